From an optimization exercise on the open Yosys and OpenROAD flow, aimed at small area, a short achievable clock period and few clock cycles per item; shortcuts taken in it are not production practice.
At most, simulation tests tie the RTL to the original design; equivalence was not proved.
Runs are listed by start time; runs that overlapped did not see each other's results, and the first one shown may already differ from the original design.
Some runs may be left out. An edit can pass the tests and still lose a function that they never use.
No functional check of the RTL was part of run 1.

==> flow/config.mk <==
export PLATFORM = sky130hd
export DESIGN_NAME = ce_blend
export DESIGN_NICKNAME = ce_blend
export VERILOG_FILES = /design/flow/design.v
export SDC_FILE = /design/flow/constraint.sdc
export NUM_CORES = 4
export LEC_CHECK = 0
export CAP_MARGIN = 20
export CORE_MARGIN = 2
export CORE_UTILIZATION = 40
export SLEW_MARGIN = 20
==> flow/constraint.sdc <==
create_clock -name core_clock -period 22.0 [get_ports {clk}]
set_input_delay 4.4000 -clock core_clock [delete_from_list [all_inputs] [get_ports {clk}]]
set_output_delay 4.4000 -clock core_clock [all_outputs]
set_load 0.01 [all_outputs]
==> flow/run.sh <==
#!/bin/bash
# synth_recipe.tcl (not shown) runs the flow's synth.tcl, then flattens the netlist and writes it again
# the make line also repeats each setting of config.mk as NAME=value (left out here)
make -C /OpenROAD-flow-scripts/flow DESIGN_CONFIG=/design/flow/config.mk WORK_HOME=/design/flow/orfs CLKGATE_MAP_FILE= SYNTH_SCRIPT=/design/flow/synth_recipe.tcl finish
==> flow/design.v <==
module ce_blend (
    input  wire        clk,
    input  wire        rst,
    input  wire        in_valid,
    output wire        in_ready,
    input  wire [1:0]  in_mode,      
    input  wire [7:0]  in_alpha,     
    input  wire [63:0] in_s,         
    input  wire [63:0] in_d,         
    output reg         out_valid,
    output reg  [63:0] out_d         
);
    localparam [15:0] FP16_ONE = 16'h3C00;
    function [10:0] sig(input [15:0] h);
        sig = {h[13:10] != 4'd0, h[9:0]};
    endfunction
    function [3:0] expo(input [15:0] h);
        expo = (h[13:10] == 4'd0) ? 4'd1 : h[13:10];
    endfunction
    function [15:0] k_of_alpha(input [7:0] a);
        reg [2:0]  b;
        reg [23:0] rep;
        reg [11:0] top;
        reg [11:0] m;
        integer    i;
        begin
            b = 3'd0;
            for (i = 0; i < 8; i = i + 1)
                if (a[i]) b = i[2:0];
            rep = {a, a, a} << (3'd7 - b);       
            top = rep[23:12];                    
            m   = {1'b0, top[11:1]} + {11'd0, top[0]};
            if (a == 8'd0)
                k_of_alpha = 16'h0000;
            else
                k_of_alpha = {1'b0, {2'b0, b} + 5'd7, 10'd0} + {5'd0, m} - 16'd1024;
        end
    endfunction
    function [15:0] mul16(input [15:0] c, input [10:0] mk, input [3:0] ek);
        reg [21:0] p;
        reg [5:0]  u;
        reg [5:0]  r;
        reg [21:0] q;
        reg        guard;
        reg        sticky;
        begin
            p = sig(c) * mk;
            u = 6'd26 - {2'b0, expo(c)} - {2'b0, ek};
            if (!u[5] && u > {5'd0, p[21]} + 6'd10)
                r = u;
            else
                r = {5'd0, p[21]} + 6'd10;
            q = p >> r;
            guard  = (r > 6'd22) ? 1'b0 : p[r - 6'd1];
            sticky = |(p & ((22'd1 << (r - 6'd1)) - 22'd1));
            mul16 = {1'b0, r - u, 10'd0} + q[15:0] + {15'd0, guard & (sticky | q[0])};
        end
    endfunction
    function [27:0] over_sub(input [15:0] s, input [10:0] ma, input [3:0] ea, input [15:0] d);
        reg [10:0] md;
        reg [3:0]  ed;
        reg [25:0] x;
        reg [21:0] q;
        reg [4:0]  j;
        reg [51:0] w;
        reg [24:0] pint;
        reg        f1;
        reg        frest;
        reg [25:0] th;
        begin
            md = sig(d);
            ed = expo(d);
            x  = ({15'd0, sig(s)} << (expo(s) - 4'd1)) + ({15'd0, md} << (ed - 4'd1));
            q  = md * ma;
            j  = {1'b0, ed} + {1'b0, ea};
            w  = {30'd0, q} << j;               
            pint  = w[50:26];
            f1    = w[25];
            frest = |w[24:0];
            th = x - {1'b0, pint} - {25'd0, f1 | frest};
            over_sub = {th, f1 ^ frest, frest};
        end
    endfunction
    function [15:0] round_th(input [27:0] v);
        reg [25:0] th;
        reg        g;
        reg        st;
        reg [4:0]  lp;
        reg [3:0]  sh;
        reg [25:0] q;
        reg        guard;
        reg        sticky;
        integer    i;
        begin
            th = v[27:2];
            g  = v[1];
            st = v[0];
            lp = 5'd0;
            for (i = 0; i < 24; i = i + 1)
                if (th[i]) lp = i[4:0];
            sh = (lp > 5'd10) ? lp - 5'd10 : 4'd0;
            q  = th >> sh;
            if (sh == 4'd0) begin
                guard  = g;
                sticky = st;
            end else begin
                guard  = th[sh - 4'd1];
                sticky = st | g | |(th & ((26'd1 << (sh - 4'd1)) - 26'd1));
            end
            if (th[25:24] != 2'd0)
                round_th = FP16_ONE;
            else
                round_th = {2'b0, sh, 10'd0} + q[15:0] + {15'd0, guard & (sticky | q[0])};
        end
    endfunction
    assign in_ready = 1'b1;
    reg        r1_valid;
    reg [1:0]  r1_mode;
    reg [15:0] r1_k;
    reg [63:0] r1_s;
    reg [63:0] r1_d;
    always @(posedge clk) begin
        if (rst)
            r1_valid <= 1'b0;
        else
            r1_valid <= in_valid;
        r1_mode <= in_mode;
        r1_k    <= k_of_alpha(in_alpha);
        r1_s    <= in_s;
        r1_d    <= in_d;
    end
    wire [10:0] mk = sig(r1_k);
    wire [3:0]  ek = expo(r1_k);
    wire [15:0] kr = mul16(r1_s[15:0],  mk, ek);
    wire [15:0] kg = mul16(r1_s[31:16], mk, ek);
    wire [15:0] kb = mul16(r1_s[47:32], mk, ek);
    wire [15:0] ka = mul16(r1_s[63:48], mk, ek);
    reg  [63:0] s7;
    always @(*) begin
        case (r1_mode)
            2'd0: s7 = {FP16_ONE, r1_s[47:0]};
            2'd1: s7 = {r1_k, kb, kg, kr};
            2'd2: s7 = r1_s;
            default: s7 = {ka, kb, kg, kr};
        endcase
    end
    reg        r2_valid;
    reg [63:0] r2_s;
    reg [63:0] r2_d;
    always @(posedge clk) begin
        if (rst)
            r2_valid <= 1'b0;
        else
            r2_valid <= r1_valid;
        r2_s <= s7;
        r2_d <= r1_d;
    end
    wire [10:0] ma = sig(r2_s[63:48]);
    wire [3:0]  ea = expo(r2_s[63:48]);
    reg         r3_valid;
    reg [111:0] r3_t;
    always @(posedge clk) begin
        if (rst)
            r3_valid <= 1'b0;
        else
            r3_valid <= r2_valid;
        r3_t <= {over_sub(r2_s[63:48], ma, ea, r2_d[63:48]),
                 over_sub(r2_s[47:32], ma, ea, r2_d[47:32]),
                 over_sub(r2_s[31:16], ma, ea, r2_d[31:16]),
                 over_sub(r2_s[15:0],  ma, ea, r2_d[15:0])};
    end
    always @(posedge clk) begin
        if (rst)
            out_valid <= 1'b0;
        else
            out_valid <= r3_valid;
        out_d <= {round_th(r3_t[111:84]), round_th(r3_t[83:56]),
                  round_th(r3_t[55:28]),  round_th(r3_t[27:0])};
    end
endmodule
==> results of run 1 <==
routing by layer:
layer  track usage [%]  vias to the layer above
met5                 0                        -
met4             6.328                        0
met3             2.363                      330
met2             37.77                     2060
met1             31.88                    35540
li1                  -                    34650
cells in the final DEF, fill, tap and decap left out, drive strengths merged, types with 28 or more instances in the layout:
cell	instances
a211oi	80
a21boi	32
a21o	111
a21oi	560
a221oi	30
a22oi	48
a31oi	105
and2	464
and3	82
buf	115
clkbuf	65
clkdlybuf4s50	189
clkinv	28
dfxtp	420
fa	752
ha	847
inv	1279
mux2	77
mux2i	458
mux4	75
nand2	1277
nand2b	93
nand3	188
nand4	46
nor2	802
nor2b	81
nor3	203
nor4	57
o211ai	85
o21a	55
o21ai	423
o21bai	36
o22ai	51
o31ai	54
or2	50
or3	42
xnor2	273
xor2	155
stage by stage:
stage	hold WS (ns)	worst slack, ns
after global routing	0.3246	7.458
final	0.3167	8.269
after detailed placement	0.3132	8.443
after global placement	0.3121	8.592
after CTS	0.3181	8.440
after floorplan	0.3096	10.95
flip-flops by register name, summed over array words and instances, names as in the netlist:
| name | cells |
|---|---|
| r1_s | 56 |
| r1_d | 56 |
| r1_k | 14 |
| r3_t | 112 |
| r1_valid | 1 |
| r2_valid | 1 |
| r3_valid | 1 |
| out_valid | 1 |
| r1_mode | 2 |
| r2_s | 56 |
| r2_d | 56 |
| out_d | 64 |
synth_stat cells (all sizes together) (17+ instances only):
cell | count | area, um2
a2111oi | 19 | 180.2
a211oi | 80 | 600.6
a21boi | 32 | 247.7
a21o | 111 | 833.3
a21oi | 560 | 2810
a221oi | 30 | 262.8
a22o | 22 | 192.7
a22oi | 48 | 360.4
a31oi | 105 | 693.2
a41oi | 21 | 191.4
and2 | 464 | 2903
and3 | 82 | 513.0
buf | 71 | 324.1
clkbuf | 505 | 1896
dfxtp | 420 | 8408
fa | 752 | 15050
ha | 847 | 10600
inv | 1272 | 4777
mux2 | 77 | 867.1
mux2i | 458 | 4601
mux4 | 75 | 1697
nand2 | 1277 | 4803
nand2b | 93 | 581.8
nand3 | 188 | 940.9
nand4 | 46 | 287.8
nor2 | 802 | 3015
nor2b | 81 | 506.7
nor3 | 203 | 1021
nor3b | 21 | 157.7
nor4 | 57 | 399.1
o2111ai | 17 | 148.9
o211ai | 85 | 643.1
o21a | 55 | 412.9
o21ai | 423 | 2147
o21bai | 36 | 285.3
o22ai | 51 | 319.1
o31a | 27 | 237.7
o31ai | 54 | 419.2
or2 | 50 | 312.8
or3 | 42 | 262.8
or4 | 23 | 172.7
xnor2 | 273 | 2391
xor2 | 155 | 1358
area by class of cell:
| cell class | count | area (um2) |
|---|---|---|
| antenna | 9 | 22.52 |
| clock buffer | 65 | 1474 |
| clock inverter | 38 | 539.3 |
| fill | 20240 | 114700 |
| inverter | 1281 | 4811 |
| multi-input combinational | 8116 | 66040 |
| sequential | 420 | 8433 |
| tap | 2672 | 3343 |
| timing repair buffer | 304 | 2755 |
kinds of logic (layout without fill, tap and decap cells):
logic type / count (synthesis) / after routing / synth area share, %
AND/OR/NAND/NOR: 3490 / 3490 / 20.21
AO/OA/AOI/OAI: 1974 / 1974 / 15.80
buffers and inverters: 1857 / 1688 / 8.645
adder cells (fa/ha/maj): 1600 / 1600 / 31.55
multiplexers: 610 / 610 / 8.809
XOR/XNOR: 429 / 429 / 4.637
flip-flops: 420 / 420 / 10.34
other: 2 / 22 / 0.009234
worst max path at each step:
stage | end | from | slack, ns | depth (start not counted)
2_1_floorplan | r3_t[110]$_DFF_P_ | r2_s[60]$_DFF_P_ | 10.95 | 49
3_3_place_gp | r2_s[28]$_DFF_P_ | r1_k[13]$_SDFF_PN0_ | 8.59 | 38
3_5_place_dp | r2_s[28]$_DFF_P_ | r1_k[13]$_SDFF_PN0_ | 8.44 | 38
4_1_cts | r2_s[28]$_DFF_P_ | r1_k[13]$_SDFF_PN0_ | 8.44 | 38
5_1_grt | r2_s[28]$_DFF_P_ | r1_k[13]$_SDFF_PN0_ | 7.46 | 38
6_report | r2_s[28]$_DFF_P_ | r1_k[13]$_SDFF_PN0_ | 8.27 | 38
critical path: cells and delay by family (launching register included):
kind,cells,cell delay [ns]
buf+inv,7,1.37
simple gates,8,3.33
mux,2,0.66
xor+xnor,1,0.12
fa+ha+maj,9,3.58
compound gates,11,4.24
flops,1,0.29
==> run notes, run 1 <==
outcome=complete, no violations; fin crit share=62.41%; Nets=11920; Max stage delay on crit path=0.91 ns; Clock Skew=0.05054 ns; drt pass-1 iters=6; drt initial violations=5668; yosys warns=1; antenna-violating nets left=0; Core Region=202100 um2; Worst Reg-to-Reg Cells=38; Hold Path Class=reg2reg; min Tclk post-route=13.73 ns; Tot GR Track Use=22.96%; CTS tree=built; Worst Hold Path EP=r2_d[4]$_DFF_P_; ys flop type=dfxtp_1; Clock Latency Late Sink=0.73 ns; Initial Util=40.24%; DRC violations left=0; EDFF count, synth=0; final hold vios=0; # port buffers=189; share of cells above drive strength 1=5.096%; met2 WL=112.2 mm; Critical Path Sink Type=flop; initial antenna violation count=8; max_cap viols=0; unrepaired setup endpoints after global routing=false; die width=454.9 um; Syn Area/Cell=7.833 um2; vias in the first global route=71790; largest net degree at the start of global routing=53; hold path cells=0; reg2reg end=r2_s[28]$_DFF_P_; WL per Instance=18.64 um; Async SR Flop Fraction=0%; worst setup path class=reg2reg; CP Launch Type=flop; Overflow after GRT=0; die area=206900 um2; Std-Cell Rows=165; CTS resizes=0; Seq/Total Area, Yosys=10.34%; Worst R2R Setup Slack=8.27 ns; clock root buffer=clkbuf_16; Req. time, crit path=22.57 ns; Fmax=72.83 MHz; dpl hpwl=189.4 mm; reg2reg start=r1_k[13]$_SDFF_PN0_; Post-Syn Area=81330 um2; Synth Register Bits=420; Least-Margin Pin Slew=1.115 ns; routed wire length=240.6 mm; Reg clk slew, reported paths=0.07 ns; Max Slew Vio Count=0; Setup Buffers After CTS=0; final cell count without fillers=12910; Final Util=43.25%; Num CTS Buffers=55; distinct cell type count after synthesis=120; Syn-to-layout area delta=7.492%; Placed Cells=12790; slowest CP cell=a31oi_1; Slew headroom=25.53%; wl on met1=109.5 mm; via count=72570; HP Start=r1_d[4]$_DFF_P_; I/O pin count=207; Met3 Wirelength=12.55 mm; clock buffer depth=3; Top Layer Used=met4; H-tree depth=2; clk sinks=420; Final GP Congestion=0.9494; setup violators final=0; Die Y=454.9 um; Gate Count Post-Synth=10380; Critical Path AT=14.30 ns; global-route wire length before repair=389.0 mm; Total Neg Setup Slack=0 ns; crit-path max FO=21; Placed Area=85380 um2; Hold Buf Count CTS=0; cell area after layout=87420 um2; via/cell ratio=5.624
Power of run 1 is not shown: default switching activity piles up to over one toggle a cycle in this logic, so the estimate is an artifact.
==> inputs of run 2 (changes only) <==
==> flow/design.v (replaced) <==
module ce_blend (
    input  wire        clk,
    input  wire        rst,
    input  wire        in_valid,
    output wire        in_ready,
    input  wire [1:0]  in_mode,      
    input  wire [7:0]  in_alpha,     
    input  wire [63:0] in_s,         
    input  wire [63:0] in_d,         
    output reg         out_valid,
    output reg  [63:0] out_d         
);
    localparam [15:0] FP16_ONE = 16'h3C00;
    function [10:0] sig(input [15:0] h);
        sig = {h[13:10] != 4'd0, h[9:0]};
    endfunction
    function [3:0] expo(input [15:0] h);
        expo = (h[13:10] == 4'd0) ? 4'd1 : h[13:10];
    endfunction
    function [14:0] unp(input [15:0] h);
        unp = {expo(h), sig(h)};
    endfunction
    function [10:0] um(input [14:0] v);
        um = v[10:0];
    endfunction
    function [3:0] ue(input [14:0] v);
        ue = v[14:11];
    endfunction
    function [3:0] tz11(input [10:0] m);
        integer i;
        begin
            tz11 = 4'd0;
            for (i = 10; i >= 0; i = i - 1)
                if (m[i]) tz11 = i[3:0];
        end
    endfunction
    function [15:0] k_of_alpha(input [7:0] a);
        begin
            case (a)
      8'd0: k_of_alpha = 16'h0000;
      8'd1: k_of_alpha = 16'h1C04;
      8'd2: k_of_alpha = 16'h2004;
      8'd3: k_of_alpha = 16'h2206;
      8'd4: k_of_alpha = 16'h2404;
      8'd5: k_of_alpha = 16'h2505;
      8'd6: k_of_alpha = 16'h2606;
      8'd7: k_of_alpha = 16'h2707;
      8'd8: k_of_alpha = 16'h2804;
      8'd9: k_of_alpha = 16'h2885;
      8'd10: k_of_alpha = 16'h2905;
      8'd11: k_of_alpha = 16'h2986;
      8'd12: k_of_alpha = 16'h2A06;
      8'd13: k_of_alpha = 16'h2A87;
      8'd14: k_of_alpha = 16'h2B07;
      8'd15: k_of_alpha = 16'h2B88;
      8'd16: k_of_alpha = 16'h2C04;
      8'd17: k_of_alpha = 16'h2C44;
      8'd18: k_of_alpha = 16'h2C85;
      8'd19: k_of_alpha = 16'h2CC5;
      8'd20: k_of_alpha = 16'h2D05;
      8'd21: k_of_alpha = 16'h2D45;
      8'd22: k_of_alpha = 16'h2D86;
      8'd23: k_of_alpha = 16'h2DC6;
      8'd24: k_of_alpha = 16'h2E06;
      8'd25: k_of_alpha = 16'h2E46;
      8'd26: k_of_alpha = 16'h2E87;
      8'd27: k_of_alpha = 16'h2EC7;
      8'd28: k_of_alpha = 16'h2F07;
      8'd29: k_of_alpha = 16'h2F47;
      8'd30: k_of_alpha = 16'h2F88;
      8'd31: k_of_alpha = 16'h2FC8;
      8'd32: k_of_alpha = 16'h3004;
      8'd33: k_of_alpha = 16'h3024;
      8'd34: k_of_alpha = 16'h3044;
      8'd35: k_of_alpha = 16'h3064;
      8'd36: k_of_alpha = 16'h3085;
      8'd37: k_of_alpha = 16'h30A5;
      8'd38: k_of_alpha = 16'h30C5;
      8'd39: k_of_alpha = 16'h30E5;
      8'd40: k_of_alpha = 16'h3105;
      8'd41: k_of_alpha = 16'h3125;
      8'd42: k_of_alpha = 16'h3145;
      8'd43: k_of_alpha = 16'h3165;
      8'd44: k_of_alpha = 16'h3186;
      8'd45: k_of_alpha = 16'h31A6;
      8'd46: k_of_alpha = 16'h31C6;
      8'd47: k_of_alpha = 16'h31E6;
      8'd48: k_of_alpha = 16'h3206;
      8'd49: k_of_alpha = 16'h3226;
      8'd50: k_of_alpha = 16'h3246;
      8'd51: k_of_alpha = 16'h3266;
      8'd52: k_of_alpha = 16'h3287;
      8'd53: k_of_alpha = 16'h32A7;
      8'd54: k_of_alpha = 16'h32C7;
      8'd55: k_of_alpha = 16'h32E7;
      8'd56: k_of_alpha = 16'h3307;
      8'd57: k_of_alpha = 16'h3327;
      8'd58: k_of_alpha = 16'h3347;
      8'd59: k_of_alpha = 16'h3367;
      8'd60: k_of_alpha = 16'h3388;
      8'd61: k_of_alpha = 16'h33A8;
      8'd62: k_of_alpha = 16'h33C8;
      8'd63: k_of_alpha = 16'h33E8;
      8'd64: k_of_alpha = 16'h3404;
      8'd65: k_of_alpha = 16'h3414;
      8'd66: k_of_alpha = 16'h3424;
      8'd67: k_of_alpha = 16'h3434;
      8'd68: k_of_alpha = 16'h3444;
      8'd69: k_of_alpha = 16'h3454;
      8'd70: k_of_alpha = 16'h3464;
      8'd71: k_of_alpha = 16'h3474;
      8'd72: k_of_alpha = 16'h3485;
      8'd73: k_of_alpha = 16'h3495;
      8'd74: k_of_alpha = 16'h34A5;
      8'd75: k_of_alpha = 16'h34B5;
      8'd76: k_of_alpha = 16'h34C5;
      8'd77: k_of_alpha = 16'h34D5;
      8'd78: k_of_alpha = 16'h34E5;
      8'd79: k_of_alpha = 16'h34F5;
      8'd80: k_of_alpha = 16'h3505;
      8'd81: k_of_alpha = 16'h3515;
      8'd82: k_of_alpha = 16'h3525;
      8'd83: k_of_alpha = 16'h3535;
      8'd84: k_of_alpha = 16'h3545;
      8'd85: k_of_alpha = 16'h3555;
      8'd86: k_of_alpha = 16'h3565;
      8'd87: k_of_alpha = 16'h3575;
      8'd88: k_of_alpha = 16'h3586;
      8'd89: k_of_alpha = 16'h3596;
      8'd90: k_of_alpha = 16'h35A6;
      8'd91: k_of_alpha = 16'h35B6;
      8'd92: k_of_alpha = 16'h35C6;
      8'd93: k_of_alpha = 16'h35D6;
      8'd94: k_of_alpha = 16'h35E6;
      8'd95: k_of_alpha = 16'h35F6;
      8'd96: k_of_alpha = 16'h3606;
      8'd97: k_of_alpha = 16'h3616;
      8'd98: k_of_alpha = 16'h3626;
      8'd99: k_of_alpha = 16'h3636;
      8'd100: k_of_alpha = 16'h3646;
      8'd101: k_of_alpha = 16'h3656;
      8'd102: k_of_alpha = 16'h3666;
      8'd103: k_of_alpha = 16'h3676;
      8'd104: k_of_alpha = 16'h3687;
      8'd105: k_of_alpha = 16'h3697;
      8'd106: k_of_alpha = 16'h36A7;
      8'd107: k_of_alpha = 16'h36B7;
      8'd108: k_of_alpha = 16'h36C7;
      8'd109: k_of_alpha = 16'h36D7;
      8'd110: k_of_alpha = 16'h36E7;
      8'd111: k_of_alpha = 16'h36F7;
      8'd112: k_of_alpha = 16'h3707;
      8'd113: k_of_alpha = 16'h3717;
      8'd114: k_of_alpha = 16'h3727;
      8'd115: k_of_alpha = 16'h3737;
      8'd116: k_of_alpha = 16'h3747;
      8'd117: k_of_alpha = 16'h3757;
      8'd118: k_of_alpha = 16'h3767;
      8'd119: k_of_alpha = 16'h3777;
      8'd120: k_of_alpha = 16'h3788;
      8'd121: k_of_alpha = 16'h3798;
      8'd122: k_of_alpha = 16'h37A8;
      8'd123: k_of_alpha = 16'h37B8;
      8'd124: k_of_alpha = 16'h37C8;
      8'd125: k_of_alpha = 16'h37D8;
      8'd126: k_of_alpha = 16'h37E8;
      8'd127: k_of_alpha = 16'h37F8;
      8'd128: k_of_alpha = 16'h3804;
      8'd129: k_of_alpha = 16'h380C;
      8'd130: k_of_alpha = 16'h3814;
      8'd131: k_of_alpha = 16'h381C;
      8'd132: k_of_alpha = 16'h3824;
      8'd133: k_of_alpha = 16'h382C;
      8'd134: k_of_alpha = 16'h3834;
      8'd135: k_of_alpha = 16'h383C;
      8'd136: k_of_alpha = 16'h3844;
      8'd137: k_of_alpha = 16'h384C;
      8'd138: k_of_alpha = 16'h3854;
      8'd139: k_of_alpha = 16'h385C;
      8'd140: k_of_alpha = 16'h3864;
      8'd141: k_of_alpha = 16'h386C;
      8'd142: k_of_alpha = 16'h3874;
      8'd143: k_of_alpha = 16'h387C;
      8'd144: k_of_alpha = 16'h3885;
      8'd145: k_of_alpha = 16'h388D;
      8'd146: k_of_alpha = 16'h3895;
      8'd147: k_of_alpha = 16'h389D;
      8'd148: k_of_alpha = 16'h38A5;
      8'd149: k_of_alpha = 16'h38AD;
      8'd150: k_of_alpha = 16'h38B5;
      8'd151: k_of_alpha = 16'h38BD;
      8'd152: k_of_alpha = 16'h38C5;
      8'd153: k_of_alpha = 16'h38CD;
      8'd154: k_of_alpha = 16'h38D5;
      8'd155: k_of_alpha = 16'h38DD;
      8'd156: k_of_alpha = 16'h38E5;
      8'd157: k_of_alpha = 16'h38ED;
      8'd158: k_of_alpha = 16'h38F5;
      8'd159: k_of_alpha = 16'h38FD;
      8'd160: k_of_alpha = 16'h3905;
      8'd161: k_of_alpha = 16'h390D;
      8'd162: k_of_alpha = 16'h3915;
      8'd163: k_of_alpha = 16'h391D;
      8'd164: k_of_alpha = 16'h3925;
      8'd165: k_of_alpha = 16'h392D;
      8'd166: k_of_alpha = 16'h3935;
      8'd167: k_of_alpha = 16'h393D;
      8'd168: k_of_alpha = 16'h3945;
      8'd169: k_of_alpha = 16'h394D;
      8'd170: k_of_alpha = 16'h3955;
      8'd171: k_of_alpha = 16'h395D;
      8'd172: k_of_alpha = 16'h3965;
      8'd173: k_of_alpha = 16'h396D;
      8'd174: k_of_alpha = 16'h3975;
      8'd175: k_of_alpha = 16'h397D;
      8'd176: k_of_alpha = 16'h3986;
      8'd177: k_of_alpha = 16'h398E;
      8'd178: k_of_alpha = 16'h3996;
      8'd179: k_of_alpha = 16'h399E;
      8'd180: k_of_alpha = 16'h39A6;
      8'd181: k_of_alpha = 16'h39AE;
      8'd182: k_of_alpha = 16'h39B6;
      8'd183: k_of_alpha = 16'h39BE;
      8'd184: k_of_alpha = 16'h39C6;
      8'd185: k_of_alpha = 16'h39CE;
      8'd186: k_of_alpha = 16'h39D6;
      8'd187: k_of_alpha = 16'h39DE;
      8'd188: k_of_alpha = 16'h39E6;
      8'd189: k_of_alpha = 16'h39EE;
      8'd190: k_of_alpha = 16'h39F6;
      8'd191: k_of_alpha = 16'h39FE;
      8'd192: k_of_alpha = 16'h3A06;
      8'd193: k_of_alpha = 16'h3A0E;
      8'd194: k_of_alpha = 16'h3A16;
      8'd195: k_of_alpha = 16'h3A1E;
      8'd196: k_of_alpha = 16'h3A26;
      8'd197: k_of_alpha = 16'h3A2E;
      8'd198: k_of_alpha = 16'h3A36;
      8'd199: k_of_alpha = 16'h3A3E;
      8'd200: k_of_alpha = 16'h3A46;
      8'd201: k_of_alpha = 16'h3A4E;
      8'd202: k_of_alpha = 16'h3A56;
      8'd203: k_of_alpha = 16'h3A5E;
      8'd204: k_of_alpha = 16'h3A66;
      8'd205: k_of_alpha = 16'h3A6E;
      8'd206: k_of_alpha = 16'h3A76;
      8'd207: k_of_alpha = 16'h3A7E;
      8'd208: k_of_alpha = 16'h3A87;
      8'd209: k_of_alpha = 16'h3A8F;
      8'd210: k_of_alpha = 16'h3A97;
      8'd211: k_of_alpha = 16'h3A9F;
      8'd212: k_of_alpha = 16'h3AA7;
      8'd213: k_of_alpha = 16'h3AAF;
      8'd214: k_of_alpha = 16'h3AB7;
      8'd215: k_of_alpha = 16'h3ABF;
      8'd216: k_of_alpha = 16'h3AC7;
      8'd217: k_of_alpha = 16'h3ACF;
      8'd218: k_of_alpha = 16'h3AD7;
      8'd219: k_of_alpha = 16'h3ADF;
      8'd220: k_of_alpha = 16'h3AE7;
      8'd221: k_of_alpha = 16'h3AEF;
      8'd222: k_of_alpha = 16'h3AF7;
      8'd223: k_of_alpha = 16'h3AFF;
      8'd224: k_of_alpha = 16'h3B07;
      8'd225: k_of_alpha = 16'h3B0F;
      8'd226: k_of_alpha = 16'h3B17;
      8'd227: k_of_alpha = 16'h3B1F;
      8'd228: k_of_alpha = 16'h3B27;
      8'd229: k_of_alpha = 16'h3B2F;
      8'd230: k_of_alpha = 16'h3B37;
      8'd231: k_of_alpha = 16'h3B3F;
      8'd232: k_of_alpha = 16'h3B47;
      8'd233: k_of_alpha = 16'h3B4F;
      8'd234: k_of_alpha = 16'h3B57;
      8'd235: k_of_alpha = 16'h3B5F;
      8'd236: k_of_alpha = 16'h3B67;
      8'd237: k_of_alpha = 16'h3B6F;
      8'd238: k_of_alpha = 16'h3B77;
      8'd239: k_of_alpha = 16'h3B7F;
      8'd240: k_of_alpha = 16'h3B88;
      8'd241: k_of_alpha = 16'h3B90;
      8'd242: k_of_alpha = 16'h3B98;
      8'd243: k_of_alpha = 16'h3BA0;
      8'd244: k_of_alpha = 16'h3BA8;
      8'd245: k_of_alpha = 16'h3BB0;
      8'd246: k_of_alpha = 16'h3BB8;
      8'd247: k_of_alpha = 16'h3BC0;
      8'd248: k_of_alpha = 16'h3BC8;
      8'd249: k_of_alpha = 16'h3BD0;
      8'd250: k_of_alpha = 16'h3BD8;
      8'd251: k_of_alpha = 16'h3BE0;
      8'd252: k_of_alpha = 16'h3BE8;
      8'd253: k_of_alpha = 16'h3BF0;
      8'd254: k_of_alpha = 16'h3BF8;
      8'd255: k_of_alpha = 16'h3C00;
            endcase
        end
    endfunction
    function [5:0] m7_u(input [3:0] ex, input [3:0] ey);
        m7_u = 6'd26 - {2'b0, ex} - {2'b0, ey};
    endfunction
    function [15:0] m7_round(input [21:0] p, input [5:0] u);
        reg [21:0] lo;
        reg        nrm;
        reg [21:0] q;
        reg        guard;
        reg        sticky;
        reg [3:0]  shg;
        integer    i;
        begin
            lo[0] = p[0];
            for (i = 1; i < 22; i = i + 1)
                lo[i] = lo[i - 1] | p[i];
            nrm = u[5] || (u <= 6'd10);
            if (nrm) begin
                if (p[21]) begin
                    q = {11'd0, p[21:11]}; guard = p[10]; sticky = lo[9];
                end else begin
                    q = {11'd0, p[20:10]}; guard = p[9];  sticky = lo[8];
                end
                shg = 4'd10 - u[3:0] + {3'd0, p[21]};
            end else begin
                q      = p >> u;
                guard  = (u > 6'd22) ? 1'b0 : p[u - 6'd1];
                sticky = (u > 6'd23) ? lo[21] : lo[u - 6'd2];
                shg    = 4'd0;
            end
            m7_round = {2'b0, shg, 10'd0} + q[15:0] + {15'd0, guard & (sticky | q[0])};
        end
    endfunction
    function [24:0] fix(input [14:0] v);
        fix = {14'd0, um(v)} << (ue(v) - 4'd1);
    endfunction
    function fr_of(input [10:0] md, input [10:0] ma, input [4:0] j);
        reg [4:0] tz;
        begin
            tz    = {1'b0, tz11(md)} + {1'b0, tz11(ma)};
            fr_of = (md != 11'd0) && (ma != 11'd0) && ({1'b0, tz} + {1'b0, j} < 6'd25);
        end
    endfunction
    function [53:0] over_sub(input [14:0] s, input [14:0] d, input [21:0] q, input [4:0] j, input frest);
        reg [51:0] w;
        reg        f1;
        reg        b;
        reg [25:0] xs;
        reg [25:0] xd;
        reg [25:0] xn;
        reg [25:0] sv;
        reg [25:0] cv;
        reg [25:0] th;
        begin
            w  = {30'd0, q} << j;               
            f1 = w[25];
            b  = f1 | frest;
            xs = {1'b0, fix(s)};
            xd = {1'b0, fix(d)};
            xn = ~{1'b0, w[50:26]};
            sv = xs ^ xd ^ xn;
            cv = (xs & xd) | (xs & xn) | (xd & xn);
            over_sub = {sv, cv[24:0], ~b, f1 ^ frest, frest};
        end
    endfunction
    function [15:0] round_th(input [27:0] v);
        reg [25:0] th;
        reg [23:0] lo;
        reg [4:0]  lp;
        reg [3:0]  sh;
        reg [25:0] q;
        reg        guard;
        reg        sticky;
        integer    i;
        begin
            th = v[27:2];
            lp = 5'd0;
            for (i = 0; i < 24; i = i + 1)
                if (th[i]) lp = i[4:0];
            lo[0] = th[0];
            for (i = 1; i < 24; i = i + 1)
                lo[i] = lo[i - 1] | th[i];
            sh = (lp > 5'd10) ? lp - 5'd10 : 4'd0;
            q  = th >> sh;
            if (sh == 4'd0) begin
                guard  = v[1];
                sticky = v[0];
            end else if (sh == 4'd1) begin
                guard  = th[0];
                sticky = v[1] | v[0];
            end else begin
                guard  = th[sh - 4'd1];
                sticky = v[1] | v[0] | lo[sh - 4'd2];
            end
            if (th[25:24] != 2'd0)
                round_th = FP16_ONE;
            else
                round_th = {2'b0, sh, 10'd0} + q[15:0] + {15'd0, guard & (sticky | q[0])};
        end
    endfunction
    assign in_ready = 1'b1;
    wire [15:0] k_in = k_of_alpha(in_alpha);
    wire [15:0] kc_in = in_mode[0] ? k_in : FP16_ONE;
    wire [15:0] aa_in = in_mode[1] ? in_s[63:48] : FP16_ONE;
    reg        r1_valid;
    reg [14:0] r1_kc;
    reg [14:0] r1_aa;
    reg [44:0] r1_s;
    reg [59:0] r1_d;
    always @(posedge clk) begin
        if (rst)
            r1_valid <= 1'b0;
        else
            r1_valid <= in_valid;
        r1_kc <= unp(kc_in);
        r1_aa <= unp(aa_in);
        r1_s  <= {unp(in_s[47:32]), unp(in_s[31:16]), unp(in_s[15:0])};
        r1_d  <= {unp(in_d[63:48]), unp(in_d[47:32]), unp(in_d[31:16]), unp(in_d[15:0])};
    end
    wire [21:0] p0, p1, p2, p3;
    mul11 u_p0 (.a(um(r1_s[14:0])),  .b(um(r1_kc)), .p(p0));
    mul11 u_p1 (.a(um(r1_s[29:15])), .b(um(r1_kc)), .p(p1));
    mul11 u_p2 (.a(um(r1_s[44:30])), .b(um(r1_kc)), .p(p2));
    mul11 u_p3 (.a(um(r1_aa)),       .b(um(r1_kc)), .p(p3));
    reg        r2_valid;
    reg [87:0] r2_p;
    reg [23:0] r2_u;
    reg [59:0] r2_d;
    always @(posedge clk) begin
        if (rst)
            r2_valid <= 1'b0;
        else
            r2_valid <= r1_valid;
        r2_p <= {p3, p2, p1, p0};
        r2_u <= {m7_u(ue(r1_aa), ue(r1_kc)), m7_u(ue(r1_s[44:30]), ue(r1_kc)),
                 m7_u(ue(r1_s[29:15]), ue(r1_kc)), m7_u(ue(r1_s[14:0]), ue(r1_kc))};
        r2_d <= r1_d;
    end
    reg        r3_valid;
    reg [59:0] r3_s;
    reg [59:0] r3_d;
    always @(posedge clk) begin
        if (rst)
            r3_valid <= 1'b0;
        else
            r3_valid <= r2_valid;
        r3_s <= {unp(m7_round(r2_p[87:66], r2_u[23:18])), unp(m7_round(r2_p[65:44], r2_u[17:12])),
                 unp(m7_round(r2_p[43:22], r2_u[11:6])),  unp(m7_round(r2_p[21:0],  r2_u[5:0]))};
        r3_d <= r2_d;
    end
    wire [10:0] ma = um(r3_s[59:45]);
    wire [3:0]  ea = ue(r3_s[59:45]);
    wire [21:0] q0, q1, q2, q3;
    mul11 u_q0 (.a(um(r3_d[14:0])),  .b(ma), .p(q0));
    mul11 u_q1 (.a(um(r3_d[29:15])), .b(ma), .p(q1));
    mul11 u_q2 (.a(um(r3_d[44:30])), .b(ma), .p(q2));
    mul11 u_q3 (.a(um(r3_d[59:45])), .b(ma), .p(q3));
    wire [4:0] j0 = {1'b0, ue(r3_d[14:0])}  + {1'b0, ea};
    wire [4:0] j1 = {1'b0, ue(r3_d[29:15])} + {1'b0, ea};
    wire [4:0] j2 = {1'b0, ue(r3_d[44:30])} + {1'b0, ea};
    wire [4:0] j3 = {1'b0, ue(r3_d[59:45])} + {1'b0, ea};
    reg         r4_valid;
    reg [87:0]  r4_q;
    reg [59:0]  r4_s;
    reg [59:0]  r4_d;
    reg [19:0]  r4_j;
    reg [3:0]   r4_fr;
    always @(posedge clk) begin
        if (rst)
            r4_valid <= 1'b0;
        else
            r4_valid <= r3_valid;
        r4_q  <= {q3, q2, q1, q0};
        r4_s  <= r3_s;
        r4_d  <= r3_d;
        r4_j  <= {j3, j2, j1, j0};
        r4_fr <= {fr_of(um(r3_d[59:45]), ma, j3), fr_of(um(r3_d[44:30]), ma, j2),
                  fr_of(um(r3_d[29:15]), ma, j1), fr_of(um(r3_d[14:0]),  ma, j0)};
    end
    wire [53:0] cs0 = over_sub(r4_s[14:0],  r4_d[14:0],  r4_q[21:0],  r4_j[4:0],   r4_fr[0]);
    wire [53:0] cs1 = over_sub(r4_s[29:15], r4_d[29:15], r4_q[43:22], r4_j[9:5],   r4_fr[1]);
    wire [53:0] cs2 = over_sub(r4_s[44:30], r4_d[44:30], r4_q[65:44], r4_j[14:10], r4_fr[2]);
    wire [53:0] cs3 = over_sub(r4_s[59:45], r4_d[59:45], r4_q[87:66], r4_j[19:15], r4_fr[3]);
    wire [25:0] th0, th1, th2, th3;
    wire [3:0]  thc;
    add26 u_t0 (.a(cs0[53:28]), .b(cs0[27:2]), .ci(1'b0), .s(th0), .co(thc[0]));
    add26 u_t1 (.a(cs1[53:28]), .b(cs1[27:2]), .ci(1'b0), .s(th1), .co(thc[1]));
    add26 u_t2 (.a(cs2[53:28]), .b(cs2[27:2]), .ci(1'b0), .s(th2), .co(thc[2]));
    add26 u_t3 (.a(cs3[53:28]), .b(cs3[27:2]), .ci(1'b0), .s(th3), .co(thc[3]));
    reg         r5_valid;
    reg [111:0] r5_t;
    always @(posedge clk) begin
        if (rst)
            r5_valid <= 1'b0;
        else
            r5_valid <= r4_valid;
        r5_t <= {th3, cs3[1:0], th2, cs2[1:0], th1, cs1[1:0], th0, cs0[1:0]};
    end
    always @(posedge clk) begin
        if (rst)
            out_valid <= 1'b0;
        else
            out_valid <= r5_valid;
        out_d <= {round_th(r5_t[111:84]), round_th(r5_t[83:56]),
                  round_th(r5_t[55:28]),  round_th(r5_t[27:0])};
    end
endmodule
module mul11(input wire [10:0] a, input wire [10:0] b, output wire [21:0] p);
    wire pp0_0 = a[0] & b[0];
    wire pp0_1 = a[0] & b[1];
    wire pp0_2 = a[0] & b[2];
    wire pp0_3 = a[0] & b[3];
    wire pp0_4 = a[0] & b[4];
    wire pp0_5 = a[0] & b[5];
    wire pp0_6 = a[0] & b[6];
    wire pp0_7 = a[0] & b[7];
    wire pp0_8 = a[0] & b[8];
    wire pp0_9 = a[0] & b[9];
    wire pp0_10 = a[0] & b[10];
    wire pp1_0 = a[1] & b[0];
    wire pp1_1 = a[1] & b[1];
    wire pp1_2 = a[1] & b[2];
    wire pp1_3 = a[1] & b[3];
    wire pp1_4 = a[1] & b[4];
    wire pp1_5 = a[1] & b[5];
    wire pp1_6 = a[1] & b[6];
    wire pp1_7 = a[1] & b[7];
    wire pp1_8 = a[1] & b[8];
    wire pp1_9 = a[1] & b[9];
    wire pp1_10 = a[1] & b[10];
    wire pp2_0 = a[2] & b[0];
    wire pp2_1 = a[2] & b[1];
    wire pp2_2 = a[2] & b[2];
    wire pp2_3 = a[2] & b[3];
    wire pp2_4 = a[2] & b[4];
    wire pp2_5 = a[2] & b[5];
    wire pp2_6 = a[2] & b[6];
    wire pp2_7 = a[2] & b[7];
    wire pp2_8 = a[2] & b[8];
    wire pp2_9 = a[2] & b[9];
    wire pp2_10 = a[2] & b[10];
    wire pp3_0 = a[3] & b[0];
    wire pp3_1 = a[3] & b[1];
    wire pp3_2 = a[3] & b[2];
    wire pp3_3 = a[3] & b[3];
    wire pp3_4 = a[3] & b[4];
    wire pp3_5 = a[3] & b[5];
    wire pp3_6 = a[3] & b[6];
    wire pp3_7 = a[3] & b[7];
    wire pp3_8 = a[3] & b[8];
    wire pp3_9 = a[3] & b[9];
    wire pp3_10 = a[3] & b[10];
    wire pp4_0 = a[4] & b[0];
    wire pp4_1 = a[4] & b[1];
    wire pp4_2 = a[4] & b[2];
    wire pp4_3 = a[4] & b[3];
    wire pp4_4 = a[4] & b[4];
    wire pp4_5 = a[4] & b[5];
    wire pp4_6 = a[4] & b[6];
    wire pp4_7 = a[4] & b[7];
    wire pp4_8 = a[4] & b[8];
    wire pp4_9 = a[4] & b[9];
    wire pp4_10 = a[4] & b[10];
    wire pp5_0 = a[5] & b[0];
    wire pp5_1 = a[5] & b[1];
    wire pp5_2 = a[5] & b[2];
    wire pp5_3 = a[5] & b[3];
    wire pp5_4 = a[5] & b[4];
    wire pp5_5 = a[5] & b[5];
    wire pp5_6 = a[5] & b[6];
    wire pp5_7 = a[5] & b[7];
    wire pp5_8 = a[5] & b[8];
    wire pp5_9 = a[5] & b[9];
    wire pp5_10 = a[5] & b[10];
    wire pp6_0 = a[6] & b[0];
    wire pp6_1 = a[6] & b[1];
    wire pp6_2 = a[6] & b[2];
    wire pp6_3 = a[6] & b[3];
    wire pp6_4 = a[6] & b[4];
    wire pp6_5 = a[6] & b[5];
    wire pp6_6 = a[6] & b[6];
    wire pp6_7 = a[6] & b[7];
    wire pp6_8 = a[6] & b[8];
    wire pp6_9 = a[6] & b[9];
    wire pp6_10 = a[6] & b[10];
    wire pp7_0 = a[7] & b[0];
    wire pp7_1 = a[7] & b[1];
    wire pp7_2 = a[7] & b[2];
    wire pp7_3 = a[7] & b[3];
    wire pp7_4 = a[7] & b[4];
    wire pp7_5 = a[7] & b[5];
    wire pp7_6 = a[7] & b[6];
    wire pp7_7 = a[7] & b[7];
    wire pp7_8 = a[7] & b[8];
    wire pp7_9 = a[7] & b[9];
    wire pp7_10 = a[7] & b[10];
    wire pp8_0 = a[8] & b[0];
    wire pp8_1 = a[8] & b[1];
    wire pp8_2 = a[8] & b[2];
    wire pp8_3 = a[8] & b[3];
    wire pp8_4 = a[8] & b[4];
    wire pp8_5 = a[8] & b[5];
    wire pp8_6 = a[8] & b[6];
    wire pp8_7 = a[8] & b[7];
    wire pp8_8 = a[8] & b[8];
    wire pp8_9 = a[8] & b[9];
    wire pp8_10 = a[8] & b[10];
    wire pp9_0 = a[9] & b[0];
    wire pp9_1 = a[9] & b[1];
    wire pp9_2 = a[9] & b[2];
    wire pp9_3 = a[9] & b[3];
    wire pp9_4 = a[9] & b[4];
    wire pp9_5 = a[9] & b[5];
    wire pp9_6 = a[9] & b[6];
    wire pp9_7 = a[9] & b[7];
    wire pp9_8 = a[9] & b[8];
    wire pp9_9 = a[9] & b[9];
    wire pp9_10 = a[9] & b[10];
    wire pp10_0 = a[10] & b[0];
    wire pp10_1 = a[10] & b[1];
    wire pp10_2 = a[10] & b[2];
    wire pp10_3 = a[10] & b[3];
    wire pp10_4 = a[10] & b[4];
    wire pp10_5 = a[10] & b[5];
    wire pp10_6 = a[10] & b[6];
    wire pp10_7 = a[10] & b[7];
    wire pp10_8 = a[10] & b[8];
    wire pp10_9 = a[10] & b[9];
    wire pp10_10 = a[10] & b[10];
    wire s0, c0;
    assign {c0, s0} = pp0_9 + pp1_8;
    wire s1, c1;
    assign {c1, s1} = pp0_10 + pp1_9 + pp2_8;
    wire s2, c2;
    assign {c2, s2} = pp3_7 + pp4_6;
    wire s3, c3;
    assign {c3, s3} = pp1_10 + pp2_9 + pp3_8;
    wire s4, c4;
    assign {c4, s4} = pp4_7 + pp5_6;
    wire s5, c5;
    assign {c5, s5} = pp2_10 + pp3_9 + pp4_8;
    wire s6, c6;
    assign {c6, s6} = pp0_6 + pp1_5;
    wire s7, c7;
    assign {c7, s7} = pp0_7 + pp1_6 + pp2_5;
    wire s8, c8;
    assign {c8, s8} = pp3_4 + pp4_3;
    wire s9, c9;
    assign {c9, s9} = pp0_8 + pp1_7 + pp2_6;
    wire s10, c10;
    assign {c10, s10} = pp3_5 + pp4_4 + pp5_3;
    wire s11, c11;
    assign {c11, s11} = pp6_2 + pp7_1;
    wire s12, c12;
    assign {c12, s12} = pp2_7 + pp3_6 + pp4_5;
    wire s13, c13;
    assign {c13, s13} = pp5_4 + pp6_3 + pp7_2;
    wire s14, c14;
    assign {c14, s14} = pp8_1 + pp9_0 + s0;
    wire s15, c15;
    assign {c15, s15} = pp5_5 + pp6_4 + pp7_3;
    wire s16, c16;
    assign {c16, s16} = pp8_2 + pp9_1 + pp10_0;
    wire s17, c17;
    assign {c17, s17} = s1 + s2 + c0;
    wire s18, c18;
    assign {c18, s18} = pp6_5 + pp7_4 + pp8_3;
    wire s19, c19;
    assign {c19, s19} = pp9_2 + pp10_1 + s3;
    wire s20, c20;
    assign {c20, s20} = s4 + c1 + c2;
    wire s21, c21;
    assign {c21, s21} = pp5_7 + pp6_6 + pp7_5;
    wire s22, c22;
    assign {c22, s22} = pp8_4 + pp9_3 + pp10_2;
    wire s23, c23;
    assign {c23, s23} = s5 + c3 + c4;
    wire s24, c24;
    assign {c24, s24} = pp3_10 + pp4_9 + pp5_8;
    wire s25, c25;
    assign {c25, s25} = pp6_7 + pp7_6 + pp8_5;
    wire s26, c26;
    assign {c26, s26} = pp9_4 + pp10_3 + c5;
    wire s27, c27;
    assign {c27, s27} = pp4_10 + pp5_9 + pp6_8;
    wire s28, c28;
    assign {c28, s28} = pp7_7 + pp8_6 + pp9_5;
    wire s29, c29;
    assign {c29, s29} = pp5_10 + pp6_9 + pp7_8;
    wire s30, c30;
    assign {c30, s30} = pp0_4 + pp1_3;
    wire s31, c31;
    assign {c31, s31} = pp0_5 + pp1_4 + pp2_3;
    wire s32, c32;
    assign {c32, s32} = pp3_2 + pp4_1;
    wire s33, c33;
    assign {c33, s33} = pp2_4 + pp3_3 + pp4_2;
    wire s34, c34;
    assign {c34, s34} = pp5_1 + pp6_0 + s6;
    wire s35, c35;
    assign {c35, s35} = pp5_2 + pp6_1 + pp7_0;
    wire s36, c36;
    assign {c36, s36} = s7 + s8 + c6;
    wire s37, c37;
    assign {c37, s37} = pp8_0 + s9 + s10;
    wire s38, c38;
    assign {c38, s38} = s11 + c7 + c8;
    wire s39, c39;
    assign {c39, s39} = s12 + s13 + s14;
    wire s40, c40;
    assign {c40, s40} = c9 + c10 + c11;
    wire s41, c41;
    assign {c41, s41} = s15 + s16 + s17;
    wire s42, c42;
    assign {c42, s42} = c12 + c13 + c14;
    wire s43, c43;
    assign {c43, s43} = s18 + s19 + s20;
    wire s44, c44;
    assign {c44, s44} = c15 + c16 + c17;
    wire s45, c45;
    assign {c45, s45} = s21 + s22 + s23;
    wire s46, c46;
    assign {c46, s46} = c18 + c19 + c20;
    wire s47, c47;
    assign {c47, s47} = s24 + s25 + s26;
    wire s48, c48;
    assign {c48, s48} = c21 + c22 + c23;
    wire s49, c49;
    assign {c49, s49} = pp10_4 + s27 + s28;
    wire s50, c50;
    assign {c50, s50} = c24 + c25 + c26;
    wire s51, c51;
    assign {c51, s51} = pp8_7 + pp9_6 + pp10_5;
    wire s52, c52;
    assign {c52, s52} = s29 + c27 + c28;
    wire s53, c53;
    assign {c53, s53} = pp6_10 + pp7_9 + pp8_8;
    wire s54, c54;
    assign {c54, s54} = pp9_7 + pp10_6 + c29;
    wire s55, c55;
    assign {c55, s55} = pp7_10 + pp8_9 + pp9_8;
    wire s56, c56;
    assign {c56, s56} = pp0_3 + pp1_2;
    wire s57, c57;
    assign {c57, s57} = pp2_2 + pp3_1 + pp4_0;
    wire s58, c58;
    assign {c58, s58} = pp5_0 + s31 + s32;
    wire s59, c59;
    assign {c59, s59} = s33 + s34 + c31;
    wire s60, c60;
    assign {c60, s60} = s35 + s36 + c33;
    wire s61, c61;
    assign {c61, s61} = s37 + s38 + c35;
    wire s62, c62;
    assign {c62, s62} = s39 + s40 + c37;
    wire s63, c63;
    assign {c63, s63} = s41 + s42 + c39;
    wire s64, c64;
    assign {c64, s64} = s43 + s44 + c41;
    wire s65, c65;
    assign {c65, s65} = s45 + s46 + c43;
    wire s66, c66;
    assign {c66, s66} = s47 + s48 + c45;
    wire s67, c67;
    assign {c67, s67} = s49 + s50 + c47;
    wire s68, c68;
    assign {c68, s68} = s51 + s52 + c49;
    wire s69, c69;
    assign {c69, s69} = s53 + s54 + c51;
    wire s70, c70;
    assign {c70, s70} = pp10_7 + s55 + c53;
    wire s71, c71;
    assign {c71, s71} = pp8_10 + pp9_9 + pp10_8;
    wire s72, c72;
    assign {c72, s72} = pp0_2 + pp1_1;
    wire s73, c73;
    assign {c73, s73} = pp2_1 + pp3_0 + s56;
    wire s74, c74;
    assign {c74, s74} = s30 + s57 + c56;
    wire s75, c75;
    assign {c75, s75} = c30 + s58 + c57;
    wire s76, c76;
    assign {c76, s76} = c32 + s59 + c58;
    wire s77, c77;
    assign {c77, s77} = c34 + s60 + c59;
    wire s78, c78;
    assign {c78, s78} = c36 + s61 + c60;
    wire s79, c79;
    assign {c79, s79} = c38 + s62 + c61;
    wire s80, c80;
    assign {c80, s80} = c40 + s63 + c62;
    wire s81, c81;
    assign {c81, s81} = c42 + s64 + c63;
    wire s82, c82;
    assign {c82, s82} = c44 + s65 + c64;
    wire s83, c83;
    assign {c83, s83} = c46 + s66 + c65;
    wire s84, c84;
    assign {c84, s84} = c48 + s67 + c66;
    wire s85, c85;
    assign {c85, s85} = c50 + s68 + c67;
    wire s86, c86;
    assign {c86, s86} = c52 + s69 + c68;
    wire s87, c87;
    assign {c87, s87} = c54 + s70 + c69;
    wire s88, c88;
    assign {c88, s88} = c55 + s71 + c70;
    wire s89, c89;
    assign {c89, s89} = pp9_10 + pp10_9 + c71;
    wire [21:0] x = {1'b0, pp10_10, s89, s88, s87, s86, s85, s84, s83, s82, s81, s80, s79, s78, s77, s76, s75, s74, s73, pp2_0, pp0_1, pp0_0};
    wire [21:0] y = {1'b0, c89, c88, c87, c86, c85, c84, c83, c82, c81, c80, c79, c78, c77, c76, c75, c74, c73, c72, s72, pp1_0, 1'b0};
    assign p = x + y;
endmodule
module add26(input wire [25:0] a, input wire [25:0] b, input wire ci, output wire [25:0] s, output wire co);
    wire [25:0] p0 = a ^ b;
    wire [25:0] g0 = a & b;
    wire gc0 = g0[0] | (p0[0] & ci);
    wire gg0 = g0[1] | (p0[1] & gc0);
    wire gg1 = g0[3] | (p0[3] & g0[2]);
    wire pp1 = p0[3] & p0[2];
    wire gg2 = g0[5] | (p0[5] & g0[4]);
    wire pp2 = p0[5] & p0[4];
    wire gg3 = g0[7] | (p0[7] & g0[6]);
    wire pp3 = p0[7] & p0[6];
    wire gg4 = g0[9] | (p0[9] & g0[8]);
    wire pp4 = p0[9] & p0[8];
    wire gg5 = g0[11] | (p0[11] & g0[10]);
    wire pp5 = p0[11] & p0[10];
    wire gg6 = g0[13] | (p0[13] & g0[12]);
    wire pp6 = p0[13] & p0[12];
    wire gg7 = g0[15] | (p0[15] & g0[14]);
    wire pp7 = p0[15] & p0[14];
    wire gg8 = g0[17] | (p0[17] & g0[16]);
    wire pp8 = p0[17] & p0[16];
    wire gg9 = g0[19] | (p0[19] & g0[18]);
    wire pp9 = p0[19] & p0[18];
    wire gg10 = g0[21] | (p0[21] & g0[20]);
    wire pp10 = p0[21] & p0[20];
    wire gg11 = g0[23] | (p0[23] & g0[22]);
    wire pp11 = p0[23] & p0[22];
    wire gg12 = g0[25] | (p0[25] & g0[24]);
    wire pp12 = p0[25] & p0[24];
    wire gg13 = g0[2] | (p0[2] & gg0);
    wire gg14 = gg1 | (pp1 & gg0);
    wire gg15 = g0[6] | (p0[6] & gg2);
    wire pp15 = p0[6] & pp2;
    wire gg16 = gg3 | (pp3 & gg2);
    wire pp16 = pp3 & pp2;
    wire gg17 = g0[10] | (p0[10] & gg4);
    wire pp17 = p0[10] & pp4;
    wire gg18 = gg5 | (pp5 & gg4);
    wire pp18 = pp5 & pp4;
    wire gg19 = g0[14] | (p0[14] & gg6);
    wire pp19 = p0[14] & pp6;
    wire gg20 = gg7 | (pp7 & gg6);
    wire pp20 = pp7 & pp6;
    wire gg21 = g0[18] | (p0[18] & gg8);
    wire pp21 = p0[18] & pp8;
    wire gg22 = gg9 | (pp9 & gg8);
    wire pp22 = pp9 & pp8;
    wire gg23 = g0[22] | (p0[22] & gg10);
    wire pp23 = p0[22] & pp10;
    wire gg24 = gg11 | (pp11 & gg10);
    wire pp24 = pp11 & pp10;
    wire gg25 = g0[4] | (p0[4] & gg14);
    wire gg26 = gg2 | (pp2 & gg14);
    wire gg27 = gg15 | (pp15 & gg14);
    wire gg28 = gg16 | (pp16 & gg14);
    wire gg29 = g0[12] | (p0[12] & gg18);
    wire pp29 = p0[12] & pp18;
    wire gg30 = gg6 | (pp6 & gg18);
    wire pp30 = pp6 & pp18;
    wire gg31 = gg19 | (pp19 & gg18);
    wire pp31 = pp19 & pp18;
    wire gg32 = gg20 | (pp20 & gg18);
    wire pp32 = pp20 & pp18;
    wire gg33 = g0[20] | (p0[20] & gg22);
    wire pp33 = p0[20] & pp22;
    wire gg34 = gg10 | (pp10 & gg22);
    wire pp34 = pp10 & pp22;
    wire gg35 = gg23 | (pp23 & gg22);
    wire pp35 = pp23 & pp22;
    wire gg36 = gg24 | (pp24 & gg22);
    wire pp36 = pp24 & pp22;
    wire gg37 = g0[8] | (p0[8] & gg28);
    wire gg38 = gg4 | (pp4 & gg28);
    wire gg39 = gg17 | (pp17 & gg28);
    wire gg40 = gg18 | (pp18 & gg28);
    wire gg41 = gg29 | (pp29 & gg28);
    wire gg42 = gg30 | (pp30 & gg28);
    wire gg43 = gg31 | (pp31 & gg28);
    wire gg44 = gg32 | (pp32 & gg28);
    wire gg45 = g0[24] | (p0[24] & gg36);
    wire pp45 = p0[24] & pp36;
    wire gg46 = gg12 | (pp12 & gg36);
    wire pp46 = pp12 & pp36;
    wire gg47 = g0[16] | (p0[16] & gg44);
    wire gg48 = gg8 | (pp8 & gg44);
    wire gg49 = gg21 | (pp21 & gg44);
    wire gg50 = gg22 | (pp22 & gg44);
    wire gg51 = gg33 | (pp33 & gg44);
    wire gg52 = gg34 | (pp34 & gg44);
    wire gg53 = gg35 | (pp35 & gg44);
    wire gg54 = gg36 | (pp36 & gg44);
    wire gg55 = gg45 | (pp45 & gg44);
    wire gg56 = gg46 | (pp46 & gg44);
    assign s = p0 ^ {gg55, gg54, gg53, gg52, gg51, gg50, gg49, gg48, gg47, gg44, gg43, gg42, gg41, gg40, gg39, gg38, gg37, gg28, gg27, gg26, gg25, gg14, gg13, gg0, gc0, ci};
    assign co = gg56;
endmodule
==> flow/flow/run.sh (new file) <==
#!/bin/bash
# Layout: the standard flow (standard synthesis, floorplan, placement,
# CTS, routing) with timing repair run against a setup margin, so the
# resizer also works on paths that already meet the 22 ns clock. make's
# full output goes to flow_make.log; ORFS keeps each step's log in orfs/logs.
set -euo pipefail
cd "$(dirname "$0")/.."
bash standard.sh SETUP_SLACK_MARGIN=17 TNS_END_PERCENT=100 finish > flow_make.log 2>&1
==> flow/standard.sh (new file) <==
#!/bin/bash
# synth_recipe.tcl (not shown) runs the flow's synth.tcl, then flattens the netlist and writes it again
# the make line also repeats each setting of config.mk as NAME=value (left out here)
make -C /OpenROAD-flow-scripts/flow DESIGN_CONFIG=/design/flow/config.mk WORK_HOME=/design/flow/orfs CLKGATE_MAP_FILE= SYNTH_SCRIPT=/design/flow/synth_recipe.tcl "${@:-finish}"
--- a/flow/config.mk
+++ b/flow/config.mk
@@ -5,7 +5,8 @@
 export SDC_FILE = /design/flow/constraint.sdc
 export NUM_CORES = 4
 export LEC_CHECK = 0
+export ABC_AREA = 1
 export CAP_MARGIN = 20
-export CORE_MARGIN = 2
+export CORE_MARGIN = 4
 export CORE_UTILIZATION = 40
 export SLEW_MARGIN = 20
removed: flow/run.sh
==> run 2 against run 1 <==
Against the previous run:
- register-to-register slack better by 8.7 ns
- critical endpoint is now out_d[32]
- global-route usage shrank 1.3 points
- design area rose by 10%
- sequential share of layout area increased by 8.1 points
- still clean
- clock skew down 0.014 ns
- worst setup slack improved by 8.1 ns
- routed wire length is 2.5% higher
- cell count increased by 15%
- core utilization up 3.7 points
- flip-flop and latch count is 421 higher
- non-clock buffer count up 269
==> run notes, run 2 <==
outcome=complete, no violations; Worst Reg-to-Reg Cells=27 (-29%); Slew headroom=35.96% (+10 points); dpl hpwl=173.7 mm (-8.3%); Hold Buf Count CTS=0 (unchanged); Clock Latency Late Sink=0.76 ns (+0.03 ns); leading cell type by number of instances after synthesis=nand2_1; unrepaired setup endpoints after global routing=true; Req. time, crit path=17.60 ns (-4.97 ns); CP Launch Type=flop; largest net degree at the start of global routing=60 (+13%); fin crit share=25.37% (-37 points); Syn Area/Cell=6.989 um2 (-11%); crit-path leading delay family=flip-flops; Max stage delay on crit path=0.32 ns (-0.59 ns); antenna-violating nets left=0 (unchanged); register bank with the most flops=r5_t; drt initial violations=5431 (-4.2%); via/cell ratio=5.045 (-10%); Fmax=179.2 MHz (+150%); final cell count without fillers=14840 (+15%); clk sinks=841 (+100%); top flop regs=r5_t (112), r2_p (88), r4_q (88); crit path buf inv count=1 (-6); hold path cells=0 (unchanged); yosys warns=1 (unchanged); clock buffer depth=3 (unchanged); Gate Count Post-Synth=11860 (+14%); cell taking the most area after synthesis=dfxtp_1; die area=214500 um2 (+3.6%); die width=463.1 um (+1.8%); Num CTS Buffers=102 (+85%); top post-synthesis cells by count=3089 x nand2_1, 2558 x inv_1, 841 x dfxtp_1; Clock Skew=0.03628 ns (-0.01426 ns); commonest cells after routing, fill and taps aside=3036 x nand2_1, 2470 x inv_1, 776 x fa_1; Max Slew Vio Count=0 (unchanged); Die Y=463.1 um (+1.8%); WL per Instance=16.61 um (-11%); distinct cell type count after synthesis=78 (-35%); Core Region=205400 um2 (+1.6%); critical path depth in cells=1 (-97%); DRC violations left=0 (unchanged); Least-Margin Pin Slew=0.9570 ns (-0.1577 ns); Synth Register Bits=841 (+100%); ys flop type=dfxtp_1; min Tclk post-route=5.581 ns (-8.150 ns); Std-Cell Rows=166 (+0.61%); Tot GR Track Use=21.64% (-1.3 points); Overflow after GRT=0 (unchanged); via count=74870 (+3.2%); global-route wire length before repair=382.2 mm (-1.8%); EDFF count, synth=0 (unchanged); Async SR Flop Fraction=0% (unchanged); Total Neg Setup Slack=0 ns (unchanged); Final GP Congestion=0.9458 (-0.38%); Seq/Total Area, Yosys=20.32% (+10 points); Nets=13500 (+13%); Critical Path Sink Type=output pin; I/O pin count=207 (unchanged); worst setup path class=reg2out; vias in the first global route=73200 (+2.0%); Placed Cells=14300 (+12%); GR peak layer=met2; slowest CP cell=dfxtp_2; max_cap viols=0 (unchanged); Yosys top cell area share=20.32% (+1.8 points); H-tree depth=3 (+1); # port buffers=189 (unchanged); slack of the critical path=16.42 ns (+8.150 ns); met2 GRT Util=36.56% (-1.2 points); share of cells above drive strength 1=11.75% (+6.7 points); drt pass-1 iters=6 (unchanged); Syn-to-layout area delta=16.46%; worst hold margin=0.3064 ns (-0.01030 ns); final hold vios=0 (unchanged); Initial Util=40.33% (+0.095 points); met3 usage=2.829% (+0.47 points); Hold Path Class=reg2reg; initial antenna violation count=7 (-1); Post-Syn Area=82850 um2 (+1.9%); CTS tree=built; Reg clk slew, reported paths=0.06 ns (about the same); routed wire length=246.5 mm (+2.5%); max FFs per register=112 (unchanged); crit path cell chain=buf_6; Place WS=15.43 ns (+6.990 ns); largest cells by area after synthesis=dfxtp_1 20%, fa_1 19%, nand2_1 14%; clock root buffer=clkbuf_16; setup violators final=0 (unchanged); most common cell after layout, fill and taps aside=nand2_1; Critical Path AT=1.18 ns (-13.12 ns); crit-path max FO=1 (-95%); GR Layer Usage met1=28.44% (-3.4 points)
run 2: changes by cell type in the layout (fill, tap and decap cells not counted), sizes merged, moves of 188 or more:
cell   previous run  this run
dfxtp           420       841
ha              847       508
inv            1279      2568
and2            464         4
buf             115       415
mux2i           458        67
nand3           188       622
nor2            802       614
o21ai           423       795
nand2          1277      3116
run 2: what timing repair did:
action / 4_1_cts / 5_1_grt
gates cloned: 37 / 30
endpoints found under the hold margin: 0 / 0
setup buffers: 112 / 165
gates resized for setup: 721 / 505
setup endpoints to repair: 216 / 188
pin swaps: 60 / 246
run 2: through the flow:
step / area [um2] / util (%)
floorplan: 83120 / -
global placement: 86630 / 42.17
detailed placement: 86630 / 42.17
CTS: 92880 / 45.22
global route: 96480 / 46.97
finish: 96490 / 46.97
run 2: path summary, 6_finish.rpt:
path	from	to	slack [ns]
worst max-delay path	out_d[32]$_SDFF_PP0_	out_d[32]	16.42
worst min-delay path	r3_s[9]$_DFF_P_	r4_s[9]$_DFF_P_	0.31
worst max register to register	r4_d[26]$_DFF_P_	r5_t[53]$_DFF_P_	16.92
worst min register to register	r3_s[9]$_DFF_P_	r4_s[9]$_DFF_P_	0.31
run 2: kinds of logic (layout without fill, tap and decap cells):
| kind of cell | Yosys count | count (layout) | synth area share [%] |
|---|---|---|---|
| and+or+nand+nor | 4554 | 4562 | 22.69 |
| buffers and inverters | 3109 | 3393 | 14.47 |
| AOI/OAI and AO/OA | 1634 | 1634 | 11.14 |
| adders and majority gates | 1304 | 1304 | 26.91 |
| DFF | 841 | 841 | 20.32 |
| xor gates and xnor gates | 345 | 345 | 3.665 |
| muxes | 67 | 67 | 0.8095 |
| other | 1 | 7 | 0.004526 |
run 2: layout make-up:
cell class,instances,area [um2]
fill,20390,108900
clock inverter,67,855.8
timing repair inverter,21,135.1
clock buffer,125,2811
multi-input combinational,7913,56290
antenna,6,15.01
tap,2688,3363
sequential,841,17110
inverter,2607,9995
timing repair buffer,573,5907
run 2: layer usage:
metal	up-vias	wire length, um
li1	36670	-
met1	35500	106200
met2	2245	116700
met3	458	14620
met4	0	9094
met5	-	0
Testbench counts for the RTL of run 2, summed over its fixed seeds: cycles 24,048, items 24,000.
Power of run 2 is left out for the same reason.
==> inputs of run 3 (changes only) <==
--- a/flow/config.mk
+++ b/flow/config.mk
@@ -8,5 +8,5 @@
 export ABC_AREA = 1
 export CAP_MARGIN = 20
 export CORE_MARGIN = 4
-export CORE_UTILIZATION = 40
+export CORE_UTILIZATION = 55
 export SLEW_MARGIN = 20
==> run 3 against run 2 <==
Against the previous run:
- core utilization increased by 18 points
- critical path depth did not move
- first-iteration DRC count up 1.0%
- area after synthesis unchanged
- routed wire length shrank 2.1%
- largest cell class unchanged
==> run notes, run 3 <==
outcome=complete, no violations; routed wire length=241.4 mm (-2.1%); yosys warns=1 (unchanged); top flop regs=r5_t (112), r2_p (88), r4_q (88); Fmax=179.9 MHz (+0.42%); Nets=13600 (+0.68%); Max stage delay on crit path=0.33 ns (about the same); share of cells above drive strength 1=13.15% (+1.4 points); Gate Count Post-Synth=11860 (unchanged); fillers=13280 (-35%); largest cells by area after synthesis=dfxtp_1 20%, fa_1 19%, nand2_1 14%; Final GP Congestion=0.9576 (+1.2%); Die Y=396.1 um (-14%); Req. time, crit path=17.60 ns (about the same); fin crit share=25.26% (-0.10 points); Placed Area=85760 um2 (-1.0%); Clock Latency Late Sink=0.71 ns (-0.05 ns); dpl hpwl=167.6 mm (-3.5%); Least-Margin Pin Slew=1.145 ns (+0.1876 ns); H-tree depth=3 (unchanged); commonest cells after routing, fill and taps aside=3009 x nand2_1, 2463 x inv_1, 768 x fa_1; unrepaired setup endpoints after global routing=true; die width=396.1 um (-14%); drt pass-1 iters=6 (unchanged); Overflow after GRT=0 (unchanged); Post-Syn Area=82850 um2 (unchanged); Tot GR Track Use=29.15% (+7.5 points); clock buffer depth=3 (unchanged); CP Launch Type=flop; most common cell after layout, fill and taps aside=nand2_1; Reg clk slew, reported paths=0.06 ns (about the same); crit-path max FO=1 (unchanged); global-route wire length before repair=374.6 mm (-2.0%); DRC violations left=0 (unchanged); leading cell type by number of instances after synthesis=nand2_1; crit-path leading delay family=flip-flops; Seq/Total Area, Yosys=20.32% (unchanged); Syn-to-layout area delta=16.59%; clk sinks=841 (unchanged); Hold Buf Count CTS=0 (unchanged); vias in the first global route=73240 (+0.051%); Hold Path Class=reg2reg; distinct cell type count after synthesis=78 (unchanged); via/cell ratio=5.299 (+5.0%); CTS tree=built; ys flop type=dfxtp_1; slowest CP cell=dfxtp_2; EDFF count, synth=0 (unchanged); top post-synthesis cells by count=3089 x nand2_1, 2558 x inv_1, 841 x dfxtp_1; max FFs per register=112 (unchanged); Critical Path Sink Type=output pin; final hold vios=0 (unchanged); Initial Util=55.32% (+15 points); crit path cell chain=buf_6; register bank with the most flops=r5_t; Syn Area/Cell=6.989 um2 (unchanged); worst setup path class=reg2out; drt initial violations=5486 (+1.0%); Max Slew Vio Count=0 (unchanged); I/O pin count=207 (unchanged); initial antenna violation count=3 (-4); min Tclk post-route=5.558 ns (-0.02310 ns); clock root buffer=clkbuf_16; antenna-violating nets left=0 (unchanged); Clock Skew=0.03316 ns (-0.003123 ns); Yosys top cell area share=20.32% (unchanged); ANT cells=0 (-6); multi-input logic area=56800 um2 (+0.89%); Synth Register Bits=841 (unchanged); via count=75490 (+0.82%); Core Region=149800 um2 (-27%); WL per Instance=16.95 um (+2.0%); Num CTS Buffers=95 (-6.9%); Critical Path AT=1.16 ns (-0.02 ns); Async SR Flop Fraction=0% (unchanged); largest net degree at the start of global routing=60 (unchanged); cell area after layout=96590 um2 (+0.11%); Total Neg Setup Slack=0 ns (unchanged); crit path buf inv count=1 (unchanged); Reg area=17110 um2 (about the same); cell taking the most area after synthesis=dfxtp_1; die area=156900 um2 (-27%); max_cap viols=0 (unchanged); setup violators final=0 (unchanged); # port buffers=189 (unchanged); Std-Cell Rows=142 (-14%); Slew headroom=23.41% (-13 points)
==> run 3: cell counts after synthesis <==
No cell type changed its count.
==> run 3: area by class of cell <==
type,instances,share of cell area (%)
Clock buffer,113,2.658
Clock inverter,63,0.7591
Inverter,2607,10.37
Multi-Input combinational cell,7912,58.80
Sequential cell,841,17.72
Tap cell,2016,2.611
Timing Repair Buffer,674,6.955
Timing Repair inverter,20,0.1347
==> run 3: routing by layer <==
metal / routed length [um] / GRT usage [%] / up-vias
met1: 100600 / 38.30 / 35460
met5: 0 / 0 / -
met4: 10910 / 10.67 / 0
met3: 16290 / 3.594 / 570
met2: 113600 / 49.41 / 2609
li1: - / - / 36850
==> run 3: worst paths after layout <==
kind,slack [ns],start,endpoint,cells past startpoint
worst max-delay path,16.44,out_d[26]$_SDFF_PP1_,out_d[26],1
worst min-delay path,0.30,r1_d[48]$_DFF_P_,r2_d[48]$_DFF_P_,0
worst max register to register,16.83,r1_kc[9]$_SDFF_PN0_,r2_p[64]$_DFF_P_,24
worst min register to register,0.30,r1_d[48]$_DFF_P_,r2_d[48]$_DFF_P_,0
==> run 3: cells by family (layout without fill, tap and decap cells) <==
logic type                 Yosys count  after routing  synth area share [%]
and+or+nand+nor                   4554           4561                 22.69
adders and majority gates         1304           1304                 26.91
buffers and inverters             3109           3477                 14.47
muxes                               67             67                0.8095
xor gates and xnor gates           345            345                 3.665
other                                1              1              0.004526
AOI/OAI and AO/OA                 1634           1634                 11.14
DFF                                841            841                 20.32
==> run 3: through the flow <==
step	std cells	utilization (%)	setup slack (ns)	hold slack [ns]
global placement	13620	57.26	15.34	0.3096
CTS	14000	61.55	16.38	0.3046
global route	14250	64.49	16.39	0.3238
finish	14250	64.49	16.44	0.3040
floorplan	11860	-	16.62	0.3096
detailed placement	13620	57.26	15.40	0.3121
==> run 3: what timing repair did <==
item	in CTS	in global routing
setup buffers	163	226
setup endpoints to repair	205	210
pin swaps	99	339
cloned	34	25
resized for setup	763	655
Power of run 3 is left out for the same reason.
==> inputs of run 4 (changes only) <==
--- a/flow/design.v
+++ b/flow/design.v
@@ -806,7 +806,66 @@
     assign {c89, s89} = pp9_10 + pp10_9 + c71;
     wire [21:0] x = {1'b0, pp10_10, s89, s88, s87, s86, s85, s84, s83, s82, s81, s80, s79, s78, s77, s76, s75, s74, s73, pp2_0, pp0_1, pp0_0};
     wire [21:0] y = {1'b0, c89, c88, c87, c86, c85, c84, c83, c82, c81, c80, c79, c78, c77, c76, c75, c74, c73, c72, s72, pp1_0, 1'b0};
-    assign p = x + y;
+    wire co;
+    add22 u_add (.a(x), .b(y), .ci(1'b0), .s(p), .co(co));
+endmodule
+module add22(input wire [21:0] a, input wire [21:0] b, input wire ci, output wire [21:0] s, output wire co);
+    wire [21:0] p0 = a ^ b;
+    wire [21:0] g0 = a & b;
+    wire gc0 = g0[0] | (p0[0] & ci);
+    wire gg0 = g0[1] | (p0[1] & gc0);
+    wire gg1 = g0[3] | (p0[3] & g0[2]);
+    wire pp1 = p0[3] & p0[2];
+    wire gg2 = g0[5] | (p0[5] & g0[4]);
+    wire pp2 = p0[5] & p0[4];
+    wire gg3 = g0[7] | (p0[7] & g0[6]);
+    wire pp3 = p0[7] & p0[6];
+    wire gg4 = g0[9] | (p0[9] & g0[8]);
+    wire pp4 = p0[9] & p0[8];
+    wire gg5 = g0[11] | (p0[11] & g0[10]);
+    wire pp5 = p0[11] & p0[10];
+    wire gg6 = g0[13] | (p0[13] & g0[12]);
+    wire pp6 = p0[13] & p0[12];
+    wire gg7 = g0[15] | (p0[15] & g0[14]);
+    wire pp7 = p0[15] & p0[14];
+    wire gg8 = g0[17] | (p0[17] & g0[16]);
+    wire pp8 = p0[17] & p0[16];
+    wire gg9 = g0[19] | (p0[19] & g0[18]);
+    wire pp9 = p0[19] & p0[18];
+    wire gg10 = g0[21] | (p0[21] & g0[20]);
+    wire pp10 = p0[21] & p0[20];
+    wire gg11 = gg1 | (pp1 & gg0);
+    wire gg12 = gg3 | (pp3 & gg2);
+    wire pp12 = pp3 & pp2;
+    wire gg13 = gg5 | (pp5 & gg4);
+    wire pp13 = pp5 & pp4;
+    wire gg14 = gg7 | (pp7 & gg6);
+    wire pp14 = pp7 & pp6;
+    wire gg15 = gg9 | (pp9 & gg8);
+    wire pp15 = pp9 & pp8;
+    wire gg16 = gg12 | (pp12 & gg11);
+    wire gg17 = gg14 | (pp14 & gg13);
+    wire pp17 = pp14 & pp13;
+    wire gg18 = gg17 | (pp17 & gg16);
+    wire gg19 = gg13 | (pp13 & gg16);
+    wire gg20 = gg15 | (pp15 & gg18);
+    wire gg21 = gg2 | (pp2 & gg11);
+    wire gg22 = gg4 | (pp4 & gg16);
+    wire gg23 = gg6 | (pp6 & gg19);
+    wire gg24 = gg8 | (pp8 & gg18);
+    wire gg25 = gg10 | (pp10 & gg20);
+    wire gg26 = g0[2] | (p0[2] & gg0);
+    wire gg27 = g0[4] | (p0[4] & gg11);
+    wire gg28 = g0[6] | (p0[6] & gg21);
+    wire gg29 = g0[8] | (p0[8] & gg16);
+    wire gg30 = g0[10] | (p0[10] & gg22);
+    wire gg31 = g0[12] | (p0[12] & gg19);
+    wire gg32 = g0[14] | (p0[14] & gg23);
+    wire gg33 = g0[16] | (p0[16] & gg18);
+    wire gg34 = g0[18] | (p0[18] & gg24);
+    wire gg35 = g0[20] | (p0[20] & gg20);
+    assign s = p0 ^ {gg35, gg20, gg34, gg24, gg33, gg18, gg32, gg23, gg31, gg19, gg30, gg22, gg29, gg16, gg28, gg21, gg27, gg11, gg26, gg0, gc0, ci};
+    assign co = gg25;
 endmodule
 module add26(input wire [25:0] a, input wire [25:0] b, input wire ci, output wire [25:0] s, output wire co);
     wire [25:0] p0 = a ^ b;
@@ -837,70 +896,44 @@
     wire pp11 = p0[23] & p0[22];
     wire gg12 = g0[25] | (p0[25] & g0[24]);
     wire pp12 = p0[25] & p0[24];
-    wire gg13 = g0[2] | (p0[2] & gg0);
-    wire gg14 = gg1 | (pp1 & gg0);
-    wire gg15 = g0[6] | (p0[6] & gg2);
-    wire pp15 = p0[6] & pp2;
-    wire gg16 = gg3 | (pp3 & gg2);
-    wire pp16 = pp3 & pp2;
-    wire gg17 = g0[10] | (p0[10] & gg4);
-    wire pp17 = p0[10] & pp4;
-    wire gg18 = gg5 | (pp5 & gg4);
-    wire pp18 = pp5 & pp4;
-    wire gg19 = g0[14] | (p0[14] & gg6);
-    wire pp19 = p0[14] & pp6;
-    wire gg20 = gg7 | (pp7 & gg6);
-    wire pp20 = pp7 & pp6;
-    wire gg21 = g0[18] | (p0[18] & gg8);
-    wire pp21 = p0[18] & pp8;
-    wire gg22 = gg9 | (pp9 & gg8);
-    wire pp22 = pp9 & pp8;
-    wire gg23 = g0[22] | (p0[22] & gg10);
-    wire pp23 = p0[22] & pp10;
-    wire gg24 = gg11 | (pp11 & gg10);
-    wire pp24 = pp11 & pp10;
-    wire gg25 = g0[4] | (p0[4] & gg14);
-    wire gg26 = gg2 | (pp2 & gg14);
-    wire gg27 = gg15 | (pp15 & gg14);
-    wire gg28 = gg16 | (pp16 & gg14);
-    wire gg29 = g0[12] | (p0[12] & gg18);
-    wire pp29 = p0[12] & pp18;
-    wire gg30 = gg6 | (pp6 & gg18);
-    wire pp30 = pp6 & pp18;
-    wire gg31 = gg19 | (pp19 & gg18);
-    wire pp31 = pp19 & pp18;
-    wire gg32 = gg20 | (pp20 & gg18);
-    wire pp32 = pp20 & pp18;
-    wire gg33 = g0[20] | (p0[20] & gg22);
-    wire pp33 = p0[20] & pp22;
-    wire gg34 = gg10 | (pp10 & gg22);
-    wire pp34 = pp10 & pp22;
-    wire gg35 = gg23 | (pp23 & gg22);
-    wire pp35 = pp23 & pp22;
-    wire gg36 = gg24 | (pp24 & gg22);
-    wire pp36 = pp24 & pp22;
-    wire gg37 = g0[8] | (p0[8] & gg28);
-    wire gg38 = gg4 | (pp4 & gg28);
-    wire gg39 = gg17 | (pp17 & gg28);
-    wire gg40 = gg18 | (pp18 & gg28);
-    wire gg41 = gg29 | (pp29 & gg28);
-    wire gg42 = gg30 | (pp30 & gg28);
-    wire gg43 = gg31 | (pp31 & gg28);
-    wire gg44 = gg32 | (pp32 & gg28);
-    wire gg45 = g0[24] | (p0[24] & gg36);
-    wire pp45 = p0[24] & pp36;
-    wire gg46 = gg12 | (pp12 & gg36);
-    wire pp46 = pp12 & pp36;
-    wire gg47 = g0[16] | (p0[16] & gg44);
-    wire gg48 = gg8 | (pp8 & gg44);
-    wire gg49 = gg21 | (pp21 & gg44);
-    wire gg50 = gg22 | (pp22 & gg44);
-    wire gg51 = gg33 | (pp33 & gg44);
-    wire gg52 = gg34 | (pp34 & gg44);
-    wire gg53 = gg35 | (pp35 & gg44);
-    wire gg54 = gg36 | (pp36 & gg44);
-    wire gg55 = gg45 | (pp45 & gg44);
-    wire gg56 = gg46 | (pp46 & gg44);
-    assign s = p0 ^ {gg55, gg54, gg53, gg52, gg51, gg50, gg49, gg48, gg47, gg44, gg43, gg42, gg41, gg40, gg39, gg38, gg37, gg28, gg27, gg26, gg25, gg14, gg13, gg0, gc0, ci};
-    assign co = gg56;
+    wire gg13 = gg1 | (pp1 & gg0);
+    wire gg14 = gg3 | (pp3 & gg2);
+    wire pp14 = pp3 & pp2;
+    wire gg15 = gg5 | (pp5 & gg4);
+    wire pp15 = pp5 & pp4;
+    wire gg16 = gg7 | (pp7 & gg6);
+    wire pp16 = pp7 & pp6;
+    wire gg17 = gg9 | (pp9 & gg8);
+    wire pp17 = pp9 & pp8;
+    wire gg18 = gg11 | (pp11 & gg10);
+    wire pp18 = pp11 & pp10;
+    wire gg19 = gg14 | (pp14 & gg13);
+    wire gg20 = gg16 | (pp16 & gg15);
+    wire pp20 = pp16 & pp15;
+    wire gg21 = gg18 | (pp18 & gg17);
+    wire pp21 = pp18 & pp17;
+    wire gg22 = gg20 | (pp20 & gg19);
+    wire gg23 = gg21 | (pp21 & gg22);
+    wire gg24 = gg15 | (pp15 & gg19);
+    wire gg25 = gg17 | (pp17 & gg22);
+    wire gg26 = gg2 | (pp2 & gg13);
+    wire gg27 = gg4 | (pp4 & gg19);
+    wire gg28 = gg6 | (pp6 & gg24);
+    wire gg29 = gg8 | (pp8 & gg22);
+    wire gg30 = gg10 | (pp10 & gg25);
+    wire gg31 = gg12 | (pp12 & gg23);
+    wire gg32 = g0[2] | (p0[2] & gg0);
+    wire gg33 = g0[4] | (p0[4] & gg13);
+    wire gg34 = g0[6] | (p0[6] & gg26);
+    wire gg35 = g0[8] | (p0[8] & gg19);
+    wire gg36 = g0[10] | (p0[10] & gg27);
+    wire gg37 = g0[12] | (p0[12] & gg24);
+    wire gg38 = g0[14] | (p0[14] & gg28);
+    wire gg39 = g0[16] | (p0[16] & gg22);
+    wire gg40 = g0[18] | (p0[18] & gg29);
+    wire gg41 = g0[20] | (p0[20] & gg25);
+    wire gg42 = g0[22] | (p0[22] & gg30);
+    wire gg43 = g0[24] | (p0[24] & gg23);
+    assign s = p0 ^ {gg43, gg23, gg42, gg30, gg41, gg25, gg40, gg29, gg39, gg22, gg38, gg28, gg37, gg24, gg36, gg27, gg35, gg19, gg34, gg26, gg33, gg13, gg32, gg0, gc0, ci};
+    assign co = gg31;
 endmodule
--- a/flow/flow/run.sh
+++ b/flow/flow/run.sh
@@ -5,4 +5,4 @@
 # full output goes to flow_make.log; ORFS keeps each step's log in orfs/logs.
 set -euo pipefail
 cd "$(dirname "$0")/.."
-bash standard.sh SETUP_SLACK_MARGIN=17 TNS_END_PERCENT=100 finish > flow_make.log 2>&1
+bash standard.sh SETUP_SLACK_MARGIN=16.45 TNS_END_PERCENT=100 finish > flow_make.log 2>&1
==> run 4 against run 3 <==
Against the previous run:
- die area down 0.70%
- count of clock-buffer cells in the layout increased by 4
- via count down 3.8%
- routed wire length fell by 1.8%
- core utilization decreased by 2.0 points
- still clean on timing, DRC and antenna
- highest routed layer unchanged
- global-route usage down 0.47 points
- clock skew about the same
- first-iteration DRC count up 9.5%
- worst hold slack better by 0.016 ns
==> run notes, run 4 <==
Core Region=148200 um2 (-1.1%); H-tree depth=3 (unchanged); Final GP Congestion=0.9743 (+1.7%); largest cells by area after synthesis=fa_1 22%, dfxtp_1 20%, nand2_1 14%; CTS tree=built; Total Neg Setup Slack=0 ns (unchanged); Slew headroom=28.35% (+4.9 points); initial antenna violation count=9 (+6); Overflow after GRT=0 (unchanged); Reg clk slew, reported paths=0.06 ns (about the same); unrepaired setup endpoints after global routing=true; Syn Area/Cell=7.130 um2 (+2.0%); clk sinks=841 (unchanged); critical path endpoint=out_d[18]; largest net degree at the start of global routing=51 (-15%); Initial Util=55.51% (+0.19 points); top flop regs=r5_t (112), r2_p (88), r4_q (88); drt initial violations=6006 (+9.5%); drt pass-1 iters=8 (+2); crit path buf inv count=1 (unchanged); clock buffer depth=3 (unchanged); max FFs per register=112 (unchanged); via/cell ratio=5.311 (+0.23%); multi-input logic area=54730 um2 (-3.6%); cell taking the most area after synthesis=fa_1; Max stage delay on crit path=0.35 ns (+0.02 ns); Num CTS Buffers=97 (+2.1%); yosys warns=1 (unchanged); leading cell type by number of instances after synthesis=nand2_1; Critical Path Sink Type=output pin; top post-synthesis cells by count=2988 x nand2_1, 2522 x inv_1, 900 x fa_1; clock root buffer=clkbuf_16; setup violators final=0 (unchanged); distinct cell type count after synthesis=76 (-2.6%); hold path cells=0 (unchanged); share of cells above drive strength 1=8.960% (-4.2 points); Die Y=394.7 um (-0.35%); max_cap viols=0 (unchanged); register bank with the most flops=r5_t; Clock Skew=0.03347 ns (+0.0003053 ns); fillers=13670 (+3.0%); Critical Path AT=1.15 ns (about the same); Worst Reg-to-Reg Cells=24 (unchanged); final hold vios=0 (unchanged); crit-path max FO=1 (unchanged); # port buffers=189 (unchanged); crit path cell chain=buf_6; worst setup path class=reg2out; vias in the first global route=69590 (-5.0%); Least-Margin Pin Slew=1.063 ns (-0.08118 ns); Clock Latency Late Sink=0.71 ns (about the same); Reg area=17090 um2 (-0.15%); Req. time, crit path=17.60 ns (about the same); Worst R2R Setup Slack=16.58 ns (-0.25 ns); Hold Buf Count CTS=0 (unchanged); outcome=complete, no violations; die width=394.7 um (-0.35%); Async SR Flop Fraction=0% (unchanged); Tot GR Track Use=28.68% (-0.47 points); fin crit share=25.25% (about the same); via count=72610 (-3.8%); Nets=13200 (-2.9%); Std-Cell Rows=141 (-0.70%); Post-Syn Area=82260 um2 (-0.71%); DRC violations left=0 (unchanged); most common cell after layout, fill and taps aside=nand2_1; reg2reg end=r4_q[20]$_DFF_P_; routed wire length=237.0 mm (-1.8%); Max Slew Vio Count=0 (unchanged); CP Launch Type=flop; crit-path leading delay family=flip-flops; commonest cells after routing, fill and taps aside=2946 x nand2_1, 2480 x inv_1, 889 x fa_1; Critical Path Start=out_d[18]$_SDFF_PP0_; die area=155800 um2 (-0.70%); Syn-to-layout area delta=12.64%; critical path depth in cells=1 (unchanged); WL per Instance=17.33 um (+2.3%); I/O pin count=207 (unchanged); ys flop type=dfxtp_1; Fmax=180.0 MHz (about the same); Hold Path Class=reg2reg; Gate Count Post-Synth=11540 (-2.7%); EDFF count, synth=0 (unchanged); antenna-violating nets left=0 (unchanged); Synth Register Bits=841 (unchanged); slowest CP cell=dfxtp_2; min Tclk post-route=5.555 ns (-0.002700 ns); Yosys top cell area share=21.90% (+1.6 points); dpl hpwl=171.8 mm (+2.5%); Seq/Total Area, Yosys=20.47% (+0.15 points); global-route wire length before repair=364.7 mm (-2.7%); reg2reg start=r3_s[53]$_DFF_P_
==> run 4: changes by cell type after synthesis, sizes merged, moves of 12 or more <==
cell    before   now
a21oi      455   363
ha         508   496
nand3      620   646
o21bai      31    45
inv       2593  2554
nand2     3112  3011
clkbuf     343   364
a21o        39    10
nor2       612   544
buf        159   137
xnor2       87    49
fa         796   900
xor2       258   184
==> run 4: final cells by class <==
cell class              instances  area share, %
multi-input cells            7620          59.07
flip-flops and latches        841          18.44
inverters                    2576          10.69
repair buffers                517          5.492
clock buffers                 117          2.857
well taps                    1930          2.606
clock inverters                58         0.7603
repair inverters               12        0.07832
diodes                          1       0.002701
==> run 4: per-layer routing <==
metal  global-route usage (%)  vias up  wire, um
met1                    40.07    34460    104600
li1                         -    35450         -
met2                    46.90     2290    109100
met3                    3.388      410     15260
met5                        0        -         0
met4                    8.493        0      7991
==> run 4: logic make-up after synthesis <==
kind of cell / after synthesis / share of synthesized area (%)
AO/OA/AOI/OAI: 1527 / 10.46
XOR/XNOR: 233 / 2.481
multiplexers: 70 / 0.8518
AND/OR/NAND/NOR: 4392 / 21.97
adder cells (fa/ha/maj): 1396 / 29.45
flip-flops: 841 / 20.47
other: 1 / 0.004559
buffers and inverters: 3077 / 14.32
==> run 4: worst min-delay path by stage <==
stage | end | slack (ns) | startpoint
final | r3_d[54]$_DFF_P_ | 0.32 | r2_d[54]$_DFF_P_
after global routing | r2_d[29]$_DFF_P_ | 0.33 | r1_d[29]$_SDFF_PN0_
after CTS | r3_d[54]$_DFF_P_ | 0.32 | r2_d[54]$_DFF_P_
after detailed placement | r2_d[25]$_DFF_P_ | 0.31 | r1_d[25]$_DFF_P_
after global placement | r3_d[10]$_DFF_P_ | 0.31 | r2_d[10]$_DFF_P_
after floorplan | r2_d[0]$_DFF_P_ | 0.31 | r1_d[0]$_DFF_P_
==> run 4: stage by stage <==
stage / setup slack, ns / hold WS, ns / util, % / area, um2 / instances
after floorplan: 16.46 / 0.3096 / - / 82300 / 11540
after global placement: 15.07 / 0.3097 / 57.38 / 85030 / 13220
after detailed placement: 14.94 / 0.3121 / 57.38 / 85030 / 13220
after CTS: 16.30 / 0.3182 / 60.53 / 89700 / 13470
after global routing: 16.20 / 0.3283 / 62.52 / 92650 / 13670
final: 16.45 / 0.3204 / 62.52 / 92650 / 13670
==> run 4: repair_timing <==
action / 4_1_cts / 5_1_grt
setup buffers: 64 / 176
cloned: 13 / 22
setup endpoints to repair: 168 / 160
pin swaps: 36 / 162
resized for setup: 555 / 351
Testbench counts for the RTL of run 4, summed over its fixed seeds: cycles 24,048, items 24,000.
Power of run 4 is left out for the same reason.
==> inputs of run 5 (changes only) <==
==> flow/design.v: back to that of run 2 <==
--- a/flow/config.mk
+++ b/flow/config.mk
@@ -8,5 +8,7 @@
 export ABC_AREA = 1
 export CAP_MARGIN = 20
 export CORE_MARGIN = 4
-export CORE_UTILIZATION = 55
+export CORE_UTILIZATION = 40
+export CTS_CLUSTER_DIAMETER = 150
+export CTS_CLUSTER_SIZE = 30
 export SLEW_MARGIN = 20
==> run 5 against run 4 <==
Against the previous run:
- via count is 0.56% lower
- core utilization decreased by 19 points
- design area fell by 3.3%
- highest routed layer is now met5
- global-route usage fell by 8.0 points
- critical endpoint is now out_d[15]
- first-iteration DRC count decreased by 20%
- critical path type unchanged
- clock skew increased by 0.014 ns
- area after synthesis is 0.72% higher
- critical path depth stayed put
- worst hold slack worse by 0.021 ns
- flip-flop and latch count stayed put
- non-clock buffer count shrank 147
- worst setup slack got worse by 0.0061 ns
- still clean on timing, DRC and antenna
==> run notes, run 5 <==
slowest CP cell=dfxtp_1; leading cell type by number of instances after synthesis=nand2_1; worst setup path class=reg2out; clock root buffer=clkbuf_16; largest net degree at the start of global routing=60 (+18%); Gate Count Post-Synth=11860 (+2.8%); crit path cell chain=buf_2; Syn Area/Cell=6.989 um2 (-2.0%); via/cell ratio=4.984 (-6.2%); Max stage delay on crit path=0.33 ns (-0.02 ns); Yosys top cell area share=20.32% (-1.6 points); ys flop type=dfxtp_1; initial antenna violation count=8 (-1); Hold Path Class=reg2reg; HP Start=r3_s[5]$_DFF_P_; cell area after layout=89610 um2 (-3.3%); Die Y=463.1 um (+17%); crit-path leading delay family=flip-flops; # port buffers=189 (unchanged); reg2reg start=r1_s[3]$_DFF_P_; Post-Syn Area=82850 um2 (+0.72%); dpl hpwl=174.3 mm (+1.5%); most common cell after layout, fill and taps aside=nand2_1; drt pass-1 iters=6 (-2); CP Launch Type=flop; worst hold margin=0.2997 ns (-0.02074 ns); Clock Latency Late Sink=0.72 ns (about the same); clk sinks=841 (unchanged); drt initial violations=4803 (-20%); max_cap viols=0 (unchanged); vias in the first global route=71100 (+2.2%); Initial Util=40.33% (-15 points); Clock Skew=0.04750 ns (+0.01403 ns); crit path buf inv count=1 (unchanged); Seq/Total Area, Yosys=20.32% (-0.15 points); setup violators final=0 (unchanged); cell taking the most area after synthesis=dfxtp_1; DRC violations left=0 (unchanged); outcome=complete, no violations; max FFs per register=112 (unchanged); Async SR Flop Fraction=0% (unchanged); largest cells by area after synthesis=dfxtp_1 20%, fa_1 19%, nand2_1 14%; via count=72200 (-0.56%); crit-path max FO=1 (unchanged); die width=463.1 um (+17%); Req. time, crit path=17.60 ns (about the same); Total Neg Setup Slack=0 ns (unchanged); Critical Path Sink Type=output pin; register bank with the most flops=r5_t; multi-input logic area=54440 um2 (-0.52%); distinct cell type count after synthesis=78 (+2.6%); fin crit share=25.28% (+0.028 points); global-route wire length before repair=367.6 mm (+0.79%); Tot GR Track Use=20.64% (-8.0 points); Overflow after GRT=0 (unchanged); Critical Path AT=1.16 ns (about the same); fillers=21080 (+54%); I/O pin count=207 (unchanged); Reg area=17010 um2 (-0.45%); unrepaired setup endpoints after global routing=true; Nets=13220 (+0.17%); Core Region=205400 um2 (+39%); H-tree depth=2 (-1); WL per Instance=15.82 um (-8.7%); share of cells above drive strength 1=5.688% (-3.3 points); Std-Cell Rows=166 (+18%); Syn-to-layout area delta=8.161%; top flop regs=r5_t (112), r2_p (88), r4_q (88); Critical Path Start=out_d[15]$_SDFF_PP0_; EDFF count, synth=0 (unchanged); Max Slew Vio Count=0 (unchanged); final hold vios=0 (unchanged); yosys warns=1 (unchanged); antenna-violating nets left=0 (unchanged); Reg clk slew, reported paths=0.11 ns (+0.05 ns); Num CTS Buffers=37 (-62%); Fmax=179.8 MHz (-0.11%); die area=214500 um2 (+38%); top post-synthesis cells by count=3089 x nand2_1, 2558 x inv_1, 841 x dfxtp_1; Placed Area=86550 um2 (+1.8%); min Tclk post-route=5.561 ns (+0.006100 ns); Slew headroom=25.44% (-2.9 points); clock buffer depth=3 (unchanged); Final GP Congestion=0.9211 (-5.5%); CTS tree=built; commonest cells after routing, fill and taps aside=3086 x nand2_1, 2527 x inv_1, 796 x fa_1; Least-Margin Pin Slew=1.117 ns (+0.05346 ns); Synth Register Bits=841 (unchanged); routed wire length=229.2 mm (-3.3%)
[run 5: cell types whose count changed after synthesis, moves of 29 or more]
cell,previous run,this run
a21o_1,10,39
a21oi_1,362,452
fa_1,900,796
inv_1,2522,2558
nand2_1,2988,3089
nand3_1,632,597
nor2_1,519,578
xnor2_1,49,85
xor2_1,184,258
[run 5: worst paths after layout]
path	slack, ns	end	depth (start not counted)
max	16.44	out_d[15]	1
min	0.30	r4_s[5]$_DFF_P_	0
max reg2reg	16.65	r2_p[21]$_DFF_P_	23
min reg2reg	0.30	r4_s[5]$_DFF_P_	0
[run 5: per-layer routing]
layer	part of all wire, %	global-route usage, %
met1	45	27.61
met2	47	35.34
met3	5.0	2.039
met4	3.2	6.014
met5	0.021	0
[run 5: cells by family (layout without fill, tap and decap cells)]
group / count (synthesis) / count (layout) / synth area share [%]
mux: 67 / 67 / 0.8095
flops: 841 / 841 / 20.32
compound gates: 1634 / 1634 / 11.14
xor+xnor: 345 / 345 / 3.665
fa+ha+maj: 1304 / 1304 / 26.91
simple gates: 4554 / 4556 / 22.69
other cells: 1 / 4 / 0.004526
buf+inv: 3109 / 3048 / 14.47
[run 5: cell type report]
class                           count  area share (%)
Inverter                         2607           11.08
Sequential cell                   841           18.98
Antenna cell                        3        0.008377
Timing Repair Buffer              370           3.928
Timing Repair inverter             15          0.1033
Clock buffer                       43           1.104
Tap cell                         2688           3.753
Clock inverter                     13          0.2792
Multi-Input combinational cell   7907           60.76
[run 5: what timing repair did]
action,4_1_cts,5_1_grt
cloned,9,19
setup endpoints to repair,134,164
hold buffers,0,0
pin swaps,1,13
setup buffers,4,83
gates resized for setup,411,244
[run 5: through the flow]
| stage | utilization (%) | setup WS, ns | std cells |
|---|---|---|---|
| final | 43.63 | 16.44 | 14490 |
| after global routing | 43.63 | 16.36 | 14490 |
| after CTS | 42.83 | 16.36 | 14380 |
| after detailed placement | 42.13 | 15.34 | 14310 |
| after global placement | 42.13 | 15.32 | 14310 |
| after floorplan | - | 16.51 | 11860 |
[run 5: worst register-to-register path: stages, from the launching register on]
cell and delay [ns]:
dfxtp_1 0.77, nand2_1 0.11, inv_1 0.09, fa_1 0.45, fa_1 0.55, inv_1 0.06, fa_1 0.50, fa_1 0.52
fa_1 0.50, inv_1 0.05, ha_1 0.36, a21oi_1 0.16, nand2_1 0.10, nand3_1 0.07, nand2_1 0.08, a21o_1 0.17
a21oi_2 0.15, nor2_1 0.05, o21ai_0 0.15, nand2_1 0.09, nand2_1 0.06, inv_1 0.04, o21ai_0 0.14, nand2_1 0.06
Testbench counts for the RTL of run 5, summed over its fixed seeds: cycles 24,048, items 24,000.
Power of run 5 is left out for the same reason.
==> inputs of run 6 (changes only) <==
--- a/flow/config.mk
+++ b/flow/config.mk
@@ -6,9 +6,9 @@
 export NUM_CORES = 4
 export LEC_CHECK = 0
 export ABC_AREA = 1
-export CAP_MARGIN = 20
+export CAP_MARGIN = 10
 export CORE_MARGIN = 4
 export CORE_UTILIZATION = 40
-export CTS_CLUSTER_DIAMETER = 150
-export CTS_CLUSTER_SIZE = 30
-export SLEW_MARGIN = 20
+export CTS_CLUSTER_DIAMETER = 120
+export CTS_CLUSTER_SIZE = 25
+export SLEW_MARGIN = 10
==> run 6 against run 5 <==
Against the previous run:
- cell count increased by 0.14%
- via count about the same
- sequential share of layout area fell by 0.056 points
- fmax barely moved
- flip-flop and latch count unchanged
- synthesized cell count unchanged
- critical path type unchanged
- largest cell class unchanged
==> run notes, run 6 <==
slowest CP cell=dfxtp_2; initial antenna violation count=8 (unchanged); yosys warns=1 (unchanged); EDFF count, synth=0 (unchanged); Seq/Total Area, Yosys=20.32% (unchanged); Final Util=43.76% (+0.14 points); most common cell after layout, fill and taps aside=nand2_1; largest cells by area after synthesis=dfxtp_1 20%, fa_1 19%, nand2_1 14%; commonest cells after routing, fill and taps aside=3087 x nand2_1, 2526 x inv_1, 796 x fa_1; drt pass-1 iters=5 (-1); top post-synthesis cells by count=3089 x nand2_1, 2558 x inv_1, 841 x dfxtp_1; Final GP Congestion=0.9211 (unchanged); Critical Path Start=out_d[17]$_SDFF_PP0_; Reg area=17020 um2 (about the same); crit-path leading delay family=flip-flops; Worst R2R Setup Slack=16.73 ns (+0.08 ns); die width=463.1 um (unchanged); outcome=complete, no violations; via count=72220 (+0.018%); Syn-to-layout area delta=8.499%; Yosys top cell area share=20.32% (unchanged); min Tclk post-route=5.560 ns (-0.0008000 ns); global-route wire length before repair=367.9 mm (about the same); Max Slew Vio Count=0 (unchanged); worst hold margin=0.3187 ns (+0.01904 ns); register bank with the most flops=r5_t; Die Y=463.1 um (unchanged); Gate Count Post-Synth=11860 (unchanged); ys flop type=dfxtp_1; Std-Cell Rows=166 (unchanged); Hold Buf Count CTS=0 (unchanged); Tot GR Track Use=20.66% (about the same); CTS tree=built; reg2reg start=r1_s[4]$_DFF_P_; Total Neg Setup Slack=0 ns (unchanged); dpl hpwl=174.3 mm (unchanged); unrepaired setup endpoints after global routing=true; antenna-violating nets left=0 (unchanged); clock buffer depth=3 (unchanged); Hold Path Class=reg2reg; top flop regs=r5_t (112), r2_p (88), r4_q (88); Reg clk slew, reported paths=0.11 ns (about the same); worst setup path class=reg2out; vias in the first global route=71250 (+0.20%); max_cap viols=0 (unchanged); Slew headroom=23.37% (-2.1 points); # port buffers=189 (unchanged); Req. time, crit path=17.60 ns (about the same); Syn Area/Cell=6.989 um2 (unchanged); final hold vios=0 (unchanged); H-tree depth=2 (unchanged); setup violators final=0 (unchanged); Fmax=179.9 MHz (about the same); share of cells above drive strength 1=5.798% (+0.11 points); max FFs per register=112 (unchanged); clock root buffer=clkbuf_16; Place WS=15.34 ns (unchanged); Nets=13240 (+0.091%); I/O pin count=207 (unchanged); crit path buf inv count=1 (unchanged); Clock Latency Late Sink=0.73 ns (about the same); Max stage delay on crit path=0.33 ns (about the same); Post-Syn Area=82850 um2 (unchanged); via/cell ratio=4.978 (-0.12%); Core Region=205400 um2 (unchanged); fin crit share=25.27% (about the same); cell taking the most area after synthesis=dfxtp_1; Overflow after GRT=0 (unchanged); CP Launch Type=flop; clk sinks=841 (unchanged); distinct cell type count after synthesis=78 (unchanged); Critical Path AT=1.16 ns (about the same); Critical Path Sink Type=output pin; crit path cell chain=buf_6; crit-path max FO=1 (unchanged); largest net degree at the start of global routing=60 (unchanged); slack of the critical path=16.44 ns (+0.0008000 ns); multi-input logic area=54430 um2 (about the same); fillers=21050 (-0.18%); Num CTS Buffers=47 (+27%); Async SR Flop Fraction=0% (unchanged); routed wire length=229.1 mm (about the same); drt initial violations=4605 (-4.1%); die area=214500 um2 (unchanged); leading cell type by number of instances after synthesis=nand2_1; Initial Util=40.33% (unchanged); Least-Margin Pin Slew=1.145 ns (+0.02832 ns); HP Start=r1_d[11]$_SDFF_PN1_; Synth Register Bits=841 (unchanged); WL per Instance=15.79 um (-0.17%); DRC violations left=0 (unchanged); Clock Skew=0.04555 ns (-0.001951 ns)
[run 6: cell counts after synthesis]
Identical to the previous run, type by type.
[run 6: final timing paths]
check / end / cells after the start
max: out_d[17] / 1
min: r2_d[11]$_DFF_P_ / 0
max reg2reg: r2_p[21]$_DFF_P_ / 23
min reg2reg: r2_d[11]$_DFF_P_ / 0
[run 6: kinds of logic after synthesis]
group                      count (synthesis)  share of synthesized area, %
and+or+nand+nor                         4554                         22.69
DFF                                      841                         20.32
other                                      1                      0.004526
muxes                                     67                        0.8095
xor gates and xnor gates                 345                         3.665
AOI/OAI and AO/OA                       1634                         11.14
buffers and inverters                   3109                         14.47
adders and majority gates               1304                         26.91
[run 6: per-layer routing]
metal | GRT usage (%) | share of wire (%) | up-vias | wire, um
met4 | 6.241 | 3.3 | 6 | 7582
met1 | 27.55 | 45 | 34000 | 102000
met2 | 35.29 | 47 | 1803 | 108000
li1 | - | - | 36050 | -
met3 | 2.117 | 5.0 | 363 | 11430
met5 | 0 | 0.018 | - | 41
[run 6: repair_timing]
| action | in CTS | in global routing |
|---|---|---|
| endpoints found under the setup margin | 133 | 173 |
| cloned | 9 | 17 |
| resized for setup | 402 | 245 |
| pin swaps | 1 | 16 |
| setup buffers | 3 | 88 |
[run 6: through the flow]
stage | instances | instance area [um2]
final | 14510 | 89890
after global routing | 14510 | 89890
after CTS | 14400 | 88230
after detailed placement | 14310 | 86550
after global placement | 14310 | 86550
after floorplan | 11860 | 82850
[run 6: area by class of cell]
type                            count  share of cell area (%)
Multi-Input combinational cell   7907                   60.55
Inverter                         2607                   11.05
Tap cell                         2688                   3.741
Timing Repair inverter             14                 0.09743
Clock inverter                     21                  0.3521
Timing Repair Buffer              373                   3.928
Clock buffer                       52                   1.340
Sequential cell                   841                   18.93
Antenna cell                        4                 0.01114
Power of run 6 is left out for the same reason.
==> inputs of run 7 (changes only) <==
--- a/flow/design.v
+++ b/flow/design.v
@@ -18,10 +18,10 @@
         expo = (h[13:10] == 4'd0) ? 4'd1 : h[13:10];
     endfunction
     function [14:0] unp(input [15:0] h);
-        unp = {expo(h), sig(h)};
+        unp = {expo(h), ~sig(h)};
     endfunction
     function [10:0] um(input [14:0] v);
-        um = v[10:0];
+        um = ~v[10:0];
     endfunction
     function [3:0] ue(input [14:0] v);
         ue = v[14:11];
--- a/flow/config.mk
+++ b/flow/config.mk
@@ -6,9 +6,9 @@
 export NUM_CORES = 4
 export LEC_CHECK = 0
 export ABC_AREA = 1
-export CAP_MARGIN = 10
+export CAP_MARGIN = 20
 export CORE_MARGIN = 4
 export CORE_UTILIZATION = 40
 export CTS_CLUSTER_DIAMETER = 120
 export CTS_CLUSTER_SIZE = 25
-export SLEW_MARGIN = 10
+export SLEW_MARGIN = 20
==> run 7 against run 6 <==
Against the previous run:
- design area shrank 3.1%
- fmax shrank 0.40%
- sequential share of layout area grew 0.64 points
- via count shrank 2.5%
- routed wire length grew 0.65%
- highest routed layer unchanged
==> run notes, run 7 <==
met3 usage=2.869% (+0.75 points); clk sinks=841 (unchanged); dpl hpwl=178.2 mm (+2.2%); ys flop type=dfxtp_1; Slew headroom=31.58% (+8.2 points); Synth Register Bits=841 (unchanged); Max stage delay on crit path=0.34 ns (about the same); share of cells above drive strength 1=6.722% (+0.92 points); antenna-violating nets left=0 (unchanged); Worst Reg-to-Reg Cells=21 (-8.7%); Core Region=198200 um2 (-3.5%); fin crit share=25.37% (+0.10 points); Critical Path AT=1.18 ns (+0.02 ns); vias in the first global route=69630 (-2.3%); Max Slew Vio Count=0 (unchanged); global-route wire length before repair=367.3 mm (-0.15%); die area=207500 um2 (-3.3%); final hold vios=0 (unchanged); Hold Path Class=reg2reg; Std-Cell Rows=163 (-1.8%); unrepaired setup endpoints after global routing=true; Seq/Total Area, Yosys=21.02% (+0.70 points); I/O pin count=207 (unchanged); crit-path leading delay family=flip-flops; cell taking the most area after synthesis=dfxtp_1; Tot GR Track Use=21.48% (+0.82 points); met2 GRT Util=36.47% (+1.2 points); largest net degree at the start of global routing=49 (-18%); initial antenna violation count=4 (-4); EDFF count, synth=0 (unchanged); max_cap viols=0 (unchanged); clock buffer depth=3 (unchanged); Req. time, crit path=17.60 ns (about the same); Worst R2R Setup Slack=16.68 ns (-0.05 ns); Num CTS Buffers=46 (-2.1%); Initial Util=40.40% (+0.069 points); Post-Syn Area=80090 um2 (-3.3%); top flop regs=r5_t (112), r2_p (88), r4_q (88); Syn Area/Cell=7.214 um2 (+3.2%); setup violators final=0 (unchanged); via count=70420 (-2.5%); Final GP Congestion=0.9563 (+3.8%); reg2reg end=r2_p[20]$_DFF_P_; Yosys top cell area share=21.02% (+0.70 points); Async SR Flop Fraction=0% (unchanged); crit path cell chain=buf_6; Die Y=455.5 um (-1.6%); clock root buffer=clkbuf_16; hold path cells=0 (unchanged); GR peak layer=met2; crit path buf inv count=1 (unchanged); max FFs per register=112 (unchanged); Clock Latency Late Sink=0.73 ns (about the same); Reg clk slew, reported paths=0.10 ns (about the same); HP Start=r2_d[31]$_DFF_P_; crit-path max FO=1 (unchanged); Syn-to-layout area delta=8.737%; min Tclk post-route=5.582 ns (+0.02210 ns); leading cell type by number of instances after synthesis=nand2_1; DRC violations left=0 (unchanged); CP Launch Type=flop; Critical Path Sink Type=output pin; Hold Buf Count CTS=0 (unchanged); distinct cell type count after synthesis=78 (unchanged); routed wire length=230.6 mm (+0.65%); Least-Margin Pin Slew=1.023 ns (-0.1227 ns); Total Neg Setup Slack=0 ns (unchanged); WL per Instance=16.82 um (+6.5%); register bank with the most flops=r5_t; Clock Skew=0.04276 ns (-0.002794 ns); # port buffers=189 (unchanged); via/cell ratio=5.136 (+3.2%); critical path depth in cells=1 (unchanged); top post-synthesis cells by count=2115 x nand2_1, 1813 x inv_1, 1435 x nor2_1; Gate Count Post-Synth=11100 (-6.3%); yosys warns=1 (unchanged); Worst Hold Path EP=r3_d[31]$_DFF_P_; drt initial violations=5001 (+8.6%); outcome=complete, no violations; worst setup path class=reg2out; reg2reg start=r1_s[2]$_DFF_P_; GR Layer Usage met1=27.93% (+0.38 points); most common cell after layout, fill and taps aside=nand2_1; CTS tree=built; die width=455.5 um (-1.6%); largest cells by area after synthesis=dfxtp_1 21%, fa_1 20%, nand2_1 9.9%; Overflow after GRT=0 (unchanged); Fmax=179.1 MHz (-0.40%); drt pass-1 iters=6 (+1); Nets=12490 (-5.6%); commonest cells after routing, fill and taps aside=2112 x nand2_1, 1784 x inv_1, 1428 x nor2_1; H-tree depth=2 (unchanged); slowest CP cell=dfxtp_2
## run 7: cell count changes in the layout (fill, tap and decap cells not counted), moves of 13 or more
cell	previous run	this run
a21o_1	39	23
buf_6	39	54
clkinvlp_4	41	28
inv_1	2526	1784
mux2i_1	67	44
nand2_1	3087	2112
nand3_1	596	706
nor2_1	569	1428
nor3_1	79	94
o211ai_1	76	101
o21ai_0	682	635
or2_2	16	58
## run 7: area by class of cell
| class | count | area [um2] |
|---|---|---|
| timing repair inverter | 3 | 15.01 |
| sequential | 841 | 17040 |
| multi-input combinational | 7912 | 54580 |
| fill | 20400 | 111100 |
| inverter | 1875 | 7223 |
| timing repair buffer | 363 | 3468 |
| clock inverter | 20 | 222.7 |
| clock buffer | 54 | 1232 |
| antenna | 2 | 5.005 |
| tap | 2640 | 3303 |
## run 7: through the flow
step	cells	setup slack [ns]	hold WS [ns]	cell area, um2	utilization (%)
after floorplan	11100	16.45	0.3096	80100	-
after global placement	13530	15.17	0.3103	83780	42.26
after detailed placement	13530	15.06	0.3121	83780	42.26
after CTS	13620	16.34	0.3121	85480	43.12
after global routing	13710	16.33	0.3134	87090	43.93
final	13710	16.42	0.3163	87090	43.93
## run 7: logic make-up after synthesis
kind of cell	count (synthesis)	share of synthesized area [%]
AND/OR/NAND/NOR	4601	23.94
buffers and inverters	2351	11.35
AO/OA/AOI/OAI	1611	11.44
adder cells (fa/ha/maj)	1306	27.86
flip-flops	841	21.02
XOR/XNOR	340	3.727
multiplexers	52	0.6499
other	1	0.004682
## run 7: worst max-delay path by stage
stage | end | from | slack (ns)
after global placement | r5_t[81]$_DFF_P_ | r4_s[41]$_DFF_P_ | 15.17
final | out_d[5] | out_d[5]$_SDFF_PP0_ | 16.42
after CTS | out_d[3] | out_d[3]$_SDFF_PP0_ | 16.34
after global routing | out_d[3] | out_d[3]$_SDFF_PP0_ | 16.33
after detailed placement | r5_t[81]$_DFF_P_ | r4_s[41]$_DFF_P_ | 15.06
after floorplan | r1_kc[1]$_DFF_P_ | in_alpha[2] | 16.45
## run 7: timing repair
action / in CTS / in global routing
resized for setup: 420 / 298
pin swaps: 1 / 32
endpoints found under the setup margin: 149 / 148
cloned: 1 / 10
setup buffers: 19 / 79
## run 7: per-layer routing
metal	vias to the layer above	part of all wire, %
met2	1950	47
met4	2	3.9
met1	33400	43
met5	-	0.0078
li1	34660	-
met3	412	5.5
Testbench counts for the RTL of run 7, summed over its fixed seeds: cycles 24,048, items 24,000.
Power of run 7 is left out for the same reason.
==> inputs of run 8 (changes only) <==
--- a/flow/design.v
+++ b/flow/design.v
@@ -299,13 +299,14 @@
     function [5:0] m7_u(input [3:0] ex, input [3:0] ey);
         m7_u = 6'd26 - {2'b0, ex} - {2'b0, ey};
     endfunction
-    function [15:0] m7_round(input [21:0] p, input [5:0] u);
+    function [14:0] m7_round(input [21:0] p, input [5:0] u);
         reg [21:0] lo;
         reg        nrm;
         reg [21:0] q;
         reg        guard;
         reg        sticky;
-        reg [3:0]  shg;
+        reg [11:0] m;
+        reg [3:0]  e;
         integer    i;
         begin
             lo[0] = p[0];
@@ -318,14 +319,17 @@
                 end else begin
                     q = {11'd0, p[20:10]}; guard = p[9];  sticky = lo[8];
                 end
-                shg = 4'd10 - u[3:0] + {3'd0, p[21]};
             end else begin
                 q      = p >> u;
                 guard  = (u > 6'd22) ? 1'b0 : p[u - 6'd1];
                 sticky = (u > 6'd23) ? lo[21] : lo[u - 6'd2];
-                shg    = 4'd0;
             end
-            m7_round = {2'b0, shg, 10'd0} + q[15:0] + {15'd0, guard & (sticky | q[0])};
+            m = {1'b0, q[10:0]} + {11'd0, guard & (sticky | q[0])};
+            if (nrm)
+                e = 4'd11 - u[3:0] + {3'd0, p[21]} + {3'd0, m[11]};
+            else
+                e = 4'd1;
+            m7_round = {e, ~{m[11] | m[10], m[9:0]}};
         end
     endfunction
     function [24:0] fix(input [14:0] v);
@@ -362,37 +366,28 @@
     endfunction
     function [15:0] round_th(input [27:0] v);
         reg [25:0] th;
-        reg [23:0] lo;
-        reg [4:0]  lp;
+        reg [25:0] t;
+        reg [3:0]  n;
         reg [3:0]  sh;
-        reg [25:0] q;
         reg        guard;
         reg        sticky;
-        integer    i;
+        reg [11:0] m;
         begin
             th = v[27:2];
-            lp = 5'd0;
-            for (i = 0; i < 24; i = i + 1)
-                if (th[i]) lp = i[4:0];
-            lo[0] = th[0];
-            for (i = 1; i < 24; i = i + 1)
-                lo[i] = lo[i - 1] | th[i];
-            sh = (lp > 5'd10) ? lp - 5'd10 : 4'd0;
-            q  = th >> sh;
-            if (sh == 4'd0) begin
-                guard  = v[1];
-                sticky = v[0];
-            end else if (sh == 4'd1) begin
-                guard  = th[0];
-                sticky = v[1] | v[0];
-            end else begin
-                guard  = th[sh - 4'd1];
-                sticky = v[1] | v[0] | lo[sh - 4'd2];
-            end
+            t = {th[23:0], v[1], 1'b0};    
+            n = 4'd0;
+            if (t[25:18] == 8'd0) begin t = t << 8; n = n + 4'd8; end
+            if (t[25:22] == 4'd0 && n <= 4'd9) begin t = t << 4; n = n + 4'd4; end
+            if (t[25:24] == 2'd0 && n <= 4'd11) begin t = t << 2; n = n + 4'd2; end
+            if (t[25] == 1'b0 && n <= 4'd12) begin t = t << 1; n = n + 4'd1; end
+            sh = 4'd13 - n;
+            guard  = t[14];
+            sticky = (|t[13:0]) | v[0];
+            m = {1'b0, t[25:15]} + {11'd0, guard & (sticky | t[15])};
             if (th[25:24] != 2'd0)
                 round_th = FP16_ONE;
             else
-                round_th = {2'b0, sh, 10'd0} + q[15:0] + {15'd0, guard & (sticky | q[0])};
+                round_th = {2'b0, sh, 10'd0} + {4'd0, m};
         end
     endfunction
     assign in_ready = 1'b1;
@@ -441,8 +436,8 @@
             r3_valid <= 1'b0;
         else
             r3_valid <= r2_valid;
-        r3_s <= {unp(m7_round(r2_p[87:66], r2_u[23:18])), unp(m7_round(r2_p[65:44], r2_u[17:12])),
-                 unp(m7_round(r2_p[43:22], r2_u[11:6])),  unp(m7_round(r2_p[21:0],  r2_u[5:0]))};
+        r3_s <= {m7_round(r2_p[87:66], r2_u[23:18]), m7_round(r2_p[65:44], r2_u[17:12]),
+                 m7_round(r2_p[43:22], r2_u[11:6]),  m7_round(r2_p[21:0],  r2_u[5:0])};
         r3_d <= r2_d;
     end
     wire [10:0] ma = um(r3_s[59:45]);
--- a/flow/config.mk
+++ b/flow/config.mk
@@ -9,6 +9,6 @@
 export CAP_MARGIN = 20
 export CORE_MARGIN = 4
 export CORE_UTILIZATION = 40
-export CTS_CLUSTER_DIAMETER = 120
-export CTS_CLUSTER_SIZE = 25
+export CTS_CLUSTER_DIAMETER = 150
+export CTS_CLUSTER_SIZE = 30
 export SLEW_MARGIN = 20
==> run 8 against run 7 <==
Against the previous run:
- worst setup slack better by 0.032 ns
- die area down 4.5%
- core utilization down 0.94 points
- area after synthesis down 4.6%
- cell count down 6.2%
- critical endpoint is now out_d[4]
- fmax up 0.58%
- routed wire length down 9.7%
- sequential share of layout area up 1.0 points
- count of clock-buffer cells in the layout down 13
- global-route usage down 0.82 points
- register-to-register slack better by 0.03 ns
==> run notes, run 8 <==
outcome=complete, no violations; Yosys top cell area share=21.92% (+0.90 points); fin crit share=25.23% (-0.15 points); top post-synthesis cells by count=1982 x nand2_1, 1709 x inv_1, 1368 x nor2_1; Gate Count Post-Synth=10440 (-6.0%); global-route wire length before repair=335.6 mm (-8.6%); die area=198200 um2 (-4.5%); Std-Cell Rows=160 (-1.8%); max FFs per register=112 (unchanged); vias in the first global route=64300 (-7.6%); # port buffers=185 (-2.1%); Die Y=445.2 um (-2.3%); routed wire length=208.2 mm (-9.7%); via/cell ratio=5.071 (-1.3%); drt initial violations=4308 (-14%); Num CTS Buffers=38 (-17%); Max Slew Vio Count=0 (unchanged); Req. time, crit path=17.60 ns (about the same); fillers=19630 (-3.8%); Clock Latency Late Sink=0.69 ns (-0.04 ns); initial antenna violation count=4 (unchanged); largest net degree at the start of global routing=48 (-2.0%); clk sinks=837 (-0.48%); Total Neg Setup Slack=0 ns (unchanged); setup violators final=0 (unchanged); max_cap viols=0 (unchanged); Critical Path AT=1.15 ns (-0.03 ns); drt pass-1 iters=9 (+3); worst setup path class=reg2out; clock buffer depth=3 (unchanged); dpl hpwl=162.0 mm (-9.1%); share of cells above drive strength 1=5.087% (-1.6 points); Overflow after GRT=0 (unchanged); antenna-violating nets left=0 (unchanged); Async SR Flop Fraction=0% (unchanged); EDFF count, synth=0 (unchanged); WL per Instance=16.19 um (-3.7%); Hold Buf Count CTS=0 (unchanged); crit path buf inv count=1 (unchanged); H-tree depth=2 (unchanged); Critical Path Sink Type=output pin; CP Launch Type=flop; Seq/Total Area, Yosys=21.92% (+0.90 points); most common cell after layout, fill and taps aside=nand2_1; largest cells by area after synthesis=dfxtp_1 22%, fa_1 21%, nand2_1 9.7%; leading cell type by number of instances after synthesis=nand2_1; Reg clk slew, reported paths=0.11 ns (about the same); Place WS=15.36 ns (+0.3040 ns); I/O pin count=207 (unchanged); Nets=11740 (-6.0%); commonest cells after routing, fill and taps aside=1981 x nand2_1, 1700 x inv_1, 1366 x nor2_1; min Tclk post-route=5.550 ns (-0.03230 ns); Fmax=180.2 MHz (+0.58%); crit-path max FO=1 (unchanged); die width=445.2 um (-2.3%); Tot GR Track Use=20.66% (-0.82 points); final hold vios=0 (unchanged); register bank with the most flops=r5_t; Syn Area/Cell=7.321 um2 (+1.5%); Hold Path Class=reg2reg; Final GP Congestion=0.9347 (-2.3%); ys flop type=dfxtp_1; via count=65190 (-7.4%); distinct cell type count after synthesis=68 (-13%); crit-path leading delay family=flip-flops; Post-Syn Area=76440 um2 (-4.6%); Initial Util=40.19% (-0.21 points); Clock Skew=0.04597 ns (+0.003215 ns); unrepaired setup endpoints after global routing=true; CTS tree=built; Max stage delay on crit path=0.32 ns (-0.02 ns); cell taking the most area after synthesis=dfxtp_1; Least-Margin Pin Slew=1.085 ns (+0.06267 ns); DRC violations left=0 (unchanged); clock root buffer=clkbuf_16; Core Region=190200 um2 (-4.1%); Slew headroom=27.65% (-3.9 points); slowest CP cell=dfxtp_1; Syn-to-layout area delta=6.968%; top flop regs=r5_t (112), r2_p (88), r4_q (88); slack of the critical path=16.45 ns (+0.03230 ns); Synth Register Bits=837 (-0.48%); crit path cell chain=buf_2; yosys warns=1 (unchanged)
run 8: changes by cell type after synthesis, sizes merged, moves of 24 or more:
| cell | delta |
|---|---|
| nand3 | -139 |
| ha | -41 |
| xor2 | -54 |
| clkbuf | -24 |
| nand2 | -121 |
| o211ai | -57 |
| inv | -108 |
| nor2 | -62 |
| a21oi | -38 |
run 8: per-layer routing:
metal	vias to the layer above	share of wire (%)	track usage [%]
met5	-	0	0
met4	0	2.4	5.331
met3	264	4.6	2.103
met2	1483	47	35.07
met1	31210	46	28.17
li1	32230	-	-
run 8: cell type report:
cell class	count	area [um2]	share of cell area (%)
Antenna cell	2	5.005	0.006121
Clock buffer	41	1003	1.227
Clock inverter	12	214.0	0.2617
Inverter	1767	6711	8.208
Multi-Input combinational cell	7389	51260	62.69
Sequential cell	837	16850	20.60
Tap cell	2511	3142	3.842
Timing Repair Buffer	291	2567	3.140
Timing Repair inverter	4	22.52	0.02754
run 8: cells by family after synthesis:
| kind of cell | share of synthesized area (%) |
|---|---|
| flip-flops | 21.92 |
| other | 0.009824 |
| AND/OR/NAND/NOR | 23.09 |
| AO/OA/AOI/OAI | 10.99 |
| buffers and inverters | 11.21 |
| XOR/XNOR | 3.483 |
| adder cells (fa/ha/maj) | 28.63 |
| multiplexers | 0.6809 |
run 8: path summary, 6_finish.rpt:
check                          end                start  slack (ns)  cells past startpoint
hold reg to reg    r2_d[3]$_DFF_P_      r1_d[3]$_DFF_P_        0.31                      0
setup reg to reg  r4_q[86]$_DFF_P_     r3_s[46]$_DFF_P_       16.71                     19
setup / recovery          out_d[4]  out_d[4]$_SDFF_PP0_       16.45                      1
hold / removal     r2_d[3]$_DFF_P_      r1_d[3]$_DFF_P_        0.31                      0
run 8: repair_timing:
action	4_1_cts	5_1_grt
pin swaps	0	2
cloned	0	4
resized for setup	291	145
setup buffers	4	30
setup endpoints to repair	133	147
run 8: per-stage QoR:
| stage | cells | area (um2) | util (%) | hold slack, ns |
|---|---|---|---|---|
| after floorplan | 10450 | 76460 | - | 0.3096 |
| after global placement | 12760 | 80080 | 42.11 | 0.3118 |
| after detailed placement | 12760 | 80090 | 42.11 | 0.3121 |
| after CTS | 12820 | 81160 | 42.68 | 0.2931 |
| after global routing | 12850 | 81770 | 42.99 | 0.3091 |
| final | 12850 | 81770 | 42.99 | 0.3058 |
Testbench counts for the RTL of run 8, summed over its fixed seeds: cycles 24,048, items 24,000.
Power of run 8 is not shown: the default activity estimate is doubtful for this run.
==> inputs of run 9 (changes only) <==
--- a/flow/flow/run.sh
+++ b/flow/flow/run.sh
@@ -5,4 +5,4 @@
 # full output goes to flow_make.log; ORFS keeps each step's log in orfs/logs.
 set -euo pipefail
 cd "$(dirname "$0")/.."
-bash standard.sh SETUP_SLACK_MARGIN=16.45 TNS_END_PERCENT=100 finish > flow_make.log 2>&1
+bash standard.sh SETUP_SLACK_MARGIN=16.5 TNS_END_PERCENT=100 finish > flow_make.log 2>&1
--- a/flow/config.mk
+++ b/flow/config.mk
@@ -9,6 +9,6 @@
 export CAP_MARGIN = 20
 export CORE_MARGIN = 4
 export CORE_UTILIZATION = 40
-export CTS_CLUSTER_DIAMETER = 150
-export CTS_CLUSTER_SIZE = 30
+export CTS_CLUSTER_DIAMETER = 120
+export CTS_CLUSTER_SIZE = 25
 export SLEW_MARGIN = 20
==> run 9 against run 8 <==
Against the previous run:
- largest cell class unchanged
- highest routed layer is now met5
- non-clock buffer count fell by 10
- die area did not move
- critical path type unchanged
- core utilization rose by 0.099 points
- routed wire length rose by 0.56%
- via count rose by 0.69%
- first-iteration DRC count rose by 4.9%
- clock skew fell by 0.0049 ns
- critical path depth did not move
- fmax fell by 0.18%
- sequential share of layout area barely moved
- cell count barely moved
==> run notes, run 9 <==
outcome=complete, no violations; I/O pin count=207 (unchanged); Worst Hold Path EP=r3_d[3]$_DFF_P_; ys flop type=dfxtp_1; Critical Path Sink Type=output pin; Syn-to-layout area delta=7.215%; commonest cells after routing, fill and taps aside=1981 x nand2_1, 1700 x inv_1, 1366 x nor2_1; EDFF count, synth=0 (unchanged); GR Layer Usage met1=28.42% (+0.25 points); largest family of logic cells by synthesized area=adder cells; min Tclk post-route=5.560 ns (+0.009900 ns); crit-path leading delay family=flip-flops; Post-Syn Area=76440 um2 (unchanged); GR peak layer=met2; Std-Cell Rows=160 (unchanged); slowest CP cell=dfxtp_2; via count=65640 (+0.69%); Seq/Total Area, Yosys=21.92% (unchanged); crit-path max FO=1 (unchanged); Clock Latency Late Sink=0.71 ns (+0.02 ns); Async SR Flop Fraction=0% (unchanged); hold path cells=0 (unchanged); Worst R2R Setup Slack=16.77 ns (+0.06 ns); reg2reg start=r3_d[18]$_DFF_P_; Overflow after GRT=0 (unchanged); Core Region=190200 um2 (unchanged); top post-synthesis cells by count=1982 x nand2_1, 1709 x inv_1, 1368 x nor2_1; share of cells above drive strength 1=5.115% (+0.029 points); Yosys top cell area share=21.92% (unchanged); Slew headroom=27.91% (+0.26 points); antenna-violating nets left=0 (unchanged); distinct cell type count after synthesis=68 (unchanged); drt pass-1 iters=6 (-3); global-route wire length before repair=338.4 mm (+0.82%); top flop regs=r5_t (112), r2_p (88), r4_q (88); Req. time, crit path=17.60 ns (about the same); crit path cell chain=buf_6; largest cells by area after synthesis=dfxtp_1 22%, fa_1 21%, nand2_1 9.7%; Die Y=445.2 um (unchanged); Hold Path Class=reg2reg; max_cap viols=0 (unchanged); Max Slew Vio Count=0 (unchanged); register bank with the most flops=r5_t; Hold Buf Count CTS=0 (unchanged); dpl hpwl=162.6 mm (+0.38%); worst hold margin=0.3181 ns (+0.01233 ns); # port buffers=185 (unchanged); met2 GRT Util=34.61% (-0.47 points); reg2reg end=r4_q[40]$_DFF_P_; unrepaired setup endpoints after global routing=true; worst setup path class=reg2out; clk sinks=837 (unchanged); Initial Util=40.19% (unchanged); Syn Area/Cell=7.321 um2 (unchanged); final hold vios=0 (unchanged); WL per Instance=16.28 um (+0.54%); Clock Skew=0.04107 ns (-0.004903 ns); Final GP Congestion=0.9335 (-0.13%); HP Start=r2_d[3]$_DFF_P_; post-synthesis mux area share=0.6809% (unchanged); Num CTS Buffers=46 (+21%); setup violators final=0 (unchanged); Critical Path AT=1.16 ns (about the same); max FFs per register=112 (unchanged); leading cell type by number of instances after synthesis=nand2_1; drt initial violations=4521 (+4.9%); compound-cell area share of the yosys netlist=10.99% (unchanged); H-tree depth=2 (unchanged); crit path buf inv count=1 (unchanged); clock root buffer=clkbuf_16; Total Neg Setup Slack=0 ns (unchanged); Placed Cells=12760 (+0.024%); slack of the critical path=16.44 ns (-0.009900 ns); Tot GR Track Use=20.83% (+0.17 points); fin crit share=25.27% (+0.045 points); DRC violations left=0 (unchanged); Worst Reg-to-Reg Cells=18 (-1); Nets=11740 (-0.017%); die width=445.2 um (unchanged); Synth Register Bits=837 (unchanged); via/cell ratio=5.105 (+0.67%); yosys warns=1 (unchanged); XOR/XNOR Fraction of Synth Area=3.483% (unchanged); Max stage delay on crit path=0.33 ns (about the same); CTS tree=built; largest net degree at the start of global routing=48 (unchanged); Place WS=15.43 ns (+0.06920 ns); met3 usage=2.589% (+0.49 points); die area=198200 um2 (unchanged); vias in the first global route=65130 (+1.3%); Simple-Gate Fraction of Synth Area=23.09% (unchanged); Reg clk slew, reported paths=0.10 ns (about the same); Adder-Cell Fraction of Synth Area=28.63% (unchanged); cell taking the most area after synthesis=dfxtp_1; Fmax=179.9 MHz (-0.18%); Least-Margin Pin Slew=1.081 ns (-0.003943 ns); clock buffer depth=3 (unchanged); CP Launch Type=flop; initial antenna violation count=10 (+6); most common cell after layout, fill and taps aside=nand2_1; final cell count without fillers=12860 (+0.023%); routed wire length=209.3 mm (+0.56%); Gate Count Post-Synth=10440 (unchanged)
[run 9: changes by cell type in the layout (fill, tap and decap cells not counted), moves of 4 or more]
cell	change
dfxtp_1	-4
o21ai_0	-4
dfxtp_2	+4
buf_4	-14
inv_12	+4
clkinv_1	-5
o21ai_1	+5
clkbuf_16	+9
a21boi_0	-4
a21boi_1	+4
[run 9: final cells by class]
class | count | area [um2]
antenna | 4 | 10.01
clock buffer | 48 | 1190
clock inverter | 16 | 250.2
fill | 19610 | 108200
inverter | 1767 | 6724
multi-input combinational | 7389 | 51190
sequential | 837 | 16850
tap | 2511 | 3142
timing repair buffer | 281 | 2574
timing repair inverter | 4 | 22.52
[run 9: how the worst max path moves through the flow]
stage	slack, ns	from	endpoint	cells past startpoint
2_1_floorplan	16.48	in_alpha[2]	r1_kc[1]$_DFF_P_	9
3_3_place_gp	15.40	in_alpha[4]	r1_kc[10]$_DFF_P_	8
3_5_place_dp	15.43	in_alpha[4]	r1_kc[10]$_DFF_P_	8
4_1_cts	16.36	out_d[6]$_SDFF_PP0_	out_d[6]	1
5_1_grt	16.36	out_d[7]$_SDFF_PP0_	out_d[7]	1
6_report	16.44	out_d[3]$_SDFF_PP0_	out_d[3]	1
[run 9: cell families after synthesis]
group           after synthesis
xor+xnor                    304
mux                          52
flops                       837
simple gates               4264
buf+inv                    2219
fa+ha+maj                  1269
compound gates             1495
other cells                   2
[run 9: stage by stage]
stage          area (um2)  utilization (%)
2_1_floorplan       76460                -
3_3_place_gp        80100            42.12
3_5_place_dp        80100            42.12
4_1_cts             81430            42.82
5_1_grt             81950            43.09
6_report            81960            43.09
[run 9: layer usage]
| layer | share of wire, % | wire length, um |
|---|---|---|
| met5 | 0.0057 | 12 |
| met4 | 3.1 | 6583 |
| met3 | 5.4 | 11370 |
| met2 | 46 | 96700 |
| met1 | 45 | 94660 |
[run 9: repair_timing]
action / 4_1_cts / 5_1_grt
endpoints found under the setup margin: 136 / 153
pin swaps: 0 / 1
gates resized for setup: 306 / 146
gates cloned: 1 / 4
setup buffers: 5 / 15
Power of run 9 is not shown: the default activity estimate is doubtful for this run.
==> inputs of run 10 (changes only) <==
--- a/flow/design.v
+++ b/flow/design.v
@@ -832,70 +832,44 @@
     wire pp11 = p0[23] & p0[22];
     wire gg12 = g0[25] | (p0[25] & g0[24]);
     wire pp12 = p0[25] & p0[24];
-    wire gg13 = g0[2] | (p0[2] & gg0);
-    wire gg14 = gg1 | (pp1 & gg0);
-    wire gg15 = g0[6] | (p0[6] & gg2);
-    wire pp15 = p0[6] & pp2;
-    wire gg16 = gg3 | (pp3 & gg2);
-    wire pp16 = pp3 & pp2;
-    wire gg17 = g0[10] | (p0[10] & gg4);
-    wire pp17 = p0[10] & pp4;
-    wire gg18 = gg5 | (pp5 & gg4);
-    wire pp18 = pp5 & pp4;
-    wire gg19 = g0[14] | (p0[14] & gg6);
-    wire pp19 = p0[14] & pp6;
-    wire gg20 = gg7 | (pp7 & gg6);
-    wire pp20 = pp7 & pp6;
-    wire gg21 = g0[18] | (p0[18] & gg8);
-    wire pp21 = p0[18] & pp8;
-    wire gg22 = gg9 | (pp9 & gg8);
-    wire pp22 = pp9 & pp8;
-    wire gg23 = g0[22] | (p0[22] & gg10);
-    wire pp23 = p0[22] & pp10;
-    wire gg24 = gg11 | (pp11 & gg10);
-    wire pp24 = pp11 & pp10;
-    wire gg25 = g0[4] | (p0[4] & gg14);
-    wire gg26 = gg2 | (pp2 & gg14);
-    wire gg27 = gg15 | (pp15 & gg14);
-    wire gg28 = gg16 | (pp16 & gg14);
-    wire gg29 = g0[12] | (p0[12] & gg18);
-    wire pp29 = p0[12] & pp18;
-    wire gg30 = gg6 | (pp6 & gg18);
-    wire pp30 = pp6 & pp18;
-    wire gg31 = gg19 | (pp19 & gg18);
-    wire pp31 = pp19 & pp18;
-    wire gg32 = gg20 | (pp20 & gg18);
-    wire pp32 = pp20 & pp18;
-    wire gg33 = g0[20] | (p0[20] & gg22);
-    wire pp33 = p0[20] & pp22;
-    wire gg34 = gg10 | (pp10 & gg22);
-    wire pp34 = pp10 & pp22;
-    wire gg35 = gg23 | (pp23 & gg22);
-    wire pp35 = pp23 & pp22;
-    wire gg36 = gg24 | (pp24 & gg22);
-    wire pp36 = pp24 & pp22;
-    wire gg37 = g0[8] | (p0[8] & gg28);
-    wire gg38 = gg4 | (pp4 & gg28);
-    wire gg39 = gg17 | (pp17 & gg28);
-    wire gg40 = gg18 | (pp18 & gg28);
-    wire gg41 = gg29 | (pp29 & gg28);
-    wire gg42 = gg30 | (pp30 & gg28);
-    wire gg43 = gg31 | (pp31 & gg28);
-    wire gg44 = gg32 | (pp32 & gg28);
-    wire gg45 = g0[24] | (p0[24] & gg36);
-    wire pp45 = p0[24] & pp36;
-    wire gg46 = gg12 | (pp12 & gg36);
-    wire pp46 = pp12 & pp36;
-    wire gg47 = g0[16] | (p0[16] & gg44);
-    wire gg48 = gg8 | (pp8 & gg44);
-    wire gg49 = gg21 | (pp21 & gg44);
-    wire gg50 = gg22 | (pp22 & gg44);
-    wire gg51 = gg33 | (pp33 & gg44);
-    wire gg52 = gg34 | (pp34 & gg44);
-    wire gg53 = gg35 | (pp35 & gg44);
-    wire gg54 = gg36 | (pp36 & gg44);
-    wire gg55 = gg45 | (pp45 & gg44);
-    wire gg56 = gg46 | (pp46 & gg44);
-    assign s = p0 ^ {gg55, gg54, gg53, gg52, gg51, gg50, gg49, gg48, gg47, gg44, gg43, gg42, gg41, gg40, gg39, gg38, gg37, gg28, gg27, gg26, gg25, gg14, gg13, gg0, gc0, ci};
-    assign co = gg56;
+    wire gg13 = gg1 | (pp1 & gg0);
+    wire gg14 = gg3 | (pp3 & gg2);
+    wire pp14 = pp3 & pp2;
+    wire gg15 = gg5 | (pp5 & gg4);
+    wire pp15 = pp5 & pp4;
+    wire gg16 = gg7 | (pp7 & gg6);
+    wire pp16 = pp7 & pp6;
+    wire gg17 = gg9 | (pp9 & gg8);
+    wire pp17 = pp9 & pp8;
+    wire gg18 = gg11 | (pp11 & gg10);
+    wire pp18 = pp11 & pp10;
+    wire gg19 = gg14 | (pp14 & gg13);
+    wire gg20 = gg16 | (pp16 & gg15);
+    wire pp20 = pp16 & pp15;
+    wire gg21 = gg18 | (pp18 & gg17);
+    wire pp21 = pp18 & pp17;
+    wire gg22 = gg20 | (pp20 & gg19);
+    wire gg23 = gg21 | (pp21 & gg22);
+    wire gg24 = gg15 | (pp15 & gg19);
+    wire gg25 = gg17 | (pp17 & gg22);
+    wire gg26 = gg2 | (pp2 & gg13);
+    wire gg27 = gg4 | (pp4 & gg19);
+    wire gg28 = gg6 | (pp6 & gg24);
+    wire gg29 = gg8 | (pp8 & gg22);
+    wire gg30 = gg10 | (pp10 & gg25);
+    wire gg31 = gg12 | (pp12 & gg23);
+    wire gg32 = g0[2] | (p0[2] & gg0);
+    wire gg33 = g0[4] | (p0[4] & gg13);
+    wire gg34 = g0[6] | (p0[6] & gg26);
+    wire gg35 = g0[8] | (p0[8] & gg19);
+    wire gg36 = g0[10] | (p0[10] & gg27);
+    wire gg37 = g0[12] | (p0[12] & gg24);
+    wire gg38 = g0[14] | (p0[14] & gg28);
+    wire gg39 = g0[16] | (p0[16] & gg22);
+    wire gg40 = g0[18] | (p0[18] & gg29);
+    wire gg41 = g0[20] | (p0[20] & gg25);
+    wire gg42 = g0[22] | (p0[22] & gg30);
+    wire gg43 = g0[24] | (p0[24] & gg23);
+    assign s = p0 ^ {gg43, gg23, gg42, gg30, gg41, gg25, gg40, gg29, gg39, gg22, gg38, gg28, gg37, gg24, gg36, gg27, gg35, gg19, gg34, gg26, gg33, gg13, gg32, gg0, gc0, ci};
+    assign co = gg31;
 endmodule
==> run 10 against run 9 <==
Against the previous run:
- sequential share of layout area barely moved
- global-route usage rose by 0.12 points
- non-clock buffer count rose by 7
- worst hold slack got worse by 0.0088 ns
- critical path depth did not move
- critical path type unchanged
- cell count fell by 0.82%
- count of clock-buffer cells in the layout rose by 3
- register-to-register slack barely moved
- flip-flop and latch count did not move
- first-iteration DRC count fell by 3.4%
==> run notes, run 10 <==
outcome=complete, no violations; register bank with the most flops=r5_t; unrepaired setup endpoints after global routing=true; Total Neg Setup Slack=0 ns (unchanged); Clock Skew=0.03562 ns (-0.005450 ns); Least-Margin Pin Slew=1.092 ns (+0.01067 ns); largest net degree at the start of global routing=49 (+2.1%); global-route wire length before repair=340.5 mm (+0.63%); Core Region=188600 um2 (-0.83%); Max stage delay on crit path=0.32 ns (about the same); Yosys top cell area share=21.99% (+0.068 points); Final GP Congestion=0.9418 (+0.89%); # port buffers=185 (unchanged); top flop regs=r5_t (112), r2_p (88), r4_q (88); Reg clk slew, reported paths=0.10 ns (about the same); drt pass-1 iters=6 (unchanged); slowest CP cell=dfxtp_1; via/cell ratio=5.122 (+0.33%); die area=197600 um2 (-0.30%); Num CTS Buffers=47 (+2.2%); worst setup path class=reg2out; commonest cells after routing, fill and taps aside=1987 x nand2_1, 1662 x inv_1, 1347 x nor2_1; Max Slew Vio Count=0 (unchanged); Syn-to-layout area delta=7.631%; hold path cells=0 (unchanged); fillers=19270 (-1.7%); reg2reg end=r4_q[87]$_DFF_P_; crit path cell chain=buf_2; fin crit share=25.30% (+0.028 points); largest cells by area after synthesis=dfxtp_1 22%, fa_1 22%, nand2_1 9.8%; Worst Hold Path EP=r4_s[5]$_DFF_P_; initial antenna violation count=7 (-3); multi-input logic area=51230 um2 (about the same); Slew headroom=26.93% (-0.98 points); antenna-violating nets left=0 (unchanged); setup violators final=0 (unchanged); cell taking the most area after synthesis=dfxtp_1; CTS tree=built; vias in the first global route=65150 (+0.035%); Nets=11670 (-0.59%); I/O pin count=207 (unchanged); Tot GR Track Use=20.95% (+0.12 points); Gate Count Post-Synth=10340 (-0.94%); Critical Path Sink Type=output pin; Synth Register Bits=837 (unchanged); Fmax=179.7 MHz (-0.11%); most common cell after layout, fill and taps aside=nand2_1; Clock Latency Late Sink=0.71 ns (about the same); share of cells above drive strength 1=5.062% (-0.053 points); Overflow after GRT=0 (unchanged); clk sinks=837 (unchanged); met3 usage=2.032% (-0.56 points); Initial Util=40.41% (+0.21 points); reg2reg start=r3_s[53]$_DFF_P_; final hold vios=0 (unchanged); Worst R2R Setup Slack=16.76 ns (about the same); leading cell type by number of instances after synthesis=nand2_1; min Tclk post-route=5.566 ns (+0.006200 ns); via count=65320 (-0.49%); Syn Area/Cell=7.367 um2 (+0.64%); Hold Path Class=reg2reg; max_cap viols=0 (unchanged); Seq/Total Area, Yosys=21.99% (+0.068 points); Die Y=444.5 um (-0.15%); DRC violations left=0 (unchanged); HP Start=r3_s[5]$_DFF_P_; EDFF count, synth=0 (unchanged); crit-path leading delay family=flip-flops; clock root buffer=clkbuf_16; distinct cell type count after synthesis=66 (-2.9%); max FFs per register=112 (unchanged); met2 GRT Util=35.59% (+0.98 points); dpl hpwl=161.7 mm (-0.56%); Final Util=43.49% (+0.40 points); ys flop type=dfxtp_1; Post-Syn Area=76210 um2 (-0.31%); clock buffer depth=3 (unchanged); Reg area=16870 um2 (+0.13%); Critical Path AT=1.17 ns (about the same); yosys warns=1 (unchanged); crit-path max FO=1 (unchanged); Worst Reg-to-Reg Cells=17 (-1); Async SR Flop Fraction=0% (unchanged); GR Layer Usage met1=28.20% (-0.22 points); H-tree depth=2 (unchanged); crit path buf inv count=1 (unchanged); Req. time, crit path=17.60 ns (about the same); routed wire length=209.3 mm (about the same); WL per Instance=16.41 um (+0.80%); GR peak layer=met2; CP Launch Type=flop; drt initial violations=4367 (-3.4%); top post-synthesis cells by count=1987 x nand2_1, 1680 x inv_1, 1349 x nor2_1; die width=444.5 um (-0.15%); Std-Cell Rows=159 (-0.63%)
-- run 10: how the worst max path moves through the flow --
stage,startpoint,to,cells after the start
finish,out_d[30]$_SDFF_PP0_,out_d[30],1
global route,out_d[0]$_SDFF_PP0_,out_d[0],1
CTS,out_d[13]$_SDFF_PP1_,out_d[13],1
detailed placement,in_alpha[4],r1_kc[6]$_DFF_P_,8
global placement,in_alpha[4],r1_kc[6]$_DFF_P_,8
floorplan,in_alpha[2],r1_kc[1]$_DFF_P_,9
-- run 10: area by class of cell --
type | count | area share, %
tap | 2495 | 3.806
antenna | 5 | 0.01525
clock inverter | 21 | 0.3722
sequential | 837 | 20.57
inverter | 1726 | 8.035
clock buffer | 51 | 1.529
multi-input combinational | 7321 | 62.46
timing repair buffer | 288 | 3.149
timing repair inverter | 8 | 0.05797
-- run 10: stage by stage --
step / hold WS, ns / worst slack [ns] / cell area, um2 / instances
after global routing: 0.3195 / 16.37 / 82020 / 12750
after global placement: 0.3116 / 15.42 / 79780 / 12630
after floorplan: 0.3096 / 16.50 / 76230 / 10350
final: 0.3092 / 16.43 / 82020 / 12750
after CTS: 0.3294 / 16.36 / 81220 / 12700
after detailed placement: 0.3121 / 15.49 / 79780 / 12630
-- run 10: cells by family (layout without fill, tap and decap cells) --
kind of cell	count (synthesis)	after routing	synth area share, %
flops	837	837	21.99
compound gates	1452	1452	10.65
xor+xnor	286	286	3.287
simple gates	4232	4232	22.92
other cells	2	10	0.009855
buf+inv	2189	2094	11.01
fa+ha+maj	1297	1297	29.49
mux	49	49	0.6453
-- run 10: worst reg2reg max path, cell delays in order (launching register included) --
cell	delay, ns
dfxtp_2	0.35
buf_12	0.24
nor2_1	0.19
fa_1	0.51
fa_1	0.55
inv_1	0.06
fa_1	0.50
fa_1	0.50
fa_1	0.49
inv_1	0.04
ha_1	0.32
a21oi_1	0.15
a21boi_1	0.31
o21ai_1	0.18
a21boi_2	0.20
o21ai_1	0.14
a21oi_1	0.23
o21ai_0	0.14
-- run 10: timing repair --
action,4_1_cts,5_1_grt
hold buffers,0,0
cloned,0,8
resized for setup,319,179
pin swaps,0,2
setup buffers,0,38
endpoints found under the setup margin,135,147
-- run 10: routing by layer --
metal  wire length (um)  up-vias
met2              99030     1653
met3              10380      324
li1                   -    31940
met4               6356        4
met1              93470    31400
met5                 32        -
Testbench counts for the RTL of run 10, summed over its fixed seeds: cycles 24,048, items 24,000.
Power of run 10 is not shown: the default activity estimate is doubtful for this run.

[what the ideal ports hide]
How much do the figures lean on ideal ports? The routed layouts below were timed once more, with nothing changed but the port constraints. Step 1 assumes that a clkbuf_16 drives the clock port and a buf_2 every other input. Step 2 adds t to the input delays and takes it off the output delays; t is the mean of the earliest and latest rising clock arrival at the registers after step 1. Input paths then give back, and output paths get back, about the clock's delay inside the block. Three values: no drivers, after step 1, after step 2; two values: the first two.
| run | shift t [ns] | setup WS [ns] | hold slack, ns |
|---|---|---|---|
| run 1 | 0.784 | 8.269 / 8.269 / 8.269 | 0.317 / 0.317 / 0.317 |
| run 2 | 0.824 | 16.419 / 16.339 / 16.150 | 0.306 / 0.306 / 0.306 |
| run 3 | 0.774 | 16.442 / 16.365 / 16.320 | 0.304 / 0.304 / 0.304 |
| run 4 | 0.783 | 16.445 / 16.355 / 15.751 | 0.320 / 0.320 / 0.320 |
| run 5 | 0.773 | 16.439 / 16.353 / 15.883 | 0.300 / 0.300 / 0.300 |
| run 6 | 0.791 | 16.440 / 16.353 / 15.835 | 0.319 / 0.319 / 0.319 |
| run 7 | 0.782 | 16.418 / 16.341 / 15.886 | 0.316 / 0.316 / 0.316 |
| run 8 | 0.762 | 16.450 / 16.362 / 15.876 | 0.306 / 0.306 / 0.306 |
| run 9 | 0.778 | 16.440 / 16.354 / 15.826 | 0.318 / 0.318 / 0.318 |
| run 10 | 0.789 | 16.434 / 16.339 / 15.793 | 0.309 / 0.309 / 0.309 |
After both steps setup and hold are still met in every run listed. The setup slack of run 4, which loses most, moves by -0.090 ns with the drivers and by -0.694 ns with both steps.
